What follows belongs to an exercise in optimizing a design on an open flow for small area, a short achievable clock period and few clock cycles per item; a production flow would make more cautious choices.
RTL that was checked went through simulation tests only; none was proved equivalent to the original.
The runs stand in the order in which they began. Some may have run side by side, so a run need not build on the results above it, and the first need not be the original design.
The series may have gaps, and a smaller design here may also do less where the tests do not look.
For run 3, only the layout was checked, not whether the RTL still works.
No activity file was given, so power comes from the tool's default toggle rates.

`flow/run.sh`:
```
#!/bin/bash
# synth_recipe.tcl (not shown) runs the flow's synth.tcl, then flattens the netlist and writes it again
# the make line also repeats each setting of config.mk as NAME=value (left out here)
make -C /OpenROAD-flow-scripts/flow DESIGN_CONFIG=/design/flow/config.mk WORK_HOME=/design/flow/orfs CLKGATE_MAP_FILE= SYNTH_SCRIPT=/design/flow/synth_recipe.tcl finish
```
`flow/config.mk`:
```
export PLATFORM = sky130hd
export DESIGN_NAME = voler_mac
export DESIGN_NICKNAME = voler_mac
export VERILOG_FILES = /design/flow/design.v
export SDC_FILE = /design/flow/constraint.sdc
export NUM_CORES = 4
export LEC_CHECK = 0
export CAP_MARGIN = 20
export CORE_MARGIN = 2
export CORE_UTILIZATION = 30
export SLEW_MARGIN = 20
```
`flow/constraint.sdc`:
```
create_clock -name core_clock -period 20.0 [get_ports {clk}]
set_input_delay 4.0000 -clock core_clock [delete_from_list [all_inputs] [get_ports {clk}]]
set_output_delay 4.0000 -clock core_clock [all_outputs]
set_load 0.01 [all_outputs]
```
`flow/design.v`:
```
module voler_mac (
    input  wire        clk,
    input  wire        rst,
    input  wire        in_valid,
    output wire        in_ready,
    input  wire [31:0] in_instr,
    input  wire [23:0] in_x0,
    input  wire [23:0] in_y0,
    input  wire [23:0] in_x1,
    input  wire [23:0] in_y1,
    output reg         out_valid,
    output reg  [23:0] out_data
);
    localparam [7:0] OP_END    = 8'h02;
    localparam [7:0] OP_DSTART = 8'h03;
    localparam [7:0] OP_STA    = 8'h23;
    localparam [7:0] OP_MAC    = 8'h40;
    localparam [7:0] OP_MAC2   = 8'h41;
    localparam [7:0] OP_DMAC   = 8'h42;
    localparam [7:0] OP_MACM   = 8'h43;
    localparam [7:0] OP_TAPX   = 8'h44;
    localparam [7:0] OP_ADDA   = 8'h48;
    localparam [7:0] OP_ACCLD  = 8'h49;
    localparam [7:0] OP_ASH    = 8'h4A;
    localparam [7:0] OP_RDA    = 8'h4B;
    localparam [7:0] OP_RDESR  = 8'h50;
    localparam [7:0] OP_WRESR  = 8'h51;
    reg [55:0] acc [0:3];
    reg        frac, cmpat, satacc;
    reg [3:0]  ovg;
    reg        lflag;
    assign in_ready = 1'b1;
    wire       fire = in_valid && in_ready;
    wire [7:0] op   = in_instr[31:24];
    wire [1:0] fa     = in_instr[23:22];
    wire [1:0] fb     = in_instr[21:20];
    wire       f_sub  = in_instr[21];
    wire       f_clr  = in_instr[20];
    wire       f_suba = in_instr[3];
    wire       f_subb = in_instr[2];
    wire       f_addasub = in_instr[19];
    wire       f_rnd  = in_instr[21];
    wire [1:0] f_view = in_instr[20:19];
    wire [2:0] f_pos  = in_instr[15:13];
    wire [4:0] f_k    = in_instr[12:8];
    wire [55:0] acc_a = acc[fa];
    wire [55:0] acc_b = acc[fb];
    wire signed [47:0] mul0 = $signed(in_x0) * $signed(in_y0);
    wire signed [47:0] mul1 = $signed(in_x1) * $signed(in_y1);
    wire signed [57:0] prod0 = frac ? {{9{mul0[47]}}, mul0, 1'b0} : {{10{mul0[47]}}, mul0};
    wire signed [57:0] prod1 = frac ? {{9{mul1[47]}}, mul1, 1'b0} : {{10{mul1[47]}}, mul1};
    reg  signed [57:0] base_a;
    reg  signed [57:0] term_a;
    reg                sub_a;
    always @(*) begin
        base_a = {{2{acc_a[55]}}, acc_a};
        term_a = prod0;
        sub_a  = f_sub;
        case (op)
            OP_MAC, OP_MACM: begin
                if (f_clr) base_a = 58'd0;
            end
            OP_MAC2: begin
                if (f_clr) base_a = 58'd0;
                term_a = prod0 + prod1;
            end
            OP_DMAC: begin
                sub_a = f_suba;
            end
            OP_ADDA: begin
                term_a = {{2{acc_b[55]}}, acc_b};
                sub_a  = f_addasub;
            end
            default: ;
        endcase
    end
    wire signed [57:0] sum_a = sub_a ? base_a - term_a : base_a + term_a;
    wire               ovf_a = (sum_a[57:55] != 3'b000) && (sum_a[57:55] != 3'b111);
    wire        [55:0] res_a = !ovf_a  ? sum_a[55:0] :
                               !satacc ? sum_a[55:0] :
                               sum_a[57] ? {1'b1, 55'd0} : {1'b0, {55{1'b1}}};
    wire signed [57:0] base_b = {{2{acc_b[55]}}, acc_b};
    wire signed [57:0] sum_b  = f_subb ? base_b - prod1 : base_b + prod1;
    wire               ovf_b  = (sum_b[57:55] != 3'b000) && (sum_b[57:55] != 3'b111);
    wire        [55:0] res_b  = !ovf_b  ? sum_b[55:0] :
                                !satacc ? sum_b[55:0] :
                                sum_b[57] ? {1'b1, 55'd0} : {1'b0, {55{1'b1}}};
    wire signed [63:0] ash_wide = {{8{acc_a[55]}}, acc_a};
    wire        [3:0]  ash_left = f_k[3:0];
    wire        [3:0]  ash_right = 4'd0 - f_k[3:0];
    wire signed [63:0] ash_l = ash_wide <<< ash_left;
    wire signed [63:0] ash_r = ash_wide >>> ash_right;
    wire               ash_ovf = f_k[4] ? 1'b0 :
                                 (ash_l[63:55] != 9'h000) && (ash_l[63:55] != 9'h1FF);
    wire        [55:0] ash_res = f_k[4] ? ash_r[55:0] :
                                 !ash_ovf ? ash_l[55:0] :
                                 !satacc  ? ash_l[55:0] :
                                 ash_l[63] ? {1'b1, 55'd0} : {1'b0, {55{1'b1}}};
    reg [55:0] ld_res;
    always @(*) begin
        ld_res = acc_a;
        case (f_pos)
            3'd0: ld_res = {{32{in_x0[23]}}, in_x0};
            3'd1: ld_res = {{8{in_x0[23]}}, in_x0, 24'd0};
            3'd2: ld_res[55:32] = in_x0;
            3'd3: ld_res[31:8]  = in_x0;
            3'd4: ld_res[7:0]   = in_x0[7:0];
            default: ;
        endcase
    end
    wire signed [32:0] lr_floor = {{1{acc_a[55]}}, acc_a[55:24]};
    wire        [23:0] lr_rem   = acc_a[23:0];
    wire               lr_up    = f_rnd && ((lr_rem > 24'h800000) ||
                                  ((lr_rem == 24'h800000) && (cmpat || lr_floor[0])));
    wire signed [32:0] lr_round = lr_floor + (lr_up ? 33'sd1 : 33'sd0);
    wire               lr_hi    = (lr_round > 33'sd8388607);
    wire               lr_lo    = (lr_round < -33'sd8388608);
    wire        [23:0] lr_val   = lr_hi ? 24'h7FFFFF :
                                  lr_lo ? 24'h800000 : lr_round[23:0];
    reg [23:0] rd_val;
    always @(*) begin
        case (f_view)
            2'd0: rd_val = lr_val;
            2'd1: rd_val = acc_a[55:32];
            2'd2: rd_val = acc_a[31:8];
            default: rd_val = {16'd0, acc_a[7:0]};
        endcase
    end
    wire [23:0] esr_word    = {11'd0, lflag, ovg, 5'd0, frac, cmpat, satacc};
    wire [23:0] status_word = {15'd0, satacc, cmpat, frac, 1'b0, lflag, ovg};
    integer n;
    always @(posedge clk) begin
        if (rst) begin
            for (n = 0; n < 4; n = n + 1)
                acc[n] <= 56'd0;
            frac      <= 1'b1;
            cmpat     <= 1'b0;
            satacc    <= 1'b0;
            ovg       <= 4'd0;
            lflag     <= 1'b0;
            out_valid <= 1'b0;
            out_data  <= 24'd0;
        end else begin
            out_valid <= 1'b0;
            if (fire) begin
                case (op)
                    OP_MAC, OP_MAC2, OP_MACM, OP_TAPX, OP_ADDA: begin
                        acc[fa] <= res_a;
                        if (ovf_a) ovg[fa] <= 1'b1;
                    end
                    OP_DMAC: begin
                        acc[fa] <= res_a;
                        acc[fb] <= res_b;
                        if (ovf_a) ovg[fa] <= 1'b1;
                        if (ovf_b) ovg[fb] <= 1'b1;
                    end
                    OP_ACCLD: begin
                        acc[fa] <= ld_res;
                    end
                    OP_ASH: begin
                        acc[fa] <= ash_res;
                        if (ash_ovf) ovg[fa] <= 1'b1;
                    end
                    OP_RDA: begin
                        out_valid <= 1'b1;
                        out_data  <= rd_val;
                        if (f_view == 2'd0 && (lr_hi || lr_lo)) lflag <= 1'b1;
                    end
                    OP_STA: begin
                        out_valid <= 1'b1;
                        out_data  <= lr_val;
                        if (lr_hi || lr_lo) lflag <= 1'b1;
                    end
                    OP_RDESR: begin
                        out_valid <= 1'b1;
                        out_data  <= esr_word;
                    end
                    OP_END: begin
                        out_valid <= 1'b1;
                        out_data  <= status_word;
                    end
                    OP_WRESR: begin
                        ovg   <= ovg & ~in_instr[11:8];
                        if (in_instr[12]) lflag <= 1'b0;
                        if (in_instr[4]) satacc <= in_instr[0];
                        if (in_instr[5]) cmpat  <= in_instr[1];
                        if (in_instr[6]) frac   <= in_instr[2];
                    end
                    OP_DSTART: begin
                        ovg    <= 4'd0;
                        lflag  <= 1'b0;
                        satacc <= in_instr[0];
                        cmpat  <= in_instr[1];
                        frac   <= in_instr[2];
                    end
                    default: ;
                endcase
            end
        end
    end
endmodule
```
==> impl_metrics.yaml, run 1 <==
worst_setup_path:
  rrSetupSlack_ns: 8.50
  end_kind: "register"
  cpMaxStageDelayCell: "clkdlybuf4s50_1"
  cp_common_cell: "fa_1"
  required_ns: 20.43
  crit_type: "input port to register"
  max_stage_delay_ns: 0.78
  cp_max_fo: 43
  startpoint_type: "input port"
  arrival_ns: 19.58
synth:
  synth_top_area_cell: "fa_1"
  synth-seq-cells: 257
  synth_warnings: 1
  synth_area_sq_um: 81300
  syn_area_per_cell_sq_um: 8.35
  yosysSeqAreaShare: 0.0908
  synthesis.instances: 9735
  synthTopCellsByArea: "fa_1 (30%), edfxtp_1 (8.3%), ha_1 (6.7%)"
  synthFlopType: "edfxtp_1"
  ys_async_sr_fraction: 0
  yosysTopAreaCellShare: 0.300
  synth_edf_count: 224
  synth_cell_types: 107
global_route:
  grt.total_usage: 0.214
  grt_max_degree: 95
  grt_pass1_vias: 72700
  grt_pass1_wl_mm: 458
  antenna_found_initial: 10
  grt-ovfl-total: 0
timing:
  fin_tns_setup_ns: 0
  fin_worst_skew_ns: 0.0274
  slew_headroom: 0.159
  drv_slew: 0
  finalCritPeriodShare: 0.958
  worstMarginPinSlew_ns: 1.26
  finalHoldViolCount: 0
  rsz0062_at_grt: "false"
  min_period_ns: 19.16
  fmax_mhz: 52.2
  finalSetupViolations: 0
clock_network:
  cts.sinks: 257
  clkLatencyLatePin_ns: 0.61
  cts_setup_buffers: 0
  cts_tree: "built"
  htreeDepth: 1
  path_clk_slew_ns: 0.07
  clockBufferDepth: 3
  numCtsBuffers: 29
  cts-root-buf: "clkbuf_16"
route:
  viasPerCell: 5.47
  vias: 72500
  drc_errors: 0
  wl_per_cell_um: 22.7
  drt_iter0_drc: 7264
  drt_wl_total_mm: 300
  dr.pass1.iters: 8
  antenna_left: 0
layout:
  nFillCells: 28500
  multiInputGateArea_sq_um: 66800
  num-nets-final: 11400
  utilization: 0.329
  seq_area_sq_um: 7390
  drive_gt1_frac: 0.0768
  final_area_sq_um: 88900
  syn2layout_area_growth_pct: 9.28
die:
  core_sq_um: 270000
  die-area_sq_um: 275000
  initial_core_util: 0.301
  die_x_um: 525
  die_y_um: 525
  fp-row-count: 191
  design.portCount: 157
place:
  dpl-instance-area_sq_um: 87900
  port_buffers: 151
  hpwl_mm: 242
  gp_congestion: 0.980
status:
  status: "complete, no violations"
hold_path:
  worstHoldPathType: "register to register"
job:
  cap_violations: 0
==> routing by layer <==
layer | wire, um | global-route usage
met5 | 37 | 0
met4 | 16000 | 0.0938
met3 | 26800 | 0.0353
met2 | 132000 | 0.335
met1 | 126000 | 0.291
==> cell families (layout without fill, tap and decap cells) <==
logic type / after synthesis / after routing / synth area share
muxes: 379 / 379 / 0.0664
adders and majority gates: 1652 / 1652 / 0.367
buffers and inverters: 1957 / 1899 / 0.0911
DFF: 257 / 257 / 0.0908
other: 1 / 3 / 0.0000461
AOI/OAI and AO/OA: 2068 / 2068 / 0.166
xor gates and xnor gates: 338 / 338 / 0.0364
and+or+nand+nor: 3083 / 3083 / 0.182
==> worst max-delay path: cells and delay by family <==
family,cells,cell delay (ns)
compound gates,17,3.94
xor+xnor,3,0.90
fa+ha+maj,10,4.66
buf+inv,11,2.20
mux,2,0.44
simple gates,14,3.36
==> final cells by class <==
| type | count | area share |
|---|---|---|
| antenna | 2 | 0.0000563 |
| inverter | 1326 | 0.0560 |
| clock inverter | 15 | 0.00132 |
| multi-input combinational | 7521 | 0.752 |
| timing repair buffer | 519 | 0.0487 |
| sequential | 257 | 0.0832 |
| tap | 3570 | 0.0503 |
| clock buffer | 39 | 0.00898 |
==> Yosys cell counts, drive strengths merged, types with 42 or more instances <==
master and instances:
nor3 98, and2 613, a21oi 491, buf 96, edfxtp 224, xnor2 217
o221ai 49, o21a 45, nor2 571, a221oi 58, a211oi 96, nor2b 102
nand3 109, nand2 1205, inv 1322, nand2b 65, o22ai 179, nand4 61
xor2 121, fa 1217, o211ai 53, mux2i 190, o21bai 58, mux2 68
a31oi 103, clkbuf 535, and3 57, a22oi 42, a21o 165, mux4 121
o21ai 440, ha 435
==> worst paths after layout <==
path | depth (start not counted) | to | startpoint
worst min-delay path | 2 | out_data[22] | out_data[22]
worst min register to register | 2 | out_data[22] | out_data[22]
worst max register to register | 37 | acc[3][5] | frac
worst max-delay path | 57 | acc[3][5] | in_x1[6]
==> what timing repair did <==
action                     in CTS  in global routing
setup endpoints to repair       0                215
hold buffers                    0                  0
resized for setup               0                 11
==> state kept, by name, indices dropped and copies added (netlist names) <==
name,flops
satacc,1
frac,1
out_valid,1
out_data,24
ovg,4
cmpat,1
acc,224
lflag,1
==> through the flow <==
step	hold slack (ns)	std cells	setup WS, ns
3_3_place_gp	0.496	13200	0.461
6_report	0.517	13200	0.844
2_1_floorplan	0.510	9735	2.30
4_1_cts	0.523	13200	0.878
5_1_grt	0.566	13200	0.0163
3_5_place_dp	0.504	13200	0.336
==> placed cells by master, fill, tap and decap left out, types with 209 or more instances in the layout <==
| cell | synthesis | routed |
|---|---|---|
| nand2_1 | 1205 | 1194 |
| ha_1 | 435 | 434 |
| fa_1 | 1217 | 1216 |
| and2_1 | 612 | 611 |
| nor2_1 | 570 | 569 |
| inv_1 | 1321 | 1320 |
| xnor2_1 | 217 | 209 |
| a21oi_1 | 491 | 489 |
| edfxtp_1 | 224 | 224 |
| o21ai_0 | 435 | 433 |
| buf_4 | 2 | 365 |
Testbench counts, summed over its fixed seeds: cycles 160,008, items 160,000.
Power of run 1 is left out: the tool's default activity adds up to more than one toggle a clock period on the data nets, which glitch-free logic cannot reach.
==> inputs of run 2 (changes only) <==
==> flow/design.v (replaced) <==
module voler_mac (
    input  wire        clk,
    input  wire        rst,
    input  wire        in_valid,
    output wire        in_ready,
    input  wire [31:0] in_instr,
    input  wire [23:0] in_x0,
    input  wire [23:0] in_y0,
    input  wire [23:0] in_x1,
    input  wire [23:0] in_y1,
    output reg         out_valid,
    output reg  [23:0] out_data
);
    assign in_ready = 1'b1;
    reg        v0;
    reg [7:0]  op0;
    reg [23:0] f0;
    reg [24:0] x0_0, x1_0;
    reg [23:0] y0_0, y1_0;
    reg        dbl0;           
    reg        sub0_0, sub1_0;  
    reg        frac_fe;        
    wire       s0_dstart = v0 && op0 == 8'h03;
    wire       s0_wfrac  = v0 && op0 == 8'h51 && f0[6];
    wire       frac_nx   = (s0_dstart || s0_wfrac) ? f0[2] : frac_fe;
    always @(posedge clk) begin
        if (rst) begin
            v0      <= 1'b0;
            frac_fe <= 1'b1;
        end else begin
            v0      <= in_valid;
            frac_fe <= frac_nx;
        end
        op0  <= in_instr[31:24];
        f0   <= in_instr[23:0];
        x0_0 <= frac_nx ? {in_x0, 1'b0} : {in_x0[23], in_x0};
        x1_0 <= frac_nx ? {in_x1, 1'b0} : {in_x1[23], in_x1};
        dbl0 <= frac_nx;
        sub0_0 <= (in_instr[31:24] == 8'h42) ? in_instr[3] : in_instr[21];
        sub1_0 <= (in_instr[31:24] == 8'h41) ? in_instr[21] : in_instr[2];
        y0_0 <= in_y0;
        y1_0 <= in_y1;
    end
    wire d_mac   = op0 == 8'h40 || op0 == 8'h43;
    wire d_mac2  = op0 == 8'h41;
    wire d_dmac  = op0 == 8'h42;
    wire d_tapx  = op0 == 8'h44;
    wire d_adda  = op0 == 8'h48;
    wire d_accld = op0 == 8'h49;
    wire d_ash   = op0 == 8'h4A;
    wire d_rda   = op0 == 8'h4B;
    wire d_sta   = op0 == 8'h23;
    wire d_rdesr = op0 == 8'h50;
    wire d_wresr = op0 == 8'h51;
    wire d_end   = op0 == 8'h02;
    wire d_dstart= op0 == 8'h03;
    wire [57:0] ms0, mc0, ms1, mc1;
    vm_booth mul0 (.x(x0_0), .y(y0_0), .sub(sub0_0), .s(ms0), .c(mc0));
    vm_booth mul1 (.x(x1_0), .y(y1_0), .sub(sub1_0), .s(ms1), .c(mc1));
    reg        v1;
    reg [57:0] s0_1, c0_1, s1_1, c1_1;
    reg [23:0] ldx_1;
    reg [1:0]  a1, b1;
    reg        e_acc, e_dmac, e_adda, e_accld, e_ash, e_rd, e_esr, e_end, e_wresr, e_dstart;
    reg        e_clr, e_suba, e_subb, e_mac2, e_rnd, e_lim;
    reg [1:0]  e_view;
    reg [2:0]  e_pos;
    reg [4:0]  e_k;
    reg        frac, cmpat, satacc;
    always @(posedge clk) begin
        if (rst) begin
            v1     <= 1'b0;
            frac   <= 1'b1;
            cmpat  <= 1'b0;
            satacc <= 1'b0;
        end else begin
            v1 <= v0;
            if (v0 && d_dstart) begin
                satacc <= f0[0];
                cmpat  <= f0[1];
                frac   <= f0[2];
            end
            if (v0 && d_wresr) begin
                if (f0[4]) satacc <= f0[0];
                if (f0[5]) cmpat  <= f0[1];
                if (f0[6]) frac   <= f0[2];
            end
        end
        s0_1   <= ms0;
        c0_1   <= mc0;
        s1_1   <= ms1;
        c1_1   <= mc1;
        ldx_1  <= dbl0 ? x0_0[24:1] : x0_0[23:0];
        a1     <= f0[23:22];
        b1     <= f0[21:20];
        e_acc  <= d_mac || d_mac2 || d_dmac || d_tapx || d_adda;
        e_dmac <= d_dmac;
        e_adda <= d_adda;
        e_mac2 <= d_mac2;
        e_accld<= d_accld;
        e_ash  <= d_ash;
        e_rd   <= d_rda || d_sta;
        e_lim  <= d_sta || (d_rda && f0[20:19] == 2'd0);
        e_view <= d_sta ? 2'd0 : f0[20:19];
        e_rnd  <= f0[21];
        e_esr  <= d_rdesr;
        e_end  <= d_end;
        e_wresr<= d_wresr;
        e_dstart <= d_dstart;
        e_clr  <= (d_mac || d_mac2) && f0[20];
        e_suba <= d_dmac ? f0[3] : d_adda ? f0[19] : f0[21];
        e_subb <= f0[2];
        e_pos  <= f0[15:13];
        e_k    <= f0[12:8];
    end
    reg [55:0] acc0, acc1, acc2, acc3;
    reg [3:0]  ovg;
    reg        lflag;
    reg [55:0] acc_a, acc_b;
    always @(*) begin
        case (a1)
            2'd0: acc_a = acc0;
            2'd1: acc_a = acc1;
            2'd2: acc_a = acc2;
            default: acc_a = acc3;
        endcase
        case (b1)
            2'd0: acc_b = acc0;
            2'd1: acc_b = acc1;
            2'd2: acc_b = acc2;
            default: acc_b = acc3;
        endcase
    end
    wire        m2  = e_mac2;
    wire [57:0] u2  = s1_1 & {58{m2}};
    wire [57:0] u3  = c1_1 & {58{m2}};
    wire [57:0] l1s, l1k, l2s, l2k, l3s, l3k, lbs, lbk;
    vm_csa #(58) csa1 (.a(s0_1), .b(c0_1), .c(u2), .s(l1s), .k(l1k));
    vm_csa #(58) csa2 (.a(l1s), .b({l1k[56:0], 1'b0}), .c(u3), .s(l2s), .k(l2k));
    wire        sa  = e_suba;
    wire [57:0] pa  = e_adda ? ({{2{acc_b[55]}}, acc_b} ^ {58{sa}}) : l2s;
    wire [57:0] qa  = e_adda ? 58'd0 : {l2k[56:0], 1'b0};
    wire [57:0] base_a = e_clr ? 58'd0 : {{2{acc_a[55]}}, acc_a};
    vm_csa #(58) csa3 (.a(pa), .b(qa), .c(base_a), .s(l3s), .k(l3k));
    wire [57:0] sum_a = l3s + {l3k[56:0], 1'b0} + {57'd0, e_adda & sa};
    wire        ovf_a = (sum_a[57:55] != 3'b000) && (sum_a[57:55] != 3'b111);
    wire [55:0] res_a = (ovf_a && satacc) ? {sum_a[57], {55{!sum_a[57]}}} : sum_a[55:0];
    wire [57:0] base_b = {{2{acc_b[55]}}, acc_b};
    vm_csa #(58) csab (.a(s1_1), .b(c1_1), .c(base_b), .s(lbs), .k(lbk));
    wire [57:0] sum_b  = lbs + {lbk[56:0], 1'b0};
    wire        ovf_b  = (sum_b[57:55] != 3'b000) && (sum_b[57:55] != 3'b111);
    wire [55:0] res_b  = (ovf_b && satacc) ? {sum_b[57], {55{!sum_b[57]}}} : sum_b[55:0];
    wire signed [63:0] ash_wide  = {{8{acc_a[55]}}, acc_a};
    wire        [3:0]  ash_left  = e_k[3:0];
    wire        [3:0]  ash_right = 4'd0 - e_k[3:0];
    wire signed [63:0] ash_l = ash_wide <<< ash_left;
    wire signed [63:0] ash_r = ash_wide >>> ash_right;
    wire               ash_ovf = e_k[4] ? 1'b0 :
                                 (ash_l[63:55] != 9'h000) && (ash_l[63:55] != 9'h1FF);
    wire        [55:0] ash_res = e_k[4] ? ash_r[55:0] :
                                 !ash_ovf ? ash_l[55:0] :
                                 !satacc  ? ash_l[55:0] :
                                 ash_l[63] ? {1'b1, 55'd0} : {1'b0, {55{1'b1}}};
    wire [23:0] ldx = ldx_1;
    reg  [55:0] ld_res;
    always @(*) begin
        ld_res = acc_a;
        case (e_pos)
            3'd0: ld_res = {{32{ldx[23]}}, ldx};
            3'd1: ld_res = {{8{ldx[23]}}, ldx, 24'd0};
            3'd2: ld_res[55:32] = ldx;
            3'd3: ld_res[31:8]  = ldx;
            3'd4: ld_res[7:0]   = ldx[7:0];
            default: ;
        endcase
    end
    wire signed [32:0] lr_floor = {acc_a[55], acc_a[55:24]};
    wire        [23:0] lr_rem   = acc_a[23:0];
    wire               lr_up    = e_rnd && ((lr_rem > 24'h800000) ||
                                  ((lr_rem == 24'h800000) && (cmpat || lr_floor[0])));
    wire signed [32:0] lr_round = lr_floor + (lr_up ? 33'sd1 : 33'sd0);
    wire               lr_hi    = (lr_round > 33'sd8388607);
    wire               lr_lo    = (lr_round < -33'sd8388608);
    wire        [23:0] lr_val   = lr_hi ? 24'h7FFFFF :
                                  lr_lo ? 24'h800000 : lr_round[23:0];
    reg [23:0] rd_val;
    always @(*) begin
        case (e_view)
            2'd0: rd_val = lr_val;
            2'd1: rd_val = acc_a[55:32];
            2'd2: rd_val = acc_a[31:8];
            default: rd_val = {16'd0, acc_a[7:0]};
        endcase
    end
    wire [23:0] esr_word    = {11'd0, lflag, ovg, 5'd0, frac, cmpat, satacc};
    wire [23:0] status_word = {15'd0, satacc, cmpat, frac, 1'b0, lflag, ovg};
    wire        wr_a  = v1 && (e_acc || e_accld || e_ash);
    wire        wr_b  = v1 && e_dmac;
    wire [55:0] new_a = e_acc ? res_a : e_ash ? ash_res : ld_res;
    wire        ov_a  = e_acc ? ovf_a : e_ash ? ash_ovf : 1'b0;
    always @(posedge clk) begin
        if (rst) begin
            acc0 <= 56'd0; acc1 <= 56'd0; acc2 <= 56'd0; acc3 <= 56'd0;
            ovg <= 4'd0;
            lflag <= 1'b0;
            out_valid <= 1'b0;
        end else begin
            if (wr_a && a1 == 2'd0) acc0 <= new_a; else if (wr_b && b1 == 2'd0) acc0 <= res_b;
            if (wr_a && a1 == 2'd1) acc1 <= new_a; else if (wr_b && b1 == 2'd1) acc1 <= res_b;
            if (wr_a && a1 == 2'd2) acc2 <= new_a; else if (wr_b && b1 == 2'd2) acc2 <= res_b;
            if (wr_a && a1 == 2'd3) acc3 <= new_a; else if (wr_b && b1 == 2'd3) acc3 <= res_b;
            if (v1 && (e_wresr || e_dstart)) begin
                ovg <= e_dstart ? 4'd0 : ovg & ~e_k[3:0];
                if (e_dstart || e_k[4]) lflag <= 1'b0;
            end else begin
                if (wr_a && ov_a) ovg[a1] <= 1'b1;
                if (wr_b && ovf_b) ovg[b1] <= 1'b1;
                if (v1 && e_rd && e_lim && (lr_hi || lr_lo)) lflag <= 1'b1;
            end
            out_valid <= v1 && (e_rd || e_esr || e_end);
        end
        out_data <= e_rd ? rd_val : e_esr ? esr_word : status_word;
    end
endmodule
module vm_booth (
    input  wire [24:0] x,
    input  wire [23:0] y,
    input  wire sub,
    output wire [57:0] s,
    output wire [57:0] c
);
    wire one0 = y[0] ^ 1'b0;
    wire two0 = (y[1] & ~y[0] & ~1'b0) | (~y[1] & y[0] & 1'b0);
    wire neg0 = y[1] ^ sub;
    wire [25:0] r0;
    vm_pp p0_0 (.one(one0), .two(two0), .neg(neg0), .a(x[0]), .b(1'b0), .p(r0[0]));
    vm_pp p0_1 (.one(one0), .two(two0), .neg(neg0), .a(x[1]), .b(x[0]), .p(r0[1]));
    vm_pp p0_2 (.one(one0), .two(two0), .neg(neg0), .a(x[2]), .b(x[1]), .p(r0[2]));
    vm_pp p0_3 (.one(one0), .two(two0), .neg(neg0), .a(x[3]), .b(x[2]), .p(r0[3]));
    vm_pp p0_4 (.one(one0), .two(two0), .neg(neg0), .a(x[4]), .b(x[3]), .p(r0[4]));
    vm_pp p0_5 (.one(one0), .two(two0), .neg(neg0), .a(x[5]), .b(x[4]), .p(r0[5]));
    vm_pp p0_6 (.one(one0), .two(two0), .neg(neg0), .a(x[6]), .b(x[5]), .p(r0[6]));
    vm_pp p0_7 (.one(one0), .two(two0), .neg(neg0), .a(x[7]), .b(x[6]), .p(r0[7]));
    vm_pp p0_8 (.one(one0), .two(two0), .neg(neg0), .a(x[8]), .b(x[7]), .p(r0[8]));
    vm_pp p0_9 (.one(one0), .two(two0), .neg(neg0), .a(x[9]), .b(x[8]), .p(r0[9]));
    vm_pp p0_10 (.one(one0), .two(two0), .neg(neg0), .a(x[10]), .b(x[9]), .p(r0[10]));
    vm_pp p0_11 (.one(one0), .two(two0), .neg(neg0), .a(x[11]), .b(x[10]), .p(r0[11]));
    vm_pp p0_12 (.one(one0), .two(two0), .neg(neg0), .a(x[12]), .b(x[11]), .p(r0[12]));
    vm_pp p0_13 (.one(one0), .two(two0), .neg(neg0), .a(x[13]), .b(x[12]), .p(r0[13]));
    vm_pp p0_14 (.one(one0), .two(two0), .neg(neg0), .a(x[14]), .b(x[13]), .p(r0[14]));
    vm_pp p0_15 (.one(one0), .two(two0), .neg(neg0), .a(x[15]), .b(x[14]), .p(r0[15]));
    vm_pp p0_16 (.one(one0), .two(two0), .neg(neg0), .a(x[16]), .b(x[15]), .p(r0[16]));
    vm_pp p0_17 (.one(one0), .two(two0), .neg(neg0), .a(x[17]), .b(x[16]), .p(r0[17]));
    vm_pp p0_18 (.one(one0), .two(two0), .neg(neg0), .a(x[18]), .b(x[17]), .p(r0[18]));
    vm_pp p0_19 (.one(one0), .two(two0), .neg(neg0), .a(x[19]), .b(x[18]), .p(r0[19]));
    vm_pp p0_20 (.one(one0), .two(two0), .neg(neg0), .a(x[20]), .b(x[19]), .p(r0[20]));
    vm_pp p0_21 (.one(one0), .two(two0), .neg(neg0), .a(x[21]), .b(x[20]), .p(r0[21]));
    vm_pp p0_22 (.one(one0), .two(two0), .neg(neg0), .a(x[22]), .b(x[21]), .p(r0[22]));
    vm_pp p0_23 (.one(one0), .two(two0), .neg(neg0), .a(x[23]), .b(x[22]), .p(r0[23]));
    vm_pp p0_24 (.one(one0), .two(two0), .neg(neg0), .a(x[24]), .b(x[23]), .p(r0[24]));
    vm_pp p0_25 (.one(one0), .two(two0), .neg(neg0), .a(x[24]), .b(x[24]), .p(r0[25]));
    wire one1 = y[2] ^ y[1];
    wire two1 = (y[3] & ~y[2] & ~y[1]) | (~y[3] & y[2] & y[1]);
    wire neg1 = y[3] ^ sub;
    wire [25:0] r1;
    vm_pp p1_0 (.one(one1), .two(two1), .neg(neg1), .a(x[0]), .b(1'b0), .p(r1[0]));
    vm_pp p1_1 (.one(one1), .two(two1), .neg(neg1), .a(x[1]), .b(x[0]), .p(r1[1]));
    vm_pp p1_2 (.one(one1), .two(two1), .neg(neg1), .a(x[2]), .b(x[1]), .p(r1[2]));
    vm_pp p1_3 (.one(one1), .two(two1), .neg(neg1), .a(x[3]), .b(x[2]), .p(r1[3]));
    vm_pp p1_4 (.one(one1), .two(two1), .neg(neg1), .a(x[4]), .b(x[3]), .p(r1[4]));
    vm_pp p1_5 (.one(one1), .two(two1), .neg(neg1), .a(x[5]), .b(x[4]), .p(r1[5]));
    vm_pp p1_6 (.one(one1), .two(two1), .neg(neg1), .a(x[6]), .b(x[5]), .p(r1[6]));
    vm_pp p1_7 (.one(one1), .two(two1), .neg(neg1), .a(x[7]), .b(x[6]), .p(r1[7]));
    vm_pp p1_8 (.one(one1), .two(two1), .neg(neg1), .a(x[8]), .b(x[7]), .p(r1[8]));
    vm_pp p1_9 (.one(one1), .two(two1), .neg(neg1), .a(x[9]), .b(x[8]), .p(r1[9]));
    vm_pp p1_10 (.one(one1), .two(two1), .neg(neg1), .a(x[10]), .b(x[9]), .p(r1[10]));
    vm_pp p1_11 (.one(one1), .two(two1), .neg(neg1), .a(x[11]), .b(x[10]), .p(r1[11]));
    vm_pp p1_12 (.one(one1), .two(two1), .neg(neg1), .a(x[12]), .b(x[11]), .p(r1[12]));
    vm_pp p1_13 (.one(one1), .two(two1), .neg(neg1), .a(x[13]), .b(x[12]), .p(r1[13]));
    vm_pp p1_14 (.one(one1), .two(two1), .neg(neg1), .a(x[14]), .b(x[13]), .p(r1[14]));
    vm_pp p1_15 (.one(one1), .two(two1), .neg(neg1), .a(x[15]), .b(x[14]), .p(r1[15]));
    vm_pp p1_16 (.one(one1), .two(two1), .neg(neg1), .a(x[16]), .b(x[15]), .p(r1[16]));
    vm_pp p1_17 (.one(one1), .two(two1), .neg(neg1), .a(x[17]), .b(x[16]), .p(r1[17]));
    vm_pp p1_18 (.one(one1), .two(two1), .neg(neg1), .a(x[18]), .b(x[17]), .p(r1[18]));
    vm_pp p1_19 (.one(one1), .two(two1), .neg(neg1), .a(x[19]), .b(x[18]), .p(r1[19]));
    vm_pp p1_20 (.one(one1), .two(two1), .neg(neg1), .a(x[20]), .b(x[19]), .p(r1[20]));
    vm_pp p1_21 (.one(one1), .two(two1), .neg(neg1), .a(x[21]), .b(x[20]), .p(r1[21]));
    vm_pp p1_22 (.one(one1), .two(two1), .neg(neg1), .a(x[22]), .b(x[21]), .p(r1[22]));
    vm_pp p1_23 (.one(one1), .two(two1), .neg(neg1), .a(x[23]), .b(x[22]), .p(r1[23]));
    vm_pp p1_24 (.one(one1), .two(two1), .neg(neg1), .a(x[24]), .b(x[23]), .p(r1[24]));
    vm_pp p1_25 (.one(one1), .two(two1), .neg(neg1), .a(x[24]), .b(x[24]), .p(r1[25]));
    wire one2 = y[4] ^ y[3];
    wire two2 = (y[5] & ~y[4] & ~y[3]) | (~y[5] & y[4] & y[3]);
    wire neg2 = y[5] ^ sub;
    wire [25:0] r2;
    vm_pp p2_0 (.one(one2), .two(two2), .neg(neg2), .a(x[0]), .b(1'b0), .p(r2[0]));
    vm_pp p2_1 (.one(one2), .two(two2), .neg(neg2), .a(x[1]), .b(x[0]), .p(r2[1]));
    vm_pp p2_2 (.one(one2), .two(two2), .neg(neg2), .a(x[2]), .b(x[1]), .p(r2[2]));
    vm_pp p2_3 (.one(one2), .two(two2), .neg(neg2), .a(x[3]), .b(x[2]), .p(r2[3]));
    vm_pp p2_4 (.one(one2), .two(two2), .neg(neg2), .a(x[4]), .b(x[3]), .p(r2[4]));
    vm_pp p2_5 (.one(one2), .two(two2), .neg(neg2), .a(x[5]), .b(x[4]), .p(r2[5]));
    vm_pp p2_6 (.one(one2), .two(two2), .neg(neg2), .a(x[6]), .b(x[5]), .p(r2[6]));
    vm_pp p2_7 (.one(one2), .two(two2), .neg(neg2), .a(x[7]), .b(x[6]), .p(r2[7]));
    vm_pp p2_8 (.one(one2), .two(two2), .neg(neg2), .a(x[8]), .b(x[7]), .p(r2[8]));
    vm_pp p2_9 (.one(one2), .two(two2), .neg(neg2), .a(x[9]), .b(x[8]), .p(r2[9]));
    vm_pp p2_10 (.one(one2), .two(two2), .neg(neg2), .a(x[10]), .b(x[9]), .p(r2[10]));
    vm_pp p2_11 (.one(one2), .two(two2), .neg(neg2), .a(x[11]), .b(x[10]), .p(r2[11]));
    vm_pp p2_12 (.one(one2), .two(two2), .neg(neg2), .a(x[12]), .b(x[11]), .p(r2[12]));
    vm_pp p2_13 (.one(one2), .two(two2), .neg(neg2), .a(x[13]), .b(x[12]), .p(r2[13]));
    vm_pp p2_14 (.one(one2), .two(two2), .neg(neg2), .a(x[14]), .b(x[13]), .p(r2[14]));
    vm_pp p2_15 (.one(one2), .two(two2), .neg(neg2), .a(x[15]), .b(x[14]), .p(r2[15]));
    vm_pp p2_16 (.one(one2), .two(two2), .neg(neg2), .a(x[16]), .b(x[15]), .p(r2[16]));
    vm_pp p2_17 (.one(one2), .two(two2), .neg(neg2), .a(x[17]), .b(x[16]), .p(r2[17]));
    vm_pp p2_18 (.one(one2), .two(two2), .neg(neg2), .a(x[18]), .b(x[17]), .p(r2[18]));
    vm_pp p2_19 (.one(one2), .two(two2), .neg(neg2), .a(x[19]), .b(x[18]), .p(r2[19]));
    vm_pp p2_20 (.one(one2), .two(two2), .neg(neg2), .a(x[20]), .b(x[19]), .p(r2[20]));
    vm_pp p2_21 (.one(one2), .two(two2), .neg(neg2), .a(x[21]), .b(x[20]), .p(r2[21]));
    vm_pp p2_22 (.one(one2), .two(two2), .neg(neg2), .a(x[22]), .b(x[21]), .p(r2[22]));
    vm_pp p2_23 (.one(one2), .two(two2), .neg(neg2), .a(x[23]), .b(x[22]), .p(r2[23]));
    vm_pp p2_24 (.one(one2), .two(two2), .neg(neg2), .a(x[24]), .b(x[23]), .p(r2[24]));
    vm_pp p2_25 (.one(one2), .two(two2), .neg(neg2), .a(x[24]), .b(x[24]), .p(r2[25]));
    wire one3 = y[6] ^ y[5];
    wire two3 = (y[7] & ~y[6] & ~y[5]) | (~y[7] & y[6] & y[5]);
    wire neg3 = y[7] ^ sub;
    wire [25:0] r3;
    vm_pp p3_0 (.one(one3), .two(two3), .neg(neg3), .a(x[0]), .b(1'b0), .p(r3[0]));
    vm_pp p3_1 (.one(one3), .two(two3), .neg(neg3), .a(x[1]), .b(x[0]), .p(r3[1]));
    vm_pp p3_2 (.one(one3), .two(two3), .neg(neg3), .a(x[2]), .b(x[1]), .p(r3[2]));
    vm_pp p3_3 (.one(one3), .two(two3), .neg(neg3), .a(x[3]), .b(x[2]), .p(r3[3]));
    vm_pp p3_4 (.one(one3), .two(two3), .neg(neg3), .a(x[4]), .b(x[3]), .p(r3[4]));
    vm_pp p3_5 (.one(one3), .two(two3), .neg(neg3), .a(x[5]), .b(x[4]), .p(r3[5]));
    vm_pp p3_6 (.one(one3), .two(two3), .neg(neg3), .a(x[6]), .b(x[5]), .p(r3[6]));
    vm_pp p3_7 (.one(one3), .two(two3), .neg(neg3), .a(x[7]), .b(x[6]), .p(r3[7]));
    vm_pp p3_8 (.one(one3), .two(two3), .neg(neg3), .a(x[8]), .b(x[7]), .p(r3[8]));
    vm_pp p3_9 (.one(one3), .two(two3), .neg(neg3), .a(x[9]), .b(x[8]), .p(r3[9]));
    vm_pp p3_10 (.one(one3), .two(two3), .neg(neg3), .a(x[10]), .b(x[9]), .p(r3[10]));
    vm_pp p3_11 (.one(one3), .two(two3), .neg(neg3), .a(x[11]), .b(x[10]), .p(r3[11]));
    vm_pp p3_12 (.one(one3), .two(two3), .neg(neg3), .a(x[12]), .b(x[11]), .p(r3[12]));
    vm_pp p3_13 (.one(one3), .two(two3), .neg(neg3), .a(x[13]), .b(x[12]), .p(r3[13]));
    vm_pp p3_14 (.one(one3), .two(two3), .neg(neg3), .a(x[14]), .b(x[13]), .p(r3[14]));
    vm_pp p3_15 (.one(one3), .two(two3), .neg(neg3), .a(x[15]), .b(x[14]), .p(r3[15]));
    vm_pp p3_16 (.one(one3), .two(two3), .neg(neg3), .a(x[16]), .b(x[15]), .p(r3[16]));
    vm_pp p3_17 (.one(one3), .two(two3), .neg(neg3), .a(x[17]), .b(x[16]), .p(r3[17]));
    vm_pp p3_18 (.one(one3), .two(two3), .neg(neg3), .a(x[18]), .b(x[17]), .p(r3[18]));
    vm_pp p3_19 (.one(one3), .two(two3), .neg(neg3), .a(x[19]), .b(x[18]), .p(r3[19]));
    vm_pp p3_20 (.one(one3), .two(two3), .neg(neg3), .a(x[20]), .b(x[19]), .p(r3[20]));
    vm_pp p3_21 (.one(one3), .two(two3), .neg(neg3), .a(x[21]), .b(x[20]), .p(r3[21]));
    vm_pp p3_22 (.one(one3), .two(two3), .neg(neg3), .a(x[22]), .b(x[21]), .p(r3[22]));
    vm_pp p3_23 (.one(one3), .two(two3), .neg(neg3), .a(x[23]), .b(x[22]), .p(r3[23]));
    vm_pp p3_24 (.one(one3), .two(two3), .neg(neg3), .a(x[24]), .b(x[23]), .p(r3[24]));
    vm_pp p3_25 (.one(one3), .two(two3), .neg(neg3), .a(x[24]), .b(x[24]), .p(r3[25]));
    wire one4 = y[8] ^ y[7];
    wire two4 = (y[9] & ~y[8] & ~y[7]) | (~y[9] & y[8] & y[7]);
    wire neg4 = y[9] ^ sub;
    wire [25:0] r4;
    vm_pp p4_0 (.one(one4), .two(two4), .neg(neg4), .a(x[0]), .b(1'b0), .p(r4[0]));
    vm_pp p4_1 (.one(one4), .two(two4), .neg(neg4), .a(x[1]), .b(x[0]), .p(r4[1]));
    vm_pp p4_2 (.one(one4), .two(two4), .neg(neg4), .a(x[2]), .b(x[1]), .p(r4[2]));
    vm_pp p4_3 (.one(one4), .two(two4), .neg(neg4), .a(x[3]), .b(x[2]), .p(r4[3]));
    vm_pp p4_4 (.one(one4), .two(two4), .neg(neg4), .a(x[4]), .b(x[3]), .p(r4[4]));
    vm_pp p4_5 (.one(one4), .two(two4), .neg(neg4), .a(x[5]), .b(x[4]), .p(r4[5]));
    vm_pp p4_6 (.one(one4), .two(two4), .neg(neg4), .a(x[6]), .b(x[5]), .p(r4[6]));
    vm_pp p4_7 (.one(one4), .two(two4), .neg(neg4), .a(x[7]), .b(x[6]), .p(r4[7]));
    vm_pp p4_8 (.one(one4), .two(two4), .neg(neg4), .a(x[8]), .b(x[7]), .p(r4[8]));
    vm_pp p4_9 (.one(one4), .two(two4), .neg(neg4), .a(x[9]), .b(x[8]), .p(r4[9]));
    vm_pp p4_10 (.one(one4), .two(two4), .neg(neg4), .a(x[10]), .b(x[9]), .p(r4[10]));
    vm_pp p4_11 (.one(one4), .two(two4), .neg(neg4), .a(x[11]), .b(x[10]), .p(r4[11]));
    vm_pp p4_12 (.one(one4), .two(two4), .neg(neg4), .a(x[12]), .b(x[11]), .p(r4[12]));
    vm_pp p4_13 (.one(one4), .two(two4), .neg(neg4), .a(x[13]), .b(x[12]), .p(r4[13]));
    vm_pp p4_14 (.one(one4), .two(two4), .neg(neg4), .a(x[14]), .b(x[13]), .p(r4[14]));
    vm_pp p4_15 (.one(one4), .two(two4), .neg(neg4), .a(x[15]), .b(x[14]), .p(r4[15]));
    vm_pp p4_16 (.one(one4), .two(two4), .neg(neg4), .a(x[16]), .b(x[15]), .p(r4[16]));
    vm_pp p4_17 (.one(one4), .two(two4), .neg(neg4), .a(x[17]), .b(x[16]), .p(r4[17]));
    vm_pp p4_18 (.one(one4), .two(two4), .neg(neg4), .a(x[18]), .b(x[17]), .p(r4[18]));
    vm_pp p4_19 (.one(one4), .two(two4), .neg(neg4), .a(x[19]), .b(x[18]), .p(r4[19]));
    vm_pp p4_20 (.one(one4), .two(two4), .neg(neg4), .a(x[20]), .b(x[19]), .p(r4[20]));
    vm_pp p4_21 (.one(one4), .two(two4), .neg(neg4), .a(x[21]), .b(x[20]), .p(r4[21]));
    vm_pp p4_22 (.one(one4), .two(two4), .neg(neg4), .a(x[22]), .b(x[21]), .p(r4[22]));
    vm_pp p4_23 (.one(one4), .two(two4), .neg(neg4), .a(x[23]), .b(x[22]), .p(r4[23]));
    vm_pp p4_24 (.one(one4), .two(two4), .neg(neg4), .a(x[24]), .b(x[23]), .p(r4[24]));
    vm_pp p4_25 (.one(one4), .two(two4), .neg(neg4), .a(x[24]), .b(x[24]), .p(r4[25]));
    wire one5 = y[10] ^ y[9];
    wire two5 = (y[11] & ~y[10] & ~y[9]) | (~y[11] & y[10] & y[9]);
    wire neg5 = y[11] ^ sub;
    wire [25:0] r5;
    vm_pp p5_0 (.one(one5), .two(two5), .neg(neg5), .a(x[0]), .b(1'b0), .p(r5[0]));
    vm_pp p5_1 (.one(one5), .two(two5), .neg(neg5), .a(x[1]), .b(x[0]), .p(r5[1]));
    vm_pp p5_2 (.one(one5), .two(two5), .neg(neg5), .a(x[2]), .b(x[1]), .p(r5[2]));
    vm_pp p5_3 (.one(one5), .two(two5), .neg(neg5), .a(x[3]), .b(x[2]), .p(r5[3]));
    vm_pp p5_4 (.one(one5), .two(two5), .neg(neg5), .a(x[4]), .b(x[3]), .p(r5[4]));
    vm_pp p5_5 (.one(one5), .two(two5), .neg(neg5), .a(x[5]), .b(x[4]), .p(r5[5]));
    vm_pp p5_6 (.one(one5), .two(two5), .neg(neg5), .a(x[6]), .b(x[5]), .p(r5[6]));
    vm_pp p5_7 (.one(one5), .two(two5), .neg(neg5), .a(x[7]), .b(x[6]), .p(r5[7]));
    vm_pp p5_8 (.one(one5), .two(two5), .neg(neg5), .a(x[8]), .b(x[7]), .p(r5[8]));
    vm_pp p5_9 (.one(one5), .two(two5), .neg(neg5), .a(x[9]), .b(x[8]), .p(r5[9]));
    vm_pp p5_10 (.one(one5), .two(two5), .neg(neg5), .a(x[10]), .b(x[9]), .p(r5[10]));
    vm_pp p5_11 (.one(one5), .two(two5), .neg(neg5), .a(x[11]), .b(x[10]), .p(r5[11]));
    vm_pp p5_12 (.one(one5), .two(two5), .neg(neg5), .a(x[12]), .b(x[11]), .p(r5[12]));
    vm_pp p5_13 (.one(one5), .two(two5), .neg(neg5), .a(x[13]), .b(x[12]), .p(r5[13]));
    vm_pp p5_14 (.one(one5), .two(two5), .neg(neg5), .a(x[14]), .b(x[13]), .p(r5[14]));
    vm_pp p5_15 (.one(one5), .two(two5), .neg(neg5), .a(x[15]), .b(x[14]), .p(r5[15]));
    vm_pp p5_16 (.one(one5), .two(two5), .neg(neg5), .a(x[16]), .b(x[15]), .p(r5[16]));
    vm_pp p5_17 (.one(one5), .two(two5), .neg(neg5), .a(x[17]), .b(x[16]), .p(r5[17]));
    vm_pp p5_18 (.one(one5), .two(two5), .neg(neg5), .a(x[18]), .b(x[17]), .p(r5[18]));
    vm_pp p5_19 (.one(one5), .two(two5), .neg(neg5), .a(x[19]), .b(x[18]), .p(r5[19]));
    vm_pp p5_20 (.one(one5), .two(two5), .neg(neg5), .a(x[20]), .b(x[19]), .p(r5[20]));
    vm_pp p5_21 (.one(one5), .two(two5), .neg(neg5), .a(x[21]), .b(x[20]), .p(r5[21]));
    vm_pp p5_22 (.one(one5), .two(two5), .neg(neg5), .a(x[22]), .b(x[21]), .p(r5[22]));
    vm_pp p5_23 (.one(one5), .two(two5), .neg(neg5), .a(x[23]), .b(x[22]), .p(r5[23]));
    vm_pp p5_24 (.one(one5), .two(two5), .neg(neg5), .a(x[24]), .b(x[23]), .p(r5[24]));
    vm_pp p5_25 (.one(one5), .two(two5), .neg(neg5), .a(x[24]), .b(x[24]), .p(r5[25]));
    wire one6 = y[12] ^ y[11];
    wire two6 = (y[13] & ~y[12] & ~y[11]) | (~y[13] & y[12] & y[11]);
    wire neg6 = y[13] ^ sub;
    wire [25:0] r6;
    vm_pp p6_0 (.one(one6), .two(two6), .neg(neg6), .a(x[0]), .b(1'b0), .p(r6[0]));
    vm_pp p6_1 (.one(one6), .two(two6), .neg(neg6), .a(x[1]), .b(x[0]), .p(r6[1]));
    vm_pp p6_2 (.one(one6), .two(two6), .neg(neg6), .a(x[2]), .b(x[1]), .p(r6[2]));
    vm_pp p6_3 (.one(one6), .two(two6), .neg(neg6), .a(x[3]), .b(x[2]), .p(r6[3]));
    vm_pp p6_4 (.one(one6), .two(two6), .neg(neg6), .a(x[4]), .b(x[3]), .p(r6[4]));
    vm_pp p6_5 (.one(one6), .two(two6), .neg(neg6), .a(x[5]), .b(x[4]), .p(r6[5]));
    vm_pp p6_6 (.one(one6), .two(two6), .neg(neg6), .a(x[6]), .b(x[5]), .p(r6[6]));
    vm_pp p6_7 (.one(one6), .two(two6), .neg(neg6), .a(x[7]), .b(x[6]), .p(r6[7]));
    vm_pp p6_8 (.one(one6), .two(two6), .neg(neg6), .a(x[8]), .b(x[7]), .p(r6[8]));
    vm_pp p6_9 (.one(one6), .two(two6), .neg(neg6), .a(x[9]), .b(x[8]), .p(r6[9]));
    vm_pp p6_10 (.one(one6), .two(two6), .neg(neg6), .a(x[10]), .b(x[9]), .p(r6[10]));
    vm_pp p6_11 (.one(one6), .two(two6), .neg(neg6), .a(x[11]), .b(x[10]), .p(r6[11]));
    vm_pp p6_12 (.one(one6), .two(two6), .neg(neg6), .a(x[12]), .b(x[11]), .p(r6[12]));
    vm_pp p6_13 (.one(one6), .two(two6), .neg(neg6), .a(x[13]), .b(x[12]), .p(r6[13]));
    vm_pp p6_14 (.one(one6), .two(two6), .neg(neg6), .a(x[14]), .b(x[13]), .p(r6[14]));
    vm_pp p6_15 (.one(one6), .two(two6), .neg(neg6), .a(x[15]), .b(x[14]), .p(r6[15]));
    vm_pp p6_16 (.one(one6), .two(two6), .neg(neg6), .a(x[16]), .b(x[15]), .p(r6[16]));
    vm_pp p6_17 (.one(one6), .two(two6), .neg(neg6), .a(x[17]), .b(x[16]), .p(r6[17]));
    vm_pp p6_18 (.one(one6), .two(two6), .neg(neg6), .a(x[18]), .b(x[17]), .p(r6[18]));
    vm_pp p6_19 (.one(one6), .two(two6), .neg(neg6), .a(x[19]), .b(x[18]), .p(r6[19]));
    vm_pp p6_20 (.one(one6), .two(two6), .neg(neg6), .a(x[20]), .b(x[19]), .p(r6[20]));
    vm_pp p6_21 (.one(one6), .two(two6), .neg(neg6), .a(x[21]), .b(x[20]), .p(r6[21]));
    vm_pp p6_22 (.one(one6), .two(two6), .neg(neg6), .a(x[22]), .b(x[21]), .p(r6[22]));
    vm_pp p6_23 (.one(one6), .two(two6), .neg(neg6), .a(x[23]), .b(x[22]), .p(r6[23]));
    vm_pp p6_24 (.one(one6), .two(two6), .neg(neg6), .a(x[24]), .b(x[23]), .p(r6[24]));
    vm_pp p6_25 (.one(one6), .two(two6), .neg(neg6), .a(x[24]), .b(x[24]), .p(r6[25]));
    wire one7 = y[14] ^ y[13];
    wire two7 = (y[15] & ~y[14] & ~y[13]) | (~y[15] & y[14] & y[13]);
    wire neg7 = y[15] ^ sub;
    wire [25:0] r7;
    vm_pp p7_0 (.one(one7), .two(two7), .neg(neg7), .a(x[0]), .b(1'b0), .p(r7[0]));
    vm_pp p7_1 (.one(one7), .two(two7), .neg(neg7), .a(x[1]), .b(x[0]), .p(r7[1]));
    vm_pp p7_2 (.one(one7), .two(two7), .neg(neg7), .a(x[2]), .b(x[1]), .p(r7[2]));
    vm_pp p7_3 (.one(one7), .two(two7), .neg(neg7), .a(x[3]), .b(x[2]), .p(r7[3]));
    vm_pp p7_4 (.one(one7), .two(two7), .neg(neg7), .a(x[4]), .b(x[3]), .p(r7[4]));
    vm_pp p7_5 (.one(one7), .two(two7), .neg(neg7), .a(x[5]), .b(x[4]), .p(r7[5]));
    vm_pp p7_6 (.one(one7), .two(two7), .neg(neg7), .a(x[6]), .b(x[5]), .p(r7[6]));
    vm_pp p7_7 (.one(one7), .two(two7), .neg(neg7), .a(x[7]), .b(x[6]), .p(r7[7]));
    vm_pp p7_8 (.one(one7), .two(two7), .neg(neg7), .a(x[8]), .b(x[7]), .p(r7[8]));
    vm_pp p7_9 (.one(one7), .two(two7), .neg(neg7), .a(x[9]), .b(x[8]), .p(r7[9]));
    vm_pp p7_10 (.one(one7), .two(two7), .neg(neg7), .a(x[10]), .b(x[9]), .p(r7[10]));
    vm_pp p7_11 (.one(one7), .two(two7), .neg(neg7), .a(x[11]), .b(x[10]), .p(r7[11]));
    vm_pp p7_12 (.one(one7), .two(two7), .neg(neg7), .a(x[12]), .b(x[11]), .p(r7[12]));
    vm_pp p7_13 (.one(one7), .two(two7), .neg(neg7), .a(x[13]), .b(x[12]), .p(r7[13]));
    vm_pp p7_14 (.one(one7), .two(two7), .neg(neg7), .a(x[14]), .b(x[13]), .p(r7[14]));
    vm_pp p7_15 (.one(one7), .two(two7), .neg(neg7), .a(x[15]), .b(x[14]), .p(r7[15]));
    vm_pp p7_16 (.one(one7), .two(two7), .neg(neg7), .a(x[16]), .b(x[15]), .p(r7[16]));
    vm_pp p7_17 (.one(one7), .two(two7), .neg(neg7), .a(x[17]), .b(x[16]), .p(r7[17]));
    vm_pp p7_18 (.one(one7), .two(two7), .neg(neg7), .a(x[18]), .b(x[17]), .p(r7[18]));
    vm_pp p7_19 (.one(one7), .two(two7), .neg(neg7), .a(x[19]), .b(x[18]), .p(r7[19]));
    vm_pp p7_20 (.one(one7), .two(two7), .neg(neg7), .a(x[20]), .b(x[19]), .p(r7[20]));
    vm_pp p7_21 (.one(one7), .two(two7), .neg(neg7), .a(x[21]), .b(x[20]), .p(r7[21]));
    vm_pp p7_22 (.one(one7), .two(two7), .neg(neg7), .a(x[22]), .b(x[21]), .p(r7[22]));
    vm_pp p7_23 (.one(one7), .two(two7), .neg(neg7), .a(x[23]), .b(x[22]), .p(r7[23]));
    vm_pp p7_24 (.one(one7), .two(two7), .neg(neg7), .a(x[24]), .b(x[23]), .p(r7[24]));
    vm_pp p7_25 (.one(one7), .two(two7), .neg(neg7), .a(x[24]), .b(x[24]), .p(r7[25]));
    wire one8 = y[16] ^ y[15];
    wire two8 = (y[17] & ~y[16] & ~y[15]) | (~y[17] & y[16] & y[15]);
    wire neg8 = y[17] ^ sub;
    wire [25:0] r8;
    vm_pp p8_0 (.one(one8), .two(two8), .neg(neg8), .a(x[0]), .b(1'b0), .p(r8[0]));
    vm_pp p8_1 (.one(one8), .two(two8), .neg(neg8), .a(x[1]), .b(x[0]), .p(r8[1]));
    vm_pp p8_2 (.one(one8), .two(two8), .neg(neg8), .a(x[2]), .b(x[1]), .p(r8[2]));
    vm_pp p8_3 (.one(one8), .two(two8), .neg(neg8), .a(x[3]), .b(x[2]), .p(r8[3]));
    vm_pp p8_4 (.one(one8), .two(two8), .neg(neg8), .a(x[4]), .b(x[3]), .p(r8[4]));
    vm_pp p8_5 (.one(one8), .two(two8), .neg(neg8), .a(x[5]), .b(x[4]), .p(r8[5]));
    vm_pp p8_6 (.one(one8), .two(two8), .neg(neg8), .a(x[6]), .b(x[5]), .p(r8[6]));
    vm_pp p8_7 (.one(one8), .two(two8), .neg(neg8), .a(x[7]), .b(x[6]), .p(r8[7]));
    vm_pp p8_8 (.one(one8), .two(two8), .neg(neg8), .a(x[8]), .b(x[7]), .p(r8[8]));
    vm_pp p8_9 (.one(one8), .two(two8), .neg(neg8), .a(x[9]), .b(x[8]), .p(r8[9]));
    vm_pp p8_10 (.one(one8), .two(two8), .neg(neg8), .a(x[10]), .b(x[9]), .p(r8[10]));
    vm_pp p8_11 (.one(one8), .two(two8), .neg(neg8), .a(x[11]), .b(x[10]), .p(r8[11]));
    vm_pp p8_12 (.one(one8), .two(two8), .neg(neg8), .a(x[12]), .b(x[11]), .p(r8[12]));
    vm_pp p8_13 (.one(one8), .two(two8), .neg(neg8), .a(x[13]), .b(x[12]), .p(r8[13]));
    vm_pp p8_14 (.one(one8), .two(two8), .neg(neg8), .a(x[14]), .b(x[13]), .p(r8[14]));
    vm_pp p8_15 (.one(one8), .two(two8), .neg(neg8), .a(x[15]), .b(x[14]), .p(r8[15]));
    vm_pp p8_16 (.one(one8), .two(two8), .neg(neg8), .a(x[16]), .b(x[15]), .p(r8[16]));
    vm_pp p8_17 (.one(one8), .two(two8), .neg(neg8), .a(x[17]), .b(x[16]), .p(r8[17]));
    vm_pp p8_18 (.one(one8), .two(two8), .neg(neg8), .a(x[18]), .b(x[17]), .p(r8[18]));
    vm_pp p8_19 (.one(one8), .two(two8), .neg(neg8), .a(x[19]), .b(x[18]), .p(r8[19]));
    vm_pp p8_20 (.one(one8), .two(two8), .neg(neg8), .a(x[20]), .b(x[19]), .p(r8[20]));
    vm_pp p8_21 (.one(one8), .two(two8), .neg(neg8), .a(x[21]), .b(x[20]), .p(r8[21]));
    vm_pp p8_22 (.one(one8), .two(two8), .neg(neg8), .a(x[22]), .b(x[21]), .p(r8[22]));
    vm_pp p8_23 (.one(one8), .two(two8), .neg(neg8), .a(x[23]), .b(x[22]), .p(r8[23]));
    vm_pp p8_24 (.one(one8), .two(two8), .neg(neg8), .a(x[24]), .b(x[23]), .p(r8[24]));
    vm_pp p8_25 (.one(one8), .two(two8), .neg(neg8), .a(x[24]), .b(x[24]), .p(r8[25]));
    wire one9 = y[18] ^ y[17];
    wire two9 = (y[19] & ~y[18] & ~y[17]) | (~y[19] & y[18] & y[17]);
    wire neg9 = y[19] ^ sub;
    wire [25:0] r9;
    vm_pp p9_0 (.one(one9), .two(two9), .neg(neg9), .a(x[0]), .b(1'b0), .p(r9[0]));
    vm_pp p9_1 (.one(one9), .two(two9), .neg(neg9), .a(x[1]), .b(x[0]), .p(r9[1]));
    vm_pp p9_2 (.one(one9), .two(two9), .neg(neg9), .a(x[2]), .b(x[1]), .p(r9[2]));
    vm_pp p9_3 (.one(one9), .two(two9), .neg(neg9), .a(x[3]), .b(x[2]), .p(r9[3]));
    vm_pp p9_4 (.one(one9), .two(two9), .neg(neg9), .a(x[4]), .b(x[3]), .p(r9[4]));
    vm_pp p9_5 (.one(one9), .two(two9), .neg(neg9), .a(x[5]), .b(x[4]), .p(r9[5]));
    vm_pp p9_6 (.one(one9), .two(two9), .neg(neg9), .a(x[6]), .b(x[5]), .p(r9[6]));
    vm_pp p9_7 (.one(one9), .two(two9), .neg(neg9), .a(x[7]), .b(x[6]), .p(r9[7]));
    vm_pp p9_8 (.one(one9), .two(two9), .neg(neg9), .a(x[8]), .b(x[7]), .p(r9[8]));
    vm_pp p9_9 (.one(one9), .two(two9), .neg(neg9), .a(x[9]), .b(x[8]), .p(r9[9]));
    vm_pp p9_10 (.one(one9), .two(two9), .neg(neg9), .a(x[10]), .b(x[9]), .p(r9[10]));
    vm_pp p9_11 (.one(one9), .two(two9), .neg(neg9), .a(x[11]), .b(x[10]), .p(r9[11]));
    vm_pp p9_12 (.one(one9), .two(two9), .neg(neg9), .a(x[12]), .b(x[11]), .p(r9[12]));
    vm_pp p9_13 (.one(one9), .two(two9), .neg(neg9), .a(x[13]), .b(x[12]), .p(r9[13]));
    vm_pp p9_14 (.one(one9), .two(two9), .neg(neg9), .a(x[14]), .b(x[13]), .p(r9[14]));
    vm_pp p9_15 (.one(one9), .two(two9), .neg(neg9), .a(x[15]), .b(x[14]), .p(r9[15]));
    vm_pp p9_16 (.one(one9), .two(two9), .neg(neg9), .a(x[16]), .b(x[15]), .p(r9[16]));
    vm_pp p9_17 (.one(one9), .two(two9), .neg(neg9), .a(x[17]), .b(x[16]), .p(r9[17]));
    vm_pp p9_18 (.one(one9), .two(two9), .neg(neg9), .a(x[18]), .b(x[17]), .p(r9[18]));
    vm_pp p9_19 (.one(one9), .two(two9), .neg(neg9), .a(x[19]), .b(x[18]), .p(r9[19]));
    vm_pp p9_20 (.one(one9), .two(two9), .neg(neg9), .a(x[20]), .b(x[19]), .p(r9[20]));
    vm_pp p9_21 (.one(one9), .two(two9), .neg(neg9), .a(x[21]), .b(x[20]), .p(r9[21]));
    vm_pp p9_22 (.one(one9), .two(two9), .neg(neg9), .a(x[22]), .b(x[21]), .p(r9[22]));
    vm_pp p9_23 (.one(one9), .two(two9), .neg(neg9), .a(x[23]), .b(x[22]), .p(r9[23]));
    vm_pp p9_24 (.one(one9), .two(two9), .neg(neg9), .a(x[24]), .b(x[23]), .p(r9[24]));
    vm_pp p9_25 (.one(one9), .two(two9), .neg(neg9), .a(x[24]), .b(x[24]), .p(r9[25]));
    wire one10 = y[20] ^ y[19];
    wire two10 = (y[21] & ~y[20] & ~y[19]) | (~y[21] & y[20] & y[19]);
    wire neg10 = y[21] ^ sub;
    wire [25:0] r10;
    vm_pp p10_0 (.one(one10), .two(two10), .neg(neg10), .a(x[0]), .b(1'b0), .p(r10[0]));
    vm_pp p10_1 (.one(one10), .two(two10), .neg(neg10), .a(x[1]), .b(x[0]), .p(r10[1]));
    vm_pp p10_2 (.one(one10), .two(two10), .neg(neg10), .a(x[2]), .b(x[1]), .p(r10[2]));
    vm_pp p10_3 (.one(one10), .two(two10), .neg(neg10), .a(x[3]), .b(x[2]), .p(r10[3]));
    vm_pp p10_4 (.one(one10), .two(two10), .neg(neg10), .a(x[4]), .b(x[3]), .p(r10[4]));
    vm_pp p10_5 (.one(one10), .two(two10), .neg(neg10), .a(x[5]), .b(x[4]), .p(r10[5]));
    vm_pp p10_6 (.one(one10), .two(two10), .neg(neg10), .a(x[6]), .b(x[5]), .p(r10[6]));
    vm_pp p10_7 (.one(one10), .two(two10), .neg(neg10), .a(x[7]), .b(x[6]), .p(r10[7]));
    vm_pp p10_8 (.one(one10), .two(two10), .neg(neg10), .a(x[8]), .b(x[7]), .p(r10[8]));
    vm_pp p10_9 (.one(one10), .two(two10), .neg(neg10), .a(x[9]), .b(x[8]), .p(r10[9]));
    vm_pp p10_10 (.one(one10), .two(two10), .neg(neg10), .a(x[10]), .b(x[9]), .p(r10[10]));
    vm_pp p10_11 (.one(one10), .two(two10), .neg(neg10), .a(x[11]), .b(x[10]), .p(r10[11]));
    vm_pp p10_12 (.one(one10), .two(two10), .neg(neg10), .a(x[12]), .b(x[11]), .p(r10[12]));
    vm_pp p10_13 (.one(one10), .two(two10), .neg(neg10), .a(x[13]), .b(x[12]), .p(r10[13]));
    vm_pp p10_14 (.one(one10), .two(two10), .neg(neg10), .a(x[14]), .b(x[13]), .p(r10[14]));
    vm_pp p10_15 (.one(one10), .two(two10), .neg(neg10), .a(x[15]), .b(x[14]), .p(r10[15]));
    vm_pp p10_16 (.one(one10), .two(two10), .neg(neg10), .a(x[16]), .b(x[15]), .p(r10[16]));
    vm_pp p10_17 (.one(one10), .two(two10), .neg(neg10), .a(x[17]), .b(x[16]), .p(r10[17]));
    vm_pp p10_18 (.one(one10), .two(two10), .neg(neg10), .a(x[18]), .b(x[17]), .p(r10[18]));
    vm_pp p10_19 (.one(one10), .two(two10), .neg(neg10), .a(x[19]), .b(x[18]), .p(r10[19]));
    vm_pp p10_20 (.one(one10), .two(two10), .neg(neg10), .a(x[20]), .b(x[19]), .p(r10[20]));
    vm_pp p10_21 (.one(one10), .two(two10), .neg(neg10), .a(x[21]), .b(x[20]), .p(r10[21]));
    vm_pp p10_22 (.one(one10), .two(two10), .neg(neg10), .a(x[22]), .b(x[21]), .p(r10[22]));
    vm_pp p10_23 (.one(one10), .two(two10), .neg(neg10), .a(x[23]), .b(x[22]), .p(r10[23]));
    vm_pp p10_24 (.one(one10), .two(two10), .neg(neg10), .a(x[24]), .b(x[23]), .p(r10[24]));
    vm_pp p10_25 (.one(one10), .two(two10), .neg(neg10), .a(x[24]), .b(x[24]), .p(r10[25]));
    wire one11 = y[22] ^ y[21];
    wire two11 = (y[23] & ~y[22] & ~y[21]) | (~y[23] & y[22] & y[21]);
    wire neg11 = y[23] ^ sub;
    wire [25:0] r11;
    vm_pp p11_0 (.one(one11), .two(two11), .neg(neg11), .a(x[0]), .b(1'b0), .p(r11[0]));
    vm_pp p11_1 (.one(one11), .two(two11), .neg(neg11), .a(x[1]), .b(x[0]), .p(r11[1]));
    vm_pp p11_2 (.one(one11), .two(two11), .neg(neg11), .a(x[2]), .b(x[1]), .p(r11[2]));
    vm_pp p11_3 (.one(one11), .two(two11), .neg(neg11), .a(x[3]), .b(x[2]), .p(r11[3]));
    vm_pp p11_4 (.one(one11), .two(two11), .neg(neg11), .a(x[4]), .b(x[3]), .p(r11[4]));
    vm_pp p11_5 (.one(one11), .two(two11), .neg(neg11), .a(x[5]), .b(x[4]), .p(r11[5]));
    vm_pp p11_6 (.one(one11), .two(two11), .neg(neg11), .a(x[6]), .b(x[5]), .p(r11[6]));
    vm_pp p11_7 (.one(one11), .two(two11), .neg(neg11), .a(x[7]), .b(x[6]), .p(r11[7]));
    vm_pp p11_8 (.one(one11), .two(two11), .neg(neg11), .a(x[8]), .b(x[7]), .p(r11[8]));
    vm_pp p11_9 (.one(one11), .two(two11), .neg(neg11), .a(x[9]), .b(x[8]), .p(r11[9]));
    vm_pp p11_10 (.one(one11), .two(two11), .neg(neg11), .a(x[10]), .b(x[9]), .p(r11[10]));
    vm_pp p11_11 (.one(one11), .two(two11), .neg(neg11), .a(x[11]), .b(x[10]), .p(r11[11]));
    vm_pp p11_12 (.one(one11), .two(two11), .neg(neg11), .a(x[12]), .b(x[11]), .p(r11[12]));
    vm_pp p11_13 (.one(one11), .two(two11), .neg(neg11), .a(x[13]), .b(x[12]), .p(r11[13]));
    vm_pp p11_14 (.one(one11), .two(two11), .neg(neg11), .a(x[14]), .b(x[13]), .p(r11[14]));
    vm_pp p11_15 (.one(one11), .two(two11), .neg(neg11), .a(x[15]), .b(x[14]), .p(r11[15]));
    vm_pp p11_16 (.one(one11), .two(two11), .neg(neg11), .a(x[16]), .b(x[15]), .p(r11[16]));
    vm_pp p11_17 (.one(one11), .two(two11), .neg(neg11), .a(x[17]), .b(x[16]), .p(r11[17]));
    vm_pp p11_18 (.one(one11), .two(two11), .neg(neg11), .a(x[18]), .b(x[17]), .p(r11[18]));
    vm_pp p11_19 (.one(one11), .two(two11), .neg(neg11), .a(x[19]), .b(x[18]), .p(r11[19]));
    vm_pp p11_20 (.one(one11), .two(two11), .neg(neg11), .a(x[20]), .b(x[19]), .p(r11[20]));
    vm_pp p11_21 (.one(one11), .two(two11), .neg(neg11), .a(x[21]), .b(x[20]), .p(r11[21]));
    vm_pp p11_22 (.one(one11), .two(two11), .neg(neg11), .a(x[22]), .b(x[21]), .p(r11[22]));
    vm_pp p11_23 (.one(one11), .two(two11), .neg(neg11), .a(x[23]), .b(x[22]), .p(r11[23]));
    vm_pp p11_24 (.one(one11), .two(two11), .neg(neg11), .a(x[24]), .b(x[23]), .p(r11[24]));
    vm_pp p11_25 (.one(one11), .two(two11), .neg(neg11), .a(x[24]), .b(x[24]), .p(r11[25]));
    wire t1, t2;
    vm_ha ht1 (.a(r0[16]), .b(r1[14]), .s(t1), .co(t2));
    wire t3, t4;
    vm_ha ht3 (.a(r0[17]), .b(r1[15]), .s(t3), .co(t4));
    wire t5, t6;
    vm_fa ft5 (.a(r0[18]), .b(r1[16]), .c(r2[14]), .s(t5), .co(t6));
    wire t7, t8;
    vm_ha ht7 (.a(r3[12]), .b(r4[10]), .s(t7), .co(t8));
    wire t9, t10;
    vm_fa ft9 (.a(r0[19]), .b(r1[17]), .c(r2[15]), .s(t9), .co(t10));
    wire t11, t12;
    vm_ha ht11 (.a(r3[13]), .b(r4[11]), .s(t11), .co(t12));
    wire t13, t14;
    vm_fa ft13 (.a(r0[20]), .b(r1[18]), .c(r2[16]), .s(t13), .co(t14));
    wire t15, t16;
    vm_fa ft15 (.a(r3[14]), .b(r4[12]), .c(r5[10]), .s(t15), .co(t16));
    wire t17, t18;
    vm_ha ht17 (.a(r6[8]), .b(r7[6]), .s(t17), .co(t18));
    wire t19, t20;
    vm_fa ft19 (.a(r0[21]), .b(r1[19]), .c(r2[17]), .s(t19), .co(t20));
    wire t21, t22;
    vm_fa ft21 (.a(r3[15]), .b(r4[13]), .c(r5[11]), .s(t21), .co(t22));
    wire t23, t24;
    vm_ha ht23 (.a(r6[9]), .b(r7[7]), .s(t23), .co(t24));
    wire t25, t26;
    vm_fa ft25 (.a(r0[22]), .b(r1[20]), .c(r2[18]), .s(t25), .co(t26));
    wire t27, t28;
    vm_fa ft27 (.a(r3[16]), .b(r4[14]), .c(r5[12]), .s(t27), .co(t28));
    wire t29, t30;
    vm_fa ft29 (.a(r6[10]), .b(r7[8]), .c(r8[6]), .s(t29), .co(t30));
    wire t31, t32;
    vm_ha ht31 (.a(r9[4]), .b(r10[2]), .s(t31), .co(t32));
    wire t33, t34;
    vm_fa ft33 (.a(r0[23]), .b(r1[21]), .c(r2[19]), .s(t33), .co(t34));
    wire t35, t36;
    vm_fa ft35 (.a(r3[17]), .b(r4[15]), .c(r5[13]), .s(t35), .co(t36));
    wire t37, t38;
    vm_fa ft37 (.a(r6[11]), .b(r7[9]), .c(r8[7]), .s(t37), .co(t38));
    wire t39, t40;
    vm_ha ht39 (.a(r9[5]), .b(r10[3]), .s(t39), .co(t40));
    wire t41, t42;
    vm_fa ft41 (.a(r0[24]), .b(r1[22]), .c(r2[20]), .s(t41), .co(t42));
    wire t43, t44;
    vm_fa ft43 (.a(r3[18]), .b(r4[16]), .c(r5[14]), .s(t43), .co(t44));
    wire t45, t46;
    vm_fa ft45 (.a(r6[12]), .b(r7[10]), .c(r8[8]), .s(t45), .co(t46));
    wire t47, t48;
    vm_ha ht47 (.a(r9[6]), .b(r10[4]), .s(t47), .co(t48));
    wire t49, t50;
    vm_fa ft49 (.a(~r0[25]), .b(r1[23]), .c(r2[21]), .s(t49), .co(t50));
    wire t51, t52;
    vm_fa ft51 (.a(r3[19]), .b(r4[17]), .c(r5[15]), .s(t51), .co(t52));
    wire t53, t54;
    vm_fa ft53 (.a(r6[13]), .b(r7[11]), .c(r8[9]), .s(t53), .co(t54));
    wire t55, t56;
    vm_fa ft55 (.a(r9[7]), .b(r10[5]), .c(r11[3]), .s(t55), .co(t56));
    wire t57, t58;
    vm_fa ft57 (.a(r1[24]), .b(r2[22]), .c(r3[20]), .s(t57), .co(t58));
    wire t59, t60;
    vm_fa ft59 (.a(r4[18]), .b(r5[16]), .c(r6[14]), .s(t59), .co(t60));
    wire t61, t62;
    vm_fa ft61 (.a(r7[12]), .b(r8[10]), .c(r9[8]), .s(t61), .co(t62));
    wire t63, t64;
    vm_ha ht63 (.a(r10[6]), .b(r11[4]), .s(t63), .co(t64));
    wire t65, t66;
    vm_fa ft65 (.a(~r1[25]), .b(r2[23]), .c(r3[21]), .s(t65), .co(t66));
    wire t67, t68;
    vm_fa ft67 (.a(r4[19]), .b(r5[17]), .c(r6[15]), .s(t67), .co(t68));
    wire t69, t70;
    vm_fa ft69 (.a(r7[13]), .b(r8[11]), .c(r9[9]), .s(t69), .co(t70));
    wire t71, t72;
    vm_fa ft71 (.a(r2[24]), .b(r3[22]), .c(r4[20]), .s(t71), .co(t72));
    wire t73, t74;
    vm_fa ft73 (.a(r5[18]), .b(r6[16]), .c(r7[14]), .s(t73), .co(t74));
    wire t75, t76;
    vm_ha ht75 (.a(r8[12]), .b(r9[10]), .s(t75), .co(t76));
    wire t77, t78;
    vm_fa ft77 (.a(~r2[25]), .b(r3[23]), .c(r4[21]), .s(t77), .co(t78));
    wire t79, t80;
    vm_fa ft79 (.a(r5[19]), .b(r6[17]), .c(r7[15]), .s(t79), .co(t80));
    wire t81, t82;
    vm_fa ft81 (.a(r3[24]), .b(r4[22]), .c(r5[20]), .s(t81), .co(t82));
    wire t83, t84;
    vm_ha ht83 (.a(r6[18]), .b(r7[16]), .s(t83), .co(t84));
    wire t85, t86;
    vm_fa ft85 (.a(~r3[25]), .b(r4[23]), .c(r5[21]), .s(t85), .co(t86));
    wire t87, t88;
    vm_ha ht87 (.a(r4[24]), .b(r5[22]), .s(t87), .co(t88));
    wire t89, t90;
    vm_ha ht89 (.a(r0[10]), .b(r1[8]), .s(t89), .co(t90));
    wire t91, t92;
    vm_ha ht91 (.a(r0[11]), .b(r1[9]), .s(t91), .co(t92));
    wire t93, t94;
    vm_fa ft93 (.a(r0[12]), .b(r1[10]), .c(r2[8]), .s(t93), .co(t94));
    wire t95, t96;
    vm_ha ht95 (.a(r3[6]), .b(r4[4]), .s(t95), .co(t96));
    wire t97, t98;
    vm_fa ft97 (.a(r0[13]), .b(r1[11]), .c(r2[9]), .s(t97), .co(t98));
    wire t99, t100;
    vm_ha ht99 (.a(r3[7]), .b(r4[5]), .s(t99), .co(t100));
    wire t101, t102;
    vm_fa ft101 (.a(r0[14]), .b(r1[12]), .c(r2[10]), .s(t101), .co(t102));
    wire t103, t104;
    vm_fa ft103 (.a(r3[8]), .b(r4[6]), .c(r5[4]), .s(t103), .co(t104));
    wire t105, t106;
    vm_ha ht105 (.a(r6[2]), .b(r7[0]), .s(t105), .co(t106));
    wire t107, t108;
    vm_fa ft107 (.a(r0[15]), .b(r1[13]), .c(r2[11]), .s(t107), .co(t108));
    wire t109, t110;
    vm_fa ft109 (.a(r3[9]), .b(r4[7]), .c(r5[5]), .s(t109), .co(t110));
    wire t111, t112;
    vm_ha ht111 (.a(r6[3]), .b(r7[1]), .s(t111), .co(t112));
    wire t113, t114;
    vm_fa ft113 (.a(r2[12]), .b(r3[10]), .c(r4[8]), .s(t113), .co(t114));
    wire t115, t116;
    vm_fa ft115 (.a(r5[6]), .b(r6[4]), .c(r7[2]), .s(t115), .co(t116));
    wire t117, t118;
    vm_fa ft117 (.a(r8[0]), .b(neg8), .c(t1), .s(t117), .co(t118));
    wire t119, t120;
    vm_fa ft119 (.a(r2[13]), .b(r3[11]), .c(r4[9]), .s(t119), .co(t120));
    wire t121, t122;
    vm_fa ft121 (.a(r5[7]), .b(r6[5]), .c(r7[3]), .s(t121), .co(t122));
    wire t123, t124;
    vm_fa ft123 (.a(r8[1]), .b(t3), .c(t2), .s(t123), .co(t124));
    wire t125, t126;
    vm_fa ft125 (.a(r5[8]), .b(r6[6]), .c(r7[4]), .s(t125), .co(t126));
    wire t127, t128;
    vm_fa ft127 (.a(r8[2]), .b(r9[0]), .c(neg9), .s(t127), .co(t128));
    wire t129, t130;
    vm_fa ft129 (.a(t5), .b(t7), .c(t4), .s(t129), .co(t130));
    wire t131, t132;
    vm_fa ft131 (.a(r5[9]), .b(r6[7]), .c(r7[5]), .s(t131), .co(t132));
    wire t133, t134;
    vm_fa ft133 (.a(r8[3]), .b(r9[1]), .c(t9), .s(t133), .co(t134));
    wire t135, t136;
    vm_fa ft135 (.a(t11), .b(t6), .c(t8), .s(t135), .co(t136));
    wire t137, t138;
    vm_fa ft137 (.a(r8[4]), .b(r9[2]), .c(r10[0]), .s(t137), .co(t138));
    wire t139, t140;
    vm_fa ft139 (.a(neg10), .b(t13), .c(t15), .s(t139), .co(t140));
    wire t141, t142;
    vm_fa ft141 (.a(t17), .b(t10), .c(t12), .s(t141), .co(t142));
    wire t143, t144;
    vm_fa ft143 (.a(r8[5]), .b(r9[3]), .c(r10[1]), .s(t143), .co(t144));
    wire t145, t146;
    vm_fa ft145 (.a(t19), .b(t21), .c(t23), .s(t145), .co(t146));
    wire t147, t148;
    vm_fa ft147 (.a(t14), .b(t16), .c(t18), .s(t147), .co(t148));
    wire t149, t150;
    vm_fa ft149 (.a(r11[0]), .b(neg11), .c(t25), .s(t149), .co(t150));
    wire t151, t152;
    vm_fa ft151 (.a(t27), .b(t29), .c(t31), .s(t151), .co(t152));
    wire t153, t154;
    vm_fa ft153 (.a(t20), .b(t22), .c(t24), .s(t153), .co(t154));
    wire t155, t156;
    vm_fa ft155 (.a(r11[1]), .b(t33), .c(t35), .s(t155), .co(t156));
    wire t157, t158;
    vm_fa ft157 (.a(t37), .b(t39), .c(t26), .s(t157), .co(t158));
    wire t159, t160;
    vm_fa ft159 (.a(t28), .b(t30), .c(t32), .s(t159), .co(t160));
    wire t161, t162;
    vm_fa ft161 (.a(r11[2]), .b(t41), .c(t43), .s(t161), .co(t162));
    wire t163, t164;
    vm_fa ft163 (.a(t45), .b(t47), .c(t34), .s(t163), .co(t164));
    wire t165, t166;
    vm_fa ft165 (.a(t36), .b(t38), .c(t40), .s(t165), .co(t166));
    wire t167, t168;
    vm_fa ft167 (.a(1'b1), .b(t49), .c(t51), .s(t167), .co(t168));
    wire t169, t170;
    vm_fa ft169 (.a(t53), .b(t55), .c(t42), .s(t169), .co(t170));
    wire t171, t172;
    vm_fa ft171 (.a(t44), .b(t46), .c(t48), .s(t171), .co(t172));
    wire t173, t174;
    vm_fa ft173 (.a(1'b1), .b(t57), .c(t59), .s(t173), .co(t174));
    wire t175, t176;
    vm_fa ft175 (.a(t61), .b(t63), .c(t50), .s(t175), .co(t176));
    wire t177, t178;
    vm_fa ft177 (.a(t52), .b(t54), .c(t56), .s(t177), .co(t178));
    wire t179, t180;
    vm_fa ft179 (.a(r10[7]), .b(r11[5]), .c(t65), .s(t179), .co(t180));
    wire t181, t182;
    vm_fa ft181 (.a(t67), .b(t69), .c(t58), .s(t181), .co(t182));
    wire t183, t184;
    vm_fa ft183 (.a(t60), .b(t62), .c(t64), .s(t183), .co(t184));
    wire t185, t186;
    vm_fa ft185 (.a(r10[8]), .b(r11[6]), .c(1'b1), .s(t185), .co(t186));
    wire t187, t188;
    vm_fa ft187 (.a(t71), .b(t73), .c(t75), .s(t187), .co(t188));
    wire t189, t190;
    vm_fa ft189 (.a(t66), .b(t68), .c(t70), .s(t189), .co(t190));
    wire t191, t192;
    vm_fa ft191 (.a(r8[13]), .b(r9[11]), .c(r10[9]), .s(t191), .co(t192));
    wire t193, t194;
    vm_fa ft193 (.a(r11[7]), .b(t77), .c(t79), .s(t193), .co(t194));
    wire t195, t196;
    vm_fa ft195 (.a(t72), .b(t74), .c(t76), .s(t195), .co(t196));
    wire t197, t198;
    vm_fa ft197 (.a(r8[14]), .b(r9[12]), .c(r10[10]), .s(t197), .co(t198));
    wire t199, t200;
    vm_fa ft199 (.a(r11[8]), .b(1'b1), .c(t81), .s(t199), .co(t200));
    wire t201, t202;
    vm_fa ft201 (.a(t83), .b(t78), .c(t80), .s(t201), .co(t202));
    wire t203, t204;
    vm_fa ft203 (.a(r6[19]), .b(r7[17]), .c(r8[15]), .s(t203), .co(t204));
    wire t205, t206;
    vm_fa ft205 (.a(r9[13]), .b(r10[11]), .c(r11[9]), .s(t205), .co(t206));
    wire t207, t208;
    vm_fa ft207 (.a(t85), .b(t82), .c(t84), .s(t207), .co(t208));
    wire t209, t210;
    vm_fa ft209 (.a(r6[20]), .b(r7[18]), .c(r8[16]), .s(t209), .co(t210));
    wire t211, t212;
    vm_fa ft211 (.a(r9[14]), .b(r10[12]), .c(r11[10]), .s(t211), .co(t212));
    wire t213, t214;
    vm_fa ft213 (.a(1'b1), .b(t87), .c(t86), .s(t213), .co(t214));
    wire t215, t216;
    vm_fa ft215 (.a(~r4[25]), .b(r5[23]), .c(r6[21]), .s(t215), .co(t216));
    wire t217, t218;
    vm_fa ft217 (.a(r7[19]), .b(r8[17]), .c(r9[15]), .s(t217), .co(t218));
    wire t219, t220;
    vm_fa ft219 (.a(r10[13]), .b(r11[11]), .c(t88), .s(t219), .co(t220));
    wire t221, t222;
    vm_fa ft221 (.a(r5[24]), .b(r6[22]), .c(r7[20]), .s(t221), .co(t222));
    wire t223, t224;
    vm_fa ft223 (.a(r8[18]), .b(r9[16]), .c(r10[14]), .s(t223), .co(t224));
    wire t225, t226;
    vm_ha ht225 (.a(r11[12]), .b(1'b1), .s(t225), .co(t226));
    wire t227, t228;
    vm_fa ft227 (.a(~r5[25]), .b(r6[23]), .c(r7[21]), .s(t227), .co(t228));
    wire t229, t230;
    vm_fa ft229 (.a(r8[19]), .b(r9[17]), .c(r10[15]), .s(t229), .co(t230));
    wire t231, t232;
    vm_fa ft231 (.a(r6[24]), .b(r7[22]), .c(r8[20]), .s(t231), .co(t232));
    wire t233, t234;
    vm_ha ht233 (.a(r9[18]), .b(r10[16]), .s(t233), .co(t234));
    wire t235, t236;
    vm_fa ft235 (.a(~r6[25]), .b(r7[23]), .c(r8[21]), .s(t235), .co(t236));
    wire t237, t238;
    vm_ha ht237 (.a(r7[24]), .b(r8[22]), .s(t237), .co(t238));
    wire t239, t240;
    vm_ha ht239 (.a(r0[6]), .b(r1[4]), .s(t239), .co(t240));
    wire t241, t242;
    vm_ha ht241 (.a(r0[7]), .b(r1[5]), .s(t241), .co(t242));
    wire t243, t244;
    vm_fa ft243 (.a(r0[8]), .b(r1[6]), .c(r2[4]), .s(t243), .co(t244));
    wire t245, t246;
    vm_ha ht245 (.a(r3[2]), .b(r4[0]), .s(t245), .co(t246));
    wire t247, t248;
    vm_fa ft247 (.a(r0[9]), .b(r1[7]), .c(r2[5]), .s(t247), .co(t248));
    wire t249, t250;
    vm_ha ht249 (.a(r3[3]), .b(r4[1]), .s(t249), .co(t250));
    wire t251, t252;
    vm_fa ft251 (.a(r2[6]), .b(r3[4]), .c(r4[2]), .s(t251), .co(t252));
    wire t253, t254;
    vm_fa ft253 (.a(r5[0]), .b(neg5), .c(t89), .s(t253), .co(t254));
    wire t255, t256;
    vm_fa ft255 (.a(r2[7]), .b(r3[5]), .c(r4[3]), .s(t255), .co(t256));
    wire t257, t258;
    vm_fa ft257 (.a(r5[1]), .b(t91), .c(t90), .s(t257), .co(t258));
    wire t259, t260;
    vm_fa ft259 (.a(r5[2]), .b(r6[0]), .c(neg6), .s(t259), .co(t260));
    wire t261, t262;
    vm_fa ft261 (.a(t93), .b(t95), .c(t92), .s(t261), .co(t262));
    wire t263, t264;
    vm_fa ft263 (.a(r5[3]), .b(r6[1]), .c(t97), .s(t263), .co(t264));
    wire t265, t266;
    vm_fa ft265 (.a(t99), .b(t94), .c(t96), .s(t265), .co(t266));
    wire t267, t268;
    vm_fa ft267 (.a(neg7), .b(t101), .c(t103), .s(t267), .co(t268));
    wire t269, t270;
    vm_fa ft269 (.a(t105), .b(t98), .c(t100), .s(t269), .co(t270));
    wire t271, t272;
    vm_fa ft271 (.a(t107), .b(t109), .c(t111), .s(t271), .co(t272));
    wire t273, t274;
    vm_fa ft273 (.a(t102), .b(t104), .c(t106), .s(t273), .co(t274));
    wire t275, t276;
    vm_fa ft275 (.a(t113), .b(t115), .c(t117), .s(t275), .co(t276));
    wire t277, t278;
    vm_fa ft277 (.a(t108), .b(t110), .c(t112), .s(t277), .co(t278));
    wire t279, t280;
    vm_fa ft279 (.a(t119), .b(t121), .c(t123), .s(t279), .co(t280));
    wire t281, t282;
    vm_fa ft281 (.a(t114), .b(t116), .c(t118), .s(t281), .co(t282));
    wire t283, t284;
    vm_fa ft283 (.a(t125), .b(t127), .c(t129), .s(t283), .co(t284));
    wire t285, t286;
    vm_fa ft285 (.a(t120), .b(t122), .c(t124), .s(t285), .co(t286));
    wire t287, t288;
    vm_fa ft287 (.a(t131), .b(t133), .c(t135), .s(t287), .co(t288));
    wire t289, t290;
    vm_fa ft289 (.a(t126), .b(t128), .c(t130), .s(t289), .co(t290));
    wire t291, t292;
    vm_fa ft291 (.a(t137), .b(t139), .c(t141), .s(t291), .co(t292));
    wire t293, t294;
    vm_fa ft293 (.a(t132), .b(t134), .c(t136), .s(t293), .co(t294));
    wire t295, t296;
    vm_fa ft295 (.a(t143), .b(t145), .c(t147), .s(t295), .co(t296));
    wire t297, t298;
    vm_fa ft297 (.a(t138), .b(t140), .c(t142), .s(t297), .co(t298));
    wire t299, t300;
    vm_fa ft299 (.a(t149), .b(t151), .c(t153), .s(t299), .co(t300));
    wire t301, t302;
    vm_fa ft301 (.a(t144), .b(t146), .c(t148), .s(t301), .co(t302));
    wire t303, t304;
    vm_fa ft303 (.a(t155), .b(t157), .c(t159), .s(t303), .co(t304));
    wire t305, t306;
    vm_fa ft305 (.a(t150), .b(t152), .c(t154), .s(t305), .co(t306));
    wire t307, t308;
    vm_fa ft307 (.a(t161), .b(t163), .c(t165), .s(t307), .co(t308));
    wire t309, t310;
    vm_fa ft309 (.a(t156), .b(t158), .c(t160), .s(t309), .co(t310));
    wire t311, t312;
    vm_fa ft311 (.a(t167), .b(t169), .c(t171), .s(t311), .co(t312));
    wire t313, t314;
    vm_fa ft313 (.a(t162), .b(t164), .c(t166), .s(t313), .co(t314));
    wire t315, t316;
    vm_fa ft315 (.a(t173), .b(t175), .c(t177), .s(t315), .co(t316));
    wire t317, t318;
    vm_fa ft317 (.a(t168), .b(t170), .c(t172), .s(t317), .co(t318));
    wire t319, t320;
    vm_fa ft319 (.a(t179), .b(t181), .c(t183), .s(t319), .co(t320));
    wire t321, t322;
    vm_fa ft321 (.a(t174), .b(t176), .c(t178), .s(t321), .co(t322));
    wire t323, t324;
    vm_fa ft323 (.a(t185), .b(t187), .c(t189), .s(t323), .co(t324));
    wire t325, t326;
    vm_fa ft325 (.a(t180), .b(t182), .c(t184), .s(t325), .co(t326));
    wire t327, t328;
    vm_fa ft327 (.a(t191), .b(t193), .c(t195), .s(t327), .co(t328));
    wire t329, t330;
    vm_fa ft329 (.a(t186), .b(t188), .c(t190), .s(t329), .co(t330));
    wire t331, t332;
    vm_fa ft331 (.a(t197), .b(t199), .c(t201), .s(t331), .co(t332));
    wire t333, t334;
    vm_fa ft333 (.a(t192), .b(t194), .c(t196), .s(t333), .co(t334));
    wire t335, t336;
    vm_fa ft335 (.a(t203), .b(t205), .c(t207), .s(t335), .co(t336));
    wire t337, t338;
    vm_fa ft337 (.a(t198), .b(t200), .c(t202), .s(t337), .co(t338));
    wire t339, t340;
    vm_fa ft339 (.a(t209), .b(t211), .c(t213), .s(t339), .co(t340));
    wire t341, t342;
    vm_fa ft341 (.a(t204), .b(t206), .c(t208), .s(t341), .co(t342));
    wire t343, t344;
    vm_fa ft343 (.a(t215), .b(t217), .c(t219), .s(t343), .co(t344));
    wire t345, t346;
    vm_fa ft345 (.a(t210), .b(t212), .c(t214), .s(t345), .co(t346));
    wire t347, t348;
    vm_fa ft347 (.a(t221), .b(t223), .c(t225), .s(t347), .co(t348));
    wire t349, t350;
    vm_fa ft349 (.a(t216), .b(t218), .c(t220), .s(t349), .co(t350));
    wire t351, t352;
    vm_fa ft351 (.a(r11[13]), .b(t227), .c(t229), .s(t351), .co(t352));
    wire t353, t354;
    vm_fa ft353 (.a(t222), .b(t224), .c(t226), .s(t353), .co(t354));
    wire t355, t356;
    vm_fa ft355 (.a(r11[14]), .b(1'b1), .c(t231), .s(t355), .co(t356));
    wire t357, t358;
    vm_fa ft357 (.a(t233), .b(t228), .c(t230), .s(t357), .co(t358));
    wire t359, t360;
    vm_fa ft359 (.a(r9[19]), .b(r10[17]), .c(r11[15]), .s(t359), .co(t360));
    wire t361, t362;
    vm_fa ft361 (.a(t235), .b(t232), .c(t234), .s(t361), .co(t362));
    wire t363, t364;
    vm_fa ft363 (.a(r9[20]), .b(r10[18]), .c(r11[16]), .s(t363), .co(t364));
    wire t365, t366;
    vm_fa ft365 (.a(1'b1), .b(t237), .c(t236), .s(t365), .co(t366));
    wire t367, t368;
    vm_fa ft367 (.a(~r7[25]), .b(r8[23]), .c(r9[21]), .s(t367), .co(t368));
    wire t369, t370;
    vm_fa ft369 (.a(r10[19]), .b(r11[17]), .c(t238), .s(t369), .co(t370));
    wire t371, t372;
    vm_fa ft371 (.a(r8[24]), .b(r9[22]), .c(r10[20]), .s(t371), .co(t372));
    wire t373, t374;
    vm_ha ht373 (.a(r11[18]), .b(1'b1), .s(t373), .co(t374));
    wire t375, t376;
    vm_fa ft375 (.a(~r8[25]), .b(r9[23]), .c(r10[21]), .s(t375), .co(t376));
    wire t377, t378;
    vm_ha ht377 (.a(r9[24]), .b(r10[22]), .s(t377), .co(t378));
    wire t379, t380;
    vm_ha ht379 (.a(r0[4]), .b(r1[2]), .s(t379), .co(t380));
    wire t381, t382;
    vm_ha ht381 (.a(r0[5]), .b(r1[3]), .s(t381), .co(t382));
    wire t383, t384;
    vm_fa ft383 (.a(r2[2]), .b(r3[0]), .c(neg3), .s(t383), .co(t384));
    wire t385, t386;
    vm_fa ft385 (.a(r2[3]), .b(r3[1]), .c(t241), .s(t385), .co(t386));
    wire t387, t388;
    vm_fa ft387 (.a(neg4), .b(t243), .c(t245), .s(t387), .co(t388));
    wire t389, t390;
    vm_fa ft389 (.a(t247), .b(t249), .c(t244), .s(t389), .co(t390));
    wire t391, t392;
    vm_fa ft391 (.a(t251), .b(t253), .c(t248), .s(t391), .co(t392));
    wire t393, t394;
    vm_fa ft393 (.a(t255), .b(t257), .c(t252), .s(t393), .co(t394));
    wire t395, t396;
    vm_fa ft395 (.a(t259), .b(t261), .c(t256), .s(t395), .co(t396));
    wire t397, t398;
    vm_fa ft397 (.a(t263), .b(t265), .c(t260), .s(t397), .co(t398));
    wire t399, t400;
    vm_fa ft399 (.a(t267), .b(t269), .c(t264), .s(t399), .co(t400));
    wire t401, t402;
    vm_fa ft401 (.a(t271), .b(t273), .c(t268), .s(t401), .co(t402));
    wire t403, t404;
    vm_fa ft403 (.a(t275), .b(t277), .c(t272), .s(t403), .co(t404));
    wire t405, t406;
    vm_fa ft405 (.a(t279), .b(t281), .c(t276), .s(t405), .co(t406));
    wire t407, t408;
    vm_fa ft407 (.a(t283), .b(t285), .c(t280), .s(t407), .co(t408));
    wire t409, t410;
    vm_fa ft409 (.a(t287), .b(t289), .c(t284), .s(t409), .co(t410));
    wire t411, t412;
    vm_fa ft411 (.a(t291), .b(t293), .c(t288), .s(t411), .co(t412));
    wire t413, t414;
    vm_fa ft413 (.a(t295), .b(t297), .c(t292), .s(t413), .co(t414));
    wire t415, t416;
    vm_fa ft415 (.a(t299), .b(t301), .c(t296), .s(t415), .co(t416));
    wire t417, t418;
    vm_fa ft417 (.a(t303), .b(t305), .c(t300), .s(t417), .co(t418));
    wire t419, t420;
    vm_fa ft419 (.a(t307), .b(t309), .c(t304), .s(t419), .co(t420));
    wire t421, t422;
    vm_fa ft421 (.a(t311), .b(t313), .c(t308), .s(t421), .co(t422));
    wire t423, t424;
    vm_fa ft423 (.a(t315), .b(t317), .c(t312), .s(t423), .co(t424));
    wire t425, t426;
    vm_fa ft425 (.a(t319), .b(t321), .c(t316), .s(t425), .co(t426));
    wire t427, t428;
    vm_fa ft427 (.a(t323), .b(t325), .c(t320), .s(t427), .co(t428));
    wire t429, t430;
    vm_fa ft429 (.a(t327), .b(t329), .c(t324), .s(t429), .co(t430));
    wire t431, t432;
    vm_fa ft431 (.a(t331), .b(t333), .c(t328), .s(t431), .co(t432));
    wire t433, t434;
    vm_fa ft433 (.a(t335), .b(t337), .c(t332), .s(t433), .co(t434));
    wire t435, t436;
    vm_fa ft435 (.a(t339), .b(t341), .c(t336), .s(t435), .co(t436));
    wire t437, t438;
    vm_fa ft437 (.a(t343), .b(t345), .c(t340), .s(t437), .co(t438));
    wire t439, t440;
    vm_fa ft439 (.a(t347), .b(t349), .c(t344), .s(t439), .co(t440));
    wire t441, t442;
    vm_fa ft441 (.a(t351), .b(t353), .c(t348), .s(t441), .co(t442));
    wire t443, t444;
    vm_fa ft443 (.a(t355), .b(t357), .c(t352), .s(t443), .co(t444));
    wire t445, t446;
    vm_fa ft445 (.a(t359), .b(t361), .c(t356), .s(t445), .co(t446));
    wire t447, t448;
    vm_fa ft447 (.a(t363), .b(t365), .c(t360), .s(t447), .co(t448));
    wire t449, t450;
    vm_fa ft449 (.a(t367), .b(t369), .c(t364), .s(t449), .co(t450));
    wire t451, t452;
    vm_fa ft451 (.a(t371), .b(t373), .c(t368), .s(t451), .co(t452));
    wire t453, t454;
    vm_fa ft453 (.a(r11[19]), .b(t375), .c(t372), .s(t453), .co(t454));
    wire t455, t456;
    vm_fa ft455 (.a(r11[20]), .b(1'b1), .c(t377), .s(t455), .co(t456));
    wire t457, t458;
    vm_fa ft457 (.a(~r9[25]), .b(r10[23]), .c(r11[21]), .s(t457), .co(t458));
    wire t459, t460;
    vm_ha ht459 (.a(r10[24]), .b(r11[22]), .s(t459), .co(t460));
    wire t461, t462;
    vm_ha ht461 (.a(r0[2]), .b(r1[0]), .s(t461), .co(t462));
    wire t463, t464;
    vm_ha ht463 (.a(r0[3]), .b(r1[1]), .s(t463), .co(t464));
    wire t465, t466;
    vm_fa ft465 (.a(r2[0]), .b(neg2), .c(t379), .s(t465), .co(t466));
    wire t467, t468;
    vm_fa ft467 (.a(r2[1]), .b(t381), .c(t380), .s(t467), .co(t468));
    wire t469, t470;
    vm_fa ft469 (.a(t239), .b(t383), .c(t382), .s(t469), .co(t470));
    wire t471, t472;
    vm_fa ft471 (.a(t240), .b(t385), .c(t384), .s(t471), .co(t472));
    wire t473, t474;
    vm_fa ft473 (.a(t242), .b(t387), .c(t386), .s(t473), .co(t474));
    wire t475, t476;
    vm_fa ft475 (.a(t246), .b(t389), .c(t388), .s(t475), .co(t476));
    wire t477, t478;
    vm_fa ft477 (.a(t250), .b(t391), .c(t390), .s(t477), .co(t478));
    wire t479, t480;
    vm_fa ft479 (.a(t254), .b(t393), .c(t392), .s(t479), .co(t480));
    wire t481, t482;
    vm_fa ft481 (.a(t258), .b(t395), .c(t394), .s(t481), .co(t482));
    wire t483, t484;
    vm_fa ft483 (.a(t262), .b(t397), .c(t396), .s(t483), .co(t484));
    wire t485, t486;
    vm_fa ft485 (.a(t266), .b(t399), .c(t398), .s(t485), .co(t486));
    wire t487, t488;
    vm_fa ft487 (.a(t270), .b(t401), .c(t400), .s(t487), .co(t488));
    wire t489, t490;
    vm_fa ft489 (.a(t274), .b(t403), .c(t402), .s(t489), .co(t490));
    wire t491, t492;
    vm_fa ft491 (.a(t278), .b(t405), .c(t404), .s(t491), .co(t492));
    wire t493, t494;
    vm_fa ft493 (.a(t282), .b(t407), .c(t406), .s(t493), .co(t494));
    wire t495, t496;
    vm_fa ft495 (.a(t286), .b(t409), .c(t408), .s(t495), .co(t496));
    wire t497, t498;
    vm_fa ft497 (.a(t290), .b(t411), .c(t410), .s(t497), .co(t498));
    wire t499, t500;
    vm_fa ft499 (.a(t294), .b(t413), .c(t412), .s(t499), .co(t500));
    wire t501, t502;
    vm_fa ft501 (.a(t298), .b(t415), .c(t414), .s(t501), .co(t502));
    wire t503, t504;
    vm_fa ft503 (.a(t302), .b(t417), .c(t416), .s(t503), .co(t504));
    wire t505, t506;
    vm_fa ft505 (.a(t306), .b(t419), .c(t418), .s(t505), .co(t506));
    wire t507, t508;
    vm_fa ft507 (.a(t310), .b(t421), .c(t420), .s(t507), .co(t508));
    wire t509, t510;
    vm_fa ft509 (.a(t314), .b(t423), .c(t422), .s(t509), .co(t510));
    wire t511, t512;
    vm_fa ft511 (.a(t318), .b(t425), .c(t424), .s(t511), .co(t512));
    wire t513, t514;
    vm_fa ft513 (.a(t322), .b(t427), .c(t426), .s(t513), .co(t514));
    wire t515, t516;
    vm_fa ft515 (.a(t326), .b(t429), .c(t428), .s(t515), .co(t516));
    wire t517, t518;
    vm_fa ft517 (.a(t330), .b(t431), .c(t430), .s(t517), .co(t518));
    wire t519, t520;
    vm_fa ft519 (.a(t334), .b(t433), .c(t432), .s(t519), .co(t520));
    wire t521, t522;
    vm_fa ft521 (.a(t338), .b(t435), .c(t434), .s(t521), .co(t522));
    wire t523, t524;
    vm_fa ft523 (.a(t342), .b(t437), .c(t436), .s(t523), .co(t524));
    wire t525, t526;
    vm_fa ft525 (.a(t346), .b(t439), .c(t438), .s(t525), .co(t526));
    wire t527, t528;
    vm_fa ft527 (.a(t350), .b(t441), .c(t440), .s(t527), .co(t528));
    wire t529, t530;
    vm_fa ft529 (.a(t354), .b(t443), .c(t442), .s(t529), .co(t530));
    wire t531, t532;
    vm_fa ft531 (.a(t358), .b(t445), .c(t444), .s(t531), .co(t532));
    wire t533, t534;
    vm_fa ft533 (.a(t362), .b(t447), .c(t446), .s(t533), .co(t534));
    wire t535, t536;
    vm_fa ft535 (.a(t366), .b(t449), .c(t448), .s(t535), .co(t536));
    wire t537, t538;
    vm_fa ft537 (.a(t370), .b(t451), .c(t450), .s(t537), .co(t538));
    wire t539, t540;
    vm_fa ft539 (.a(t374), .b(t453), .c(t452), .s(t539), .co(t540));
    wire t541, t542;
    vm_fa ft541 (.a(t376), .b(t455), .c(t454), .s(t541), .co(t542));
    wire t543, t544;
    vm_fa ft543 (.a(t378), .b(t457), .c(t456), .s(t543), .co(t544));
    wire t545, t546;
    vm_fa ft545 (.a(1'b1), .b(t459), .c(t458), .s(t545), .co(t546));
    wire t547, t548;
    vm_fa ft547 (.a(~r10[25]), .b(r11[23]), .c(t460), .s(t547), .co(t548));
    wire t549, t550;
    vm_ha ht549 (.a(r11[24]), .b(1'b1), .s(t549), .co(t550));
    assign s[0] = r0[0];
    assign c[0] = neg0;
    assign s[1] = r0[1];
    assign c[1] = 1'b0;
    assign s[2] = neg1;
    assign c[2] = t461;
    assign s[3] = t463;
    assign c[3] = t462;
    assign s[4] = t465;
    assign c[4] = t464;
    assign s[5] = t467;
    assign c[5] = t466;
    assign s[6] = t469;
    assign c[6] = t468;
    assign s[7] = t471;
    assign c[7] = t470;
    assign s[8] = t473;
    assign c[8] = t472;
    assign s[9] = t475;
    assign c[9] = t474;
    assign s[10] = t477;
    assign c[10] = t476;
    assign s[11] = t479;
    assign c[11] = t478;
    assign s[12] = t481;
    assign c[12] = t480;
    assign s[13] = t483;
    assign c[13] = t482;
    assign s[14] = t485;
    assign c[14] = t484;
    assign s[15] = t487;
    assign c[15] = t486;
    assign s[16] = t489;
    assign c[16] = t488;
    assign s[17] = t491;
    assign c[17] = t490;
    assign s[18] = t493;
    assign c[18] = t492;
    assign s[19] = t495;
    assign c[19] = t494;
    assign s[20] = t497;
    assign c[20] = t496;
    assign s[21] = t499;
    assign c[21] = t498;
    assign s[22] = t501;
    assign c[22] = t500;
    assign s[23] = t503;
    assign c[23] = t502;
    assign s[24] = t505;
    assign c[24] = t504;
    assign s[25] = t507;
    assign c[25] = t506;
    assign s[26] = t509;
    assign c[26] = t508;
    assign s[27] = t511;
    assign c[27] = t510;
    assign s[28] = t513;
    assign c[28] = t512;
    assign s[29] = t515;
    assign c[29] = t514;
    assign s[30] = t517;
    assign c[30] = t516;
    assign s[31] = t519;
    assign c[31] = t518;
    assign s[32] = t521;
    assign c[32] = t520;
    assign s[33] = t523;
    assign c[33] = t522;
    assign s[34] = t525;
    assign c[34] = t524;
    assign s[35] = t527;
    assign c[35] = t526;
    assign s[36] = t529;
    assign c[36] = t528;
    assign s[37] = t531;
    assign c[37] = t530;
    assign s[38] = t533;
    assign c[38] = t532;
    assign s[39] = t535;
    assign c[39] = t534;
    assign s[40] = t537;
    assign c[40] = t536;
    assign s[41] = t539;
    assign c[41] = t538;
    assign s[42] = t541;
    assign c[42] = t540;
    assign s[43] = t543;
    assign c[43] = t542;
    assign s[44] = t545;
    assign c[44] = t544;
    assign s[45] = t547;
    assign c[45] = t546;
    assign s[46] = t549;
    assign c[46] = t548;
    assign s[47] = ~r11[25];
    assign c[47] = t550;
    assign s[48] = 1'b1;
    assign c[48] = 1'b0;
    assign s[49] = 1'b1;
    assign c[49] = 1'b0;
    assign s[50] = 1'b1;
    assign c[50] = 1'b0;
    assign s[51] = 1'b1;
    assign c[51] = 1'b0;
    assign s[52] = 1'b1;
    assign c[52] = 1'b0;
    assign s[53] = 1'b1;
    assign c[53] = 1'b0;
    assign s[54] = 1'b1;
    assign c[54] = 1'b0;
    assign s[55] = 1'b1;
    assign c[55] = 1'b0;
    assign s[56] = 1'b1;
    assign c[56] = 1'b0;
    assign s[57] = 1'b1;
    assign c[57] = 1'b0;
endmodule
module vm_csa #(parameter N = 1) (input wire [N-1:0] a, input wire [N-1:0] b, input wire [N-1:0] c,
                                   output wire [N-1:0] s, output wire [N-1:0] k);
    genvar i;
    generate for (i = 0; i < N; i = i + 1) begin : g
        vm_fa f (.a(a[i]), .b(b[i]), .c(c[i]), .s(s[i]), .co(k[i]));
    end endgenerate
endmodule
module vm_ha (input wire a, input wire b, output wire s, output wire co);
    assign s = a ^ b;
    assign co = a & b;
endmodule
module vm_pp (input wire one, input wire two, input wire neg, input wire a, input wire b, output wire p);
    assign p = ((one & a) | (two & b)) ^ neg;
endmodule
module vm_fa (input wire a, input wire b, input wire c, output wire s, output wire co);
    assign s = a ^ b ^ c;
    assign co = (a & b) | (a & c) | (b & c);
endmodule
--- a/flow/config.mk
+++ b/flow/config.mk
@@ -9,3 +9,4 @@
 export CORE_MARGIN = 2
-export CORE_UTILIZATION = 30
+export CORE_UTILIZATION = 40
 export SLEW_MARGIN = 20
+export SYNTH_HIERARCHICAL = 1
==> impl_metrics.yaml, run 2 <==
status:
  status: "complete, no violations"
layout:
  final_common_cell: "xnor2_1"
  utilization: 0.441
  syn2layout_area_growth_pct: 9.79
  fin_cells: 9670
  final_cell_mix: "xnor2_1 (755), fa_1 (716), dfxtp_1 (653)"
  num-nets-final: 8240
  drive_gt1_frac: 0.202
route:
  drt_wl_total_mm: 317
  dr.pass1.iters: 6
  drt_iter0_drc: 7414
  vias: 63100
  viasPerCell: 6.53
  antenna_left: 0
  drc_errors: 0
  wl_per_cell_um: 32.8
worst_setup_path:
  startpoint_type: "register"
  crit_type: "register to register"
  path_cells: "buf_4 > mux4_2 > fa_1 > ha_1 > a211oi_1 > o21ai_0 > o211ai_1 > o31ai_1 > nor2_1 > o21ai_1 > a311oi_1 > nand4_1 > nand3_1 > buf_4 > a211oi_1 > o32ai_1"
  cp.buffers_inverters: 2
  cpMaxStageDelayCell: "dfxtp_2"
  critPathTopFamily: "compound AO/OA/AOI/OAI gates"
  max_stage_delay_ns: 0.99
  cp_max_fo: 35
  required_ns: 20.66
  end_kind: "register"
  arrival_ns: 9.90
die:
  core_sq_um: 183000
  fp-row-count: 157
  die_y_um: 432
  design.portCount: 157
  initial_core_util: 0.402
  die-area_sq_um: 187000
  die_x_um: 432
clock_network:
  clockBufferDepth: 3
  clkLatencyLatePin_ns: 0.77
  numCtsBuffers: 81
  htreeDepth: 3
  cts.sinks: 673
  cts-root-buf: "clkbuf_16"
  hold_buffers: 0
  path_clk_slew_ns: 0.06
  cts_tree: "built"
  cts_setup_buffers: 0
  postCtsResizedCells: 0
timing:
  drv_slew: 0
  fin_worst_skew_ns: 0.0507
  min_period_ns: 9.23
  fin_tns_setup_ns: 0
  finalCritPeriodShare: 0.462
  worstMarginPinSlew_ns: 1.24
  fmax_mhz: 108
  hold_slack_ns: 0.324
  rsz0062_at_grt: "false"
  finalSetupViolations: 0
  slew_headroom: 0.171
  finalHoldViolCount: 0
synth:
  synth_mux_area_frac: 0.0903
  synthTopCellsByArea: "fa_1 (20%), dfxtp_1 (18%), a22oi_2 (11%)"
  synth_top_area_cell: "fa_1"
  synth_comb_area_leader: "compound AO/OA/AOI/OAI gates"
  synth.top_cells.by_count: "xnor2_1 (758), fa_1 (716), dfxtp_1 (673), a22oi_2 (624), nor2_1 (455)"
  synthAdderAreaFrac: 0.227
  yosysSeqAreaShare: 0.184
  synthesis.instances: 7316
  yosysMostFrequentCell: "xnor2_1"
  synth-seq-cells: 673
  synthFlopType: "dfxtp_1"
  syn_area_per_cell_sq_um: 10.0
  synth_xor_area_frac: 0.102
  yosysTopAreaCellShare: 0.195
  synth_warnings: 7
  synth_area_sq_um: 73400
  synth_edf_count: 0
  synth-simple-area-share: 0.0952
  ys_async_sr_fraction: 0
  synth_cell_types: 100
  synth_compound_area_frac: 0.252
place:
  hpwl_mm: 227
  gp_congestion: 1.03
  dp.cells: 9511
  port_buffers: 151
power:
  pwr-share-seq: 0.165
  p_sw_frac: 0.521
  p_leak_nw: 28.5
  comb_power_share: 0.715
  pwr-share-clk: 0.120
  internal_power_w: 0.00613
  power_density_nw_per_um2: 159
  vdd.ir_drop.worst_mv: 0.163
  p_switching_w: 0.00666
global_route:
  grt_pass1_vias: 61700
  grt.total_usage: 0.332
  grt_max_degree: 97
  grt_pass1_wl_mm: 452
  antenna_found_initial: 35
  grt-ovfl-total: 0
hold_path:
  worstHoldPathType: "register to register"
job:
  cap_violations: 0
-- run 2: cell count changes after synthesis, moves of 501 or more --
cell	delta
a22oi_2	+624
fa_1	-501
xnor2_1	+541
inv_1	-1242
dfxtp_1	+640
nand2_1	-844
-- run 2: modules after synthesis (local to each module, per instance), excerpt --
module | copies in the design | cell area (sq um) | cells
vm_booth | 2 | 1340 | 187
vm_fa | 714 | 20.0 | 1
vm_ha | 68 | 12.5 | 1
vm_pp | 624 | 21.3 | 2
voler_mac | 1 | 42300 | 4912
-- run 2: worst paths after layout --
path                             start       end  slack [ns]  depth (start not counted)
worst max-delay path             b1[0]  acc0[12]       10.77                         16
worst min-delay path            f0[15]  e_pos[2]        0.32                          0
worst max register to register   b1[0]  acc0[12]       10.77                         16
worst min register to register  f0[15]  e_pos[2]        0.32                          0
-- run 2: cell type report --
type | instances | area [sq um]
fillers | 17500 | 102000
multi-input cells | 6005 | 57900
flip-flops and latches | 673 | 13500
repair buffers | 367 | 3130
well taps | 2385 | 2980
clock buffers | 108 | 2260
clock inverters | 38 | 438
inverters | 81 | 304
diodes | 13 | 32.5
-- run 2: kinds of logic after synthesis --
logic type	after synthesis
AOI/OAI and AO/OA	2244
xor gates and xnor gates	852
adders and majority gates	901
buffers and inverters	725
DFF	673
muxes	462
other	6
and+or+nand+nor	1453
-- run 2: per-stage QoR --
step	cell area [sq um]	setup WS [ns]	total power, W
2_1_floorplan	73700	13.69	0.00969
3_3_place_gp	77800	11.23	0.0110
3_5_place_dp	77800	11.17	0.0111
4_1_cts	80500	11.10	0.0126
5_1_grt	80600	10.71	0.0136
6_report	80600	10.77	0.0128
-- run 2: power groups by stage --
stage	clock network, W	logic (W)	registers, W
2_1_floorplan	0	0.00780	0.00188
5_1_grt	0.00160	0.00993	0.00211
6_report	0.00153	0.00914	0.00212
3_3_place_gp	0	0.00884	0.00213
3_5_place_dp	0	0.00896	0.00213
4_1_cts	0.00155	0.00898	0.00210
-- run 2: routing by layer --
metal  share of wire  wire, um  up-vias  GRT usage
met1            0.38    121000    31700      0.425
li1                -         -    26300          -
met3            0.11     34300      939     0.0830
met5         0.00098       311        -          0
met4           0.085     26900       38      0.232
met2            0.42    135000     4089      0.490
Testbench counts for the RTL of run 2, summed over its fixed seeds: cycles 160,024, items 160,000.
==> inputs of run 3 (changes only) <==
--- a/flow/design.v
+++ b/flow/design.v
@@ -60,3 +60,3 @@
     reg        v1;
-    reg [57:0] s0_1, c0_1, s1_1, c1_1;
+    reg [47:0] s0_1, c0_1, s1_1, c1_1;
     reg [23:0] ldx_1;
@@ -68,2 +68,3 @@
     reg [4:0]  e_k;
+    reg [4:0]  e_sh;           
     reg        frac, cmpat, satacc;
@@ -88,6 +89,6 @@
         end
-        s0_1   <= ms0;
-        c0_1   <= mc0;
-        s1_1   <= ms1;
-        c1_1   <= mc1;
+        s0_1   <= ms0[47:0];
+        c0_1   <= {mc0[47:2], 1'b0, mc0[0]};
+        s1_1   <= ms1[47:0];
+        c1_1   <= {mc1[47:2], 1'b0, mc1[0]};
         ldx_1  <= dbl0 ? x0_0[24:1] : x0_0[23:0];
@@ -114,51 +115,53 @@
         e_k    <= f0[12:8];
+        e_sh   <= 5'd8 - f0[12:8];
     end
-    reg [55:0] acc0, acc1, acc2, acc3;
+    reg [55:0] accr0, accr1, accr2, accr3;
+    reg [1:0]  st0, st1, st2, st3;
     reg [3:0]  ovg;
     reg        lflag;
-    reg [55:0] acc_a, acc_b;
+    reg [55:0] raw_a, raw_b;
+    reg [1:0]  sta, stb;
     always @(*) begin
         case (a1)
-            2'd0: acc_a = acc0;
-            2'd1: acc_a = acc1;
-            2'd2: acc_a = acc2;
-            default: acc_a = acc3;
+            2'd0: begin raw_a = accr0; sta = st0; end
+            2'd1: begin raw_a = accr1; sta = st1; end
+            2'd2: begin raw_a = accr2; sta = st2; end
+            default: begin raw_a = accr3; sta = st3; end
         endcase
         case (b1)
-            2'd0: acc_b = acc0;
-            2'd1: acc_b = acc1;
-            2'd2: acc_b = acc2;
-            default: acc_b = acc3;
+            2'd0: begin raw_b = accr0; stb = st0; end
+            2'd1: begin raw_b = accr1; stb = st1; end
+            2'd2: begin raw_b = accr2; stb = st2; end
+            default: begin raw_b = accr3; stb = st3; end
         endcase
     end
+    wire        keep_a = sta == 2'd0;
+    wire        keep_b = stb == 2'd0;
+    wire [55:0] acc_a  = ({56{keep_a}} & raw_a) | {sta == 2'd2, {55{sta == 2'd1}}};
+    wire [55:0] acc_b  = ({56{keep_b}} & raw_b) | {stb == 2'd2, {55{stb == 2'd1}}};
     wire        m2  = e_mac2;
-    wire [57:0] u2  = s1_1 & {58{m2}};
-    wire [57:0] u3  = c1_1 & {58{m2}};
-    wire [57:0] l1s, l1k, l2s, l2k, l3s, l3k, lbs, lbk;
-    vm_csa #(58) csa1 (.a(s0_1), .b(c0_1), .c(u2), .s(l1s), .k(l1k));
-    vm_csa #(58) csa2 (.a(l1s), .b({l1k[56:0], 1'b0}), .c(u3), .s(l2s), .k(l2k));
+    wire [47:0] u2  = s1_1 & {48{m2}};
+    wire [47:0] u3  = c1_1 & {48{m2}};
+    wire [47:0] l1s, l1k, l2s, l2k, l3s, l3k, lbs, lbk;
+    vm_csa #(48) csa1 (.a(s0_1), .b(c0_1), .c(u2), .s(l1s), .k(l1k));
+    vm_csa #(48) csa2 (.a(l1s), .b({l1k[46:0], 1'b0}), .c(u3), .s(l2s), .k(l2k));
+    wire [57:0] p2s = {9'h1FF, ~m2 ^ l1k[47], l2s};
+    wire [57:0] p2k = {8'h00, ~m2 & l1k[47], l2k, 1'b0};
     wire        sa  = e_suba;
-    wire [57:0] pa  = e_adda ? ({{2{acc_b[55]}}, acc_b} ^ {58{sa}}) : l2s;
-    wire [57:0] qa  = e_adda ? 58'd0 : {l2k[56:0], 1'b0};
+    wire [57:0] pa  = e_adda ? ({{2{acc_b[55]}}, acc_b} ^ {58{sa}}) : p2s;
+    wire [57:0] qa  = e_adda ? 58'd0 : p2k;
     wire [57:0] base_a = e_clr ? 58'd0 : {{2{acc_a[55]}}, acc_a};
-    vm_csa #(58) csa3 (.a(pa), .b(qa), .c(base_a), .s(l3s), .k(l3k));
-    wire [57:0] sum_a = l3s + {l3k[56:0], 1'b0} + {57'd0, e_adda & sa};
+    vm_csa #(48) csa3 (.a(pa[47:0]), .b(qa[47:0]), .c(base_a[47:0]), .s(l3s), .k(l3k));
+    wire [9:0]  h3s = pa[57:48] ^ qa[57:48] ^ base_a[57:48];
+    wire [9:0]  h3k = (pa[57:48] & qa[57:48]) | (pa[57:48] & base_a[57:48]) | (qa[57:48] & base_a[57:48]);
+    wire [57:0] sum_a = {h3s, l3s} + {h3k[8:0], l3k, 1'b0} + {57'd0, e_adda & sa};
     wire        ovf_a = (sum_a[57:55] != 3'b000) && (sum_a[57:55] != 3'b111);
-    wire [55:0] res_a = (ovf_a && satacc) ? {sum_a[57], {55{!sum_a[57]}}} : sum_a[55:0];
     wire [57:0] base_b = {{2{acc_b[55]}}, acc_b};
-    vm_csa #(58) csab (.a(s1_1), .b(c1_1), .c(base_b), .s(lbs), .k(lbk));
-    wire [57:0] sum_b  = lbs + {lbk[56:0], 1'b0};
+    vm_csa #(48) csab (.a(s1_1), .b(c1_1), .c(base_b[47:0]), .s(lbs), .k(lbk));
+    wire [57:0] sum_b  = {~base_b[57:48], lbs} + {base_b[56:48], lbk, 1'b0};
     wire        ovf_b  = (sum_b[57:55] != 3'b000) && (sum_b[57:55] != 3'b111);
-    wire [55:0] res_b  = (ovf_b && satacc) ? {sum_b[57], {55{!sum_b[57]}}} : sum_b[55:0];
-    wire signed [63:0] ash_wide  = {{8{acc_a[55]}}, acc_a};
-    wire        [3:0]  ash_left  = e_k[3:0];
-    wire        [3:0]  ash_right = 4'd0 - e_k[3:0];
-    wire signed [63:0] ash_l = ash_wide <<< ash_left;
-    wire signed [63:0] ash_r = ash_wide >>> ash_right;
-    wire               ash_ovf = e_k[4] ? 1'b0 :
-                                 (ash_l[63:55] != 9'h000) && (ash_l[63:55] != 9'h1FF);
-    wire        [55:0] ash_res = e_k[4] ? ash_r[55:0] :
-                                 !ash_ovf ? ash_l[55:0] :
-                                 !satacc  ? ash_l[55:0] :
-                                 ash_l[63] ? {1'b1, 55'd0} : {1'b0, {55{1'b1}}};
+    wire [1:0]  tag_b  = (ovf_b && satacc) ? (sum_b[57] ? 2'd2 : 2'd1) : 2'd0;
+    wire signed [71:0] ash_x   = {{8{acc_a[55]}}, acc_a, 8'd0};
+    wire        [71:0] ash_r   = ash_x >>> e_sh;
+    wire               ash_ovf = (ash_r[63:55] != 9'h000) && (ash_r[63:55] != 9'h1FF);
     wire [23:0] ldx = ldx_1;
@@ -198,7 +201,18 @@
     wire        wr_b  = v1 && e_dmac;
-    wire [55:0] new_a = e_acc ? res_a : e_ash ? ash_res : ld_res;
+    wire [55:0] new_a = e_acc ? sum_a[55:0] : e_ash ? ash_r[55:0] : ld_res;
     wire        ov_a  = e_acc ? ovf_a : e_ash ? ash_ovf : 1'b0;
+    wire        neg_a = e_acc ? sum_a[57] : ash_r[63];
+    wire [1:0]  tag_a = (ov_a && satacc) ? (neg_a ? 2'd2 : 2'd1) : 2'd0;
+    wire [55:0] res_b = sum_b[55:0];
+    wire [3:0]  wa = {4{wr_a}} & (4'd1 << a1);
+    wire [3:0]  wb = {4{wr_b}} & (4'd1 << b1);
+    always @(posedge clk) begin
+        if (wa[0]) accr0 <= new_a; else if (wb[0]) accr0 <= res_b;
+        if (wa[1]) accr1 <= new_a; else if (wb[1]) accr1 <= res_b;
+        if (wa[2]) accr2 <= new_a; else if (wb[2]) accr2 <= res_b;
+        if (wa[3]) accr3 <= new_a; else if (wb[3]) accr3 <= res_b;
+    end
     always @(posedge clk) begin
         if (rst) begin
-            acc0 <= 56'd0; acc1 <= 56'd0; acc2 <= 56'd0; acc3 <= 56'd0;
+            st0 <= 2'd3; st1 <= 2'd3; st2 <= 2'd3; st3 <= 2'd3;
             ovg <= 4'd0;
@@ -207,6 +221,6 @@
         end else begin
-            if (wr_a && a1 == 2'd0) acc0 <= new_a; else if (wr_b && b1 == 2'd0) acc0 <= res_b;
-            if (wr_a && a1 == 2'd1) acc1 <= new_a; else if (wr_b && b1 == 2'd1) acc1 <= res_b;
-            if (wr_a && a1 == 2'd2) acc2 <= new_a; else if (wr_b && b1 == 2'd2) acc2 <= res_b;
-            if (wr_a && a1 == 2'd3) acc3 <= new_a; else if (wr_b && b1 == 2'd3) acc3 <= res_b;
+            if (wa[0]) st0 <= tag_a; else if (wb[0]) st0 <= tag_b;
+            if (wa[1]) st1 <= tag_a; else if (wb[1]) st1 <= tag_b;
+            if (wa[2]) st2 <= tag_a; else if (wb[2]) st2 <= tag_b;
+            if (wa[3]) st3 <= tag_a; else if (wb[3]) st3 <= tag_b;
             if (v1 && (e_wresr || e_dstart)) begin
==> flow/flow/run.sh (new file) <==
#!/bin/bash
# The standard layout (standard.sh), with repair_timing asked for extra
# setup margin at the design's clock period; the SDC is not changed.
# Make's output goes to flow_make.log here; ORFS keeps each step's full log
# under orfs/logs.
set -euo pipefail
MARGIN=15
bash standard.sh SETUP_SLACK_MARGIN=$MARGIN finish > flow_make.log 2>&1
==> flow/standard.sh (new file) <==
#!/bin/bash
# synth_recipe.tcl (not shown) runs the flow's synth.tcl, then flattens the netlist and writes it again
# the make line also repeats each setting of config.mk as NAME=value (left out here)
make -C /OpenROAD-flow-scripts/flow DESIGN_CONFIG=/design/flow/config.mk WORK_HOME=/design/flow/orfs CLKGATE_MAP_FILE= SYNTH_SCRIPT=/design/flow/synth_recipe.tcl "${@:-finish}"
removed: flow/run.sh
==> impl_metrics.yaml, run 3 <==
status:
  status: "complete, no violations"
die:
  core_sq_um: 172000
  die_y_um: 420
  die-area_sq_um: 176000
  initial_core_util: 0.403
  die_x_um: 420
  fp-row-count: 152
  design.portCount: 157
place:
  hpwl_mm: 181
  port_buffers: 151
  dp.cells: 8728
  dpl_worst_slack_ns: 12.08
  gp_congestion: 1.03
layout:
  nFillCells: 15800
  drive_gt1_frac: 0.281
  final_cell_mix: "xnor2_1 (738), fa_1 (671), a22oi_2 (627)"
  final_common_cell: "xnor2_1"
  syn2layout_area_growth_pct: 16.3
  num-nets-final: 7642
  fin_cells: 9027
worst_setup_path:
  startpoint_type: "register"
  arrival_ns: 6.38
  crit_type: "register to register"
  required_ns: 20.48
  rrSetupSlack_ns: 14.10
  reg2reg_depth: 23
  end_kind: "register"
  cp_max_fo: 7
timing:
  fin_tns_setup_ns: 0
  worstMarginPinSlew_ns: 1.06
  slew_headroom: 0.283
  hold_slack_ns: 0.324
  final.setup.worst_slack_ns: 14.10
  drv_slew: 0
  fmax_mhz: 169
  rsz0062_at_grt: "true"
  finalHoldViolCount: 0
  min_period_ns: 5.90
  fin_worst_skew_ns: 0.0568
  finalSetupViolations: 0
  finalCritPeriodShare: 0.295
global_route:
  grt_pass1_wl_mm: 387
  grt_pass1_vias: 55900
  grt_max_degree: 74
  grt.total_usage: 0.298
  grt-ovfl-total: 0
  antenna_found_initial: 23
power:
  pwr-share-seq: 0.155
  p_switching_w: 0.00725
  pwr-share-clk: 0.102
  internal_power_w: 0.00739
  power_density_nw_per_um2: 182
  p_leak_nw: 29.0
  p_sw_frac: 0.495
  p_total_w: 0.0146
  vdd.ir_drop.worst_mv: 0.245
  comb_power_share: 0.743
clock_network:
  clkLatencyLatePin_ns: 0.74
  cts_tree: "built"
  path_clk_slew_ns: 0.07
  clockBufferDepth: 3
  hold_buffers: 0
  htreeDepth: 3
  cts.sinks: 643
  numCtsBuffers: 77
  cts-root-buf: "clkbuf_16"
synth:
  synthesis.instances: 6502
  synth_warnings: 7
  syn_area_per_cell_sq_um: 10.6
  synth_area_sq_um: 69200
route:
  drt_wl_total_mm: 267
  antenna_left: 0
  vias: 56200
  wl_per_cell_um: 29.6
  drc_errors: 0
  drt_iter0_drc: 6733
  dr.pass1.iters: 6
  viasPerCell: 6.23
hold_path:
  hold_depth: 0
  worstHoldPathType: "register to register"
job:
  cap_violations: 0
==> run 3: final cells by class <==
| cell class | count | area, sq um | area share |
|---|---|---|---|
| diodes | 8 | 20.0 | 0.000249 |
| repair buffers | 505 | 4820 | 0.0598 |
| well taps | 2310 | 2890 | 0.0359 |
| flip-flops and latches | 643 | 15200 | 0.189 |
| inverters | 114 | 428 | 0.00531 |
| multi-input cells | 5303 | 54600 | 0.677 |
| clock inverters | 43 | 537 | 0.00666 |
| clock buffers | 101 | 2110 | 0.0262 |
==> run 3: per-layer routing <==
| metal | global-route usage | vias to the layer above | wire (um) |
|---|---|---|---|
| met5 | 0 | - | 87 |
| met3 | 0.0766 | 686 | 31000 |
| met4 | 0.143 | 14 | 14700 |
| met1 | 0.400 | 28300 | 106000 |
| li1 | - | 23700 | - |
| met2 | 0.445 | 3536 | 116000 |
==> run 3: worst max-delay path: stages (launching register included) <==
cell and delay (ns):
dfxtp_4 0.35, buf_6 0.11, buf_16 0.10, mux4_4 0.75, buf_12 0.21, buf_4 0.14
o21ai_4 0.15, nor2_1 0.07, fa_1 0.51, ha_2 0.19, inv_2 0.04, fa_2 0.35
nor2b_2 0.14, o211ai_1 0.13, a311o_1 0.38, o21a_4 0.27, buf_4 0.15, o31ai_4 0.27
a31oi_4 0.18, o21ai_4 0.24, nand3b_1 0.14, a21oi_1 0.06, nand3b_1 0.33, mux2_2 0.36
==> run 3: final timing paths <==
check	endpoint	startpoint
max	accr3[44]	a1[0]
min	e_pos[2]	f0[15]
min reg2reg	e_pos[2]	f0[15]
max reg2reg	accr3[44]	a1[0]
==> run 3: what timing repair did <==
action                     CTS  global route
setup endpoints to repair  283           239
pin swaps                   69            80
gates resized for setup    408           237
gates cloned                 9             5
setup buffers               77            56
==> run 3: through the flow <==
stage | instance area (sq um) | util
2_1_floorplan | 70100 | -
3_3_place_gp | 74000 | 0.431
3_5_place_dp | 74000 | 0.431
4_1_cts | 79000 | 0.460
5_1_grt | 80500 | 0.469
6_report | 80500 | 0.469
==> run 3: power groups by stage <==
stage / Sequential, W / Combinational [W] / Clock [W]
2_1_floorplan: 0.00222 / 0.00808 / 0
3_3_place_gp: 0.00229 / 0.00952 / 0
3_5_place_dp: 0.00230 / 0.00973 / 0
4_1_cts: 0.00226 / 0.0102 / 0.00152
5_1_grt: 0.00229 / 0.0118 / 0.00157
6_report: 0.00226 / 0.0109 / 0.00150
==> inputs of run 4 (changes only) <==
--- a/flow/design.v
+++ b/flow/design.v
@@ -18,5 +18,21 @@
     reg [24:0] x0_0, x1_0;
-    reg [23:0] y0_0, y1_0;
+    reg [11:0] one0_0, two0_0, sgn0_0, one1_0, two1_0, sgn1_0;
+    wire       in_dmac = in_instr[31:24] == 8'h42;
+    wire       in_mac2 = in_instr[31:24] == 8'h41;
+    wire [24:0] yb0 = {in_y0, 1'b0};
+    wire [24:0] yb1 = {in_y1, 1'b0};
+    genvar gi;
+    generate for (gi = 0; gi < 12; gi = gi + 1) begin : benc
+        always @(posedge clk) begin
+            one0_0[gi] <= yb0[2*gi+1] ^ yb0[2*gi];
+            two0_0[gi] <= (yb0[2*gi+2] && !yb0[2*gi+1] && !yb0[2*gi]) ||
+                          (!yb0[2*gi+2] && yb0[2*gi+1] && yb0[2*gi]);
+            sgn0_0[gi] <= in_dmac ? yb0[2*gi+2] ^ in_instr[3] : yb0[2*gi+2] ^ in_instr[21];
+            one1_0[gi] <= yb1[2*gi+1] ^ yb1[2*gi];
+            two1_0[gi] <= (yb1[2*gi+2] && !yb1[2*gi+1] && !yb1[2*gi]) ||
+                          (!yb1[2*gi+2] && yb1[2*gi+1] && yb1[2*gi]);
+            sgn1_0[gi] <= in_mac2 ? yb1[2*gi+2] ^ in_instr[21] : yb1[2*gi+2] ^ in_instr[2];
+        end
+    end endgenerate
     reg        dbl0;           
-    reg        sub0_0, sub1_0;  
     reg        frac_fe;        
@@ -38,6 +54,2 @@
         dbl0 <= frac_nx;
-        sub0_0 <= (in_instr[31:24] == 8'h42) ? in_instr[3] : in_instr[21];
-        sub1_0 <= (in_instr[31:24] == 8'h41) ? in_instr[21] : in_instr[2];
-        y0_0 <= in_y0;
-        y1_0 <= in_y1;
     end
@@ -57,8 +69,15 @@
     wire [57:0] ms0, mc0, ms1, mc1;
-    vm_booth mul0 (.x(x0_0), .y(y0_0), .sub(sub0_0), .s(ms0), .c(mc0));
-    vm_booth mul1 (.x(x1_0), .y(y1_0), .sub(sub1_0), .s(ms1), .c(mc1));
+    vm_booth mul0 (.x(x0_0), .one(one0_0), .two(two0_0), .neg(sgn0_0), .s(ms0), .c(mc0));
+    vm_booth mul1 (.x(x1_0), .one(one1_0), .two(two1_0), .neg(sgn1_0), .s(ms1), .c(mc1));
+    wire [47:0] u2 = ms1[47:0] & {48{d_mac2}};
+    wire [47:0] u3 = {mc1[47:2], 1'b0, mc1[0]} & {48{d_mac2}};
+    wire [47:0] l1s, l1k, l2s, l2k;
+    vm_csa #(48) csa1 (.a(ms0[47:0]), .b({mc0[47:2], 1'b0, mc0[0]}), .c(u2), .s(l1s), .k(l1k));
+    vm_csa #(48) csa2 (.a(l1s), .b({l1k[46:0], 1'b0}), .c(u3), .s(l2s), .k(l2k));
     reg        v1;
-    reg [47:0] s0_1, c0_1, s1_1, c1_1;
+    reg [48:0] pas_1;           
+    reg [49:1] pac_1;           
+    reg [47:0] s1_1, c1_1;
     reg [23:0] ldx_1;
-    reg [1:0]  a1, b1;
+    reg [3:0]  a1, b1;         
     reg        e_acc, e_dmac, e_adda, e_accld, e_ash, e_rd, e_esr, e_end, e_wresr, e_dstart;
@@ -89,4 +108,4 @@
         end
-        s0_1   <= ms0[47:0];
-        c0_1   <= {mc0[47:2], 1'b0, mc0[0]};
+        pas_1  <= {~d_mac2 ^ l1k[47], l2s};
+        pac_1  <= {~d_mac2 & l1k[47], l2k};
         s1_1   <= ms1[47:0];
@@ -94,4 +113,4 @@
         ldx_1  <= dbl0 ? x0_0[24:1] : x0_0[23:0];
-        a1     <= f0[23:22];
-        b1     <= f0[21:20];
+        a1     <= 4'd1 << f0[23:22];
+        b1     <= 4'd1 << f0[21:20];
         e_acc  <= d_mac || d_mac2 || d_dmac || d_tapx || d_adda;
@@ -118,3 +137,3 @@
     reg [55:0] accr0, accr1, accr2, accr3;
-    reg [1:0]  st0, st1, st2, st3;
+    reg [3:0]  kp, hi, lo;
     reg [3:0]  ovg;
@@ -122,29 +141,13 @@
     reg [55:0] raw_a, raw_b;
-    reg [1:0]  sta, stb;
     always @(*) begin
-        case (a1)
-            2'd0: begin raw_a = accr0; sta = st0; end
-            2'd1: begin raw_a = accr1; sta = st1; end
-            2'd2: begin raw_a = accr2; sta = st2; end
-            default: begin raw_a = accr3; sta = st3; end
-        endcase
-        case (b1)
-            2'd0: begin raw_b = accr0; stb = st0; end
-            2'd1: begin raw_b = accr1; stb = st1; end
-            2'd2: begin raw_b = accr2; stb = st2; end
-            default: begin raw_b = accr3; stb = st3; end
-        endcase
+        raw_a = ({56{a1[0]}} & accr0) | ({56{a1[1]}} & accr1) |
+                ({56{a1[2]}} & accr2) | ({56{a1[3]}} & accr3);
+        raw_b = ({56{b1[0]}} & accr0) | ({56{b1[1]}} & accr1) |
+                ({56{b1[2]}} & accr2) | ({56{b1[3]}} & accr3);
     end
-    wire        keep_a = sta == 2'd0;
-    wire        keep_b = stb == 2'd0;
-    wire [55:0] acc_a  = ({56{keep_a}} & raw_a) | {sta == 2'd2, {55{sta == 2'd1}}};
-    wire [55:0] acc_b  = ({56{keep_b}} & raw_b) | {stb == 2'd2, {55{stb == 2'd1}}};
-    wire        m2  = e_mac2;
-    wire [47:0] u2  = s1_1 & {48{m2}};
-    wire [47:0] u3  = c1_1 & {48{m2}};
-    wire [47:0] l1s, l1k, l2s, l2k, l3s, l3k, lbs, lbk;
-    vm_csa #(48) csa1 (.a(s0_1), .b(c0_1), .c(u2), .s(l1s), .k(l1k));
-    vm_csa #(48) csa2 (.a(l1s), .b({l1k[46:0], 1'b0}), .c(u3), .s(l2s), .k(l2k));
-    wire [57:0] p2s = {9'h1FF, ~m2 ^ l1k[47], l2s};
-    wire [57:0] p2k = {8'h00, ~m2 & l1k[47], l2k, 1'b0};
+    wire [55:0] acc_a  = ({56{|(kp & a1)}} & raw_a) | {|(hi & a1), {55{|(lo & a1)}}};
+    wire [55:0] acc_b  = ({56{|(kp & b1)}} & raw_b) | {|(hi & b1), {55{|(lo & b1)}}};
+    wire [47:0] l3s, l3k, lbs, lbk;
+    wire [57:0] p2s = {9'h1FF, pas_1};
+    wire [57:0] p2k = {8'h00, pac_1, 1'b0};
     wire        sa  = e_suba;
@@ -156,3 +159,4 @@
     wire [9:0]  h3k = (pa[57:48] & qa[57:48]) | (pa[57:48] & base_a[57:48]) | (qa[57:48] & base_a[57:48]);
-    wire [57:0] sum_a = {h3s, l3s} + {h3k[8:0], l3k, 1'b0} + {57'd0, e_adda & sa};
+    wire [57:0] sum_a;
+    vm_add58 adda (.a({h3s, l3s}), .b({h3k[8:0], l3k, e_adda & sa}), .s(sum_a));
     wire        ovf_a = (sum_a[57:55] != 3'b000) && (sum_a[57:55] != 3'b111);
@@ -160,5 +164,7 @@
     vm_csa #(48) csab (.a(s1_1), .b(c1_1), .c(base_b[47:0]), .s(lbs), .k(lbk));
-    wire [57:0] sum_b  = {~base_b[57:48], lbs} + {base_b[56:48], lbk, 1'b0};
+    wire [57:0] sum_b;
+    vm_add58 addb (.a({~base_b[57:48], lbs}), .b({base_b[56:48], lbk, 1'b0}), .s(sum_b));
     wire        ovf_b  = (sum_b[57:55] != 3'b000) && (sum_b[57:55] != 3'b111);
-    wire [1:0]  tag_b  = (ovf_b && satacc) ? (sum_b[57] ? 2'd2 : 2'd1) : 2'd0;
+    wire        hi_b   = satacc && sum_b[57] && !(sum_b[56] && sum_b[55]);
+    wire        lo_b   = satacc && !sum_b[57] && (sum_b[56] || sum_b[55]);
     wire signed [71:0] ash_x   = {{8{acc_a[55]}}, acc_a, 8'd0};
@@ -179,11 +185,14 @@
     end
-    wire signed [32:0] lr_floor = {acc_a[55], acc_a[55:24]};
-    wire        [23:0] lr_rem   = acc_a[23:0];
-    wire               lr_up    = e_rnd && ((lr_rem > 24'h800000) ||
-                                  ((lr_rem == 24'h800000) && (cmpat || lr_floor[0])));
-    wire signed [32:0] lr_round = lr_floor + (lr_up ? 33'sd1 : 33'sd0);
-    wire               lr_hi    = (lr_round > 33'sd8388607);
-    wire               lr_lo    = (lr_round < -33'sd8388608);
-    wire        [23:0] lr_val   = lr_hi ? 24'h7FFFFF :
-                                  lr_lo ? 24'h800000 : lr_round[23:0];
+    wire [31:0] lr_f    = acc_a[55:24];
+    wire        lr_half = acc_a[23];
+    wire        lr_rest = |acc_a[22:0];
+    wire        lr_up   = e_rnd && lr_half && (lr_rest || cmpat || lr_f[0]);
+    wire        lr_top0 = lr_f[30:23] == 8'h00;
+    wire        lr_top1 = lr_f[30:23] == 8'hFF;
+    wire        lr_low1 = &lr_f[22:0];
+    wire        lr_hi   = !lr_f[31] && (!lr_top0 || (lr_low1 && lr_up));
+    wire        lr_lo   = lr_f[31] && !lr_top1 &&
+                          !(lr_f[30:24] == 7'h7F && !lr_f[23] && lr_low1 && lr_up);
+    wire [23:0] lr_inc  = lr_f[23:0] + {23'd0, lr_up};
+    wire [23:0] lr_val  = lr_hi ? 24'h7FFFFF : lr_lo ? 24'h800000 : lr_inc;
     reg [23:0] rd_val;
@@ -203,7 +212,9 @@
     wire        ov_a  = e_acc ? ovf_a : e_ash ? ash_ovf : 1'b0;
-    wire        neg_a = e_acc ? sum_a[57] : ash_r[63];
-    wire [1:0]  tag_a = (ov_a && satacc) ? (neg_a ? 2'd2 : 2'd1) : 2'd0;
+    wire        sat_acc = satacc && e_acc;
+    wire        sat_ash = satacc && e_ash && ash_ovf;
+    wire        hi_a  = (sat_acc && sum_a[57] && !(sum_a[56] && sum_a[55])) || (sat_ash && ash_r[63]);
+    wire        lo_a  = (sat_acc && !sum_a[57] && (sum_a[56] || sum_a[55])) || (sat_ash && !ash_r[63]);
     wire [55:0] res_b = sum_b[55:0];
-    wire [3:0]  wa = {4{wr_a}} & (4'd1 << a1);
-    wire [3:0]  wb = {4{wr_b}} & (4'd1 << b1);
+    wire [3:0]  wa = {4{wr_a}} & a1;
+    wire [3:0]  wb = {4{wr_b}} & b1;
     always @(posedge clk) begin
@@ -216,3 +227,3 @@
         if (rst) begin
-            st0 <= 2'd3; st1 <= 2'd3; st2 <= 2'd3; st3 <= 2'd3;
+            kp <= 4'd0; hi <= 4'd0; lo <= 4'd0;
             ovg <= 4'd0;
@@ -221,6 +232,5 @@
         end else begin
-            if (wa[0]) st0 <= tag_a; else if (wb[0]) st0 <= tag_b;
-            if (wa[1]) st1 <= tag_a; else if (wb[1]) st1 <= tag_b;
-            if (wa[2]) st2 <= tag_a; else if (wb[2]) st2 <= tag_b;
-            if (wa[3]) st3 <= tag_a; else if (wb[3]) st3 <= tag_b;
+            kp <= (wa & {4{!(hi_a || lo_a)}}) | (wb & {4{!(hi_b || lo_b)}}) | (~(wa | wb) & kp);
+            hi <= (wa & {4{hi_a}}) | (wb & {4{hi_b}}) | (~(wa | wb) & hi);
+            lo <= (wa & {4{lo_a}}) | (wb & {4{lo_b}}) | (~(wa | wb) & lo);
             if (v1 && (e_wresr || e_dstart)) begin
@@ -229,4 +239,3 @@
             end else begin
-                if (wr_a && ov_a) ovg[a1] <= 1'b1;
-                if (wr_b && ovf_b) ovg[b1] <= 1'b1;
+                ovg <= ovg | (wa & {4{ov_a}}) | (wb & {4{ovf_b}});
                 if (v1 && e_rd && e_lim && (lr_hi || lr_lo)) lflag <= 1'b1;
@@ -240,4 +249,5 @@
     input  wire [24:0] x,
-    input  wire [23:0] y,
-    input  wire sub,
+    input  wire [11:0] one,    
+    input  wire [11:0] two,    
+    input  wire [11:0] neg,    
     output wire [57:0] s,
@@ -245,5 +255,5 @@
 );
-    wire one0 = y[0] ^ 1'b0;
-    wire two0 = (y[1] & ~y[0] & ~1'b0) | (~y[1] & y[0] & 1'b0);
-    wire neg0 = y[1] ^ sub;
+    wire one0 = one[0];
+    wire two0 = two[0];
+    wire neg0 = neg[0];
     wire [25:0] r0;
@@ -275,5 +285,5 @@
     vm_pp p0_25 (.one(one0), .two(two0), .neg(neg0), .a(x[24]), .b(x[24]), .p(r0[25]));
-    wire one1 = y[2] ^ y[1];
-    wire two1 = (y[3] & ~y[2] & ~y[1]) | (~y[3] & y[2] & y[1]);
-    wire neg1 = y[3] ^ sub;
+    wire one1 = one[1];
+    wire two1 = two[1];
+    wire neg1 = neg[1];
     wire [25:0] r1;
@@ -305,5 +315,5 @@
     vm_pp p1_25 (.one(one1), .two(two1), .neg(neg1), .a(x[24]), .b(x[24]), .p(r1[25]));
-    wire one2 = y[4] ^ y[3];
-    wire two2 = (y[5] & ~y[4] & ~y[3]) | (~y[5] & y[4] & y[3]);
-    wire neg2 = y[5] ^ sub;
+    wire one2 = one[2];
+    wire two2 = two[2];
+    wire neg2 = neg[2];
     wire [25:0] r2;
@@ -335,5 +345,5 @@
     vm_pp p2_25 (.one(one2), .two(two2), .neg(neg2), .a(x[24]), .b(x[24]), .p(r2[25]));
-    wire one3 = y[6] ^ y[5];
-    wire two3 = (y[7] & ~y[6] & ~y[5]) | (~y[7] & y[6] & y[5]);
-    wire neg3 = y[7] ^ sub;
+    wire one3 = one[3];
+    wire two3 = two[3];
+    wire neg3 = neg[3];
     wire [25:0] r3;
@@ -365,5 +375,5 @@
     vm_pp p3_25 (.one(one3), .two(two3), .neg(neg3), .a(x[24]), .b(x[24]), .p(r3[25]));
-    wire one4 = y[8] ^ y[7];
-    wire two4 = (y[9] & ~y[8] & ~y[7]) | (~y[9] & y[8] & y[7]);
-    wire neg4 = y[9] ^ sub;
+    wire one4 = one[4];
+    wire two4 = two[4];
+    wire neg4 = neg[4];
     wire [25:0] r4;
@@ -395,5 +405,5 @@
     vm_pp p4_25 (.one(one4), .two(two4), .neg(neg4), .a(x[24]), .b(x[24]), .p(r4[25]));
-    wire one5 = y[10] ^ y[9];
-    wire two5 = (y[11] & ~y[10] & ~y[9]) | (~y[11] & y[10] & y[9]);
-    wire neg5 = y[11] ^ sub;
+    wire one5 = one[5];
+    wire two5 = two[5];
+    wire neg5 = neg[5];
     wire [25:0] r5;
@@ -425,5 +435,5 @@
     vm_pp p5_25 (.one(one5), .two(two5), .neg(neg5), .a(x[24]), .b(x[24]), .p(r5[25]));
-    wire one6 = y[12] ^ y[11];
-    wire two6 = (y[13] & ~y[12] & ~y[11]) | (~y[13] & y[12] & y[11]);
-    wire neg6 = y[13] ^ sub;
+    wire one6 = one[6];
+    wire two6 = two[6];
+    wire neg6 = neg[6];
     wire [25:0] r6;
@@ -455,5 +465,5 @@
     vm_pp p6_25 (.one(one6), .two(two6), .neg(neg6), .a(x[24]), .b(x[24]), .p(r6[25]));
-    wire one7 = y[14] ^ y[13];
-    wire two7 = (y[15] & ~y[14] & ~y[13]) | (~y[15] & y[14] & y[13]);
-    wire neg7 = y[15] ^ sub;
+    wire one7 = one[7];
+    wire two7 = two[7];
+    wire neg7 = neg[7];
     wire [25:0] r7;
@@ -485,5 +495,5 @@
     vm_pp p7_25 (.one(one7), .two(two7), .neg(neg7), .a(x[24]), .b(x[24]), .p(r7[25]));
-    wire one8 = y[16] ^ y[15];
-    wire two8 = (y[17] & ~y[16] & ~y[15]) | (~y[17] & y[16] & y[15]);
-    wire neg8 = y[17] ^ sub;
+    wire one8 = one[8];
+    wire two8 = two[8];
+    wire neg8 = neg[8];
     wire [25:0] r8;
@@ -515,5 +525,5 @@
     vm_pp p8_25 (.one(one8), .two(two8), .neg(neg8), .a(x[24]), .b(x[24]), .p(r8[25]));
-    wire one9 = y[18] ^ y[17];
-    wire two9 = (y[19] & ~y[18] & ~y[17]) | (~y[19] & y[18] & y[17]);
-    wire neg9 = y[19] ^ sub;
+    wire one9 = one[9];
+    wire two9 = two[9];
+    wire neg9 = neg[9];
     wire [25:0] r9;
@@ -545,5 +555,5 @@
     vm_pp p9_25 (.one(one9), .two(two9), .neg(neg9), .a(x[24]), .b(x[24]), .p(r9[25]));
-    wire one10 = y[20] ^ y[19];
-    wire two10 = (y[21] & ~y[20] & ~y[19]) | (~y[21] & y[20] & y[19]);
-    wire neg10 = y[21] ^ sub;
+    wire one10 = one[10];
+    wire two10 = two[10];
+    wire neg10 = neg[10];
     wire [25:0] r10;
@@ -575,5 +585,5 @@
     vm_pp p10_25 (.one(one10), .two(two10), .neg(neg10), .a(x[24]), .b(x[24]), .p(r10[25]));
-    wire one11 = y[22] ^ y[21];
-    wire two11 = (y[23] & ~y[22] & ~y[21]) | (~y[23] & y[22] & y[21]);
-    wire neg11 = y[23] ^ sub;
+    wire one11 = one[11];
+    wire two11 = two[11];
+    wire neg11 = neg[11];
     wire [25:0] r11;
@@ -1290 +1300,495 @@
 endmodule
+module vm_add58 (input wire [57:0] a, input wire [57:0] b, output wire [57:0] s);
+    wire [57:0] g0 = a & b;
+    wire [57:0] p0 = a ^ b;
+    wire [57:0] g1, p1;
+    assign g1[0] = ~g0[0];
+    assign p1[0] = 1'b0;
+    vm_gi c1_1 (.gh(g0[1]), .ph(p0[1]), .gl(g0[0]), .g(g1[1]));
+    assign p1[1] = 1'b0;
+    vm_pgi c1_2 (.gh(g0[2]), .ph(p0[2]), .gl(g0[1]), .pl(p0[1]), .g(g1[2]), .p(p1[2]));
+    vm_pgi c1_3 (.gh(g0[3]), .ph(p0[3]), .gl(g0[2]), .pl(p0[2]), .g(g1[3]), .p(p1[3]));
+    vm_pgi c1_4 (.gh(g0[4]), .ph(p0[4]), .gl(g0[3]), .pl(p0[3]), .g(g1[4]), .p(p1[4]));
+    vm_pgi c1_5 (.gh(g0[5]), .ph(p0[5]), .gl(g0[4]), .pl(p0[4]), .g(g1[5]), .p(p1[5]));
+    vm_pgi c1_6 (.gh(g0[6]), .ph(p0[6]), .gl(g0[5]), .pl(p0[5]), .g(g1[6]), .p(p1[6]));
+    vm_pgi c1_7 (.gh(g0[7]), .ph(p0[7]), .gl(g0[6]), .pl(p0[6]), .g(g1[7]), .p(p1[7]));
+    vm_pgi c1_8 (.gh(g0[8]), .ph(p0[8]), .gl(g0[7]), .pl(p0[7]), .g(g1[8]), .p(p1[8]));
+    vm_pgi c1_9 (.gh(g0[9]), .ph(p0[9]), .gl(g0[8]), .pl(p0[8]), .g(g1[9]), .p(p1[9]));
+    vm_pgi c1_10 (.gh(g0[10]), .ph(p0[10]), .gl(g0[9]), .pl(p0[9]), .g(g1[10]), .p(p1[10]));
+    vm_pgi c1_11 (.gh(g0[11]), .ph(p0[11]), .gl(g0[10]), .pl(p0[10]), .g(g1[11]), .p(p1[11]));
+    vm_pgi c1_12 (.gh(g0[12]), .ph(p0[12]), .gl(g0[11]), .pl(p0[11]), .g(g1[12]), .p(p1[12]));
+    vm_pgi c1_13 (.gh(g0[13]), .ph(p0[13]), .gl(g0[12]), .pl(p0[12]), .g(g1[13]), .p(p1[13]));
+    vm_pgi c1_14 (.gh(g0[14]), .ph(p0[14]), .gl(g0[13]), .pl(p0[13]), .g(g1[14]), .p(p1[14]));
+    vm_pgi c1_15 (.gh(g0[15]), .ph(p0[15]), .gl(g0[14]), .pl(p0[14]), .g(g1[15]), .p(p1[15]));
+    vm_pgi c1_16 (.gh(g0[16]), .ph(p0[16]), .gl(g0[15]), .pl(p0[15]), .g(g1[16]), .p(p1[16]));
+    vm_pgi c1_17 (.gh(g0[17]), .ph(p0[17]), .gl(g0[16]), .pl(p0[16]), .g(g1[17]), .p(p1[17]));
+    vm_pgi c1_18 (.gh(g0[18]), .ph(p0[18]), .gl(g0[17]), .pl(p0[17]), .g(g1[18]), .p(p1[18]));
+    vm_pgi c1_19 (.gh(g0[19]), .ph(p0[19]), .gl(g0[18]), .pl(p0[18]), .g(g1[19]), .p(p1[19]));
+    vm_pgi c1_20 (.gh(g0[20]), .ph(p0[20]), .gl(g0[19]), .pl(p0[19]), .g(g1[20]), .p(p1[20]));
+    vm_pgi c1_21 (.gh(g0[21]), .ph(p0[21]), .gl(g0[20]), .pl(p0[20]), .g(g1[21]), .p(p1[21]));
+    vm_pgi c1_22 (.gh(g0[22]), .ph(p0[22]), .gl(g0[21]), .pl(p0[21]), .g(g1[22]), .p(p1[22]));
+    vm_pgi c1_23 (.gh(g0[23]), .ph(p0[23]), .gl(g0[22]), .pl(p0[22]), .g(g1[23]), .p(p1[23]));
+    vm_pgi c1_24 (.gh(g0[24]), .ph(p0[24]), .gl(g0[23]), .pl(p0[23]), .g(g1[24]), .p(p1[24]));
+    vm_pgi c1_25 (.gh(g0[25]), .ph(p0[25]), .gl(g0[24]), .pl(p0[24]), .g(g1[25]), .p(p1[25]));
+    vm_pgi c1_26 (.gh(g0[26]), .ph(p0[26]), .gl(g0[25]), .pl(p0[25]), .g(g1[26]), .p(p1[26]));
+    vm_pgi c1_27 (.gh(g0[27]), .ph(p0[27]), .gl(g0[26]), .pl(p0[26]), .g(g1[27]), .p(p1[27]));
+    vm_pgi c1_28 (.gh(g0[28]), .ph(p0[28]), .gl(g0[27]), .pl(p0[27]), .g(g1[28]), .p(p1[28]));
+    vm_pgi c1_29 (.gh(g0[29]), .ph(p0[29]), .gl(g0[28]), .pl(p0[28]), .g(g1[29]), .p(p1[29]));
+    vm_pgi c1_30 (.gh(g0[30]), .ph(p0[30]), .gl(g0[29]), .pl(p0[29]), .g(g1[30]), .p(p1[30]));
+    vm_pgi c1_31 (.gh(g0[31]), .ph(p0[31]), .gl(g0[30]), .pl(p0[30]), .g(g1[31]), .p(p1[31]));
+    vm_pgi c1_32 (.gh(g0[32]), .ph(p0[32]), .gl(g0[31]), .pl(p0[31]), .g(g1[32]), .p(p1[32]));
+    vm_pgi c1_33 (.gh(g0[33]), .ph(p0[33]), .gl(g0[32]), .pl(p0[32]), .g(g1[33]), .p(p1[33]));
+    vm_pgi c1_34 (.gh(g0[34]), .ph(p0[34]), .gl(g0[33]), .pl(p0[33]), .g(g1[34]), .p(p1[34]));
+    vm_pgi c1_35 (.gh(g0[35]), .ph(p0[35]), .gl(g0[34]), .pl(p0[34]), .g(g1[35]), .p(p1[35]));
+    vm_pgi c1_36 (.gh(g0[36]), .ph(p0[36]), .gl(g0[35]), .pl(p0[35]), .g(g1[36]), .p(p1[36]));
+    vm_pgi c1_37 (.gh(g0[37]), .ph(p0[37]), .gl(g0[36]), .pl(p0[36]), .g(g1[37]), .p(p1[37]));
+    vm_pgi c1_38 (.gh(g0[38]), .ph(p0[38]), .gl(g0[37]), .pl(p0[37]), .g(g1[38]), .p(p1[38]));
+    vm_pgi c1_39 (.gh(g0[39]), .ph(p0[39]), .gl(g0[38]), .pl(p0[38]), .g(g1[39]), .p(p1[39]));
+    vm_pgi c1_40 (.gh(g0[40]), .ph(p0[40]), .gl(g0[39]), .pl(p0[39]), .g(g1[40]), .p(p1[40]));
+    vm_pgi c1_41 (.gh(g0[41]), .ph(p0[41]), .gl(g0[40]), .pl(p0[40]), .g(g1[41]), .p(p1[41]));
+    vm_pgi c1_42 (.gh(g0[42]), .ph(p0[42]), .gl(g0[41]), .pl(p0[41]), .g(g1[42]), .p(p1[42]));
+    vm_pgi c1_43 (.gh(g0[43]), .ph(p0[43]), .gl(g0[42]), .pl(p0[42]), .g(g1[43]), .p(p1[43]));
+    vm_pgi c1_44 (.gh(g0[44]), .ph(p0[44]), .gl(g0[43]), .pl(p0[43]), .g(g1[44]), .p(p1[44]));
+    vm_pgi c1_45 (.gh(g0[45]), .ph(p0[45]), .gl(g0[44]), .pl(p0[44]), .g(g1[45]), .p(p1[45]));
+    vm_pgi c1_46 (.gh(g0[46]), .ph(p0[46]), .gl(g0[45]), .pl(p0[45]), .g(g1[46]), .p(p1[46]));
+    vm_pgi c1_47 (.gh(g0[47]), .ph(p0[47]), .gl(g0[46]), .pl(p0[46]), .g(g1[47]), .p(p1[47]));
+    vm_pgi c1_48 (.gh(g0[48]), .ph(p0[48]), .gl(g0[47]), .pl(p0[47]), .g(g1[48]), .p(p1[48]));
+    vm_pgi c1_49 (.gh(g0[49]), .ph(p0[49]), .gl(g0[48]), .pl(p0[48]), .g(g1[49]), .p(p1[49]));
+    vm_pgi c1_50 (.gh(g0[50]), .ph(p0[50]), .gl(g0[49]), .pl(p0[49]), .g(g1[50]), .p(p1[50]));
+    vm_pgi c1_51 (.gh(g0[51]), .ph(p0[51]), .gl(g0[50]), .pl(p0[50]), .g(g1[51]), .p(p1[51]));
+    vm_pgi c1_52 (.gh(g0[52]), .ph(p0[52]), .gl(g0[51]), .pl(p0[51]), .g(g1[52]), .p(p1[52]));
+    vm_pgi c1_53 (.gh(g0[53]), .ph(p0[53]), .gl(g0[52]), .pl(p0[52]), .g(g1[53]), .p(p1[53]));
+    vm_pgi c1_54 (.gh(g0[54]), .ph(p0[54]), .gl(g0[53]), .pl(p0[53]), .g(g1[54]), .p(p1[54]));
+    vm_pgi c1_55 (.gh(g0[55]), .ph(p0[55]), .gl(g0[54]), .pl(p0[54]), .g(g1[55]), .p(p1[55]));
+    vm_pgi c1_56 (.gh(g0[56]), .ph(p0[56]), .gl(g0[55]), .pl(p0[55]), .g(g1[56]), .p(p1[56]));
+    vm_pgi c1_57 (.gh(g0[57]), .ph(p0[57]), .gl(g0[56]), .pl(p0[56]), .g(g1[57]), .p(p1[57]));
+    wire [57:0] g2, p2;
+    assign g2[0] = ~g1[0];
+    assign p2[0] = 1'b0;
+    assign g2[1] = ~g1[1];
+    assign p2[1] = 1'b0;
+    vm_gn c2_2 (.gh(g1[2]), .ph(p1[2]), .gl(g1[0]), .g(g2[2]));
+    assign p2[2] = 1'b0;
+    vm_gn c2_3 (.gh(g1[3]), .ph(p1[3]), .gl(g1[1]), .g(g2[3]));
+    assign p2[3] = 1'b0;
+    vm_pgn c2_4 (.gh(g1[4]), .ph(p1[4]), .gl(g1[2]), .pl(p1[2]), .g(g2[4]), .p(p2[4]));
+    vm_pgn c2_5 (.gh(g1[5]), .ph(p1[5]), .gl(g1[3]), .pl(p1[3]), .g(g2[5]), .p(p2[5]));
+    vm_pgn c2_6 (.gh(g1[6]), .ph(p1[6]), .gl(g1[4]), .pl(p1[4]), .g(g2[6]), .p(p2[6]));
+    vm_pgn c2_7 (.gh(g1[7]), .ph(p1[7]), .gl(g1[5]), .pl(p1[5]), .g(g2[7]), .p(p2[7]));
+    vm_pgn c2_8 (.gh(g1[8]), .ph(p1[8]), .gl(g1[6]), .pl(p1[6]), .g(g2[8]), .p(p2[8]));
+    vm_pgn c2_9 (.gh(g1[9]), .ph(p1[9]), .gl(g1[7]), .pl(p1[7]), .g(g2[9]), .p(p2[9]));
+    vm_pgn c2_10 (.gh(g1[10]), .ph(p1[10]), .gl(g1[8]), .pl(p1[8]), .g(g2[10]), .p(p2[10]));
+    vm_pgn c2_11 (.gh(g1[11]), .ph(p1[11]), .gl(g1[9]), .pl(p1[9]), .g(g2[11]), .p(p2[11]));
+    vm_pgn c2_12 (.gh(g1[12]), .ph(p1[12]), .gl(g1[10]), .pl(p1[10]), .g(g2[12]), .p(p2[12]));
+    vm_pgn c2_13 (.gh(g1[13]), .ph(p1[13]), .gl(g1[11]), .pl(p1[11]), .g(g2[13]), .p(p2[13]));
+    vm_pgn c2_14 (.gh(g1[14]), .ph(p1[14]), .gl(g1[12]), .pl(p1[12]), .g(g2[14]), .p(p2[14]));
+    vm_pgn c2_15 (.gh(g1[15]), .ph(p1[15]), .gl(g1[13]), .pl(p1[13]), .g(g2[15]), .p(p2[15]));
+    vm_pgn c2_16 (.gh(g1[16]), .ph(p1[16]), .gl(g1[14]), .pl(p1[14]), .g(g2[16]), .p(p2[16]));
+    vm_pgn c2_17 (.gh(g1[17]), .ph(p1[17]), .gl(g1[15]), .pl(p1[15]), .g(g2[17]), .p(p2[17]));
+    vm_pgn c2_18 (.gh(g1[18]), .ph(p1[18]), .gl(g1[16]), .pl(p1[16]), .g(g2[18]), .p(p2[18]));
+    vm_pgn c2_19 (.gh(g1[19]), .ph(p1[19]), .gl(g1[17]), .pl(p1[17]), .g(g2[19]), .p(p2[19]));
+    vm_pgn c2_20 (.gh(g1[20]), .ph(p1[20]), .gl(g1[18]), .pl(p1[18]), .g(g2[20]), .p(p2[20]));
+    vm_pgn c2_21 (.gh(g1[21]), .ph(p1[21]), .gl(g1[19]), .pl(p1[19]), .g(g2[21]), .p(p2[21]));
+    vm_pgn c2_22 (.gh(g1[22]), .ph(p1[22]), .gl(g1[20]), .pl(p1[20]), .g(g2[22]), .p(p2[22]));
+    vm_pgn c2_23 (.gh(g1[23]), .ph(p1[23]), .gl(g1[21]), .pl(p1[21]), .g(g2[23]), .p(p2[23]));
+    vm_pgn c2_24 (.gh(g1[24]), .ph(p1[24]), .gl(g1[22]), .pl(p1[22]), .g(g2[24]), .p(p2[24]));
+    vm_pgn c2_25 (.gh(g1[25]), .ph(p1[25]), .gl(g1[23]), .pl(p1[23]), .g(g2[25]), .p(p2[25]));
+    vm_pgn c2_26 (.gh(g1[26]), .ph(p1[26]), .gl(g1[24]), .pl(p1[24]), .g(g2[26]), .p(p2[26]));
+    vm_pgn c2_27 (.gh(g1[27]), .ph(p1[27]), .gl(g1[25]), .pl(p1[25]), .g(g2[27]), .p(p2[27]));
+    vm_pgn c2_28 (.gh(g1[28]), .ph(p1[28]), .gl(g1[26]), .pl(p1[26]), .g(g2[28]), .p(p2[28]));
+    vm_pgn c2_29 (.gh(g1[29]), .ph(p1[29]), .gl(g1[27]), .pl(p1[27]), .g(g2[29]), .p(p2[29]));
+    vm_pgn c2_30 (.gh(g1[30]), .ph(p1[30]), .gl(g1[28]), .pl(p1[28]), .g(g2[30]), .p(p2[30]));
+    vm_pgn c2_31 (.gh(g1[31]), .ph(p1[31]), .gl(g1[29]), .pl(p1[29]), .g(g2[31]), .p(p2[31]));
+    vm_pgn c2_32 (.gh(g1[32]), .ph(p1[32]), .gl(g1[30]), .pl(p1[30]), .g(g2[32]), .p(p2[32]));
+    vm_pgn c2_33 (.gh(g1[33]), .ph(p1[33]), .gl(g1[31]), .pl(p1[31]), .g(g2[33]), .p(p2[33]));
+    vm_pgn c2_34 (.gh(g1[34]), .ph(p1[34]), .gl(g1[32]), .pl(p1[32]), .g(g2[34]), .p(p2[34]));
+    vm_pgn c2_35 (.gh(g1[35]), .ph(p1[35]), .gl(g1[33]), .pl(p1[33]), .g(g2[35]), .p(p2[35]));
+    vm_pgn c2_36 (.gh(g1[36]), .ph(p1[36]), .gl(g1[34]), .pl(p1[34]), .g(g2[36]), .p(p2[36]));
+    vm_pgn c2_37 (.gh(g1[37]), .ph(p1[37]), .gl(g1[35]), .pl(p1[35]), .g(g2[37]), .p(p2[37]));
+    vm_pgn c2_38 (.gh(g1[38]), .ph(p1[38]), .gl(g1[36]), .pl(p1[36]), .g(g2[38]), .p(p2[38]));
+    vm_pgn c2_39 (.gh(g1[39]), .ph(p1[39]), .gl(g1[37]), .pl(p1[37]), .g(g2[39]), .p(p2[39]));
+    vm_pgn c2_40 (.gh(g1[40]), .ph(p1[40]), .gl(g1[38]), .pl(p1[38]), .g(g2[40]), .p(p2[40]));
+    vm_pgn c2_41 (.gh(g1[41]), .ph(p1[41]), .gl(g1[39]), .pl(p1[39]), .g(g2[41]), .p(p2[41]));
+    vm_pgn c2_42 (.gh(g1[42]), .ph(p1[42]), .gl(g1[40]), .pl(p1[40]), .g(g2[42]), .p(p2[42]));
+    vm_pgn c2_43 (.gh(g1[43]), .ph(p1[43]), .gl(g1[41]), .pl(p1[41]), .g(g2[43]), .p(p2[43]));
+    vm_pgn c2_44 (.gh(g1[44]), .ph(p1[44]), .gl(g1[42]), .pl(p1[42]), .g(g2[44]), .p(p2[44]));
+    vm_pgn c2_45 (.gh(g1[45]), .ph(p1[45]), .gl(g1[43]), .pl(p1[43]), .g(g2[45]), .p(p2[45]));
+    vm_pgn c2_46 (.gh(g1[46]), .ph(p1[46]), .gl(g1[44]), .pl(p1[44]), .g(g2[46]), .p(p2[46]));
+    vm_pgn c2_47 (.gh(g1[47]), .ph(p1[47]), .gl(g1[45]), .pl(p1[45]), .g(g2[47]), .p(p2[47]));
+    vm_pgn c2_48 (.gh(g1[48]), .ph(p1[48]), .gl(g1[46]), .pl(p1[46]), .g(g2[48]), .p(p2[48]));
+    vm_pgn c2_49 (.gh(g1[49]), .ph(p1[49]), .gl(g1[47]), .pl(p1[47]), .g(g2[49]), .p(p2[49]));
+    vm_pgn c2_50 (.gh(g1[50]), .ph(p1[50]), .gl(g1[48]), .pl(p1[48]), .g(g2[50]), .p(p2[50]));
+    vm_pgn c2_51 (.gh(g1[51]), .ph(p1[51]), .gl(g1[49]), .pl(p1[49]), .g(g2[51]), .p(p2[51]));
+    vm_pgn c2_52 (.gh(g1[52]), .ph(p1[52]), .gl(g1[50]), .pl(p1[50]), .g(g2[52]), .p(p2[52]));
+    vm_pgn c2_53 (.gh(g1[53]), .ph(p1[53]), .gl(g1[51]), .pl(p1[51]), .g(g2[53]), .p(p2[53]));
+    vm_pgn c2_54 (.gh(g1[54]), .ph(p1[54]), .gl(g1[52]), .pl(p1[52]), .g(g2[54]), .p(p2[54]));
+    vm_pgn c2_55 (.gh(g1[55]), .ph(p1[55]), .gl(g1[53]), .pl(p1[53]), .g(g2[55]), .p(p2[55]));
+    vm_pgn c2_56 (.gh(g1[56]), .ph(p1[56]), .gl(g1[54]), .pl(p1[54]), .g(g2[56]), .p(p2[56]));
+    vm_pgn c2_57 (.gh(g1[57]), .ph(p1[57]), .gl(g1[55]), .pl(p1[55]), .g(g2[57]), .p(p2[57]));
+    wire [57:0] g3, p3;
+    assign g3[0] = ~g2[0];
+    assign p3[0] = 1'b0;
+    assign g3[1] = ~g2[1];
+    assign p3[1] = 1'b0;
+    assign g3[2] = ~g2[2];
+    assign p3[2] = 1'b0;
+    assign g3[3] = ~g2[3];
+    assign p3[3] = 1'b0;
+    vm_gi c3_4 (.gh(g2[4]), .ph(p2[4]), .gl(g2[0]), .g(g3[4]));
+    assign p3[4] = 1'b0;
+    vm_gi c3_5 (.gh(g2[5]), .ph(p2[5]), .gl(g2[1]), .g(g3[5]));
+    assign p3[5] = 1'b0;
+    vm_gi c3_6 (.gh(g2[6]), .ph(p2[6]), .gl(g2[2]), .g(g3[6]));
+    assign p3[6] = 1'b0;
+    vm_gi c3_7 (.gh(g2[7]), .ph(p2[7]), .gl(g2[3]), .g(g3[7]));
+    assign p3[7] = 1'b0;
+    vm_pgi c3_8 (.gh(g2[8]), .ph(p2[8]), .gl(g2[4]), .pl(p2[4]), .g(g3[8]), .p(p3[8]));
+    vm_pgi c3_9 (.gh(g2[9]), .ph(p2[9]), .gl(g2[5]), .pl(p2[5]), .g(g3[9]), .p(p3[9]));
+    vm_pgi c3_10 (.gh(g2[10]), .ph(p2[10]), .gl(g2[6]), .pl(p2[6]), .g(g3[10]), .p(p3[10]));
+    vm_pgi c3_11 (.gh(g2[11]), .ph(p2[11]), .gl(g2[7]), .pl(p2[7]), .g(g3[11]), .p(p3[11]));
+    vm_pgi c3_12 (.gh(g2[12]), .ph(p2[12]), .gl(g2[8]), .pl(p2[8]), .g(g3[12]), .p(p3[12]));
+    vm_pgi c3_13 (.gh(g2[13]), .ph(p2[13]), .gl(g2[9]), .pl(p2[9]), .g(g3[13]), .p(p3[13]));
+    vm_pgi c3_14 (.gh(g2[14]), .ph(p2[14]), .gl(g2[10]), .pl(p2[10]), .g(g3[14]), .p(p3[14]));
+    vm_pgi c3_15 (.gh(g2[15]), .ph(p2[15]), .gl(g2[11]), .pl(p2[11]), .g(g3[15]), .p(p3[15]));
+    vm_pgi c3_16 (.gh(g2[16]), .ph(p2[16]), .gl(g2[12]), .pl(p2[12]), .g(g3[16]), .p(p3[16]));
+    vm_pgi c3_17 (.gh(g2[17]), .ph(p2[17]), .gl(g2[13]), .pl(p2[13]), .g(g3[17]), .p(p3[17]));
+    vm_pgi c3_18 (.gh(g2[18]), .ph(p2[18]), .gl(g2[14]), .pl(p2[14]), .g(g3[18]), .p(p3[18]));
+    vm_pgi c3_19 (.gh(g2[19]), .ph(p2[19]), .gl(g2[15]), .pl(p2[15]), .g(g3[19]), .p(p3[19]));
+    vm_pgi c3_20 (.gh(g2[20]), .ph(p2[20]), .gl(g2[16]), .pl(p2[16]), .g(g3[20]), .p(p3[20]));
+    vm_pgi c3_21 (.gh(g2[21]), .ph(p2[21]), .gl(g2[17]), .pl(p2[17]), .g(g3[21]), .p(p3[21]));
+    vm_pgi c3_22 (.gh(g2[22]), .ph(p2[22]), .gl(g2[18]), .pl(p2[18]), .g(g3[22]), .p(p3[22]));
+    vm_pgi c3_23 (.gh(g2[23]), .ph(p2[23]), .gl(g2[19]), .pl(p2[19]), .g(g3[23]), .p(p3[23]));
+    vm_pgi c3_24 (.gh(g2[24]), .ph(p2[24]), .gl(g2[20]), .pl(p2[20]), .g(g3[24]), .p(p3[24]));
+    vm_pgi c3_25 (.gh(g2[25]), .ph(p2[25]), .gl(g2[21]), .pl(p2[21]), .g(g3[25]), .p(p3[25]));
+    vm_pgi c3_26 (.gh(g2[26]), .ph(p2[26]), .gl(g2[22]), .pl(p2[22]), .g(g3[26]), .p(p3[26]));
+    vm_pgi c3_27 (.gh(g2[27]), .ph(p2[27]), .gl(g2[23]), .pl(p2[23]), .g(g3[27]), .p(p3[27]));
+    vm_pgi c3_28 (.gh(g2[28]), .ph(p2[28]), .gl(g2[24]), .pl(p2[24]), .g(g3[28]), .p(p3[28]));
+    vm_pgi c3_29 (.gh(g2[29]), .ph(p2[29]), .gl(g2[25]), .pl(p2[25]), .g(g3[29]), .p(p3[29]));
+    vm_pgi c3_30 (.gh(g2[30]), .ph(p2[30]), .gl(g2[26]), .pl(p2[26]), .g(g3[30]), .p(p3[30]));
+    vm_pgi c3_31 (.gh(g2[31]), .ph(p2[31]), .gl(g2[27]), .pl(p2[27]), .g(g3[31]), .p(p3[31]));
+    vm_pgi c3_32 (.gh(g2[32]), .ph(p2[32]), .gl(g2[28]), .pl(p2[28]), .g(g3[32]), .p(p3[32]));
+    vm_pgi c3_33 (.gh(g2[33]), .ph(p2[33]), .gl(g2[29]), .pl(p2[29]), .g(g3[33]), .p(p3[33]));
+    vm_pgi c3_34 (.gh(g2[34]), .ph(p2[34]), .gl(g2[30]), .pl(p2[30]), .g(g3[34]), .p(p3[34]));
+    vm_pgi c3_35 (.gh(g2[35]), .ph(p2[35]), .gl(g2[31]), .pl(p2[31]), .g(g3[35]), .p(p3[35]));
+    vm_pgi c3_36 (.gh(g2[36]), .ph(p2[36]), .gl(g2[32]), .pl(p2[32]), .g(g3[36]), .p(p3[36]));
+    vm_pgi c3_37 (.gh(g2[37]), .ph(p2[37]), .gl(g2[33]), .pl(p2[33]), .g(g3[37]), .p(p3[37]));
+    vm_pgi c3_38 (.gh(g2[38]), .ph(p2[38]), .gl(g2[34]), .pl(p2[34]), .g(g3[38]), .p(p3[38]));
+    vm_pgi c3_39 (.gh(g2[39]), .ph(p2[39]), .gl(g2[35]), .pl(p2[35]), .g(g3[39]), .p(p3[39]));
+    vm_pgi c3_40 (.gh(g2[40]), .ph(p2[40]), .gl(g2[36]), .pl(p2[36]), .g(g3[40]), .p(p3[40]));
+    vm_pgi c3_41 (.gh(g2[41]), .ph(p2[41]), .gl(g2[37]), .pl(p2[37]), .g(g3[41]), .p(p3[41]));
+    vm_pgi c3_42 (.gh(g2[42]), .ph(p2[42]), .gl(g2[38]), .pl(p2[38]), .g(g3[42]), .p(p3[42]));
+    vm_pgi c3_43 (.gh(g2[43]), .ph(p2[43]), .gl(g2[39]), .pl(p2[39]), .g(g3[43]), .p(p3[43]));
+    vm_pgi c3_44 (.gh(g2[44]), .ph(p2[44]), .gl(g2[40]), .pl(p2[40]), .g(g3[44]), .p(p3[44]));
+    vm_pgi c3_45 (.gh(g2[45]), .ph(p2[45]), .gl(g2[41]), .pl(p2[41]), .g(g3[45]), .p(p3[45]));
+    vm_pgi c3_46 (.gh(g2[46]), .ph(p2[46]), .gl(g2[42]), .pl(p2[42]), .g(g3[46]), .p(p3[46]));
+    vm_pgi c3_47 (.gh(g2[47]), .ph(p2[47]), .gl(g2[43]), .pl(p2[43]), .g(g3[47]), .p(p3[47]));
+    vm_pgi c3_48 (.gh(g2[48]), .ph(p2[48]), .gl(g2[44]), .pl(p2[44]), .g(g3[48]), .p(p3[48]));
+    vm_pgi c3_49 (.gh(g2[49]), .ph(p2[49]), .gl(g2[45]), .pl(p2[45]), .g(g3[49]), .p(p3[49]));
+    vm_pgi c3_50 (.gh(g2[50]), .ph(p2[50]), .gl(g2[46]), .pl(p2[46]), .g(g3[50]), .p(p3[50]));
+    vm_pgi c3_51 (.gh(g2[51]), .ph(p2[51]), .gl(g2[47]), .pl(p2[47]), .g(g3[51]), .p(p3[51]));
+    vm_pgi c3_52 (.gh(g2[52]), .ph(p2[52]), .gl(g2[48]), .pl(p2[48]), .g(g3[52]), .p(p3[52]));
+    vm_pgi c3_53 (.gh(g2[53]), .ph(p2[53]), .gl(g2[49]), .pl(p2[49]), .g(g3[53]), .p(p3[53]));
+    vm_pgi c3_54 (.gh(g2[54]), .ph(p2[54]), .gl(g2[50]), .pl(p2[50]), .g(g3[54]), .p(p3[54]));
+    vm_pgi c3_55 (.gh(g2[55]), .ph(p2[55]), .gl(g2[51]), .pl(p2[51]), .g(g3[55]), .p(p3[55]));
+    vm_pgi c3_56 (.gh(g2[56]), .ph(p2[56]), .gl(g2[52]), .pl(p2[52]), .g(g3[56]), .p(p3[56]));
+    vm_pgi c3_57 (.gh(g2[57]), .ph(p2[57]), .gl(g2[53]), .pl(p2[53]), .g(g3[57]), .p(p3[57]));
+    wire [57:0] g4, p4;
+    assign g4[0] = ~g3[0];
+    assign p4[0] = 1'b0;
+    assign g4[1] = ~g3[1];
+    assign p4[1] = 1'b0;
+    assign g4[2] = ~g3[2];
+    assign p4[2] = 1'b0;
+    assign g4[3] = ~g3[3];
+    assign p4[3] = 1'b0;
+    assign g4[4] = ~g3[4];
+    assign p4[4] = 1'b0;
+    assign g4[5] = ~g3[5];
+    assign p4[5] = 1'b0;
+    assign g4[6] = ~g3[6];
+    assign p4[6] = 1'b0;
+    assign g4[7] = ~g3[7];
+    assign p4[7] = 1'b0;
+    vm_gn c4_8 (.gh(g3[8]), .ph(p3[8]), .gl(g3[0]), .g(g4[8]));
+    assign p4[8] = 1'b0;
+    vm_gn c4_9 (.gh(g3[9]), .ph(p3[9]), .gl(g3[1]), .g(g4[9]));
+    assign p4[9] = 1'b0;
+    vm_gn c4_10 (.gh(g3[10]), .ph(p3[10]), .gl(g3[2]), .g(g4[10]));
+    assign p4[10] = 1'b0;
+    vm_gn c4_11 (.gh(g3[11]), .ph(p3[11]), .gl(g3[3]), .g(g4[11]));
+    assign p4[11] = 1'b0;
+    vm_gn c4_12 (.gh(g3[12]), .ph(p3[12]), .gl(g3[4]), .g(g4[12]));
+    assign p4[12] = 1'b0;
+    vm_gn c4_13 (.gh(g3[13]), .ph(p3[13]), .gl(g3[5]), .g(g4[13]));
+    assign p4[13] = 1'b0;
+    vm_gn c4_14 (.gh(g3[14]), .ph(p3[14]), .gl(g3[6]), .g(g4[14]));
+    assign p4[14] = 1'b0;
+    vm_gn c4_15 (.gh(g3[15]), .ph(p3[15]), .gl(g3[7]), .g(g4[15]));
+    assign p4[15] = 1'b0;
+    vm_pgn c4_16 (.gh(g3[16]), .ph(p3[16]), .gl(g3[8]), .pl(p3[8]), .g(g4[16]), .p(p4[16]));
+    vm_pgn c4_17 (.gh(g3[17]), .ph(p3[17]), .gl(g3[9]), .pl(p3[9]), .g(g4[17]), .p(p4[17]));
+    vm_pgn c4_18 (.gh(g3[18]), .ph(p3[18]), .gl(g3[10]), .pl(p3[10]), .g(g4[18]), .p(p4[18]));
+    vm_pgn c4_19 (.gh(g3[19]), .ph(p3[19]), .gl(g3[11]), .pl(p3[11]), .g(g4[19]), .p(p4[19]));
+    vm_pgn c4_20 (.gh(g3[20]), .ph(p3[20]), .gl(g3[12]), .pl(p3[12]), .g(g4[20]), .p(p4[20]));
+    vm_pgn c4_21 (.gh(g3[21]), .ph(p3[21]), .gl(g3[13]), .pl(p3[13]), .g(g4[21]), .p(p4[21]));
+    vm_pgn c4_22 (.gh(g3[22]), .ph(p3[22]), .gl(g3[14]), .pl(p3[14]), .g(g4[22]), .p(p4[22]));
+    vm_pgn c4_23 (.gh(g3[23]), .ph(p3[23]), .gl(g3[15]), .pl(p3[15]), .g(g4[23]), .p(p4[23]));
+    vm_pgn c4_24 (.gh(g3[24]), .ph(p3[24]), .gl(g3[16]), .pl(p3[16]), .g(g4[24]), .p(p4[24]));
+    vm_pgn c4_25 (.gh(g3[25]), .ph(p3[25]), .gl(g3[17]), .pl(p3[17]), .g(g4[25]), .p(p4[25]));
+    vm_pgn c4_26 (.gh(g3[26]), .ph(p3[26]), .gl(g3[18]), .pl(p3[18]), .g(g4[26]), .p(p4[26]));
+    vm_pgn c4_27 (.gh(g3[27]), .ph(p3[27]), .gl(g3[19]), .pl(p3[19]), .g(g4[27]), .p(p4[27]));
+    vm_pgn c4_28 (.gh(g3[28]), .ph(p3[28]), .gl(g3[20]), .pl(p3[20]), .g(g4[28]), .p(p4[28]));
+    vm_pgn c4_29 (.gh(g3[29]), .ph(p3[29]), .gl(g3[21]), .pl(p3[21]), .g(g4[29]), .p(p4[29]));
+    vm_pgn c4_30 (.gh(g3[30]), .ph(p3[30]), .gl(g3[22]), .pl(p3[22]), .g(g4[30]), .p(p4[30]));
+    vm_pgn c4_31 (.gh(g3[31]), .ph(p3[31]), .gl(g3[23]), .pl(p3[23]), .g(g4[31]), .p(p4[31]));
+    vm_pgn c4_32 (.gh(g3[32]), .ph(p3[32]), .gl(g3[24]), .pl(p3[24]), .g(g4[32]), .p(p4[32]));
+    vm_pgn c4_33 (.gh(g3[33]), .ph(p3[33]), .gl(g3[25]), .pl(p3[25]), .g(g4[33]), .p(p4[33]));
+    vm_pgn c4_34 (.gh(g3[34]), .ph(p3[34]), .gl(g3[26]), .pl(p3[26]), .g(g4[34]), .p(p4[34]));
+    vm_pgn c4_35 (.gh(g3[35]), .ph(p3[35]), .gl(g3[27]), .pl(p3[27]), .g(g4[35]), .p(p4[35]));
+    vm_pgn c4_36 (.gh(g3[36]), .ph(p3[36]), .gl(g3[28]), .pl(p3[28]), .g(g4[36]), .p(p4[36]));
+    vm_pgn c4_37 (.gh(g3[37]), .ph(p3[37]), .gl(g3[29]), .pl(p3[29]), .g(g4[37]), .p(p4[37]));
+    vm_pgn c4_38 (.gh(g3[38]), .ph(p3[38]), .gl(g3[30]), .pl(p3[30]), .g(g4[38]), .p(p4[38]));
+    vm_pgn c4_39 (.gh(g3[39]), .ph(p3[39]), .gl(g3[31]), .pl(p3[31]), .g(g4[39]), .p(p4[39]));
+    vm_pgn c4_40 (.gh(g3[40]), .ph(p3[40]), .gl(g3[32]), .pl(p3[32]), .g(g4[40]), .p(p4[40]));
+    vm_pgn c4_41 (.gh(g3[41]), .ph(p3[41]), .gl(g3[33]), .pl(p3[33]), .g(g4[41]), .p(p4[41]));
+    vm_pgn c4_42 (.gh(g3[42]), .ph(p3[42]), .gl(g3[34]), .pl(p3[34]), .g(g4[42]), .p(p4[42]));
+    vm_pgn c4_43 (.gh(g3[43]), .ph(p3[43]), .gl(g3[35]), .pl(p3[35]), .g(g4[43]), .p(p4[43]));
+    vm_pgn c4_44 (.gh(g3[44]), .ph(p3[44]), .gl(g3[36]), .pl(p3[36]), .g(g4[44]), .p(p4[44]));
+    vm_pgn c4_45 (.gh(g3[45]), .ph(p3[45]), .gl(g3[37]), .pl(p3[37]), .g(g4[45]), .p(p4[45]));
+    vm_pgn c4_46 (.gh(g3[46]), .ph(p3[46]), .gl(g3[38]), .pl(p3[38]), .g(g4[46]), .p(p4[46]));
+    vm_pgn c4_47 (.gh(g3[47]), .ph(p3[47]), .gl(g3[39]), .pl(p3[39]), .g(g4[47]), .p(p4[47]));
+    vm_pgn c4_48 (.gh(g3[48]), .ph(p3[48]), .gl(g3[40]), .pl(p3[40]), .g(g4[48]), .p(p4[48]));
+    vm_pgn c4_49 (.gh(g3[49]), .ph(p3[49]), .gl(g3[41]), .pl(p3[41]), .g(g4[49]), .p(p4[49]));
+    vm_pgn c4_50 (.gh(g3[50]), .ph(p3[50]), .gl(g3[42]), .pl(p3[42]), .g(g4[50]), .p(p4[50]));
+    vm_pgn c4_51 (.gh(g3[51]), .ph(p3[51]), .gl(g3[43]), .pl(p3[43]), .g(g4[51]), .p(p4[51]));
+    vm_pgn c4_52 (.gh(g3[52]), .ph(p3[52]), .gl(g3[44]), .pl(p3[44]), .g(g4[52]), .p(p4[52]));
+    vm_pgn c4_53 (.gh(g3[53]), .ph(p3[53]), .gl(g3[45]), .pl(p3[45]), .g(g4[53]), .p(p4[53]));
+    vm_pgn c4_54 (.gh(g3[54]), .ph(p3[54]), .gl(g3[46]), .pl(p3[46]), .g(g4[54]), .p(p4[54]));
+    vm_pgn c4_55 (.gh(g3[55]), .ph(p3[55]), .gl(g3[47]), .pl(p3[47]), .g(g4[55]), .p(p4[55]));
+    vm_pgn c4_56 (.gh(g3[56]), .ph(p3[56]), .gl(g3[48]), .pl(p3[48]), .g(g4[56]), .p(p4[56]));
+    vm_pgn c4_57 (.gh(g3[57]), .ph(p3[57]), .gl(g3[49]), .pl(p3[49]), .g(g4[57]), .p(p4[57]));
+    wire [57:0] g5, p5;
+    assign g5[0] = ~g4[0];
+    assign p5[0] = 1'b0;
+    assign g5[1] = ~g4[1];
+    assign p5[1] = 1'b0;
+    assign g5[2] = ~g4[2];
+    assign p5[2] = 1'b0;
+    assign g5[3] = ~g4[3];
+    assign p5[3] = 1'b0;
+    assign g5[4] = ~g4[4];
+    assign p5[4] = 1'b0;
+    assign g5[5] = ~g4[5];
+    assign p5[5] = 1'b0;
+    assign g5[6] = ~g4[6];
+    assign p5[6] = 1'b0;
+    assign g5[7] = ~g4[7];
+    assign p5[7] = 1'b0;
+    assign g5[8] = ~g4[8];
+    assign p5[8] = 1'b0;
+    assign g5[9] = ~g4[9];
+    assign p5[9] = 1'b0;
+    assign g5[10] = ~g4[10];
+    assign p5[10] = 1'b0;
+    assign g5[11] = ~g4[11];
+    assign p5[11] = 1'b0;
+    assign g5[12] = ~g4[12];
+    assign p5[12] = 1'b0;
+    assign g5[13] = ~g4[13];
+    assign p5[13] = 1'b0;
+    assign g5[14] = ~g4[14];
+    assign p5[14] = 1'b0;
+    assign g5[15] = ~g4[15];
+    assign p5[15] = 1'b0;
+    vm_gi c5_16 (.gh(g4[16]), .ph(p4[16]), .gl(g4[0]), .g(g5[16]));
+    assign p5[16] = 1'b0;
+    vm_gi c5_17 (.gh(g4[17]), .ph(p4[17]), .gl(g4[1]), .g(g5[17]));
+    assign p5[17] = 1'b0;
+    vm_gi c5_18 (.gh(g4[18]), .ph(p4[18]), .gl(g4[2]), .g(g5[18]));
+    assign p5[18] = 1'b0;
+    vm_gi c5_19 (.gh(g4[19]), .ph(p4[19]), .gl(g4[3]), .g(g5[19]));
+    assign p5[19] = 1'b0;
+    vm_gi c5_20 (.gh(g4[20]), .ph(p4[20]), .gl(g4[4]), .g(g5[20]));
+    assign p5[20] = 1'b0;
+    vm_gi c5_21 (.gh(g4[21]), .ph(p4[21]), .gl(g4[5]), .g(g5[21]));
+    assign p5[21] = 1'b0;
+    vm_gi c5_22 (.gh(g4[22]), .ph(p4[22]), .gl(g4[6]), .g(g5[22]));
+    assign p5[22] = 1'b0;
+    vm_gi c5_23 (.gh(g4[23]), .ph(p4[23]), .gl(g4[7]), .g(g5[23]));
+    assign p5[23] = 1'b0;
+    vm_gi c5_24 (.gh(g4[24]), .ph(p4[24]), .gl(g4[8]), .g(g5[24]));
+    assign p5[24] = 1'b0;
+    vm_gi c5_25 (.gh(g4[25]), .ph(p4[25]), .gl(g4[9]), .g(g5[25]));
+    assign p5[25] = 1'b0;
+    vm_gi c5_26 (.gh(g4[26]), .ph(p4[26]), .gl(g4[10]), .g(g5[26]));
+    assign p5[26] = 1'b0;
+    vm_gi c5_27 (.gh(g4[27]), .ph(p4[27]), .gl(g4[11]), .g(g5[27]));
+    assign p5[27] = 1'b0;
+    vm_gi c5_28 (.gh(g4[28]), .ph(p4[28]), .gl(g4[12]), .g(g5[28]));
+    assign p5[28] = 1'b0;
+    vm_gi c5_29 (.gh(g4[29]), .ph(p4[29]), .gl(g4[13]), .g(g5[29]));
+    assign p5[29] = 1'b0;
+    vm_gi c5_30 (.gh(g4[30]), .ph(p4[30]), .gl(g4[14]), .g(g5[30]));
+    assign p5[30] = 1'b0;
+    vm_gi c5_31 (.gh(g4[31]), .ph(p4[31]), .gl(g4[15]), .g(g5[31]));
+    assign p5[31] = 1'b0;
+    vm_pgi c5_32 (.gh(g4[32]), .ph(p4[32]), .gl(g4[16]), .pl(p4[16]), .g(g5[32]), .p(p5[32]));
+    vm_pgi c5_33 (.gh(g4[33]), .ph(p4[33]), .gl(g4[17]), .pl(p4[17]), .g(g5[33]), .p(p5[33]));
+    vm_pgi c5_34 (.gh(g4[34]), .ph(p4[34]), .gl(g4[18]), .pl(p4[18]), .g(g5[34]), .p(p5[34]));
+    vm_pgi c5_35 (.gh(g4[35]), .ph(p4[35]), .gl(g4[19]), .pl(p4[19]), .g(g5[35]), .p(p5[35]));
+    vm_pgi c5_36 (.gh(g4[36]), .ph(p4[36]), .gl(g4[20]), .pl(p4[20]), .g(g5[36]), .p(p5[36]));
+    vm_pgi c5_37 (.gh(g4[37]), .ph(p4[37]), .gl(g4[21]), .pl(p4[21]), .g(g5[37]), .p(p5[37]));
+    vm_pgi c5_38 (.gh(g4[38]), .ph(p4[38]), .gl(g4[22]), .pl(p4[22]), .g(g5[38]), .p(p5[38]));
+    vm_pgi c5_39 (.gh(g4[39]), .ph(p4[39]), .gl(g4[23]), .pl(p4[23]), .g(g5[39]), .p(p5[39]));
+    vm_pgi c5_40 (.gh(g4[40]), .ph(p4[40]), .gl(g4[24]), .pl(p4[24]), .g(g5[40]), .p(p5[40]));
+    vm_pgi c5_41 (.gh(g4[41]), .ph(p4[41]), .gl(g4[25]), .pl(p4[25]), .g(g5[41]), .p(p5[41]));
+    vm_pgi c5_42 (.gh(g4[42]), .ph(p4[42]), .gl(g4[26]), .pl(p4[26]), .g(g5[42]), .p(p5[42]));
+    vm_pgi c5_43 (.gh(g4[43]), .ph(p4[43]), .gl(g4[27]), .pl(p4[27]), .g(g5[43]), .p(p5[43]));
+    vm_pgi c5_44 (.gh(g4[44]), .ph(p4[44]), .gl(g4[28]), .pl(p4[28]), .g(g5[44]), .p(p5[44]));
+    vm_pgi c5_45 (.gh(g4[45]), .ph(p4[45]), .gl(g4[29]), .pl(p4[29]), .g(g5[45]), .p(p5[45]));
+    vm_pgi c5_46 (.gh(g4[46]), .ph(p4[46]), .gl(g4[30]), .pl(p4[30]), .g(g5[46]), .p(p5[46]));
+    vm_pgi c5_47 (.gh(g4[47]), .ph(p4[47]), .gl(g4[31]), .pl(p4[31]), .g(g5[47]), .p(p5[47]));
+    vm_pgi c5_48 (.gh(g4[48]), .ph(p4[48]), .gl(g4[32]), .pl(p4[32]), .g(g5[48]), .p(p5[48]));
+    vm_pgi c5_49 (.gh(g4[49]), .ph(p4[49]), .gl(g4[33]), .pl(p4[33]), .g(g5[49]), .p(p5[49]));
+    vm_pgi c5_50 (.gh(g4[50]), .ph(p4[50]), .gl(g4[34]), .pl(p4[34]), .g(g5[50]), .p(p5[50]));
+    vm_pgi c5_51 (.gh(g4[51]), .ph(p4[51]), .gl(g4[35]), .pl(p4[35]), .g(g5[51]), .p(p5[51]));
+    vm_pgi c5_52 (.gh(g4[52]), .ph(p4[52]), .gl(g4[36]), .pl(p4[36]), .g(g5[52]), .p(p5[52]));
+    vm_pgi c5_53 (.gh(g4[53]), .ph(p4[53]), .gl(g4[37]), .pl(p4[37]), .g(g5[53]), .p(p5[53]));
+    vm_pgi c5_54 (.gh(g4[54]), .ph(p4[54]), .gl(g4[38]), .pl(p4[38]), .g(g5[54]), .p(p5[54]));
+    vm_pgi c5_55 (.gh(g4[55]), .ph(p4[55]), .gl(g4[39]), .pl(p4[39]), .g(g5[55]), .p(p5[55]));
+    vm_pgi c5_56 (.gh(g4[56]), .ph(p4[56]), .gl(g4[40]), .pl(p4[40]), .g(g5[56]), .p(p5[56]));
+    vm_pgi c5_57 (.gh(g4[57]), .ph(p4[57]), .gl(g4[41]), .pl(p4[41]), .g(g5[57]), .p(p5[57]));
+    wire [57:0] g6, p6;
+    assign g6[0] = ~g5[0];
+    assign p6[0] = 1'b0;
+    assign g6[1] = ~g5[1];
+    assign p6[1] = 1'b0;
+    assign g6[2] = ~g5[2];
+    assign p6[2] = 1'b0;
+    assign g6[3] = ~g5[3];
+    assign p6[3] = 1'b0;
+    assign g6[4] = ~g5[4];
+    assign p6[4] = 1'b0;
+    assign g6[5] = ~g5[5];
+    assign p6[5] = 1'b0;
+    assign g6[6] = ~g5[6];
+    assign p6[6] = 1'b0;
+    assign g6[7] = ~g5[7];
+    assign p6[7] = 1'b0;
+    assign g6[8] = ~g5[8];
+    assign p6[8] = 1'b0;
+    assign g6[9] = ~g5[9];
+    assign p6[9] = 1'b0;
+    assign g6[10] = ~g5[10];
+    assign p6[10] = 1'b0;
+    assign g6[11] = ~g5[11];
+    assign p6[11] = 1'b0;
+    assign g6[12] = ~g5[12];
+    assign p6[12] = 1'b0;
+    assign g6[13] = ~g5[13];
+    assign p6[13] = 1'b0;
+    assign g6[14] = ~g5[14];
+    assign p6[14] = 1'b0;
+    assign g6[15] = ~g5[15];
+    assign p6[15] = 1'b0;
+    assign g6[16] = ~g5[16];
+    assign p6[16] = 1'b0;
+    assign g6[17] = ~g5[17];
+    assign p6[17] = 1'b0;
+    assign g6[18] = ~g5[18];
+    assign p6[18] = 1'b0;
+    assign g6[19] = ~g5[19];
+    assign p6[19] = 1'b0;
+    assign g6[20] = ~g5[20];
+    assign p6[20] = 1'b0;
+    assign g6[21] = ~g5[21];
+    assign p6[21] = 1'b0;
+    assign g6[22] = ~g5[22];
+    assign p6[22] = 1'b0;
+    assign g6[23] = ~g5[23];
+    assign p6[23] = 1'b0;
+    assign g6[24] = ~g5[24];
+    assign p6[24] = 1'b0;
+    assign g6[25] = ~g5[25];
+    assign p6[25] = 1'b0;
+    assign g6[26] = ~g5[26];
+    assign p6[26] = 1'b0;
+    assign g6[27] = ~g5[27];
+    assign p6[27] = 1'b0;
+    assign g6[28] = ~g5[28];
+    assign p6[28] = 1'b0;
+    assign g6[29] = ~g5[29];
+    assign p6[29] = 1'b0;
+    assign g6[30] = ~g5[30];
+    assign p6[30] = 1'b0;
+    assign g6[31] = ~g5[31];
+    assign p6[31] = 1'b0;
+    vm_gn c6_32 (.gh(g5[32]), .ph(p5[32]), .gl(g5[0]), .g(g6[32]));
+    assign p6[32] = 1'b0;
+    vm_gn c6_33 (.gh(g5[33]), .ph(p5[33]), .gl(g5[1]), .g(g6[33]));
+    assign p6[33] = 1'b0;
+    vm_gn c6_34 (.gh(g5[34]), .ph(p5[34]), .gl(g5[2]), .g(g6[34]));
+    assign p6[34] = 1'b0;
+    vm_gn c6_35 (.gh(g5[35]), .ph(p5[35]), .gl(g5[3]), .g(g6[35]));
+    assign p6[35] = 1'b0;
+    vm_gn c6_36 (.gh(g5[36]), .ph(p5[36]), .gl(g5[4]), .g(g6[36]));
+    assign p6[36] = 1'b0;
+    vm_gn c6_37 (.gh(g5[37]), .ph(p5[37]), .gl(g5[5]), .g(g6[37]));
+    assign p6[37] = 1'b0;
+    vm_gn c6_38 (.gh(g5[38]), .ph(p5[38]), .gl(g5[6]), .g(g6[38]));
+    assign p6[38] = 1'b0;
+    vm_gn c6_39 (.gh(g5[39]), .ph(p5[39]), .gl(g5[7]), .g(g6[39]));
+    assign p6[39] = 1'b0;
+    vm_gn c6_40 (.gh(g5[40]), .ph(p5[40]), .gl(g5[8]), .g(g6[40]));
+    assign p6[40] = 1'b0;
+    vm_gn c6_41 (.gh(g5[41]), .ph(p5[41]), .gl(g5[9]), .g(g6[41]));
+    assign p6[41] = 1'b0;
+    vm_gn c6_42 (.gh(g5[42]), .ph(p5[42]), .gl(g5[10]), .g(g6[42]));
+    assign p6[42] = 1'b0;
+    vm_gn c6_43 (.gh(g5[43]), .ph(p5[43]), .gl(g5[11]), .g(g6[43]));
+    assign p6[43] = 1'b0;
+    vm_gn c6_44 (.gh(g5[44]), .ph(p5[44]), .gl(g5[12]), .g(g6[44]));
+    assign p6[44] = 1'b0;
+    vm_gn c6_45 (.gh(g5[45]), .ph(p5[45]), .gl(g5[13]), .g(g6[45]));
+    assign p6[45] = 1'b0;
+    vm_gn c6_46 (.gh(g5[46]), .ph(p5[46]), .gl(g5[14]), .g(g6[46]));
+    assign p6[46] = 1'b0;
+    vm_gn c6_47 (.gh(g5[47]), .ph(p5[47]), .gl(g5[15]), .g(g6[47]));
+    assign p6[47] = 1'b0;
+    vm_gn c6_48 (.gh(g5[48]), .ph(p5[48]), .gl(g5[16]), .g(g6[48]));
+    assign p6[48] = 1'b0;
+    vm_gn c6_49 (.gh(g5[49]), .ph(p5[49]), .gl(g5[17]), .g(g6[49]));
+    assign p6[49] = 1'b0;
+    vm_gn c6_50 (.gh(g5[50]), .ph(p5[50]), .gl(g5[18]), .g(g6[50]));
+    assign p6[50] = 1'b0;
+    vm_gn c6_51 (.gh(g5[51]), .ph(p5[51]), .gl(g5[19]), .g(g6[51]));
+    assign p6[51] = 1'b0;
+    vm_gn c6_52 (.gh(g5[52]), .ph(p5[52]), .gl(g5[20]), .g(g6[52]));
+    assign p6[52] = 1'b0;
+    vm_gn c6_53 (.gh(g5[53]), .ph(p5[53]), .gl(g5[21]), .g(g6[53]));
+    assign p6[53] = 1'b0;
+    vm_gn c6_54 (.gh(g5[54]), .ph(p5[54]), .gl(g5[22]), .g(g6[54]));
+    assign p6[54] = 1'b0;
+    vm_gn c6_55 (.gh(g5[55]), .ph(p5[55]), .gl(g5[23]), .g(g6[55]));
+    assign p6[55] = 1'b0;
+    vm_gn c6_56 (.gh(g5[56]), .ph(p5[56]), .gl(g5[24]), .g(g6[56]));
+    assign p6[56] = 1'b0;
+    vm_gn c6_57 (.gh(g5[57]), .ph(p5[57]), .gl(g5[25]), .g(g6[57]));
+    assign p6[57] = 1'b0;
+    wire [57:0] cy = g6;
+    assign s = p0 ^ {cy[56:0], 1'b0};
+endmodule
+module vm_pgi (input wire gh, input wire ph, input wire gl, input wire pl, output wire g, output wire p);
+    assign g = ~(gh | (ph & gl));
+    assign p = ~(ph & pl);
+endmodule
+module vm_pgn (input wire gh, input wire ph, input wire gl, input wire pl, output wire g, output wire p);
+    assign g = ~(gh & (ph | gl));
+    assign p = ~(ph | pl);
+endmodule
+module vm_gi (input wire gh, input wire ph, input wire gl, output wire g);
+    assign g = ~(gh | (ph & gl));
+endmodule
+module vm_gn (input wire gh, input wire ph, input wire gl, output wire g);
+    assign g = ~(gh & (ph | gl));
+endmodule
==> flow/flow/run.sh (replaced) <==
#!/bin/bash
# The standard layout (standard.sh) with these changes:
#  - flow/post_synth.tcl runs after the standard synthesis netlist is loaded
#    (synthesis buffers removed, Booth select cells at minimum size);
#  - the port buffers are buf_2 cells;
#  - repair_timing is asked for extra setup margin at the design's clock
#    period; the SDC is not changed.
# Make's output goes to flow_make.log here; ORFS keeps each step's full log
# under orfs/logs.
set -euo pipefail
MARGIN=14.8
bash standard.sh SETUP_SLACK_MARGIN=$MARGIN POST_SYNTH_TCL=$PWD/flow/post_synth.tcl \
  "BUFFER_PORTS_ARGS=-buffer_cell sky130_fd_sc_hd__buf_2" finish > flow_make.log 2>&1
==> flow/flow/post_synth.tcl (new file) <==
# Runs inside ORFS's synth_odb step (POST_SYNTH_TCL), after the standard
# synthesis netlist is loaded: drop the buffers that synthesis inserted and
# put every combinational cell at drive strength 1 (synthesis upsizes for an
# unreachable delay target); the resizer rebuffers and upsizes later where
# the layout's timing needs it. Registers are not touched.
remove_buffers
set n 0
foreach inst [get_cells *] {
  set ref [get_property $inst ref_name]
  if { ![regexp {^(sky130_fd_sc_hd__)(\w+)_([0-9]+)$} $ref -> pre base size] } { continue }
  if { $size < 2 } { continue }
  if { [regexp {^(e?dfx|dfr|dfs|dfb|sdf|dl|clk|conb|tap|fill|decap|buf|inv$)} $base] } { continue }
  set lc [get_lib_cells -quiet */${pre}${base}_1]
  if { $lc == "" } { continue }
  if { [get_property $lc area] >= [get_property [get_lib_cells */$ref] area] } { continue }
  replace_cell $inst $lc
  incr n
}
puts "post_synth: downsized $n cells to drive strength 1"
--- a/flow/config.mk
+++ b/flow/config.mk
@@ -12 +12,2 @@
 export SYNTH_HIERARCHICAL = 1
+export TNS_END_PERCENT = 10
==> impl_metrics.yaml, run 4 <==
status:
  status: "complete, no violations"
timing:
  fmax_mhz: 176
  finalSetupViolations: 0
  finalHoldViolCount: 0
  rsz0062_at_grt: "true"
  slew_headroom: 0.149
  worstMarginPinSlew_ns: 1.27
  fin_worst_skew_ns: 0.0328
  finalCritPeriodShare: 0.284
  min_period_ns: 5.68
  fin_tns_setup_ns: 0
  drv_slew: 0
clock_network:
  cts-root-buf: "clkbuf_16"
  cts_tree: "built"
  clockBufferDepth: 3
  clkLatencyLatePin_ns: 0.74
  htreeDepth: 3
  numCtsBuffers: 80
  cts.sinks: 676
  hold_buffers: 0
  path_clk_slew_ns: 0.07
route:
  drt_iter0_drc: 8174
  viasPerCell: 6.47
  vias: 60700
  drc_errors: 0
  dr.pass1.iters: 10
  antenna_left: 0
  wl_per_cell_um: 35.2
  drt_wl_total_mm: 330
hold_path:
  holdCritStartpoint: "f0[14]"
  worstHoldPathType: "register to register"
global_route:
  grtUsageMet1: 0.488
  grt-busiest-layer: "met2"
  grt_use_met3: 0.0807
  grtUsageMet2: 0.601
  grt_pass1_wl_mm: 458
  grt_pass1_vias: 60100
  grt.total_usage: 0.393
  antenna_found_initial: 10
  grt-ovfl-total: 0
  grt_max_degree: 101
worst_setup_path:
  r2r_start: "b1[2]"
  end_kind: "register"
  startpoint: "b1[2]"
  required_ns: 20.59
  crit_type: "register to register"
  arrival_ns: 6.26
  startpoint_type: "register"
  cp_max_fo: 32
place:
  dp.cells: 9179
  port_buffers: 151
  gp_congestion: 1.03
  hpwl_mm: 240
synth:
  syn_area_per_cell_sq_um: 9.80
  synth_area_sq_um: 64400
  synth_warnings: 7
  synthesis.instances: 6570
die:
  design.portCount: 157
  fp-row-count: 147
  die-area_sq_um: 164000
  initial_core_util: 0.402
  die_y_um: 405
  die_x_um: 405
  core_sq_um: 160000
layout:
  syn2layout_area_growth_pct: 19.0
  nFillCells: 15200
  drive_gt1_frac: 0.175
  final_cell_mix: "a22oi_1 (871), xnor2_1 (707), nand2_1 (690)"
  utilization: 0.479
  fin_cells: 9395
  num-nets-final: 8164
  final_common_cell: "a22oi_1"
job:
  cap_violations: 0
## run 4: worst max-delay path, stage by stage (launching register included)
cell and delay [ns]:
dfxtp_2 0.33, buf_12 0.17, a22oi_2 0.22, buf_6 0.16, nand2_4 0.14, buf_4 0.21, a21oi_1 0.61, xor2_2 0.52
nand2_1 0.12, ha_1 0.30, ha_1 0.37, nand2_1 0.12, nor2_1 0.18, nand2_1 0.14, nor2_2 0.17, nand2_1 0.10
o21ai_4 0.26, xor2_4 0.16, or2_2 0.33, o211ai_1 0.21, buf_4 0.20, o41a_1 0.24, o21a_1 0.14, nor3_1 0.04
## run 4: per-stage QoR
step	setup WS (ns)	hold WS (ns)	cell area, sq um
after floorplan	14.60	0.310	64700
after global placement	12.85	0.317	70200
after detailed placement	12.85	0.314	70200
after CTS	14.63	0.330	75600
after global routing	14.41	0.335	76600
final	14.32	0.324	76700
## run 4: timing repair
action / 4_1_cts / 5_1_grt
gates cloned: 4 / 7
setup endpoints to repair: 266 / 237
resized for setup: 473 / 164
endpoints found under the hold margin: 0 / 0
setup buffers: 34 / 15
pin swaps: 22 / 26
## run 4: area by class of cell
cell class              count  area (sq um)  area share
inverters                  96           360     0.00470
diodes                      6          15.0    0.000196
well taps                2160          2700      0.0353
multi-input cells        5850         51500       0.671
flip-flops and latches    676         15800       0.206
clock buffers             108          2210      0.0289
clock inverters            40           504     0.00658
repair buffers            459          3570      0.0466
## run 4: worst paths after layout
path | slack [ns] | endpoint | cells past startpoint
hold / removal | 0.32 | e_pos[1] | 0
setup / recovery | 14.32 | ovg[3] | 23
setup reg to reg | 14.32 | ovg[3] | 23
hold reg to reg | 0.32 | e_pos[1] | 0
## run 4: metal layers
layer | routed length (um) | part of all wire | up-vias
met5 | 23 | 0.000070 | -
met4 | 31400 | 0.095 | 4
met3 | 32400 | 0.098 | 905
met2 | 144000 | 0.44 | 4041
met1 | 123000 | 0.37 | 30300
li1 | - | - | 25500
Testbench counts for the RTL of run 4, summed over its fixed seeds: cycles 160,024, items 160,000.
Power of run 4 is not shown: the default activity estimate is doubtful for this run.
==> inputs of run 5 (changes only) <==
--- a/flow/design.v
+++ b/flow/design.v
@@ -80,3 +80,2 @@
     reg [47:0] s1_1, c1_1;
-    reg [23:0] ldx_1;
     reg [3:0]  a1, b1;         
@@ -110,5 +109,4 @@
         pac_1  <= {~d_mac2 & l1k[47], l2k};
-        s1_1   <= ms1[47:0];
+        s1_1   <= d_accld ? {24'd0, dbl0 ? x0_0[24:1] : x0_0[23:0]} : ms1[47:0];
         c1_1   <= {mc1[47:2], 1'b0, mc1[0]};
-        ldx_1  <= dbl0 ? x0_0[24:1] : x0_0[23:0];
         a1     <= 4'd1 << f0[23:22];
@@ -139,2 +137,5 @@
     reg [3:0]  ovg;
+    reg [3:0]  ovp_wa, ovp_wb;
+    reg        ovp_a, ovp_b;
+    wire [3:0] ovg_now = ovg | (ovp_wa & {4{ovp_a}}) | (ovp_wb & {4{ovp_b}});
     reg        lflag;
@@ -172,3 +173,3 @@
     wire               ash_ovf = (ash_r[63:55] != 9'h000) && (ash_r[63:55] != 9'h1FF);
-    wire [23:0] ldx = ldx_1;
+    wire [23:0] ldx = s1_1[23:0];
     reg  [55:0] ld_res;
@@ -195,4 +196,4 @@
                           !(lr_f[30:24] == 7'h7F && !lr_f[23] && lr_low1 && lr_up);
-    wire [23:0] lr_inc  = lr_f[23:0] + {23'd0, lr_up};
-    wire [23:0] lr_val  = lr_hi ? 24'h7FFFFF : lr_lo ? 24'h800000 : lr_inc;
+    wire [23:0] lr_f1   = lr_f[23:0] + 24'd1;
+    wire [23:0] lr_val  = lr_hi ? 24'h7FFFFF : lr_lo ? 24'h800000 : lr_up ? lr_f1 : lr_f[23:0];
     reg [23:0] rd_val;
@@ -206,7 +207,7 @@
     end
-    wire [23:0] esr_word    = {11'd0, lflag, ovg, 5'd0, frac, cmpat, satacc};
-    wire [23:0] status_word = {15'd0, satacc, cmpat, frac, 1'b0, lflag, ovg};
+    wire [23:0] esr_word    = {11'd0, lflag, ovg_now, 5'd0, frac, cmpat, satacc};
+    wire [23:0] status_word = {15'd0, satacc, cmpat, frac, 1'b0, lflag, ovg_now};
     wire        wr_a  = v1 && (e_acc || e_accld || e_ash);
     wire        wr_b  = v1 && e_dmac;
-    wire [55:0] new_a = e_acc ? sum_a[55:0] : e_ash ? ash_r[55:0] : ld_res;
+    wire [55:0] oth_a = e_ash ? ash_r[55:0] : ld_res;      
     wire        ov_a  = e_acc ? ovf_a : e_ash ? ash_ovf : 1'b0;
@@ -219,7 +220,9 @@
     wire [3:0]  wb = {4{wr_b}} & b1;
+    wire [3:0]  ws = wa & {4{e_acc}};       
+    wire [3:0]  wo = wa & {4{!e_acc}};      
     always @(posedge clk) begin
-        if (wa[0]) accr0 <= new_a; else if (wb[0]) accr0 <= res_b;
-        if (wa[1]) accr1 <= new_a; else if (wb[1]) accr1 <= res_b;
-        if (wa[2]) accr2 <= new_a; else if (wb[2]) accr2 <= res_b;
-        if (wa[3]) accr3 <= new_a; else if (wb[3]) accr3 <= res_b;
+        if (wa[0] || wb[0]) accr0 <= ({56{ws[0]}} & sum_a[55:0]) | ({56{wo[0]}} & oth_a) | ({56{wb[0]}} & res_b);
+        if (wa[1] || wb[1]) accr1 <= ({56{ws[1]}} & sum_a[55:0]) | ({56{wo[1]}} & oth_a) | ({56{wb[1]}} & res_b);
+        if (wa[2] || wb[2]) accr2 <= ({56{ws[2]}} & sum_a[55:0]) | ({56{wo[2]}} & oth_a) | ({56{wb[2]}} & res_b);
+        if (wa[3] || wb[3]) accr3 <= ({56{ws[3]}} & sum_a[55:0]) | ({56{wo[3]}} & oth_a) | ({56{wb[3]}} & res_b);
     end
@@ -229,2 +232,4 @@
             ovg <= 4'd0;
+            ovp_wa <= 4'd0;
+            ovp_wb <= 4'd0;
             lflag <= 1'b0;
@@ -235,7 +240,9 @@
             lo <= (wa & {4{lo_a}}) | (wb & {4{lo_b}}) | (~(wa | wb) & lo);
+            ovp_wa <= wa;
+            ovp_wb <= wb;
             if (v1 && (e_wresr || e_dstart)) begin
-                ovg <= e_dstart ? 4'd0 : ovg & ~e_k[3:0];
+                ovg <= e_dstart ? 4'd0 : ovg_now & ~e_k[3:0];
                 if (e_dstart || e_k[4]) lflag <= 1'b0;
             end else begin
-                ovg <= ovg | (wa & {4{ov_a}}) | (wb & {4{ovf_b}});
+                ovg <= ovg_now;
                 if (v1 && e_rd && e_lim && (lr_hi || lr_lo)) lflag <= 1'b1;
@@ -244,2 +251,4 @@
         end
+        ovp_a <= ov_a;
+        ovp_b <= ovf_b;
         out_data <= e_rd ? rd_val : e_esr ? esr_word : status_word;
--- a/flow/config.mk
+++ b/flow/config.mk
@@ -9,3 +9,5 @@
 export CORE_MARGIN = 2
-export CORE_UTILIZATION = 40
+export CORE_UTILIZATION = 45
+export CTS_CLUSTER_DIAMETER = 100
+export CTS_CLUSTER_SIZE = 20
 export SLEW_MARGIN = 20
==> impl_metrics.yaml, run 5 <==
place:
  dpl_worst_slack_ns: 12.60
  gp_congestion: 1.09
  port_buffers: 151
  hpwl_mm: 256
route:
  vias: 65300
  viasPerCell: 6.94
  drt_iter0_drc: 9516
  drc_errors: 0
  wl_per_cell_um: 37.2
  drt_wl_total_mm: 350
  antenna_left: 0
  dr.pass1.iters: 9
global_route:
  grt_pass1_vias: 63600
  grt_max_degree: 86
  grt_pass1_wl_mm: 482
  grt.total_usage: 0.450
  grt-ovfl-total: 0
  antenna_found_initial: 9
timing:
  fin_tns_setup_ns: 0
  fin_worst_skew_ns: 0.103
  finalSetupViolations: 0
  slew_headroom: 0.103
  final.setup.worst_slack_ns: 14.49
  finalCritPeriodShare: 0.275
  hold_slack_ns: 0.333
  drv_slew: 0
  min_period_ns: 5.51
  fmax_mhz: 182
  finalHoldViolCount: 0
  rsz0062_at_grt: "true"
  worstMarginPinSlew_ns: 1.34
layout:
  drive_gt1_frac: 0.178
  syn2layout_area_growth_pct: 18.3
  final_common_cell: "a22oi_1"
  final_cell_mix: "a22oi_1 (860), xnor2_1 (693), fa_1 (676)"
  num-nets-final: 8452
die:
  fp-row-count: 140
  initial_core_util: 0.453
  design.portCount: 157
  die_y_um: 386
  die-area_sq_um: 149000
  die_x_um: 386
  core_sq_um: 145000
hold_path:
  worstHoldPathType: "register to register"
worst_setup_path:
  max_stage_delay_ns: 0.55
  cp_max_fo: 30
  required_ns: 20.56
  cp.buffers_inverters: 4
  arrival_ns: 6.07
  rrSetupSlack_ns: 14.49
  cpMaxStageDelayCell: "a22oi_2"
  crit_type: "register to register"
  end_kind: "register"
  critPathTopFamily: "compound AO/OA/AOI/OAI gates"
  startpoint_type: "register"
  path_cells: "buf_12 > buf_16 > a22oi_2 > a22oi_2 > nor2_2 > nor2_2 > fa_1 > ha_4 > buf_4 > nand2_2 > nor2_4 > nand2_1 > nor2_2 > nand2_1 > o21ai_4 > xor2_1 > inv_1 > a32o_1 > o21ai_0"
  cp_common_cell: "nor2_2"
synth:
  synthesis.instances: 6799
  synth_warnings: 7
  syn_area_per_cell_sq_um: 9.68
  synth_area_sq_um: 65800
clock_network:
  cts.sinks: 662
  cts_tree: "built"
  hold_buffers: 0
  clkLatencyLatePin_ns: 0.75
  htreeDepth: 2
  path_clk_slew_ns: 0.09
  numCtsBuffers: 46
  clockBufferDepth: 3
  cts-root-buf: "clkbuf_16"
job:
  cap_violations: 0
status:
  status: "complete, no violations"
## run 5: worst reg2reg max path, stage by stage, from the launching register on
cell and delay [ns]:
dfxtp_4 0.43, buf_12 0.20, buf_16 0.20, a22oi_2 0.61
a22oi_2 0.20, nor2_2 0.29, nor2_2 0.16, fa_1 0.55
ha_4 0.31, buf_4 0.13, nand2_2 0.10, nor2_4 0.22
nand2_1 0.17, nor2_2 0.26, nand2_1 0.14, o21ai_4 0.32
xor2_1 0.45, inv_1 0.10, a32o_1 0.32, o21ai_0 0.21
## run 5: repair_timing
action / 4_1_cts / 5_1_grt
endpoints found under the hold margin: 0 / 0
gates resized for setup: 511 / 246
setup buffers: 75 / 68
endpoints found under the setup margin: 270 / 185
cloned: 11 / 8
pin swaps: 56 / 74
## run 5: final timing paths
check | from | to | cells after the start
worst min-delay path | f0[13] | e_pos[0] | 0
worst min register to register | f0[13] | e_pos[0] | 0
worst max register to register | a1[0] | accr3[45] | 19
worst max-delay path | a1[0] | accr3[45] | 19
## run 5: final cells by class
type                       instances  area (sq um)
antenna                            8          20.0
clock buffer                      61          1260
clock inverter                    16           241
fill                           13400         67500
inverter                         113           424
multi-input combinational       6077         53300
sequential                       662         15600
tap                             1917          2400
timing repair buffer             552          4700
## run 5: routing by layer
layer	global-route usage	routed length [um]	vias to the layer above
li1	-	-	26900
met5	0	27	-
met1	0.536	121000	32100
met4	0.344	34600	4
met2	0.711	155000	4972
met3	0.0998	38600	1336
## run 5: stage by stage
stage          cells  instance area (sq um)   util
2_1_floorplan   6849                  66200      -
3_3_place_gp    9159                  71300  0.491
3_5_place_dp    9159                  71400  0.491
4_1_cts         9322                  76000  0.523
5_1_grt         9398                  77800  0.535
6_report        9406                  77900  0.536
Testbench counts for the RTL of run 5, summed over its fixed seeds: cycles 160,024, items 160,000.
Power of run 5 is not shown: the default activity estimate is doubtful for this run.
==> inputs of run 6 (changes only) <==
--- a/flow/flow/run.sh
+++ b/flow/flow/run.sh
@@ -10,3 +10,3 @@
 set -euo pipefail
-MARGIN=14.8
+MARGIN=15.1
 bash standard.sh SETUP_SLACK_MARGIN=$MARGIN POST_SYNTH_TCL=$PWD/flow/post_synth.tcl \
--- a/flow/config.mk
+++ b/flow/config.mk
@@ -9,5 +9,3 @@
 export CORE_MARGIN = 2
-export CORE_UTILIZATION = 45
-export CTS_CLUSTER_DIAMETER = 100
-export CTS_CLUSTER_SIZE = 20
+export CORE_UTILIZATION = 40
 export SLEW_MARGIN = 20
==> impl_metrics.yaml, run 6 <==
status:
  status: "complete, no violations"
synth:
  syn_area_per_cell_sq_um: 9.68
  synth_area_sq_um: 65800
  synth_warnings: 7
  synthesis.instances: 6799
timing:
  worstMarginPinSlew_ns: 1.23
  min_period_ns: 5.20
  rsz0062_at_grt: "true"
  fmax_mhz: 192
  fin_tns_setup_ns: 0
  finalHoldViolCount: 0
  finalCritPeriodShare: 0.260
  finalSetupViolations: 0
  fin_worst_skew_ns: 0.0503
  drv_slew: 0
  slew_headroom: 0.176
layout:
  final_common_cell: "a22oi_1"
  num-nets-final: 8461
  syn2layout_area_growth_pct: 21.6
  drive_gt1_frac: 0.199
  final_cell_mix: "a22oi_1 (892), xnor2_1 (696), fa_1 (670)"
route:
  met2WireLength_mm: 141
  vias: 65700
  wl_met3_mm: 43.8
  dr.pass1.iters: 9
  drt_iter0_drc: 9948
  drc_errors: 0
  drt_wl_total_mm: 335
  antenna_left: 0
  dr.max_layer_used: "met5"
  wl_per_cell_um: 34.6
  viasPerCell: 6.78
  wl_met1_mm: 119
global_route:
  antenna_found_initial: 12
  grt-ovfl-total: 0
  grt.total_usage: 0.387
  grt_max_degree: 77
  grt_pass1_wl_mm: 472
  grt_pass1_vias: 64500
die:
  design.portCount: 157
  core_sq_um: 163000
  initial_core_util: 0.403
  die_y_um: 410
  die-area_sq_um: 168000
  fp-row-count: 148
  die_x_um: 410
worst_setup_path:
  end_kind: "register"
  crit_type: "register to register"
  cp_max_fo: 34
  required_ns: 20.49
  startpoint_type: "register"
  cp_common_cell: "o21ai_2"
  arrival_ns: 5.70
  cpMaxStageDelayCell: "fa_1"
  max_stage_delay_ns: 0.58
  path_cells: "buf_16 > a22oi_1 > nand2_1 > a21oi_4 > nor2_1 > fa_1 > ha_4 > nand2_4 > o21ai_2 > a21oi_2 > buf_4 > o21ai_1 > a21oi_1 > o21ai_2 > xor2_1 > a221o_2 > a22o_1"
clock_network:
  clkLatencyLatePin_ns: 0.73
  path_clk_slew_ns: 0.06
  hold_buffers: 0
  htreeDepth: 3
  cts.sinks: 662
  clockBufferDepth: 3
  cts_tree: "built"
  numCtsBuffers: 76
  cts-root-buf: "clkbuf_16"
job:
  cap_violations: 0
place:
  gp_congestion: 1.18
  hpwl_mm: 238
  port_buffers: 151
hold_path:
  worstHoldPathType: "register to register"
-- run 6: metrics by stage --
step | instances | area, sq um | setup slack (ns) | utilization | hold WS [ns]
6_report | 9702 | 80100 | 14.80 | 0.491 | 0.330
4_1_cts | 9612 | 77000 | 14.81 | 0.472 | 0.327
5_1_grt | 9695 | 80000 | 14.82 | 0.491 | 0.346
2_1_floorplan | 6849 | 66300 | 14.60 | - | 0.310
3_5_place_dp | 9400 | 71600 | 12.70 | 0.439 | 0.312
3_3_place_gp | 9399 | 71600 | 12.69 | 0.439 | 0.313
-- run 6: worst paths after layout --
path / startpoint / to / slack (ns) / cells after the start
worst min register to register: f0[14] / e_pos[1] / 0.33 / 0
worst min-delay path: f0[14] / e_pos[1] / 0.33 / 0
worst max-delay path: a1[2] / accr0[48] / 14.80 / 17
worst max register to register: a1[2] / accr0[48] / 14.80 / 17
-- run 6: metal layers --
| metal | vias to the layer above | GRT usage |
|---|---|---|
| met5 | - | 0 |
| met4 | 10 | 0.273 |
| met3 | 1350 | 0.109 |
| met2 | 5261 | 0.579 |
| met1 | 32200 | 0.481 |
| li1 | 26900 | - |
-- run 6: timing repair --
action,4_1_cts,5_1_grt
pin swaps,41,117
hold endpoints to repair,0,0
cloned,13,2
resized for setup,486,496
setup buffers,62,81
endpoints found under the setup margin,338,286
-- run 6: cell type report --
| cell class | instances | area, sq um |
|---|---|---|
| inverters | 113 | 424 |
| clock inverters | 34 | 347 |
| well taps | 2175 | 2720 |
| flip-flops and latches | 662 | 15600 |
| fillers | 15200 | 83100 |
| multi-input cells | 6080 | 54600 |
| clock buffers | 103 | 2130 |
| diodes | 7 | 17.5 |
| repair buffers | 528 | 4280 |
-- run 6: worst max-delay path: cells and delay by family (launching register included) --
kind	cells	cell delay (ns)
adders and majority gates	2	0.94
DFF	1	0.40
and+or+nand+nor	3	0.58
buffers and inverters	2	0.35
xor gates and xnor gates	1	0.22
AOI/OAI and AO/OA	9	2.36
Power of run 6 is not shown: the default activity estimate is doubtful for this run.
==> inputs of run 7 (changes only) <==
--- a/flow/design.v
+++ b/flow/design.v
@@ -141,11 +141,10 @@
     reg        lflag;
-    reg [55:0] raw_a, raw_b;
-    always @(*) begin
-        raw_a = ({56{a1[0]}} & accr0) | ({56{a1[1]}} & accr1) |
-                ({56{a1[2]}} & accr2) | ({56{a1[3]}} & accr3);
-        raw_b = ({56{b1[0]}} & accr0) | ({56{b1[1]}} & accr1) |
-                ({56{b1[2]}} & accr2) | ({56{b1[3]}} & accr3);
-    end
-    wire [55:0] acc_a  = ({56{|(kp & a1)}} & raw_a) | {|(hi & a1), {55{|(lo & a1)}}};
-    wire [55:0] acc_b  = ({56{|(kp & b1)}} & raw_b) | {|(hi & b1), {55{|(lo & b1)}}};
+    wire [3:0]  ka = a1 & kp & {4{!e_clr}};
+    wire [3:0]  kb = b1 & kp;
+    wire [55:0] acc_a  = ({56{ka[0]}} & accr0) | ({56{ka[1]}} & accr1) |
+                         ({56{ka[2]}} & accr2) | ({56{ka[3]}} & accr3) |
+                         ({56{!e_clr}} & {|(hi & a1), {55{|(lo & a1)}}});
+    wire [55:0] acc_b  = ({56{kb[0]}} & accr0) | ({56{kb[1]}} & accr1) |
+                         ({56{kb[2]}} & accr2) | ({56{kb[3]}} & accr3) |
+                         {|(hi & b1), {55{|(lo & b1)}}};
     wire [47:0] l3s, l3k, lbs, lbk;
@@ -156,3 +155,3 @@
     wire [57:0] qa  = e_adda ? 58'd0 : p2k;
-    wire [57:0] base_a = e_clr ? 58'd0 : {{2{acc_a[55]}}, acc_a};
+    wire [57:0] base_a = {{2{acc_a[55]}}, acc_a};
     vm_csa #(48) csa3 (.a(pa[47:0]), .b(qa[47:0]), .c(base_a[47:0]), .s(l3s), .k(l3k));
--- a/flow/flow/run.sh
+++ b/flow/flow/run.sh
@@ -10,3 +10,3 @@
 set -euo pipefail
-MARGIN=15.1
+MARGIN=15.2
 bash standard.sh SETUP_SLACK_MARGIN=$MARGIN POST_SYNTH_TCL=$PWD/flow/post_synth.tcl \
==> impl_metrics.yaml, run 7 <==
status:
  status: "complete, no violations"
timing:
  final.setup.worst_slack_ns: 14.80
  min_period_ns: 5.20
  finalCritPeriodShare: 0.260
  fin_worst_skew_ns: 0.0557
  worstMarginPinSlew_ns: 1.22
  rsz0062_at_grt: "true"
  finalHoldViolCount: 0
  drv_slew: 0
  fmax_mhz: 192
  fin_tns_setup_ns: 0
  finalSetupViolations: 0
  slew_headroom: 0.185
route:
  wl_per_cell_um: 36.1
  dr.pass1.iters: 8
  drt_iter0_drc: 9368
  antenna_left: 0
  drt_wl_total_mm: 343
  drc_errors: 0
  vias: 64500
  viasPerCell: 6.79
worst_setup_path:
  crit_type: "register to register"
  cpMaxStageDelayCell: "xor2_1"
  path_cells: "a22oi_2 > buf_12 > and2_4 > buf_12 > buf_6 > nand3_4 > buf_12 > fa_2 > ha_4 > a21oi_4 > o21ai_4 > a21oi_1 > o21ai_1 > a21oi_1 > o21ai_1 > xor2_1 > a22o_1"
  startpoint_type: "register"
  cp_max_fo: 6
  arrival_ns: 5.77
  max_stage_delay_ns: 0.96
  required_ns: 20.57
  end_kind: "register"
  cp_common_cell: "buf_12"
layout:
  syn2layout_area_growth_pct: 26.8
  drive_gt1_frac: 0.238
  final_common_cell: "xnor2_1"
  nFillCells: 14700
  num-nets-final: 8262
  final_cell_mix: "xnor2_1 (705), a22oi_1 (691), fa_1 (653)"
place:
  hpwl_mm: 236
  gp_congestion: 1.07
  dpl_worst_slack_ns: 12.77
  port_buffers: 151
global_route:
  grt.total_usage: 0.396
  grt-ovfl-total: 0
  grt_pass1_vias: 62600
  grt_pass1_wl_mm: 466
  grt_max_degree: 96
  antenna_found_initial: 15
synth:
  synth_warnings: 7
  synth_area_sq_um: 64800
  synthesis.instances: 6532
  syn_area_per_cell_sq_um: 9.92
clock_network:
  htreeDepth: 3
  clockBufferDepth: 3
  cts-root-buf: "clkbuf_16"
  cts.sinks: 662
  clkLatencyLatePin_ns: 0.74
  numCtsBuffers: 81
  cts_tree: "built"
  path_clk_slew_ns: 0.06
die:
  die_y_um: 407
  initial_core_util: 0.403
  die-area_sq_um: 165000
  fp-row-count: 147
  die_x_um: 407
  design.portCount: 157
  core_sq_um: 161000
hold_path:
  worstHoldPathType: "register to register"
job:
  cap_violations: 0
run 7: per-stage QoR:
step                      cell area [sq um]  cells  hold WS, ns   util
final                                 82200   9498        0.329  0.511
after detailed placement              70600   9123        0.315  0.439
after CTS                             78500   9413        0.334  0.489
after global placement                70500   9122        0.315  0.439
after floorplan                       65200   6582        0.310      -
after global routing                  82200   9492        0.344  0.511
run 7: final timing paths:
check                           startpoint        end  slack, ns  depth (start not counted)
worst max-delay path                 lo[1]  accr1[51]      14.80                         17
worst min-delay path                f0[14]   e_pos[1]       0.33                          0
worst max register to register       lo[1]  accr1[51]      14.80                         17
worst min register to register      f0[14]   e_pos[1]       0.33                          0
run 7: final cells by class:
type	instances	area, sq um	share of cell area
antenna	7	17.5	0.000213
clock buffer	107	2350	0.0286
clock inverter	44	430	0.00524
inverter	171	657	0.00799
multi-input combinational	5755	53800	0.654
sequential	662	15700	0.191
tap	2160	2700	0.0329
timing repair buffer	592	6510	0.0792
run 7: per-layer routing:
layer,vias up,share of wire,global-route usage
met5,-,0.00049,0
met4,8,0.089,0.239
met3,1353,0.13,0.116
met2,5028,0.43,0.606
met1,32100,0.35,0.492
li1,26000,-,-
run 7: what timing repair did:
item	in CTS	in global routing
gates cloned	13	39
resized for setup	775	581
setup buffers	126	39
pin swaps	201	134
hold buffers	0	0
setup endpoints to repair	370	300
run 7: worst max-delay path: cells and delay by family, from the launching register on:
| family | cells | cell delay (ns) |
|---|---|---|
| AOI/OAI and AO/OA | 8 | 1.76 |
| adders and majority gates | 2 | 0.79 |
| DFF | 1 | 0.35 |
| and+or+nand+nor | 2 | 0.44 |
| buffers and inverters | 4 | 0.71 |
| xor gates and xnor gates | 1 | 0.96 |
Testbench counts for the RTL of run 7, summed over its fixed seeds: cycles 160,024, items 160,000.
Power of run 7 is not shown: the default activity estimate is doubtful for this run.
==> inputs of run 8 (changes only) <==
--- a/flow/config.mk
+++ b/flow/config.mk
@@ -9,3 +9,5 @@
 export CORE_MARGIN = 2
-export CORE_UTILIZATION = 40
+export CORE_UTILIZATION = 45
+export CTS_CLUSTER_DIAMETER = 100
+export CTS_CLUSTER_SIZE = 20
 export SLEW_MARGIN = 20
==> impl_metrics.yaml, run 8 <==
global_route:
  grt-ovfl-total: 0
  grt.total_usage: 0.439
  grt_max_degree: 91
  grt_pass1_vias: 61700
  antenna_found_initial: 13
  grt_pass1_wl_mm: 462
timing:
  finalSetupViolations: 0
  fin_tns_setup_ns: 0
  finalCritPeriodShare: 0.259
  worstMarginPinSlew_ns: 1.39
  fmax_mhz: 193
  drv_slew: 0
  finalHoldViolCount: 0
  rsz0062_at_grt: "true"
  fin_worst_skew_ns: 0.0816
  min_period_ns: 5.17
  slew_headroom: 0.0450
clock_network:
  cts-root-buf: "clkbuf_16"
  hold_buffers: 0
  clkLatencyLatePin_ns: 0.72
  numCtsBuffers: 44
  cts.sinks: 662
  htreeDepth: 2
  clockBufferDepth: 3
  cts_tree: "built"
  path_clk_slew_ns: 0.09
layout:
  syn2layout_area_growth_pct: 24.8
  final_cell_mix: "xnor2_1 (702), a22oi_1 (685), fa_1 (653)"
  final_area_sq_um: 80900
  final_common_cell: "xnor2_1"
  num-nets-final: 8233
  drive_gt1_frac: 0.236
worst_setup_path:
  path_cells: "and2_4 > buf_12 > a22oi_1 > nand3_4 > xor2_2 > mux2_4 > fa_1 > ha_4 > a21oi_4 > o21ai_4 > a21oi_2 > o21ai_1 > a21oi_2 > o21ai_2 > xor2_1 > nand2b_4 > a32o_1"
  arrival_ns: 5.72
  startpoint_type: "register"
  cp_common_cell: "a21oi_2"
  cp.buffers_inverters: 1
  reg2reg_depth: 17
  critPathTopFamily: "compound AO/OA/AOI/OAI gates"
  reg2reg_to: "accr1[49]"
  r2r_start: "b1[0]"
  cp_max_fo: 42
  startpoint: "b1[0]"
  rrSetupSlack_ns: 14.83
  end_kind: "register"
  cpMaxStageDelayCell: "fa_1"
  required_ns: 20.55
  max_stage_delay_ns: 0.57
  crit_type: "register to register"
place:
  hpwl_mm: 236
  gp_congestion: 1.07
  dpl-instance-area_sq_um: 70100
  port_buffers: 151
die:
  design.portCount: 157
  fp-row-count: 139
  initial_core_util: 0.452
  die-area_sq_um: 147000
  die_y_um: 384
  core_sq_um: 143000
  die_x_um: 384
synth:
  synth_area_sq_um: 64800
  synthesis.instances: 6532
  synth_warnings: 7
  syn_area_per_cell_sq_um: 9.92
status:
  status: "complete, no violations"
hold_path:
  min_to: "e_pos[0]"
  worstHoldPathType: "register to register"
  holdCritStartpoint: "f0[13]"
  hold_depth: 0
route:
  drt_wl_total_mm: 345
  dr.pass1.iters: 7
  viasPerCell: 7.00
  drc_errors: 0
  vias: 64200
  drt_iter0_drc: 9280
  wl_per_cell_um: 37.6
  antenna_left: 0
job:
  cap_violations: 0
[run 8: cell types whose count changed in the layout (fill, tap and decap cells not counted), sizes merged, moves of 4 or more]
cell,previous run,this run
clkinv,25,9
buf,545,556
inv,178,168
clkbuf,149,104
bufbuf,5,1
[run 8: what timing repair did]
item / 4_1_cts / 5_1_grt
setup endpoints to repair: 366 / 291
cloned: 7 / 45
setup buffers: 85 / 92
gates resized for setup: 609 / 865
pin swaps: 77 / 219
[run 8: area by class of cell]
class / instances / area, sq um
clock inverter: 12 / 185
timing repair buffer: 602 / 6670
antenna: 10 / 25.0
clock buffer: 59 / 1170
fill: 12600 / 62400
sequential: 662 / 15700
multi-input combinational: 5753 / 54100
inverter: 171 / 666
tap: 1903 / 2380
[run 8: how the worst max path moves through the flow]
stage / cells after the start / end / slack [ns]
2_1_floorplan: 5 / sgn0_0[0] / 14.60
3_3_place_gp: 18 / kp[2] / 12.68
3_5_place_dp: 18 / kp[1] / 12.54
4_1_cts: 1 / out_data[19] / 14.83
5_1_grt: 1 / out_data[9] / 14.81
6_report: 17 / accr1[49] / 14.83
[run 8: layer usage]
layer	track usage	routed length, um	up-vias
li1	-	-	25900
met1	0.542	120000	31800
met2	0.682	149000	5033
met3	0.120	44000	1463
met4	0.271	31300	8
met5	0	90	-
[run 8: through the flow]
stage / hold WS, ns / std cells / worst slack [ns] / utilization
2_1_floorplan: 0.310 / 6582 / 14.60 / -
3_3_place_gp: 0.318 / 8859 / 12.68 / 0.489
3_5_place_dp: 0.322 / 8860 / 12.54 / 0.489
4_1_cts: 0.351 / 9023 / 14.83 / 0.525
5_1_grt: 0.351 / 9163 / 14.81 / 0.564
6_report: 0.347 / 9172 / 14.83 / 0.564
Power of run 8 is not shown: the default activity estimate is doubtful for this run.
==> inputs of run 9 (changes only) <==
--- a/flow/config.mk
+++ b/flow/config.mk
@@ -9,3 +9,3 @@
 export CORE_MARGIN = 2
-export CORE_UTILIZATION = 45
+export CORE_UTILIZATION = 50
 export CTS_CLUSTER_DIAMETER = 100
==> impl_metrics.yaml, run 9 <==
status:
  status: "complete, no violations"
synth:
  synth_warnings: 7
  synth_area_sq_um: 64800
  syn_area_per_cell_sq_um: 9.92
  synthesis.instances: 6532
worst_setup_path:
  cp_common_cell: "buf_4"
  cpMaxStageDelayCell: "nor3_4"
  path_cells: "buf_8 > and3b_2 > a22o_4 > nor3_4 > clkinvlp_4 > buf_4 > fa_1 > ha_4 > nand2_2 > nor2_4 > nand2_4 > o21ai_4 > buf_4 > a21oi_1 > o21ai_1 > xor2_1 > o32a_1 > a22o_1"
  max_stage_delay_ns: 0.62
  cp_max_fo: 35
  reg2reg_to: "accr0[41]"
  arrival_ns: 5.91
  required_ns: 20.58
  end_kind: "register"
  startpoint_type: "register"
  rrSetupSlack_ns: 14.66
  r2r_start: "a1[0]"
  reg2reg_depth: 18
  crit_type: "register to register"
global_route:
  antenna_found_initial: 16
  grt_pass1_vias: 62900
  grt_pass1_wl_mm: 465
  grt-ovfl-total: 0
  grt.total_usage: 0.493
  grt_max_degree: 97
layout:
  nFillCells: 10600
  final_common_cell: "xnor2_1"
  multiInputGateArea_sq_um: 54800
  num-nets-final: 8301
  final_area_sq_um: 82200
  utilization: 0.637
  final_cell_mix: "xnor2_1 (700), fa_1 (634), a22oi_1 (633)"
  seq_area_sq_um: 15700
  syn2layout_area_growth_pct: 26.9
  drive_gt1_frac: 0.261
  fin_cells: 9078
place:
  dp.cells: 8700
  hpwl_mm: 232
  gp_congestion: 1.10
  dpl-instance-area_sq_um: 69900
  port_buffers: 151
hold_path:
  worstHoldPathType: "register to register"
  holdCritStartpoint: "f0[15]"
  min_to: "e_pos[2]"
  hold_depth: 0
die:
  fp-row-count: 132
  die_y_um: 364
  core_sq_um: 129000
  die_x_um: 364
  design.portCount: 157
  initial_core_util: 0.502
  die-area_sq_um: 133000
timing:
  fmax_mhz: 187
  fin_worst_skew_ns: 0.0669
  rsz0062_at_grt: "true"
  worstMarginPinSlew_ns: 1.35
  finalSetupViolations: 0
  finalCritPeriodShare: 0.267
  finalHoldViolCount: 0
  min_period_ns: 5.34
  fin_tns_setup_ns: 0
  slew_headroom: 0.100
  drv_slew: 0
route:
  viasPerCell: 7.22
  drt_iter0_drc: 10300
  vias: 65500
  wl_per_cell_um: 38.1
  antenna_left: 0
  drt_wl_total_mm: 346
  drc_errors: 0
  dr.pass1.iters: 11
clock_network:
  numCtsBuffers: 43
  clkLatencyLatePin_ns: 0.72
  cts_tree: "built"
  path_clk_slew_ns: 0.09
  cts-root-buf: "clkbuf_16"
  hold_buffers: 0
  htreeDepth: 2
  cts.sinks: 662
  clockBufferDepth: 3
job:
  cap_violations: 0
[run 9: stage by stage]
step,worst slack [ns],hold WS (ns)
after floorplan,14.60,0.310
after global placement,12.90,0.310
after detailed placement,12.86,0.313
after CTS,14.71,0.333
after global routing,14.80,0.336
final,14.66,0.334
[run 9: timing repair]
action | in CTS | in global routing
setup endpoints to repair | 364 | 308
endpoints found under the hold margin | 0 | 0
resized for setup | 879 | 732
setup buffers | 139 | 104
cloned | 17 | 37
pin swaps | 222 | 233
[run 9: worst max-delay path by stage]
stage | depth (start not counted) | from | to | slack [ns]
after global routing | 17 | a1[0] | accr2[48] | 14.80
after CTS | 10 | one1_0[0] | pas_1[23] | 14.71
after detailed placement | 18 | e_clr | kp[1] | 12.86
after floorplan | 5 | in_instr[27] | sgn0_0[0] | 14.60
after global placement | 18 | e_clr | kp[3] | 12.90
final | 18 | a1[0] | accr0[41] | 14.66
[run 9: layout make-up]
cell class | instances | area share
Clock inverter | 13 | 0.00192
Inverter | 171 | 0.00818
Antenna cell | 8 | 0.000243
Timing Repair Buffer | 675 | 0.0911
Clock buffer | 58 | 0.0143
Multi-Input combinational cell | 5749 | 0.666
Tap cell | 1742 | 0.0265
Sequential cell | 662 | 0.191
[run 9: routing by layer]
| metal | track usage | wire length, um | up-vias |
|---|---|---|---|
| met2 | 0.734 | 144000 | 5684 |
| met1 | 0.582 | 115000 | 31900 |
| met3 | 0.167 | 48100 | 1895 |
| met4 | 0.394 | 39100 | 16 |
| met5 | 0.00545 | 186 | - |
| li1 | - | - | 26000 |
[run 9: worst max-delay path: cells and delay by family (launching register included)]
kind | cells | cell delay [ns]
AO/OA/AOI/OAI | 6 | 1.33
adder cells (fa/ha/maj) | 2 | 0.83
buffers and inverters | 4 | 0.80
XOR/XNOR | 1 | 0.42
flip-flops | 1 | 0.48
AND/OR/NAND/NOR | 5 | 1.33
Power of run 9 is not shown: the default activity estimate is doubtful for this run.

[separate check: timing with driven ports]
Ports are ideal in the flow. The routed layouts listed here were re-timed in OpenROAD. Step 1 (the two cells are an assumption about what drives the block):
set clk [get_ports {clk}]
set_driving_cell -lib_cell sky130_fd_sc_hd__clkbuf_16 $clk
set_driving_cell -lib_cell sky130_fd_sc_hd__buf_2 [delete_from_list [all_inputs] $clk]
Step 2 times the ports against the registers' clock, not the clock port: input delays grow and output delays shrink by t, the midpoint of the rising clock arrivals with the driver on. Slacks: ideal ports / drivers / drivers and shift; pairs: ideal ports / drivers.
| run | t, ns | slack for setup (ns) | hold slack, ns | worst data-port slew with drivers (ns) |
|---|---|---|---|---|
| run 1 | 0.657 | 0.844 / 0.873 / 0.216 | 0.517 / 0.517 / 0.517 | 0.13 |
| run 2 | 0.832 | 10.766 / 10.766 / 10.766 | 0.324 / 0.324 / 0.324 | 0.06 |
| run 3 | 0.799 | 14.098 / 14.098 / 14.098 | 0.324 / 0.324 / 0.324 | 0.06 |
| run 4 | 0.817 | 14.324 / 14.324 / 14.143 | 0.324 / 0.324 / 0.324 | 0.08 |
| run 5 | 0.787 | 14.494 / 14.494 / 14.063 | 0.333 / 0.333 / 0.333 | 0.05 |
| run 6 | 0.792 | 14.798 / 14.759 / 14.271 | 0.330 / 0.330 / 0.330 | 0.05 |
| run 7 | 0.800 | 14.796 / 14.737 / 14.267 | 0.329 / 0.329 / 0.329 | 0.07 |
| run 8 | 0.772 | 14.828 / 14.739 / 14.254 | 0.347 / 0.347 / 0.347 | 0.05 |
| run 9 | 0.766 | 14.665 / 14.665 / 14.225 | 0.334 / 0.334 / 0.334 | 0.04 |
After both steps every run listed still meets setup and hold. For run 1, which loses most, drivers alone change the setup slack by +0.029 ns; drivers and shift together by -0.628 ns.
